Context: an optimization exercise on an open-source flow, tuned for small area, a short achievable clock period and few clock cycles per item. The choices shown serve that exercise and are no tape-out recipe.
At most, simulation tests tie the RTL to the original design; equivalence was not proved.
Order is by start time. A run may have started before the one above it ended, and the first run may already hold edits.
Some runs may be left out. An edit can pass the tests and still lose a function that they never use.
The RTL of runs 1, 2 and 6 was laid out without a check of its function.

==> design/flow/design.v <==
module aes_sbox (
    input  wire [7:0] a,
    output wire [7:0] y
);
    function [3:0] gf4_mul;
        input [3:0] p;
        input [3:0] q;
        reg [6:0] r;
        begin
            r = ({7{q[0]}} & {3'b0, p}) ^ ({7{q[1]}} & {2'b0, p, 1'b0}) ^
                ({7{q[2]}} & {1'b0, p, 2'b0}) ^ ({7{q[3]}} & {p, 3'b0});
            if (r[6]) r = r ^ 7'b1001100;
            if (r[5]) r = r ^ 7'b0100110;
            if (r[4]) r = r ^ 7'b0010011;
            gf4_mul = r[3:0];
        end
    endfunction
    function [3:0] gf4_inv;
        input [3:0] p;
        case (p)
            4'd0: gf4_inv = 4'd0;
            4'd1: gf4_inv = 4'd1;
            4'd2: gf4_inv = 4'd9;
            4'd3: gf4_inv = 4'd14;
            4'd4: gf4_inv = 4'd13;
            4'd5: gf4_inv = 4'd11;
            4'd6: gf4_inv = 4'd7;
            4'd7: gf4_inv = 4'd6;
            4'd8: gf4_inv = 4'd15;
            4'd9: gf4_inv = 4'd2;
            4'd10: gf4_inv = 4'd12;
            4'd11: gf4_inv = 4'd5;
            4'd12: gf4_inv = 4'd10;
            4'd13: gf4_inv = 4'd4;
            4'd14: gf4_inv = 4'd3;
            4'd15: gf4_inv = 4'd8;
            default: gf4_inv = 4'd0;
        endcase
    endfunction
    wire [7:0] m;    
    assign m[0] = a[0] ^ a[5] ^ a[7];
    assign m[1] = a[2];
    assign m[2] = a[2] ^ a[3] ^ a[4] ^ a[5] ^ a[6] ^ a[7];
    assign m[3] = a[3] ^ a[4];
    assign m[4] = a[4] ^ a[5] ^ a[6];
    assign m[5] = a[1] ^ a[4] ^ a[6] ^ a[7];
    assign m[6] = a[2] ^ a[3] ^ a[5] ^ a[7];
    assign m[7] = a[5] ^ a[7];
    wire [3:0] h = m[7:4];
    wire [3:0] l = m[3:0];
    wire [3:0] d = gf4_mul(gf4_mul(h, h), 4'd8) ^ gf4_mul(h, l) ^ gf4_mul(l, l);
    wire [3:0] di = gf4_inv(d);
    wire [7:0] t = {gf4_mul(h, di), gf4_mul(h ^ l, di)};
    assign y[0] = t[0] ^ t[2] ^ t[6] ^ 1'b1;
    assign y[1] = t[0] ^ t[1] ^ t[2] ^ t[3] ^ t[4] ^ t[5] ^ 1'b1;
    assign y[2] = t[0] ^ t[3] ^ t[5] ^ t[6];
    assign y[3] = t[0] ^ t[2] ^ t[5];
    assign y[4] = t[0] ^ t[1] ^ t[3] ^ t[4] ^ t[5];
    assign y[5] = t[1] ^ t[2] ^ t[3] ^ t[5] ^ t[6] ^ t[7] ^ 1'b1;
    assign y[6] = t[4] ^ t[6] ^ t[7] ^ 1'b1;
    assign y[7] = t[1] ^ t[2];
endmodule
module aes_enc_core (
    input  wire         clk,
    input  wire         rst,         
    input  wire         in_valid,
    output wire         in_ready,
    input  wire         key_256,     
    input  wire [255:0] key,
    input  wire [127:0] block,
    output reg          out_valid,
    output wire [127:0] out_data
);
    function [7:0] xtime;
        input [7:0] b;
        xtime = {b[6:0], 1'b0} ^ (b[7] ? 8'h1b : 8'h00);
    endfunction
    function [31:0] mix_column;
        input [31:0] c;
        reg [7:0] a0, a1, a2, a3;
        begin
            a0 = c[31:24]; a1 = c[23:16]; a2 = c[15:8]; a3 = c[7:0];
            mix_column[31:24] = xtime(a0) ^ (xtime(a1) ^ a1) ^ a2 ^ a3;
            mix_column[23:16] = a0 ^ xtime(a1) ^ (xtime(a2) ^ a2) ^ a3;
            mix_column[15:8]  = a0 ^ a1 ^ xtime(a2) ^ (xtime(a3) ^ a3);
            mix_column[7:0]   = (xtime(a0) ^ a0) ^ a1 ^ a2 ^ xtime(a3);
        end
    endfunction
    function [7:0] rcon;
        input [3:0] i;
        case (i)
            4'd1:    rcon = 8'h01;
            4'd2:    rcon = 8'h02;
            4'd3:    rcon = 8'h04;
            4'd4:    rcon = 8'h08;
            4'd5:    rcon = 8'h10;
            4'd6:    rcon = 8'h20;
            4'd7:    rcon = 8'h40;
            4'd8:    rcon = 8'h80;
            4'd9:    rcon = 8'h1b;
            4'd10:   rcon = 8'h36;
            default: rcon = 8'h00;
        endcase
    endfunction
    reg [127:0] state;       
    reg [127:0] kp;          
    reg [127:0] kq;          
    reg [3:0]   round;       
    reg         busy;
    reg         is_256;
    wire [3:0] last_round = is_256 ? 4'd14 : 4'd10;
    assign in_ready = !busy;
    assign out_data = state;
    wire        k_rot  = is_256 ? !round[0] : 1'b1;
    wire [3:0]  k_rci  = is_256 ? {1'b0, round[3:1]} : round;
    wire [127:0] k_base = is_256 ? kp : kq;
    wire [31:0] k_last = kq[31:0];
    wire [31:0] k_word = k_rot ? {k_last[23:0], k_last[31:24]} : k_last;
    wire [31:0] k_sub;
    aes_sbox u_ks0 (.a(k_word[31:24]), .y(k_sub[31:24]));
    aes_sbox u_ks1 (.a(k_word[23:16]), .y(k_sub[23:16]));
    aes_sbox u_ks2 (.a(k_word[15:8]),  .y(k_sub[15:8]));
    aes_sbox u_ks3 (.a(k_word[7:0]),   .y(k_sub[7:0]));
    wire [31:0] k_t  = k_sub ^ {(k_rot ? rcon(k_rci) : 8'h00), 24'h0};
    wire [31:0] k_w0 = k_base[127:96] ^ k_t;
    wire [31:0] k_w1 = k_base[95:64]  ^ k_w0;
    wire [31:0] k_w2 = k_base[63:32]  ^ k_w1;
    wire [31:0] k_w3 = k_base[31:0]   ^ k_w2;
    wire [127:0] k_next = {k_w0, k_w1, k_w2, k_w3};
    wire         use_kq    = is_256 && (round == 4'd1);
    wire [127:0] round_key = use_kq ? kq : k_next;
    wire [127:0] sb;
    genvar i;
    generate
        for (i = 0; i < 16; i = i + 1) begin : g_sbox
            aes_sbox u_sb (.a(state[127-8*i -: 8]), .y(sb[127-8*i -: 8]));
        end
    endgenerate
    wire [127:0] sr;
    generate
        for (i = 0; i < 16; i = i + 1) begin : g_shift
            localparam integer R = i % 4;
            localparam integer C = i / 4;
            localparam integer SRC = 4 * ((C + R) % 4) + R;
            assign sr[127-8*i -: 8] = sb[127-8*SRC -: 8];
        end
    endgenerate
    wire [127:0] mc = {mix_column(sr[127:96]), mix_column(sr[95:64]),
                       mix_column(sr[63:32]),  mix_column(sr[31:0])};
    wire         final_round = (round == last_round);
    wire [127:0] round_out   = (final_round ? sr : mc) ^ round_key;
    always @(posedge clk) begin
        if (rst) begin
            busy      <= 1'b0;
            out_valid <= 1'b0;
            round     <= 4'd0;
        end else begin
            out_valid <= 1'b0;
            if (!busy) begin
                if (in_valid) begin
                    busy  <= 1'b1;
                    round <= 4'd1;
                end
            end else begin
                round <= round + 4'd1;
                if (final_round) begin
                    busy      <= 1'b0;
                    out_valid <= 1'b1;
                end
            end
        end
    end
    always @(posedge clk) begin
        if (!busy) begin
            if (in_valid) begin
                state  <= block ^ key[255:128];
                kp     <= key[255:128];
                kq     <= key_256 ? key[127:0] : key[255:128];
                is_256 <= key_256;
            end
        end else begin
            state <= round_out;
            if (!use_kq) begin
                kp <= kq;
                kq <= k_next;
            end
        end
    end
endmodule
==> design/flow/run.sh <==
#!/bin/bash
# synth_recipe.tcl (not shown) runs the flow's synth.tcl, then flattens the netlist and writes it again
# the make line also repeats each setting of config.mk as NAME=value (left out here)
make -C /OpenROAD-flow-scripts/flow DESIGN_CONFIG=/design/flow/config.mk WORK_HOME=/design/flow/orfs CLKGATE_MAP_FILE= SYNTH_SCRIPT=/design/flow/synth_recipe.tcl finish
==> design/flow/config.mk <==
export PLATFORM = sky130hd
export DESIGN_NAME = aes_enc_core
export DESIGN_NICKNAME = aes_enc_core
export VERILOG_FILES = /design/flow/design.v
export SDC_FILE = /design/flow/constraint.sdc
export NUM_CORES = 4
export LEC_CHECK = 0
export CAP_MARGIN = 20
export CORE_MARGIN = 2
export CORE_UTILIZATION = 30
export SLEW_MARGIN = 20
==> design/flow/constraint.sdc <==
create_clock -name core_clock -period 10.0 [get_ports {clk}]
set_input_delay 2.0000 -clock core_clock [delete_from_list [all_inputs] [get_ports {clk}]]
set_output_delay 2.0000 -clock core_clock [all_outputs]
set_load 0.01 [all_outputs]
==> flow_summary.ini, run 1 <==
[global_routing]
track_usage_pct = 24.2
grt_max_degree = 139
grt_overflow = 0
grt_pass1_wl_um = 394000
antenna_found_initial = 23
grt_pass1_vias = 53600

[timing]
rsz0062_at_grt = no
tightest_slew_ns = 1.23
finalSetupViolations = 0
hold_ws_ns = 0.612
fmax_mhz = 113
final.setup_skew_ns = 0.0315
relSlewSlack_pct = 18.0
finalSetupTns_ns = 0
fin_crit_ns = 8.82
report.final.hold_viol_count = 0
timing.final.ws_setup_ns = 1.18
fin_crit_sh_pct = 88.2
report.final.slew_viol_count = 0

[status]
status = complete, no violations

[clock_network]
path_clk_slew_ns = 0.07
insertion_delay_ns = 0.69
ctsHtreeMaxLevel = 2
clk_path_buf_depth = 3
cts_buffers = 54
tritoncts = built
clock-sinks = 391
cts_resized = 0
cts-root-buf = clkbuf_16
postCtsSetupRepairBufs = 0
hold_buffers = 0

[die]
coreArea_um2 = 218000
placementRows = 171
dieArea_um2 = 223000
fp.dieH_um = 473
start_util_pct = 30.3
die_w_um = 473
io_pins = 518

[worst_setup_path]
cp-end-kind = flop
cpMostUsedCell = xor2_1
worst-path-buf-inv = 2
critical_path_peak_fanout = 12
cp_top_family = XOR/XNOR gates
crit_chain = xor2_1, xnor2_1, xor2_1, inv_1, ha_1, xor2_1, xnor3_1, xor2_2, inv_2, ha_1, or4_1, a21oi_1, o21bai_1, mux2i_1, a221oi_2, xor2_1, xnor3_2, xnor3_2, xor2_2, xnor2_1, xnor2_1, a21oi_1, xor2_1, a21oi_1
required_ns = 10.37
worst-r2r-cell-count = 24
rr_startpoint = state[52]
startpoint_type = flop
worstSetupPathType = reg2reg
r2r_end = state[65]
r2r_slack_ns = 1.18
max_stage_delay_ns = 0.67
crit_slowest_cell = edfxtp_1
arrival_ns = 9.19

[logic_synthesis]
synth_seq_area_share_pct = 17.7
synth_seq_cells = 391
async_reset_ff_share_pct = 0
synth_area_per_cell_um2 = 9.01
synth_cell_types = 125
synth.cell_area_um2 = 65900
synth_edf_count = 385
synth.net_count = 7910
synthFlopType = edfxtp_1
yosysWarnings = 2
syn_inst = 7310

[placed_design]
post-dp-hpwl_um = 227000
dp_slack_ns = 1.23
port_buffers = 517
post_dp_cell_area_um2 = 73500
place.gp.congestion = 0.996

[route]
via_count = 55900
drt_wl_total_um = 281000
wl_per_cell_um = 26.9
vias_per_cell = 5.34
first_iter_violations = 5391
antenna_left = 0
drc_errors = 0
firstDrtPassIters = 6

[cells_and_area]
synthToLayoutAreaGrowth_pct = 14.4
final_cell_mix = xnor2_1 (1248), nand2_1 (776), xor2_1 (665), clkdlybuf4s50_1 (516), nor2_1 (466)
final_area_um2 = 75400
nFillCells = 22100
nets = 8157
drive_above_1_share_pct = 8.97
final_common_cell = xnor2_1

[worst_hold_path]
hold_depth = 1
min_path_type = reg2reg
holdPathEnd = kp[108]
worstHoldStart = kq[108]

[job]
drv_cap = 0
-- through the flow --
step	util, %	instances
after floorplan	-	7310
after global placement	33.8	10400
after detailed placement	33.8	10400
after CTS	34.6	10500
after global routing	34.6	10500
final	34.6	10500
-- layout make-up --
class                      count  area (um^2)  area share, %
clock buffer                  61         1400           1.86
tap                         2854         3570           4.74
multi-input combinational   6282        51500           68.3
inverter                     203          774           1.03
clock inverter                39          333          0.442
antenna                        8         20.0         0.0266
timing repair buffer         625         6070           8.05
sequential                   391        11700           15.5
-- how the worst max path moves through the flow --
stage / startpoint / endpoint / slack (ns) / cells past startpoint
6_report: state[52] / state[65] / 1.18 / 24
5_1_grt: state[95] / state[69] / 0.70 / 23
4_1_cts: state[15] / state[65] / 1.17 / 25
3_5_place_dp: state[15] / state[65] / 1.23 / 25
3_3_place_gp: state[36] / state[7] / 1.26 / 24
2_1_floorplan: is_256 / kp[0] / 0.75 / 10
-- state kept, by name, indices dropped and copies added (netlist names) --
name	flops
kq	128
out_valid	1
kp	128
busy	1
state	128
is_256	1
round	4
-- layer usage --
layer  track usage [%]  wire, um  up-vias
met1              30.8    115000    27300
met4              17.2     23500        6
met2              36.9    122000     2257
met3              4.21     20400      488
li1                  -         -    25800
met5                 0        40        -
-- logic make-up (layout without fill, tap and decap cells) --
| kind of cell | count (synthesis) | count (layout) | share of synthesized area, % |
|---|---|---|---|
| AOI/OAI and AO/OA | 1343 | 1343 | 13.2 |
| xor gates and xnor gates | 2315 | 2315 | 38.6 |
| adders and majority gates | 252 | 252 | 4.65 |
| buffers and inverters | 637 | 928 | 4.20 |
| DFF | 391 | 391 | 17.7 |
| muxes | 540 | 540 | 8.94 |
| other | 0 | 8 | 0 |
| and+or+nand+nor | 1832 | 1832 | 12.6 |
-- worst reg2reg max path, cell delays in order (launching register included) --
cell and delay (ns):
edfxtp_1 0.67, xor2_1 0.48, xnor2_1 0.25, xor2_1 0.41, inv_1 0.20, ha_1 0.36, xor2_1 0.21, xnor3_1 0.28
xor2_2 0.34, inv_2 0.12, ha_1 0.23, or4_1 0.55, a21oi_1 0.28, o21bai_1 0.45, mux2i_1 0.19, a221oi_2 0.27
xor2_1 0.34, xnor3_2 0.60, xnor3_2 0.51, xor2_2 0.23, xnor2_1 0.28, xnor2_1 0.12, a21oi_1 0.57, xor2_1 0.45
a21oi_1 0.14
-- cells in the mapped netlist, types with 34 or more instances --
master | n | area share [%]
nand2_1 | 777 | 4.4
o21ai_1 | 45 | 0.34
nor2b_1 | 116 | 1.1
edfxtp_1 | 385 | 18
and3_1 | 43 | 0.41
mux2_2 | 187 | 3.2
o22ai_1 | 40 | 0.38
xnor2_1 | 1250 | 17
o211ai_1 | 52 | 0.59
nand3_1 | 86 | 0.65
ha_1 | 212 | 4.0
o21ai_0 | 355 | 2.7
nor3_1 | 76 | 0.58
a21oi_1 | 342 | 2.6
buf_2 | 122 | 0.93
inv_1 | 180 | 1.0
clkbuf_1 | 238 | 1.4
a211oi_1 | 117 | 1.3
xnor3_1 | 212 | 7.2
xor3_1 | 52 | 1.9
mux2i_1 | 325 | 4.9
xor2_1 | 665 | 8.8
nor2_1 | 467 | 2.7
xnor2_2 | 67 | 1.7
and2_1 | 43 | 0.41
nand2b_1 | 49 | 0.47
maj3_1 | 34 | 0.52
Power of run 1 is not shown: default switching activity piles up to over one toggle a cycle in this logic, so the estimate is an artifact.
==> run 2: changes to the inputs <==
==> design/flow/design.v (replaced) <==
module aes_sbox (input wire [7:0] a, output wire [7:0] y);
    wire T1, T2, T3, T4, T5, T6, T7, T8, T9, T10, T11, T12, T13, T14, T15, T16, T17, T18, T19, T20, T21, T22, T23, T24, T25, T26, T27, M1, M2, M3, M4, M5, M6, M7, M8, M9, M10, M11, M12, M13, M14, M15, M16, M17, M18, M19, M20, M21, M22, M23, M24, M25, M26, M27, M28, M29, M30, M31, M32, M33, M34, M35, M36, M37, M38, M39, M40, M41, M42, M43, M44, M45, M46, M47, M48, M49, M50, M51, M52, M53, M54, M55, M56, M57, M58, M59, M60, M61, M62, M63, L0, L1, L2, L3, L4, L5, L6, L7, L8, L9, L10, L11, L12, L13, L14, L15, L16, L17, L18, L19, L20, L21, L22, L23, L24, L25, L26, L27, L28, L29;
    wire U0 = a[7], U1 = a[6], U2 = a[5], U3 = a[4], U4 = a[3], U5 = a[2], U6 = a[1], U7 = a[0];
    assign T1 = U0 ^ U3;
    assign T2 = U0 ^ U5;
    assign T3 = U0 ^ U6;
    assign T4 = U3 ^ U5;
    assign T5 = U4 ^ U6;
    assign T6 = T1 ^ T5;
    assign T7 = U1 ^ U2;
    assign T8 = U7 ^ T6;
    assign T9 = U7 ^ T7;
    assign T10 = T6 ^ T7;
    assign T11 = U1 ^ U5;
    assign T12 = U2 ^ U5;
    assign T13 = T3 ^ T4;
    assign T14 = T6 ^ T11;
    assign T15 = T5 ^ T11;
    assign T16 = T5 ^ T12;
    assign T17 = T9 ^ T16;
    assign T18 = U3 ^ U7;
    assign T19 = T7 ^ T18;
    assign T20 = T1 ^ T19;
    assign T21 = U6 ^ U7;
    assign T22 = T7 ^ T21;
    assign T23 = T2 ^ T22;
    assign T24 = T2 ^ T10;
    assign T25 = T20 ^ T17;
    assign T26 = T3 ^ T16;
    assign T27 = T1 ^ T12;
    assign M1 = T13 & T6;
    assign M2 = T23 & T8;
    assign M3 = T14 ^ M1;
    assign M4 = T19 & U7;
    assign M5 = M4 ^ M1;
    assign M6 = T3 & T16;
    assign M7 = T22 & T9;
    assign M8 = T26 ^ M6;
    assign M9 = T20 & T17;
    assign M10 = M9 ^ M6;
    assign M11 = T1 & T15;
    assign M12 = T4 & T27;
    assign M13 = M12 ^ M11;
    assign M14 = T2 & T10;
    assign M15 = M14 ^ M11;
    assign M16 = M3 ^ M2;
    assign M17 = M5 ^ T24;
    assign M18 = M8 ^ M7;
    assign M19 = M10 ^ M15;
    assign M20 = M16 ^ M13;
    assign M21 = M17 ^ M15;
    assign M22 = M18 ^ M13;
    assign M23 = M19 ^ T25;
    assign M24 = M22 ^ M23;
    assign M25 = M22 & M20;
    assign M26 = M21 ^ M25;
    assign M27 = M20 ^ M21;
    assign M28 = M23 ^ M25;
    assign M29 = M28 & M27;
    assign M30 = M26 & M24;
    assign M31 = M20 & M23;
    assign M32 = M27 & M31;
    assign M33 = M27 ^ M25;
    assign M34 = M21 & M22;
    assign M35 = M24 & M34;
    assign M36 = M24 ^ M25;
    assign M37 = M21 ^ M29;
    assign M38 = M32 ^ M33;
    assign M39 = M23 ^ M30;
    assign M40 = M35 ^ M36;
    assign M41 = M38 ^ M40;
    assign M42 = M37 ^ M39;
    assign M43 = M37 ^ M38;
    assign M44 = M39 ^ M40;
    assign M45 = M42 ^ M41;
    assign M46 = M44 & T6;
    assign M47 = M40 & T8;
    assign M48 = M39 & U7;
    assign M49 = M43 & T16;
    assign M50 = M38 & T9;
    assign M51 = M37 & T17;
    assign M52 = M42 & T15;
    assign M53 = M45 & T27;
    assign M54 = M41 & T10;
    assign M55 = M44 & T13;
    assign M56 = M40 & T23;
    assign M57 = M39 & T19;
    assign M58 = M43 & T3;
    assign M59 = M38 & T22;
    assign M60 = M37 & T20;
    assign M61 = M42 & T1;
    assign M62 = M45 & T4;
    assign M63 = M41 & T2;
    assign L0 = M61 ^ M62;
    assign L1 = M50 ^ M56;
    assign L2 = M46 ^ M48;
    assign L3 = M47 ^ M55;
    assign L4 = M54 ^ M58;
    assign L5 = M49 ^ M61;
    assign L6 = M62 ^ L5;
    assign L7 = M46 ^ L3;
    assign L8 = M51 ^ M59;
    assign L9 = M52 ^ M53;
    assign L10 = M53 ^ L4;
    assign L11 = M60 ^ L2;
    assign L12 = M48 ^ M51;
    assign L13 = M50 ^ L0;
    assign L14 = M52 ^ M61;
    assign L15 = M55 ^ L1;
    assign L16 = M56 ^ L0;
    assign L17 = M57 ^ L1;
    assign L18 = M58 ^ L8;
    assign L19 = M63 ^ L4;
    assign L20 = L0 ^ L1;
    assign L21 = L1 ^ L7;
    assign L22 = L3 ^ L12;
    assign L23 = L18 ^ L2;
    assign L24 = L15 ^ L9;
    assign L25 = L6 ^ L10;
    assign L26 = L7 ^ L9;
    assign L27 = L8 ^ L10;
    assign L28 = L11 ^ L14;
    assign L29 = L11 ^ L17;
    assign y[7] = L6 ^ L24;
    assign y[6] = ~(L16 ^ L26);
    assign y[5] = ~(L19 ^ L28);
    assign y[4] = L6 ^ L21;
    assign y[3] = L20 ^ L22;
    assign y[2] = L25 ^ L29;
    assign y[1] = ~(L13 ^ L27);
    assign y[0] = ~(L6 ^ L23);
endmodule
module aes_enc_core (
    input  wire         clk,
    input  wire         rst,         
    input  wire         in_valid,
    output wire         in_ready,
    input  wire         key_256,     
    input  wire [255:0] key,
    input  wire [127:0] block,
    output wire         out_valid,
    output wire [127:0] out_data
);
    function [7:0] xtime;
        input [7:0] b;
        xtime = {b[6:0], 1'b0} ^ (b[7] ? 8'h1b : 8'h00);
    endfunction
    function [31:0] mix_column;
        input [31:0] c;
        reg [7:0] a0, a1, a2, a3, t;
        begin
            a0 = c[31:24]; a1 = c[23:16]; a2 = c[15:8]; a3 = c[7:0];
            t = a0 ^ a1 ^ a2 ^ a3;
            mix_column[31:24] = a0 ^ t ^ xtime(a0 ^ a1);
            mix_column[23:16] = a1 ^ t ^ xtime(a1 ^ a2);
            mix_column[15:8]  = a2 ^ t ^ xtime(a2 ^ a3);
            mix_column[7:0]   = a3 ^ t ^ xtime(a3 ^ a0);
        end
    endfunction
    function [7:0] rcon;
        input       k256;
        input [3:0] r;
        reg   [3:0] i;
        begin
            i = k256 ? ({1'b0, r[3:1]} + 4'd1) : r;
            case (i)
                4'd1:    rcon = 8'h01;
                4'd2:    rcon = 8'h02;
                4'd3:    rcon = 8'h04;
                4'd4:    rcon = 8'h08;
                4'd5:    rcon = 8'h10;
                4'd6:    rcon = 8'h20;
                4'd7:    rcon = 8'h40;
                4'd8:    rcon = 8'h80;
                4'd9:    rcon = 8'h1b;
                4'd10:   rcon = 8'h36;
                default: rcon = 8'h00;
            endcase
        end
    endfunction
    reg [127:0] s1, x;
    reg [255:0] ks, kx;
    reg         vs, vx;          
    reg         ks256, kx256;    
    reg [3:0]   rs, rx;          
    reg         fin_x;           
    reg         out_v;
    reg         ready;
    wire fin_s = (rs == (ks256 ? 4'd14 : 4'd10));
    wire ld    = in_valid && ready;
    assign in_ready  = ready;
    assign out_valid = out_v;
    assign out_data  = x ^ kx[255:128];
    wire [127:0] sb;
    genvar i;
    generate
        for (i = 0; i < 16; i = i + 1) begin : g_sbox
            aes_sbox u_sb (.a(s1[127-8*i -: 8]), .y(sb[127-8*i -: 8]));
        end
    endgenerate
    wire [127:0] sr;
    generate
        for (i = 0; i < 16; i = i + 1) begin : g_shift
            localparam integer R = i % 4;
            localparam integer C = i / 4;
            localparam integer SRC = 4 * ((C + R) % 4) + R;
            assign sr[127-8*i -: 8] = sb[127-8*SRC -: 8];
        end
    endgenerate
    wire [127:0] ka   = ks[255:128];
    wire [127:0] kb   = ks[127:0];
    wire [31:0]  kw   = ks256 ? kb[31:0] : ka[31:0];
    wire         krot = !ks256 || rs[0];
    wire [31:0]  ksub;
    aes_sbox u_ks0 (.a(kw[31:24]), .y(ksub[31:24]));
    aes_sbox u_ks1 (.a(kw[23:16]), .y(ksub[23:16]));
    aes_sbox u_ks2 (.a(kw[15:8]),  .y(ksub[15:8]));
    aes_sbox u_ks3 (.a(kw[7:0]),   .y(ksub[7:0]));
    wire [31:0] kt = krot ? ({ksub[23:0], ksub[31:24]} ^ {rcon(ks256, rs), 24'h0})
                          : ksub;
    wire [31:0] kn0 = ka[127:96] ^ kt;
    wire [31:0] kn1 = ka[95:64]  ^ kn0;
    wire [31:0] kn2 = ka[63:32]  ^ kn1;
    wire [31:0] kn3 = ka[31:0]   ^ kn2;
    wire [127:0] knew = {kn0, kn1, kn2, kn3};
    always @(posedge clk) begin
        x  <= sr;
        kx <= {ks256 ? kb : knew, knew};
    end
    wire [127:0] mc = {mix_column(x[127:96]), mix_column(x[95:64]),
                       mix_column(x[63:32]),  mix_column(x[31:0])};
    always @(posedge clk) begin
        if (ld) begin
            s1 <= block ^ key[255:128];
            ks <= key;
        end else begin
            s1 <= mc ^ kx[255:128];
            ks <= kx;
        end
    end
    wire       vs_n   = ld || (vx && !fin_x);
    wire       k256_n = ld ? key_256 : kx256;
    wire [3:0] rs_n   = ld ? 4'd1 : rx + 4'd1;
    always @(posedge clk) begin
        kx256 <= ks256;
        rx    <= rs;
        fin_x <= fin_s;
        ks256 <= k256_n;
        rs    <= rs_n;
        if (rst) begin
            vs    <= 1'b0;
            vx    <= 1'b0;
            out_v <= 1'b0;
            ready <= 1'b1;
        end else begin
            vx    <= vs;
            vs    <= vs_n;
            out_v <= vs && fin_s;
            ready <= (!vs || fin_s) &&
                     (!vs_n || !k256_n || (rs_n >= 4'd5));
        end
    end
endmodule
--- a/design/flow/config.mk
+++ b/design/flow/config.mk
@@ -5,6 +5,7 @@
 export SDC_FILE = /design/flow/constraint.sdc
 export NUM_CORES = 4
 export LEC_CHECK = 0
+export ABC_AREA = 1
 export CAP_MARGIN = 20
 export CORE_MARGIN = 2
 export CORE_UTILIZATION = 30
==> run 2 against run 1 <==
Still clean on timing, DRC and antenna. Worst hold slack lost 0.23 ns. Global-route usage grew 1.1 points. Via count shrank 8.6%. Area after synthesis shrank 17%. Worst setup slack gained 2.0 ns.
==> flow_summary.ini, run 2 <==
[worst_setup_path]
critical_path_peak_fanout = 78
cpMostUsedCell = nand2_1
r2r_slack_ns = 3.18
worstSetupPathType = reg2reg
cp-end-kind = flop
rr_startpoint = ks256
crit_slowest_cell = buf_4
r2r_end = kx[145]
arrival_ns = 7.44
required_ns = 10.62
max_stage_delay_ns = 0.74
startpoint_type = flop
worst-r2r-cell-count = 34

[global_routing]
grt_pass1_vias = 48700
grt_max_degree = 148
antenna_found_initial = 22
track_usage_pct = 25.3
grt_pass1_wl_um = 340000
grt_overflow = 0

[cells_and_area]
final_cells = 10600
multi_input_area_um2 = 36600
final_common_cell = nand2_1
nFillCells = 19100
drive_above_1_share_pct = 5.18
largest_registers = ks (256), kx (256)
nets = 8623
synthToLayoutAreaGrowth_pct = 19.8
final_cell_mix = nand2_1 (2559), xor2_1 (1090), xnor2_1 (863), dfxtp_1 (782), nand3_1 (553)
seq_area_um2 = 15700

[timing]
tightest_slew_ns = 1.09
relSlewSlack_pct = 26.3
fmax_mhz = 147
finalSetupViolations = 0
final.setup_skew_ns = 0.0615
fin_crit_sh_pct = 68.2
fin_crit_ns = 6.82
report.final.hold_viol_count = 0
finalSetupTns_ns = 0
rsz0062_at_grt = no
report.final.slew_viol_count = 0

[route]
first_iter_violations = 4140
antenna_left = 0
via_count = 51100
vias_per_cell = 4.80
wl_per_cell_um = 23.0
drc_errors = 0
firstDrtPassIters = 8
drt_wl_total_um = 245000

[clock_network]
clk_path_buf_depth = 3
ctsHtreeMaxLevel = 3
insertion_delay_ns = 0.73
path_clk_slew_ns = 0.06
cts_resized = 0
tritoncts = built
cts_buffers = 91
hold_buffers = 0
postCtsSetupRepairBufs = 0
cts-root-buf = clkbuf_16
clock-sinks = 783

[worst_hold_path]
worstHoldStart = rs[1]
holdPathEnd = rx[1]
min_path_type = reg2reg
hold_depth = 0

[die]
start_util_pct = 30.3
io_pins = 518
coreArea_um2 = 181000
placementRows = 156
fp.dieH_um = 432
dieArea_um2 = 186000
die_w_um = 432

[placed_design]
dpl.cell_count = 10500
place.gp.congestion = 1.00
port_buffers = 517
post-dp-hpwl_um = 208000

[logic_synthesis]
yosysWarnings = 1
async_reset_ff_share_pct = 0
synth_area_per_cell_um2 = 7.11
synth_area_leaders = dfxtp_1 (29%), nand2_1 (18%), xor2_1 (17%), xnor2_1 (14%), nand3_1 (5.0%)
synth_top_area_share_pct = 28.6
synth_cell_types = 49
synth_common_cells = nand2_1 (2560), xor2_1 (1090), xnor2_1 (863), dfxtp_1 (783), nand3_1 (553)
yosysMostFrequentCell = nand2_1
synth_seq_cells = 783
syn_inst = 7719
synth.net_count = 8153
synthFlopType = dfxtp_1
synth_seq_area_share_pct = 28.6
synth_edf_count = 0
yosysTopAreaCell = dfxtp_1
synth.cell_area_um2 = 54800

[status]
status = complete, no violations

[job]
drv_cap = 0
run 2: cell count changes in the layout (fill, tap and decap cells not counted), moves of 385 or more:
cell / change
nand2_1: +1783
dfxtp_1: +777
nand3_1: +469
xor2_1: +425
edfxtp_1: -385
xnor2_1: -385
run 2: area by class of cell:
class,instances,area share [%]
diodes,9,0.0343
clock buffers,112,3.74
clock inverters,54,1.06
inverters,513,2.95
multi-input cells,6261,55.7
flip-flops and latches,783,23.9
well taps,2370,4.51
repair buffers,539,8.17
run 2: per-stage QoR:
stage	util, %	hold slack [ns]	setup WS [ns]	area (um^2)
finish	36.3	0.379	3.18	65700
global route	36.3	0.392	2.65	65700
CTS	36.2	0.379	3.36	65700
detailed placement	34.5	0.374	3.41	62500
global placement	34.5	0.368	3.42	62500
floorplan	-	0.351	5.54	54800
run 2: kinds of logic after synthesis:
group                      synth area share, %
DFF                                       28.6
muxes                                   0.0183
adders and majority gates                 1.05
xor gates and xnor gates                  32.2
buffers and inverters                     4.78
AOI/OAI and AO/OA                         4.57
and+or+nand+nor                           28.8
run 2: how the worst max path moves through the flow:
stage	slack (ns)	to	start
global route	2.65	kx[154]	ks256
global placement	3.42	kx[154]	ks256
floorplan	5.54	kx[10]	ks256
CTS	3.36	kx[154]	ks256
detailed placement	3.41	kx[17]	ks256
finish	3.18	kx[145]	ks256
run 2: layer usage:
metal / up-vias / wire [um] / GRT usage [%]
met5: - / 32 / 0
met4: 6 / 17300 / 15.5
met3: 412 / 12500 / 2.55
met2: 1749 / 114000 / 42.5
met1: 24000 / 101000 / 31.2
li1: 24900 / - / -
run 2: critical path: cells and delay by family, from the launching register on:
kind | cells | cell delay [ns]
XOR/XNOR | 2 | 0.43
adder cells (fa/ha/maj) | 1 | 0.29
buffers and inverters | 5 | 1.46
flip-flops | 1 | 0.53
AND/OR/NAND/NOR | 26 | 3.90
Power of run 2 is left out for the same reason.
==> run 3: changes to the inputs <==
--- a/design/flow/design.v
+++ b/design/flow/design.v
@@ -186,6 +186,8 @@
     reg         fin_x;           
     reg         out_v;
     reg         ready;
+    reg [31:0]  kw;              
+    reg [7:0]   rc;              
     wire fin_s = (rs == (ks256 ? 4'd14 : 4'd10));
     wire ld    = in_valid && ready;
     assign in_ready  = ready;
@@ -207,40 +209,40 @@
             assign sr[127-8*i -: 8] = sb[127-8*SRC -: 8];
         end
     endgenerate
-    wire [127:0] ka   = ks[255:128];
-    wire [127:0] kb   = ks[127:0];
-    wire [31:0]  kw   = ks256 ? kb[31:0] : ka[31:0];
-    wire         krot = !ks256 || rs[0];
+    wire [127:0] ka = ks[255:128];
+    wire [127:0] kb = ks[127:0];
     wire [31:0]  ksub;
     aes_sbox u_ks0 (.a(kw[31:24]), .y(ksub[31:24]));
     aes_sbox u_ks1 (.a(kw[23:16]), .y(ksub[23:16]));
     aes_sbox u_ks2 (.a(kw[15:8]),  .y(ksub[15:8]));
     aes_sbox u_ks3 (.a(kw[7:0]),   .y(ksub[7:0]));
-    wire [31:0] kt = krot ? ({ksub[23:0], ksub[31:24]} ^ {rcon(ks256, rs), 24'h0})
-                          : ksub;
-    wire [31:0] kn0 = ka[127:96] ^ kt;
-    wire [31:0] kn1 = ka[95:64]  ^ kn0;
-    wire [31:0] kn2 = ka[63:32]  ^ kn1;
-    wire [31:0] kn3 = ka[31:0]   ^ kn2;
-    wire [127:0] knew = {kn0, kn1, kn2, kn3};
+    wire [31:0] kt  = ksub ^ {rc, 24'h0};
+    wire [31:0] kp0 = ka[127:96];
+    wire [31:0] kp1 = kp0 ^ ka[95:64];
+    wire [31:0] kp2 = kp1 ^ ka[63:32];
+    wire [31:0] kp3 = kp2 ^ ka[31:0];
+    wire [127:0] knew = {kp0 ^ kt, kp1 ^ kt, kp2 ^ kt, kp3 ^ kt};
     always @(posedge clk) begin
         x  <= sr;
         kx <= {ks256 ? kb : knew, knew};
     end
     wire [127:0] mc = {mix_column(x[127:96]), mix_column(x[95:64]),
                        mix_column(x[63:32]),  mix_column(x[31:0])};
+    wire [255:0] ks_n = ld ? key : kx;
+    wire [31:0]  kw_w = ld ? (key_256 ? key[31:0] : key[159:128]) : kx[31:0];
+    wire         kw_rot;
+    wire [7:0]   rc_n;
     always @(posedge clk) begin
-        if (ld) begin
-            s1 <= block ^ key[255:128];
-            ks <= key;
-        end else begin
-            s1 <= mc ^ kx[255:128];
-            ks <= kx;
-        end
+        s1 <= (ld ? block : mc) ^ ks_n[255:128];
+        ks <= ks_n;
+        kw <= kw_rot ? {kw_w[23:0], kw_w[31:24]} : kw_w;
+        rc <= rc_n;
     end
     wire       vs_n   = ld || (vx && !fin_x);
     wire       k256_n = ld ? key_256 : kx256;
     wire [3:0] rs_n   = ld ? 4'd1 : rx + 4'd1;
+    assign kw_rot = !k256_n || rs_n[0];
+    assign rc_n   = kw_rot ? rcon(k256_n, rs_n) : 8'h00;
     always @(posedge clk) begin
         kx256 <= ks256;
         rx    <= rs;
==> design/flow/flow/run.sh (new file) <==
#!/bin/bash
# The standard layout (standard.sh), with flow/synth.tcl as the
# synthesis script. The make output goes to flow_make.log here; ORFS keeps
# each step's own log under orfs/logs/.
set -euo pipefail
W=$(pwd)
bash standard.sh SYNTH_SCRIPT="$W/flow/synth.tcl" finish > "$W/flow_make.log" 2>&1
==> design/flow/flow/synth.tcl (new file) <==
# The standard synthesis (synth_recipe.tcl), except that the technology
# mapping uses ABC's default liberty script (&nf mapper) in place of ORFS's
# abc_speed/abc_area scripts. Every other ABC argument ORFS passes is kept.
proc synth {args} { yosys synth -nofsm -noshare {*}$args }
proc abc {args} {
  set a {}
  set skip 0
  foreach x $args {
    if {$skip} { set skip 0; continue }
    if {$x eq "-script"} { set skip 1; continue }
    lappend a $x
  }
  yosys abc {*}$a
}
source $::env(SCRIPTS_DIR)/synth.tcl
# left out here: clear keep_hierarchy, flatten, clean up, hide names made inside functions, write 1_2_yosys.v
==> design/flow/standard.sh (new file) <==
#!/bin/bash
# synth_recipe.tcl (not shown) runs the flow's synth.tcl, then flattens the netlist and writes it again
# the make line also repeats each setting of config.mk as NAME=value (left out here)
make -C /OpenROAD-flow-scripts/flow DESIGN_CONFIG=/design/flow/config.mk WORK_HOME=/design/flow/orfs CLKGATE_MAP_FILE= SYNTH_SCRIPT=/design/flow/synth_recipe.tcl "${@:-finish}"
--- a/design/flow/config.mk
+++ b/design/flow/config.mk
@@ -5,7 +5,6 @@
 export SDC_FILE = /design/flow/constraint.sdc
 export NUM_CORES = 4
 export LEC_CHECK = 0
-export ABC_AREA = 1
 export CAP_MARGIN = 20
 export CORE_MARGIN = 2
 export CORE_UTILIZATION = 30
removed: design/flow/run.sh
==> run 3 against run 2 <==
Wire length is 15% lower. Utilization rose by 0.26 points. Global-route usage down 2.0 points. Clock skew is 0.010 ns lower. Synthesized cell count shrank 25%. Non-clock buffer count shrank 6. Critical endpoint is now kx[178]. Still clean. Critical path depth shrank 18. Worst hold slack got worse by 0.027 ns.
==> flow_summary.ini, run 3 <==
[worst_hold_path]
hold_depth = 0
worstHoldStart = rs[0]
holdPathEnd = rx[0]
min_path_type = reg2reg

[route]
drc_errors = 0
drt_wl_total_um = 208000
wl_met3_um = 8680
vias_per_cell = 4.63
firstDrtPassIters = 5
wl_met1_um = 81500
wl_per_cell_um = 24.3
first_iter_violations = 2593
wl_met2_um = 101000
dr.max_layer_used = met5
via_count = 39600
antenna_left = 0

[timing]
report.final.slew_viol_count = 0
fin_crit_sh_pct = 59.2
fin_crit_ns = 5.92
finalSetupTns_ns = 0
final.setup_skew_ns = 0.0511
rsz0062_at_grt = no
finalSetupViolations = 0
tightest_slew_ns = 1.12
relSlewSlack_pct = 24.5
report.final.hold_viol_count = 0
fmax_mhz = 169

[logic_synthesis]
synth_area_leaders = dfxtp_1 (32%), xnor2_1 (23%), xor2_1 (14%), nand2_1 (8.1%), xnor3_1 (3.6%)
yosysMostFrequentCell = xnor2_1
synth_compound_gate_area_share_pct = 6.13
synth_area_per_cell_um2 = 8.86
synthAdderAreaFrac_pct = 1.13
synth_edf_count = 0
synthXorXnorAreaFrac_pct = 42.3
synth_seq_cells = 823
synth_comb_area_leader = XOR/XNOR gates
yosysWarnings = 1
synth_seq_area_share_pct = 32.2
yosysTopAreaCell = dfxtp_1
synth_top_area_share_pct = 32.2
syn_inst = 5770
synth.cell_area_um2 = 51100
synth-simple-area-share_pct = 13.5
synth_common_cells = xnor2_1 (1325), nand2_1 (1107), dfxtp_1 (823), xor2_1 (812), nor2_1 (381)
synth.net_count = 6204
synth_cell_types = 85
yosys-mux-area-fraction_pct = 2.68
synthFlopType = dfxtp_1
async_reset_ff_share_pct = 0

[worst_setup_path]
r2r_slack_ns = 4.08
cp-end-kind = flop
arrival_ns = 6.54
rr_startpoint = kw[23]
worstSetupPathType = reg2reg
worst-r2r-cell-count = 16
required_ns = 10.61
r2r_end = kx[178]
startpoint_type = flop
critical_path_peak_fanout = 7

[cells_and_area]
final_cell_mix = xnor2_1 (1324), nand2_1 (1106), dfxtp_1 (822), xor2_1 (812), clkdlybuf4s50_1 (517)
nets = 6674
synthToLayoutAreaGrowth_pct = 20.9
final_common_cell = xnor2_1
drive_above_1_share_pct = 4.93
largest_registers = ks (256), kx (256)

[clock_network]
clock-sinks = 823
insertion_delay_ns = 0.74
tritoncts = built
hold_buffers = 0
cts_resized = 0
clk_path_buf_depth = 3
cts_buffers = 90
path_clk_slew_ns = 0.07
cts-root-buf = clkbuf_16
postCtsSetupRepairBufs = 0
ctsHtreeMaxLevel = 3

[global_routing]
grt_overflow = 0
grt_pass1_wl_um = 290000
antenna_found_initial = 25
track_usage_pct = 23.3
grt_max_degree = 177
grt_pass1_vias = 40800

[placed_design]
port_buffers = 517
post-dp-hpwl_um = 175000
place.gp.congestion = 0.979

[status]
status = complete, no violations

[job]
drv_cap = 0

[die]
io_pins = 518
placementRows = 151
start_util_pct = 30.2
dieArea_um2 = 174000
die_w_um = 417
coreArea_um2 = 169000
fp.dieH_um = 417
## run 3: cell count changes after synthesis, moves of 81 or more
| cell | delta |
|---|---|
| a21oi_1 | +230 |
| inv_1 | -359 |
| nand2_1 | -1453 |
| nand2_2 | -93 |
| nand3_1 | -528 |
| xnor2_1 | +462 |
| xnor3_1 | +81 |
| xor2_1 | -278 |
## run 3: per-stage QoR
stage	setup WS [ns]	hold slack [ns]	utilization, %	instances	cell area (um^2)
5_1_grt	3.74	0.359	36.5	8542	61800
4_1_cts	4.09	0.347	36.5	8531	61800
6_report	4.08	0.352	36.5	8548	61800
3_5_place_dp	4.14	0.334	34.6	8366	58600
3_3_place_gp	4.13	0.328	34.6	8366	58600
2_1_floorplan	5.23	0.322	-	5770	51100
## run 3: cells by family after synthesis
logic type	count (synthesis)
compound gates	528
xor+xnor	2271
fa+ha+maj	46
buf+inv	276
flops	823
mux	127
simple gates	1699
## run 3: final cells by class
class | count | area (um^2)
Antenna cell | 17 | 42.5
Clock buffer | 114 | 2450
Clock inverter | 51 | 676
Fill cell | 17300 | 107000
Inverter | 121 | 454
Multi-Input combinational cell | 4671 | 33600
Sequential cell | 823 | 16500
Tap cell | 2218 | 2780
Timing Repair Buffer | 533 | 5330
## run 3: worst max path at each step
stage | from | to | slack (ns) | cells past startpoint
floorplan | kw[25] | kx[153] | 5.23 | 18
global placement | kw[23] | kx[149] | 4.13 | 16
detailed placement | kw[23] | kx[178] | 4.14 | 16
CTS | kw[23] | kx[178] | 4.09 | 16
global route | kw[25] | kx[157] | 3.74 | 17
finish | kw[23] | kx[178] | 4.08 | 16
## run 3: critical path, cell delays in order, from the launching register on
cell and delay (ns):
dfxtp_1 0.48, xor2_1 0.17, xnor2_1 0.58, and2_1 0.24, nor2_1 0.05, ha_1 0.23
xor2_2 0.31, xor2_1 0.47, o21ai_0 0.21, xnor2_1 0.35, or2_0 0.41, xnor2_2 0.21
xor3_1 0.48, xor3_2 0.27, xnor3_1 0.85, xnor2_1 0.18, mux2_2 0.31
## run 3: metal layers
layer / track usage (%) / vias to the layer above
met3: 2.75 / 390
li1: - / 19200
met2: 40.1 / 1104
met4: 17.3 / 10
met5: 0 / -
met1: 26.6 / 18800
Testbench counts for the RTL of run 3, summed over its fixed seeds: cycles 77,312, items 6,400.
Power of run 3 is left out for the same reason.
==> run 4: changes to the inputs <==
==> design/flow/design.v (replaced) <==
module aes_sbox_a (
    input  wire [7:0]  a,
    output wire [11:0] p
);
    function [3:0] gf4_mul;
        input [3:0] a;
        input [3:0] b;
        reg   [6:0] r;
        begin
            r = ({7{b[0]}} & {3'b0, a}) ^ ({7{b[1]}} & {2'b0, a, 1'b0}) ^
                ({7{b[2]}} & {1'b0, a, 2'b0}) ^ ({7{b[3]}} & {a, 3'b0});
            if (r[6]) r = r ^ 7'b1001100;
            if (r[5]) r = r ^ 7'b0100110;
            if (r[4]) r = r ^ 7'b0010011;
            gf4_mul = r[3:0];
        end
    endfunction
    wire [7:0] m;    
    assign m[0] = a[0] ^ a[5] ^ a[7];
    assign m[1] = a[2];
    assign m[2] = a[2] ^ a[3] ^ a[4] ^ a[5] ^ a[6] ^ a[7];
    assign m[3] = a[3] ^ a[4];
    assign m[4] = a[4] ^ a[5] ^ a[6];
    assign m[5] = a[1] ^ a[4] ^ a[6] ^ a[7];
    assign m[6] = a[2] ^ a[3] ^ a[5] ^ a[7];
    assign m[7] = a[5] ^ a[7];
    wire [3:0] h = m[7:4];
    wire [3:0] l = m[3:0];
    assign p = {h, l, gf4_mul(gf4_mul(h, h), 4'd8) ^ gf4_mul(h, l) ^ gf4_mul(l, l)};
endmodule
module aes_sbox_b (
    input  wire [11:0] p,
    output wire [7:0]  t
);
    function [3:0] gf4_mul;
        input [3:0] a;
        input [3:0] b;
        reg   [6:0] r;
        begin
            r = ({7{b[0]}} & {3'b0, a}) ^ ({7{b[1]}} & {2'b0, a, 1'b0}) ^
                ({7{b[2]}} & {1'b0, a, 2'b0}) ^ ({7{b[3]}} & {a, 3'b0});
            if (r[6]) r = r ^ 7'b1001100;
            if (r[5]) r = r ^ 7'b0100110;
            if (r[4]) r = r ^ 7'b0010011;
            gf4_mul = r[3:0];
        end
    endfunction
    wire [3:0] h = p[11:8];
    wire [3:0] l = p[7:4];
    wire [3:0] d = p[3:0];
    reg  [3:0] di;
    always @(*) begin
        case (d)
            4'd0:  di = 4'd0;
            4'd1:  di = 4'd1;
            4'd2:  di = 4'd9;
            4'd3:  di = 4'd14;
            4'd4:  di = 4'd13;
            4'd5:  di = 4'd11;
            4'd6:  di = 4'd7;
            4'd7:  di = 4'd6;
            4'd8:  di = 4'd15;
            4'd9:  di = 4'd2;
            4'd10: di = 4'd12;
            4'd11: di = 4'd5;
            4'd12: di = 4'd10;
            4'd13: di = 4'd4;
            4'd14: di = 4'd3;
            default: di = 4'd8;
        endcase
    end
    assign t = {gf4_mul(h, di), gf4_mul(h ^ l, di)};
endmodule
module aes_enc_core (
    input  wire         clk,
    input  wire         rst,         
    input  wire         in_valid,
    output wire         in_ready,
    input  wire         key_256,     
    input  wire [255:0] key,
    input  wire [127:0] block,
    output wire         out_valid,
    output wire [127:0] out_data
);
    function [7:0] xtime;
        input [7:0] b;
        xtime = {b[6:0], 1'b0} ^ (b[7] ? 8'h1b : 8'h00);
    endfunction
    function [31:0] mix_column;
        input [31:0] c;
        reg [7:0] a0, a1, a2, a3, t;
        begin
            a0 = c[31:24]; a1 = c[23:16]; a2 = c[15:8]; a3 = c[7:0];
            t = a0 ^ a1 ^ a2 ^ a3;
            mix_column[31:24] = a0 ^ t ^ xtime(a0 ^ a1);
            mix_column[23:16] = a1 ^ t ^ xtime(a1 ^ a2);
            mix_column[15:8]  = a2 ^ t ^ xtime(a2 ^ a3);
            mix_column[7:0]   = a3 ^ t ^ xtime(a3 ^ a0);
        end
    endfunction
    function [7:0] sbox_af;
        input [7:0] t;
        begin
            sbox_af[0] = ~(t[0] ^ t[2] ^ t[6]);
            sbox_af[1] = ~(t[0] ^ t[1] ^ t[2] ^ t[3] ^ t[4] ^ t[5]);
            sbox_af[2] = t[0] ^ t[3] ^ t[5] ^ t[6];
            sbox_af[3] = t[0] ^ t[2] ^ t[5];
            sbox_af[4] = t[0] ^ t[1] ^ t[3] ^ t[4] ^ t[5];
            sbox_af[5] = ~(t[1] ^ t[2] ^ t[3] ^ t[5] ^ t[6] ^ t[7]);
            sbox_af[6] = ~(t[4] ^ t[6] ^ t[7]);
            sbox_af[7] = t[1] ^ t[2];
        end
    endfunction
    function [7:0] rcon;
        input       k256;
        input [3:0] r;
        reg   [3:0] i;
        begin
            i = k256 ? (r[0] ? ({1'b0, r[3:1]} + 4'd1) : 4'd0) : r;
            case (i)
                4'd1:    rcon = 8'h01;
                4'd2:    rcon = 8'h02;
                4'd3:    rcon = 8'h04;
                4'd4:    rcon = 8'h08;
                4'd5:    rcon = 8'h10;
                4'd6:    rcon = 8'h20;
                4'd7:    rcon = 8'h40;
                4'd8:    rcon = 8'h80;
                4'd9:    rcon = 8'h1b;
                4'd10:   rcon = 8'h36;
                default: rcon = 8'h00;
            endcase
        end
    endfunction
    reg [127:0] s;               
    reg [127:0] x;               
    reg [255:0] ks, kx;          
    reg [31:0]  kw;              
    reg [31:0]  kt;              
    reg         vs, vx;          
    reg         ws, wx;          
    reg [3:0]   rs, rx;          
    reg         fx;              
    reg [127:0] out_q;
    reg         out_v;
    reg         ready;
    assign in_ready  = ready;
    assign out_valid = out_v;
    assign out_data  = out_q;
    wire [191:0] pa;
    wire [127:0] xb;
    wire [47:0]  kpa;
    wire [31:0]  ktb;
    genvar i;
    generate
        for (i = 0; i < 16; i = i + 1) begin : g_sbox
            aes_sbox_a u_a (.a(s[8*i +: 8]),    .p(pa[12*i +: 12]));
            aes_sbox_b u_b (.p(pa[12*i +: 12]), .t(xb[8*i +: 8]));
        end
        for (i = 0; i < 4; i = i + 1) begin : g_ksbox
            aes_sbox_a u_a (.a(kw[8*i +: 8]),    .p(kpa[12*i +: 12]));
            aes_sbox_b u_b (.p(kpa[12*i +: 12]), .t(ktb[8*i +: 8]));
        end
    endgenerate
    wire fs = (rs == (ws ? 4'd14 : 4'd10));
    always @(posedge clk) begin
        x  <= xb;
        kx <= ks;
        kt <= ktb;
        wx <= ws;
        rx <= rs;
        fx <= fs;
    end
    wire [127:0] y;
    wire [31:0]  ky;
    generate
        for (i = 0; i < 16; i = i + 1) begin : g_aff
            assign y[8*i +: 8] = sbox_af(x[8*i +: 8]);
        end
        for (i = 0; i < 4; i = i + 1) begin : g_kaff
            assign ky[8*i +: 8] = sbox_af(kt[8*i +: 8]);
        end
    endgenerate
    wire [127:0] sr;
    generate
        for (i = 0; i < 16; i = i + 1) begin : g_shift
            localparam integer R = i % 4;
            localparam integer C = i / 4;
            localparam integer SRC = 4 * ((C + R) % 4) + R;
            assign sr[127-8*i -: 8] = y[127-8*SRC -: 8];
        end
    endgenerate
    wire [127:0] mc = {mix_column(sr[127:96]), mix_column(sr[95:64]),
                       mix_column(sr[63:32]),  mix_column(sr[31:0])};
    wire [127:0] ka  = kx[255:128];
    wire [127:0] kb  = kx[127:0];
    wire [31:0]  kt2 = ky ^ {rcon(wx, rx), 24'h0};
    wire [31:0]  kp0 = ka[127:96];
    wire [31:0]  kp1 = kp0 ^ ka[95:64];
    wire [31:0]  kp2 = kp1 ^ ka[63:32];
    wire [31:0]  kp3 = kp2 ^ ka[31:0];
    wire [127:0] knew = {kp0 ^ kt2, kp1 ^ kt2, kp2 ^ kt2, kp3 ^ kt2};
    wire [127:0] rk   = wx ? kb : knew;      
    wire       v_n = ready ? in_valid : (vx && !fx);
    wire       w_n = ready ? key_256  : wx;
    wire [3:0] r_n = ready ? 4'd1     : rx + 4'd1;
    wire        rot_n = !w_n || r_n[0];
    wire [31:0] kw_n  = ready ? (key_256 ? key[31:0] : key[159:128]) : knew[31:0];
    always @(posedge clk) begin
        out_q <= sr ^ rk;
        s     <= (ready ? block : mc) ^ (ready ? key[255:128] : rk);
        ks    <= ready ? key : (wx ? {kb, knew} : {knew, knew});
        kw    <= rot_n ? {kw_n[23:0], kw_n[31:24]} : kw_n;
        ws    <= w_n;
        rs    <= r_n;
    end
    wire early_n = v_n && w_n && (r_n < 4'd5);
    always @(posedge clk) begin
        if (rst) begin
            vs    <= 1'b0;
            vx    <= 1'b0;
            out_v <= 1'b0;
            ready <= 1'b1;
        end else begin
            vs    <= v_n;
            vx    <= vs;
            out_v <= vx && fx;
            ready <= (!vs || fs) && !early_n;
        end
    end
endmodule
==> design/flow/flow/run.sh (replaced) <==
#!/bin/bash
# The standard layout (standard.sh), with two changes:
#  - flow/synth.tcl as the synthesis script (ABC's default liberty mapping);
#  - the port buffers that global placement inserts are buf_1 cells.
# The make output goes to flow_make.log here; ORFS keeps each step's own
# log under orfs/logs/.
set -euo pipefail
W=$(pwd)
bash standard.sh SYNTH_SCRIPT="$W/flow/synth.tcl" \
  BUFFER_PORTS_ARGS="-buffer_cell sky130_fd_sc_hd__buf_1" finish > "$W/flow_make.log" 2>&1
--- a/design/flow/config.mk
+++ b/design/flow/config.mk
@@ -7,5 +7,6 @@
 export LEC_CHECK = 0
 export CAP_MARGIN = 20
 export CORE_MARGIN = 2
-export CORE_UTILIZATION = 30
+export CORE_UTILIZATION = 40
 export SLEW_MARGIN = 20
+export SYNTH_HIERARCHICAL = 1
==> run 4 against run 3 <==
Synthesized cell count grew 11%. Via count increased by 13%. Global-route usage up 1.9 points. Non-clock buffer count is 30 higher. Die area down 11%.
==> flow_summary.ini, run 4 <==
[timing]
timing.final.ws_setup_ns = 5.19
tightest_slew_ns = 1.26
report.final.slew_viol_count = 0
final.setup_skew_ns = 0.0486
fmax_mhz = 208
finalSetupViolations = 0
rsz0062_at_grt = no
report.final.hold_viol_count = 0
fin_crit_ns = 4.81
finalSetupTns_ns = 0
fin_crit_sh_pct = 48.1
relSlewSlack_pct = 15.3

[job]
drv_cap = 0

[route]
first_iter_violations = 3628
via_count = 44800
vias_per_cell = 4.98
drt_wl_total_um = 202000
antenna_left = 0
wl_per_cell_um = 22.5
drc_errors = 0
firstDrtPassIters = 5

[logic_synthesis]
synth_common_cells = xnor2_1 (1287), dfxtp_1 (975), nand2_1 (848), xor2_1 (719), nor2_1 (390)
yosysTopAreaCell = dfxtp_1
synth_seq_area_share_pct = 32.2
yosysWarnings = 9
synth_top_area_share_pct = 32.2
synth_seq_cells = 975
synth.net_count = 6958
synth_area_per_cell_um2 = 9.45
synthFlopType = dfxtp_1
synth_edf_count = 0
async_reset_ff_share_pct = 0
synth_cell_types = 61
syn_inst = 6423
synth_area_leaders = dfxtp_1 (32%), xnor2_1 (19%), xor2_1 (10%), nand2_1 (5.2%), ha_1 (3.0%)
synth.cell_area_um2 = 60700
yosysMostFrequentCell = xnor2_1

[global_routing]
grt_pass1_vias = 43400
top_usage_layer = met2
global_route.usage.met2_pct = 39.9
grt_util_met3_pct = 4.63
antenna_found_initial = 22
grt_pass1_wl_um = 290000
grt_max_degree = 195
grt_overflow = 0
use_met1_pct = 34.0
track_usage_pct = 25.3

[worst_setup_path]
cp-end-kind = flop
critPathLaunch = s[109]
rr_startpoint = s[109]
worstSetupEndpoint = x[109]
startpoint_type = flop
worstSetupPathType = reg2reg
critical_path_peak_fanout = 13
required_ns = 10.63
r2r_slack_ns = 5.19
r2r_end = x[109]
arrival_ns = 5.43
worst-r2r-cell-count = 13

[die]
io_pins = 518
dieArea_um2 = 155000
coreArea_um2 = 150000
placementRows = 142
start_util_pct = 40.4
fp.dieH_um = 393
die_w_um = 393

[clock_network]
hold_buffers = 0
cts_resized = 0
postCtsSetupRepairBufs = 0
insertion_delay_ns = 0.75
clock-sinks = 975
clk_path_buf_depth = 3
path_clk_slew_ns = 0.07
cts-root-buf = clkbuf_16
tritoncts = built
cts_buffers = 107
ctsHtreeMaxLevel = 3

[placed_design]
dp_slack_ns = 5.22
place.gp.congestion = 0.970
post-dp-hpwl_um = 165000
port_buffers = 517

[cells_and_area]
final_cell_mix = xnor2_1 (1279), dfxtp_1 (973), nand2_1 (848), xor2_1 (717), buf_1 (516)
drive_above_1_share_pct = 8.81
largest_registers = ks (256), kx (256)
final_common_cell = xnor2_1
synthToLayoutAreaGrowth_pct = 12.7
nets = 7424

[status]
status = complete, no violations

[worst_hold_path]
min_path_type = reg2reg
==> run 4: worst max-delay path, cell delays in order, from the launching register on <==
cell	delay [ns]
dfxtp_1	0.43
xor2_2	0.58
xor2_1	0.66
nand2_1	0.13
xnor3_2	0.44
xnor3_1	0.60
inv_1	0.16
ha_1	0.30
nor2b_1	0.14
o21ai_1	0.52
nand3_1	0.16
xor2_1	0.18
xnor2_1	0.19
xnor2_1	0.18
==> run 4: layout make-up <==
class,instances,area (um^2)
Fill cell,14600,82000
Multi-Input combinational cell,5076,39600
Sequential cell,975,19500
Clock buffer,149,3160
Tap cell,2016,2520
Timing Repair Buffer,563,2310
Clock inverter,52,652
Inverter,166,623
Antenna cell,4,10.0
==> run 4: through the flow <==
step / hold WS [ns] / cells / cell area (um^2) / util [%]
5_1_grt: 0.302 / 8998 / 68400 / 45.5
3_5_place_dp: 0.312 / 8794 / 64500 / 42.9
4_1_cts: 0.290 / 8995 / 68300 / 45.4
2_1_floorplan: 0.310 / 6423 / 60700 / -
3_3_place_gp: 0.310 / 8794 / 64500 / 42.9
6_report: 0.297 / 9001 / 68400 / 45.5
==> run 4: logic make-up (layout without fill, tap and decap cells) <==
kind of cell,after synthesis,in the layout,share of synthesized area [%]
other,0,4,0
AO/OA/AOI/OAI,822,822,8.98
AND/OR/NAND/NOR,1728,1728,13.2
adder cells (fa/ha/maj),167,167,3.36
multiplexers,85,85,1.49
XOR/XNOR,2274,2274,38.1
flip-flops,975,975,32.2
buffers and inverters,372,930,2.76
==> run 4: worst min path at each step <==
stage	start	endpoint	slack [ns]	cells after the start
after floorplan	ks[0]	kx[0]	0.31	0
after global placement	ks[96]	kx[96]	0.31	0
after detailed placement	ks[102]	kx[102]	0.31	0
after CTS	ks[156]	kx[156]	0.29	0
after global routing	ks[179]	kx[179]	0.30	0
final	ks[156]	kx[156]	0.30	0
==> run 4: Yosys stat by module, one instance, submodules excluded <==
module | area [um^2] | cells inside | flops+latches | times used
aes_enc_core | 36900 | 3463 | 975 | 1
aes_sbox_b | 768 | 101 | 0 | 20
aes_sbox_a | 419 | 47 | 0 | 20
==> run 4: metal layers <==
metal,share of wire (%),up-vias
li1,-,21500
met2,45,1439
met4,4.1,8
met5,0.027,-
met3,6.9,280
met1,44,21600
Testbench counts for the RTL of run 4, summed over its fixed seeds: cycles 77,320, items 6,400.
Power of run 4 is left out for the same reason.
==> run 5: changes to the inputs <==
==> design/flow/flow/run.sh (replaced) <==
#!/bin/bash
set -euo pipefail
W=$(pwd)
SETUP_MARGIN=${SETUP_MARGIN:-6.5}
bash standard.sh SYNTH_SCRIPT="$W/flow/synth.tcl" \
  BUFFER_PORTS_ARGS="-buffer_cell sky130_fd_sc_hd__buf_1" \
  SETUP_SLACK_MARGIN="$SETUP_MARGIN" finish > "$W/flow_make.log" 2>&1
==> run 5 against run 4 <==
Design area increased by 16%. Final cell count up 6.0%. Still clean on timing, DRC and antenna. Worst hold slack better by 0.014 ns. Worst setup slack improved by 1.2 ns. Die area did not move. Via count grew 7.7%. Area after synthesis stayed put.
==> flow_summary.ini, run 5 <==
[logic_synthesis]
synth_cell_types = 61
synth_top_area_share_pct = 32.2
yosysWarnings = 9
synth.cell_area_um2 = 60700
yosysMostFrequentCell = xnor2_1
synth_area_leaders = dfxtp_1 (32%), xnor2_1 (19%), xor2_1 (10%), nand2_1 (5.2%), ha_1 (3.0%)
yosysTopAreaCell = dfxtp_1
synthAdderAreaFrac_pct = 3.36
synth_area_per_cell_um2 = 9.45
synth_comb_area_leader = XOR/XNOR gates
syn_inst = 6423
synth_edf_count = 0
yosys-mux-area-fraction_pct = 1.49
async_reset_ff_share_pct = 0
synth_compound_gate_area_share_pct = 8.98
synth_common_cells = xnor2_1 (1287), dfxtp_1 (975), nand2_1 (848), xor2_1 (719), nor2_1 (390)
synth_seq_area_share_pct = 32.2
synth_seq_cells = 975
synthXorXnorAreaFrac_pct = 38.1
synth.net_count = 6958
synth-simple-area-share_pct = 13.2
synthFlopType = dfxtp_1

[placed_design]
post-dp-hpwl_um = 167000
port_buffers = 517
place.gp.congestion = 0.949

[global_routing]
grt_pass1_wl_um = 309000
grt_max_degree = 177
grt_overflow = 0
track_usage_pct = 26.9
grt_pass1_vias = 46600
antenna_found_initial = 19

[clock_network]
cts-root-buf = clkbuf_16
ctsHtreeMaxLevel = 3
tritoncts = built
hold_buffers = 0
insertion_delay_ns = 0.75
clock-sinks = 975
clk_path_buf_depth = 3
path_clk_slew_ns = 0.06
cts_buffers = 108

[route]
firstDrtPassIters = 6
first_iter_violations = 3940
vias_per_cell = 5.06
drc_errors = 0
antenna_left = 0
via_count = 48300
drt_wl_total_um = 222000
wl_per_cell_um = 23.3

[worst_hold_path]
min_path_type = reg2reg
holdPathEnd = kx[70]
worstHoldStart = ks[70]
hold_depth = 0

[worst_setup_path]
rr_startpoint = s[54]
max_stage_delay_ns = 0.48
required_ns = 10.64
arrival_ns = 4.28
cpMostUsedCell = xnor3_2
r2r_end = x[55]
crit_slowest_cell = xnor3_2
critical_path_peak_fanout = 8
cp-end-kind = flop
worstSetupPathType = reg2reg
startpoint_type = flop
worst-r2r-cell-count = 16
crit_chain = xnor3_2, xnor3_2, nand2_1, xnor3_2, buf_6, xnor3_2, inv_2, buf_6, ha_4, o21a_1, a2bb2oi_4, buf_4, nand2_1, xor2_1, xnor2_1, xnor2_1
r2r_slack_ns = 6.36

[die]
fp.dieH_um = 393
dieArea_um2 = 155000
io_pins = 518
placementRows = 142
die_w_um = 393
coreArea_um2 = 150000
start_util_pct = 40.4

[timing]
fin_crit_ns = 3.64
fmax_mhz = 275
finalSetupViolations = 0
tightest_slew_ns = 1.14
finalSetupTns_ns = 0
relSlewSlack_pct = 23.8
report.final.slew_viol_count = 0
fin_crit_sh_pct = 36.4
report.final.hold_viol_count = 0
rsz0062_at_grt = yes
final.setup_skew_ns = 0.0346

[cells_and_area]
final_common_cell = xnor2_1
largest_registers = ks (256), kx (256)
final_cell_mix = xnor2_1 (1122), dfxtp_1 (855), nand2_1 (757), xor2_1 (557), buf_1 (517)
synthToLayoutAreaGrowth_pct = 31.0
nets = 7961
drive_above_1_share_pct = 27.2

[status]
status = complete, no violations

[job]
drv_cap = 0
==> run 5: cell counts after synthesis <==
No cell type changed its count.
==> run 5: metal layers <==
layer	global-route usage [%]	vias to the layer above	part of all wire, %
met4	11.8	10	4.9
met2	42.4	1731	46
met3	4.13	398	6.5
met1	36.2	23600	43
met5	0	-	0.027
li1	-	22500	-
==> run 5: layout make-up <==
class	instances	area [um^2]
clock buffer	143	3040
antenna	9	22.5
tap	2016	2520
sequential	975	19900
inverter	166	694
clock inverter	58	757
multi-input combinational	5085	45600
timing repair buffer	1090	7010
fill	13400	70800
==> run 5: worst max-delay path by stage <==
| stage | cells after the start | endpoint | slack [ns] | start |
|---|---|---|---|---|
| after floorplan | 14 | kt[9] | 6.50 | kw[10] |
| after global placement | 11 | s[31] | 5.53 | wx |
| after detailed placement | 11 | s[31] | 5.56 | wx |
| after CTS | 10 | s[31] | 6.31 | wx |
| after global routing | 16 | x[55] | 6.26 | s[54] |
| final | 16 | x[55] | 6.36 | s[54] |
==> run 5: logic make-up (layout without fill, tap and decap cells) <==
kind of cell	Yosys count	count (layout)
xor+xnor	2274	2283
simple gates	1728	1728
flops	975	975
compound gates	822	822
buf+inv	372	1457
fa+ha+maj	167	167
mux	85	85
other cells	0	9
==> run 5: per-module statistics from Yosys (local to each module, per instance) <==
module,times used,flops+latches,area (um^2),cells
aes_sbox_b,20,0,768,101
aes_enc_core,1,975,36900,3463
aes_sbox_a,20,0,419,47
==> run 5: worst max-delay path: cells and delay by family, from the launching register on <==
family	cells	cell delay (ns)
xor gates and xnor gates	7	1.87
buffers and inverters	4	0.50
AOI/OAI and AO/OA	2	0.47
DFF	1	0.38
and+or+nand+nor	2	0.17
adders and majority gates	1	0.15
==> run 5: timing repair <==
action                                  in CTS  in global routing
pin swaps                                  329                500
endpoints found under the setup margin     291                185
gates cloned                                 2                  9
resized for setup                          401                686
setup buffers                              319                207
==> run 5: stage by stage <==
step / instance area [um^2] / setup slack (ns) / util [%] / hold slack, ns / std cells
after floorplan: 62000 / 6.50 / - / 0.310 / 6423
after global placement: 65700 / 5.53 / 43.7 / 0.310 / 8795
after detailed placement: 65700 / 5.56 / 43.7 / 0.312 / 8795
after CTS: 74100 / 6.31 / 49.3 / 0.304 / 9317
after global routing: 79400 / 6.26 / 52.9 / 0.311 / 9533
final: 79500 / 6.36 / 52.9 / 0.311 / 9542
Power of run 5 is left out for the same reason.
==> run 6: changes to the inputs <==
--- a/design/flow/design.v
+++ b/design/flow/design.v
@@ -30,7 +30,7 @@
 endmodule
 module aes_sbox_b (
     input  wire [11:0] p,
-    output wire [7:0]  t
+    output wire [7:0]  y
 );
     function [3:0] gf4_mul;
         input [3:0] a;
@@ -69,7 +69,15 @@
             default: di = 4'd8;
         endcase
     end
-    assign t = {gf4_mul(h, di), gf4_mul(h ^ l, di)};
+    wire [7:0] t = {gf4_mul(h, di), gf4_mul(h ^ l, di)};
+    assign y[0] = ~(t[0] ^ t[2] ^ t[6]);
+    assign y[1] = ~(t[0] ^ t[1] ^ t[2] ^ t[3] ^ t[4] ^ t[5]);
+    assign y[2] = t[0] ^ t[3] ^ t[5] ^ t[6];
+    assign y[3] = t[0] ^ t[2] ^ t[5];
+    assign y[4] = t[0] ^ t[1] ^ t[3] ^ t[4] ^ t[5];
+    assign y[5] = ~(t[1] ^ t[2] ^ t[3] ^ t[5] ^ t[6] ^ t[7]);
+    assign y[6] = ~(t[4] ^ t[6] ^ t[7]);
+    assign y[7] = t[1] ^ t[2];
 endmodule
 module aes_enc_core (
     input  wire         clk,
@@ -98,19 +106,6 @@
             mix_column[7:0]   = a3 ^ t ^ xtime(a3 ^ a0);
         end
     endfunction
-    function [7:0] sbox_af;
-        input [7:0] t;
-        begin
-            sbox_af[0] = ~(t[0] ^ t[2] ^ t[6]);
-            sbox_af[1] = ~(t[0] ^ t[1] ^ t[2] ^ t[3] ^ t[4] ^ t[5]);
-            sbox_af[2] = t[0] ^ t[3] ^ t[5] ^ t[6];
-            sbox_af[3] = t[0] ^ t[2] ^ t[5];
-            sbox_af[4] = t[0] ^ t[1] ^ t[3] ^ t[4] ^ t[5];
-            sbox_af[5] = ~(t[1] ^ t[2] ^ t[3] ^ t[5] ^ t[6] ^ t[7]);
-            sbox_af[6] = ~(t[4] ^ t[6] ^ t[7]);
-            sbox_af[7] = t[1] ^ t[2];
-        end
-    endfunction
     function [7:0] rcon;
         input       k256;
         input [3:0] r;
@@ -133,14 +128,16 @@
         end
     endfunction
     reg [127:0] s;               
+    reg [191:0] p;               
     reg [127:0] x;               
-    reg [255:0] ks, kx;          
+    reg [255:0] k0, k1, k2;      
     reg [31:0]  kw;              
+    reg [47:0]  kp;              
     reg [31:0]  kt;              
-    reg         vs, vx;          
-    reg         ws, wx;          
-    reg [3:0]   rs, rx;          
-    reg         fx;              
+    reg         v0, v1, v2;      
+    reg         w0, w1, w2;      
+    reg [3:0]   r0, r1, r2;      
+    reg         f1, f2;          
     reg [127:0] out_q;
     reg         out_v;
     reg         ready;
@@ -154,33 +151,29 @@
     genvar i;
     generate
         for (i = 0; i < 16; i = i + 1) begin : g_sbox
-            aes_sbox_a u_a (.a(s[8*i +: 8]),    .p(pa[12*i +: 12]));
-            aes_sbox_b u_b (.p(pa[12*i +: 12]), .t(xb[8*i +: 8]));
+            aes_sbox_a u_a (.a(s[8*i +: 8]),   .p(pa[12*i +: 12]));
+            aes_sbox_b u_b (.p(p[12*i +: 12]), .y(xb[8*i +: 8]));
         end
         for (i = 0; i < 4; i = i + 1) begin : g_ksbox
-            aes_sbox_a u_a (.a(kw[8*i +: 8]),    .p(kpa[12*i +: 12]));
-            aes_sbox_b u_b (.p(kpa[12*i +: 12]), .t(ktb[8*i +: 8]));
+            aes_sbox_a u_a (.a(kw[8*i +: 8]),   .p(kpa[12*i +: 12]));
+            aes_sbox_b u_b (.p(kp[12*i +: 12]), .y(ktb[8*i +: 8]));
         end
     endgenerate
-    wire fs = (rs == (ws ? 4'd14 : 4'd10));
     always @(posedge clk) begin
+        p  <= pa;
+        k1 <= k0;
+        kp <= kpa;
+        w1 <= w0;
+        r1 <= r0;
+        f1 <= (r0 == (w0 ? 4'd14 : 4'd10));
         x  <= xb;
-        kx <= ks;
-        kt <= ktb;
-        wx <= ws;
-        rx <= rs;
-        fx <= fs;
-    end
-    wire [127:0] y;
-    wire [31:0]  ky;
-    generate
-        for (i = 0; i < 16; i = i + 1) begin : g_aff
-            assign y[8*i +: 8] = sbox_af(x[8*i +: 8]);
-        end
-        for (i = 0; i < 4; i = i + 1) begin : g_kaff
-            assign ky[8*i +: 8] = sbox_af(kt[8*i +: 8]);
-        end
-    endgenerate
+        k2 <= k1;
+        kt <= ktb ^ {rcon(w1, r1), 24'h0};
+        w2 <= w1;
+        r2 <= r1;
+        f2 <= f1;
+    end
+    wire [127:0] y = x;
     wire [127:0] sr;
     generate
         for (i = 0; i < 16; i = i + 1) begin : g_shift
@@ -192,40 +185,44 @@
     endgenerate
     wire [127:0] mc = {mix_column(sr[127:96]), mix_column(sr[95:64]),
                        mix_column(sr[63:32]),  mix_column(sr[31:0])};
-    wire [127:0] ka  = kx[255:128];
-    wire [127:0] kb  = kx[127:0];
-    wire [31:0]  kt2 = ky ^ {rcon(wx, rx), 24'h0};
+    wire [127:0] ka  = k2[255:128];
+    wire [127:0] kb  = k2[127:0];
+    wire [31:0]  kt2 = kt;
     wire [31:0]  kp0 = ka[127:96];
     wire [31:0]  kp1 = kp0 ^ ka[95:64];
     wire [31:0]  kp2 = kp1 ^ ka[63:32];
     wire [31:0]  kp3 = kp2 ^ ka[31:0];
     wire [127:0] knew = {kp0 ^ kt2, kp1 ^ kt2, kp2 ^ kt2, kp3 ^ kt2};
-    wire [127:0] rk   = wx ? kb : knew;      
-    wire       v_n = ready ? in_valid : (vx && !fx);
-    wire       w_n = ready ? key_256  : wx;
-    wire [3:0] r_n = ready ? 4'd1     : rx + 4'd1;
-    wire        rot_n = !w_n || r_n[0];
-    wire [31:0] kw_n  = ready ? (key_256 ? key[31:0] : key[159:128]) : knew[31:0];
+    wire [127:0] rk   = w2 ? kb : knew;      
+    wire       v_n = ready ? in_valid : (v2 && !f2);
+    wire       w_n = ready ? key_256  : w2;
+    wire [3:0] r_n = ready ? 4'd1     : r2 + 4'd1;
+    wire        rot_c = !w2 || !r2[0];
+    wire [31:0] kw_l  = key_256 ? key[31:0] : key[159:128];
+    wire [31:0] kw_c  = rot_c ? {knew[23:0], knew[31:24]} : knew[31:0];
     always @(posedge clk) begin
         out_q <= sr ^ rk;
         s     <= (ready ? block : mc) ^ (ready ? key[255:128] : rk);
-        ks    <= ready ? key : (wx ? {kb, knew} : {knew, knew});
-        kw    <= rot_n ? {kw_n[23:0], kw_n[31:24]} : kw_n;
-        ws    <= w_n;
-        rs    <= r_n;
-    end
+        k0    <= ready ? key : (w2 ? {kb, knew} : {knew, knew});
+        kw    <= ready ? {kw_l[23:0], kw_l[31:24]} : kw_c;
+        w0    <= w_n;
+        r0    <= r_n;
+    end
+    wire early_s = v0  && w0  && (r0  < 4'd5);
     wire early_n = v_n && w_n && (r_n < 4'd5);
     always @(posedge clk) begin
         if (rst) begin
-            vs    <= 1'b0;
-            vx    <= 1'b0;
+            v0    <= 1'b0;
+            v1    <= 1'b0;
+            v2    <= 1'b0;
             out_v <= 1'b0;
             ready <= 1'b1;
         end else begin
-            vs    <= v_n;
-            vx    <= vs;
-            out_v <= vx && fx;
-            ready <= (!vs || fs) && !early_n;
+            v0    <= v_n;
+            v1    <= v0;
+            v2    <= v1;
+            out_v <= v2 && f2;
+            ready <= (!v1 || f1) && !early_s && !early_n;
         end
     end
 endmodule
--- a/design/flow/config.mk
+++ b/design/flow/config.mk
@@ -9,4 +9,3 @@
 export CORE_MARGIN = 2
 export CORE_UTILIZATION = 40
 export SLEW_MARGIN = 20
-export SYNTH_HIERARCHICAL = 1
==> run 6 against run 5 <==
Still clean on timing, DRC and antenna. First-iteration DRC count fell by 22%. Worst setup slack improved by 0.18 ns. Die area rose by 12%. Via count fell by 2.7%. Count of clock-buffer cells in the layout rose by 71. Wire length fell by 3.9%. Critical endpoint is now g_ksbox[0].u_b.di[0]. Largest cell class unchanged.
==> flow_summary.ini, run 6 <==
[status]
status = complete, no violations

[worst_setup_path]
crit_chain = xor2_2, xor2_2, inv_1, ha_1, xnor2_1, xnor2_1, xnor3_1, xnor2_4, inv_1, ha_1, mux4_2
startpoint_type = flop
required_ns = 10.68
cp_top_family = XOR/XNOR gates
arrival_ns = 4.13
worstSetupPathType = reg2reg
crit_slowest_cell = mux4_2
worst-path-buf-inv = 2
cp-end-kind = flop
critical_path_peak_fanout = 7
max_stage_delay_ns = 0.47

[timing]
report.final.slew_viol_count = 0
relSlewSlack_pct = 19.7
final.setup_skew_ns = 0.0378
fmax_mhz = 289
fin_crit_sh_pct = 34.5
hold_ws_ns = 0.311
finalSetupTns_ns = 0
tightest_slew_ns = 1.20
finalSetupViolations = 0
fin_crit_ns = 3.45
report.final.hold_viol_count = 0
rsz0062_at_grt = yes

[global_routing]
grt_overflow = 0
track_usage_pct = 24.0
grt_pass1_wl_um = 305000
grt_max_degree = 182
antenna_found_initial = 15
grt_pass1_vias = 46400

[logic_synthesis]
synth-simple-area-share_pct = 9.02
synth_seq_area_share_pct = 43.3
yosysMostFrequentCell = xnor2_1
synth_seq_cells = 1478
synth_cell_types = 53
synth_compound_gate_area_share_pct = 5.82
synth_comb_area_leader = XOR/XNOR gates
async_reset_ff_share_pct = 0
synth.net_count = 7488
synth_edf_count = 0
yosysTopAreaCell = dfxtp_1
synth_area_leaders = dfxtp_1 (43%), xnor2_1 (20%), xor2_1 (9.9%), nand2_1 (6.1%), ha_1 (3.0%)
synth_common_cells = xnor2_1 (1592), dfxtp_1 (1478), nand2_1 (1102), xor2_1 (773), nor2_1 (357)
synth_top_area_share_pct = 43.3
yosysWarnings = 3
yosys-mux-area-fraction_pct = 2.62
synthAdderAreaFrac_pct = 2.95
synth_area_per_cell_um2 = 9.84
synth.cell_area_um2 = 68300
synthXorXnorAreaFrac_pct = 34.1
synthFlopType = dfxtp_1
syn_inst = 6939

[cells_and_area]
nets = 8040
post-route-util_pct = 46.5
final_cell_mix = xnor2_1 (1541), dfxtp_1 (1468), nand2_1 (1102), xor2_1 (756), buf_1 (515)
drive_above_1_share_pct = 6.61
final_common_cell = xnor2_1
largest_registers = k0 (256), k1 (256), k2 (256)
final_area_um2 = 78700
synthToLayoutAreaGrowth_pct = 15.3

[job]
drv_cap = 0

[clock_network]
insertion_delay_ns = 0.82
clock-sinks = 1478
hold_buffers = 0
path_clk_slew_ns = 0.06
cts-root-buf = clkbuf_16
ctsHtreeMaxLevel = 4
clk_path_buf_depth = 3
tritoncts = built
cts_buffers = 154

[die]
start_util_pct = 40.3
dieArea_um2 = 174000
placementRows = 151
fp.dieH_um = 417
coreArea_um2 = 169000
die_w_um = 417
io_pins = 518

[route]
wl_per_cell_um = 21.7
via_count = 46900
firstDrtPassIters = 5
drc_errors = 0
vias_per_cell = 4.77
first_iter_violations = 3080
antenna_left = 0
drt_wl_total_um = 213000

[placed_design]
place.gp.congestion = 0.965
port_buffers = 517
post-dp-hpwl_um = 171000
post_dp_cell_area_um2 = 72700

[worst_hold_path]
min_path_type = reg2reg
==> run 6: layout make-up <==
cell class / instances / area (um^2)
inverters: 209 / 785
repair buffers: 568 / 2360
clock buffers: 214 / 4460
clock inverters: 65 / 916
flip-flops and latches: 1478 / 29600
multi-input cells: 5080 / 37800
fillers: 16000 / 90700
well taps: 2218 / 2780
diodes: 11 / 27.5
==> run 6: worst register-to-register path, delay by kind of cell (launching register included) <==
kind	cells	cell delay, ns
adders and majority gates	2	0.63
buffers and inverters	2	0.25
xor gates and xnor gates	6	1.55
muxes	1	0.47
DFF	1	0.42
==> run 6: cell families after synthesis <==
| group | after synthesis |
|---|---|
| simple gates | 1567 |
| flops | 1478 |
| fa+ha+maj | 161 |
| mux | 141 |
| compound gates | 728 |
| buf+inv | 381 |
| xor+xnor | 2483 |
==> run 6: metal layers <==
| metal | global-route usage (%) | part of all wire (%) | up-vias |
|---|---|---|---|
| met2 | 41.7 | 50 | 1209 |
| met3 | 3.72 | 4.2 | 425 |
| met5 | 0 | 0.022 | - |
| met1 | 27.4 | 39 | 22300 |
| li1 | - | - | 23000 |
| met4 | 15.0 | 6.9 | 8 |
==> run 6: repair_timing <==
item / CTS / global route
setup buffers: 3 / 19
setup endpoints to repair: 23 / 51
resized for setup: 18 / 63
pin swaps: 1 / 12
==> run 6: stage by stage <==
stage | setup WS (ns) | cells
final | 6.55 | 9843
after global routing | 6.32 | 9837
after CTS | 6.35 | 9813
after detailed placement | 6.22 | 9531
after global placement | 6.32 | 9531
after floorplan | 6.61 | 6939
==> run 6: final timing paths <==
kind | start | end | slack, ns | depth (start not counted)
worst max-delay path | kw[4] | g_ksbox[0].u_b.di[0] | 6.55 | 11
worst min-delay path | k1[124] | k2[124] | 0.31 | 0
worst max register to register | kw[4] | g_ksbox[0].u_b.di[0] | 6.55 | 11
worst min register to register | k1[124] | k2[124] | 0.31 | 0
Power of run 6 is left out for the same reason.
==> run 7: changes to the inputs <==
--- a/design/flow/design.v
+++ b/design/flow/design.v
@@ -26,7 +26,17 @@
     assign m[7] = a[5] ^ a[7];
     wire [3:0] h = m[7:4];
     wire [3:0] l = m[3:0];
-    assign p = {h, l, gf4_mul(gf4_mul(h, h), 4'd8) ^ gf4_mul(h, l) ^ gf4_mul(l, l)};
+    wire [3:0] d = gf4_mul(gf4_mul(h, h), 4'd8) ^ gf4_mul(h, l) ^ gf4_mul(l, l);
+    wire [3:0] di;
+    assign di[0] = d[0] ^ d[1] ^ d[2] ^ (d[0] & d[2]) ^ (d[1] & d[2]) ^
+                   (d[0] & d[1] & d[2]) ^ d[3] ^ (d[1] & d[2] & d[3]);
+    assign di[1] = (d[0] & d[1]) ^ (d[0] & d[2]) ^ (d[1] & d[2]) ^ d[3] ^
+                   (d[1] & d[3]) ^ (d[0] & d[1] & d[3]);
+    assign di[2] = (d[0] & d[1]) ^ d[2] ^ (d[0] & d[2]) ^ d[3] ^
+                   (d[0] & d[3]) ^ (d[0] & d[2] & d[3]);
+    assign di[3] = d[1] ^ d[2] ^ d[3] ^ (d[0] & d[3]) ^ (d[1] & d[3]) ^
+                   (d[2] & d[3]) ^ (d[1] & d[2] & d[3]);
+    assign p = {h, l, di};
 endmodule
 module aes_sbox_b (
     input  wire [11:0] p,
@@ -47,28 +57,7 @@
     endfunction
     wire [3:0] h = p[11:8];
     wire [3:0] l = p[7:4];
-    wire [3:0] d = p[3:0];
-    reg  [3:0] di;
-    always @(*) begin
-        case (d)
-            4'd0:  di = 4'd0;
-            4'd1:  di = 4'd1;
-            4'd2:  di = 4'd9;
-            4'd3:  di = 4'd14;
-            4'd4:  di = 4'd13;
-            4'd5:  di = 4'd11;
-            4'd6:  di = 4'd7;
-            4'd7:  di = 4'd6;
-            4'd8:  di = 4'd15;
-            4'd9:  di = 4'd2;
-            4'd10: di = 4'd12;
-            4'd11: di = 4'd5;
-            4'd12: di = 4'd10;
-            4'd13: di = 4'd4;
-            4'd14: di = 4'd3;
-            default: di = 4'd8;
-        endcase
-    end
+    wire [3:0] di = p[3:0];
     wire [7:0] t = {gf4_mul(h, di), gf4_mul(h ^ l, di)};
     assign y[0] = ~(t[0] ^ t[2] ^ t[6]);
     assign y[1] = ~(t[0] ^ t[1] ^ t[2] ^ t[3] ^ t[4] ^ t[5]);
==> design/flow/flow/run.sh (replaced) <==
#!/bin/bash
set -euo pipefail
W=$(pwd)
SETUP_MARGIN=${SETUP_MARGIN:-6.7}
bash standard.sh SYNTH_SCRIPT="$W/flow/synth.tcl" \
  BUFFER_PORTS_ARGS="-buffer_cell sky130_fd_sc_hd__buf_1" \
  SETUP_SLACK_MARGIN="$SETUP_MARGIN" finish > "$W/flow_make.log" 2>&1
--- a/design/flow/config.mk
+++ b/design/flow/config.mk
@@ -8,4 +8,5 @@
 export CAP_MARGIN = 20
 export CORE_MARGIN = 2
 export CORE_UTILIZATION = 40
+export CTS_BUF_LIST = sky130_fd_sc_hd__clkbuf_8
 export SLEW_MARGIN = 20
==> run 7 against run 6 <==
The layout now fails its checks (antenna violations). Sequential share of layout area is 0.74 points higher. Critical path depth down 10. Count of clock-buffer cells in the layout rose by 86. Die area is 3.2% lower. First-iteration DRC count grew 24%. Flip-flop and latch count unchanged. Area after synthesis down 3.3%. Wire length shrank 1.6%. Via count is 0.88% higher. Design area down 1.4%. Register-to-register slack better by 0.20 ns. Critical path type is now reg2out.
==> flow_summary.ini, run 7 <==
[worst_setup_path]
crit_slowest_cell = dfxtp_4
critical_path_peak_fanout = 1
arrival_ns = 1.54
max_stage_delay_ns = 0.43
required_ns = 8.00
worst-path-buf-inv = 1
crit_chain = buf_6
critPathLaunch = out_q[21]
cp-end-kind = primary output
rr_startpoint = kw[11]
startpoint_type = flop
worstSetupPathType = reg2out
cp_top_family = flip-flops

[timing]
hold_ws_ns = 0.297
report.final.hold_viol_count = 0
fin_crit_ns = 3.54
fin_crit_sh_pct = 35.4
tightest_slew_ns = 1.17
report.final.slew_viol_count = 0
rsz0062_at_grt = yes
finalSetupViolations = 0
timing.final.ws_setup_ns = 6.46
fmax_mhz = 282
relSlewSlack_pct = 21.1
final.setup_skew_ns = 0.0820
finalSetupTns_ns = 0

[cells_and_area]
seq_area_um2 = 29700
drive_above_1_share_pct = 11.1
final_cell_mix = xnor2_1 (1695), dfxtp_1 (1373), nand2_1 (1123), xor2_1 (721), nor2_1 (443)
final_common_cell = xnor2_1
final_cells = 9905
multi_input_area_um2 = 36200
largest_registers = k0 (256), k1 (256), k2 (256)
synthToLayoutAreaGrowth_pct = 17.5
nFillCells = 15600
nets = 7922

[global_routing]
grt_max_degree = 171
antenna_found_initial = 24
grt_pass1_wl_um = 300000
grt_pass1_vias = 45700
track_usage_pct = 24.2
grt_overflow = 0

[worst_hold_path]
worstHoldStart = k1[226]
min_path_type = reg2reg

[logic_synthesis]
async_reset_ff_share_pct = 0
syn_inst = 6852
synth.cell_area_um2 = 66000
yosysWarnings = 3
synth.net_count = 7266
synth_common_cells = xnor2_1 (1749), dfxtp_1 (1478), nand2_1 (1124), xor2_1 (753), nor2_1 (444)
synth_area_leaders = dfxtp_1 (45%), xnor2_1 (23%), xor2_1 (10%), nand2_1 (6.4%), o21ai_0 (2.7%)
synth_seq_cells = 1478
synth_area_per_cell_um2 = 9.64
yosysMostFrequentCell = xnor2_1
synthFlopType = dfxtp_1
synth_cell_types = 64
synth_edf_count = 0
synth_seq_area_share_pct = 44.8
synth_top_area_share_pct = 44.8
yosysTopAreaCell = dfxtp_1

[status]
violations = antenna violations
status = finished with violations

[clock_network]
cts-root-buf = clkbuf_8
clk_path_buf_depth = 3
cts_buffers = 238
ctsHtreeMaxLevel = 4
clock-sinks = 1478
path_clk_slew_ns = 0.06
insertion_delay_ns = 0.99
hold_buffers = 0
tritoncts = built

[die]
placementRows = 149
start_util_pct = 40.2
dieArea_um2 = 168000
die_w_um = 410
io_pins = 518
coreArea_um2 = 164000
fp.dieH_um = 410

[placed_design]
dp_slack_ns = 6.37
dpl.cell_count = 9420
post-dp-hpwl_um = 166000
port_buffers = 517
place.gp.congestion = 0.944

[route]
drc_errors = 0
firstDrtPassIters = 5
dr.max_layer_used = met5
first_iter_violations = 3809
antenna_left = 1
vias_per_cell = 4.78
via_count = 47400
wl_per_cell_um = 21.2
wl_met3_um = 13300
drt_wl_total_um = 210000
wl_met1_um = 95100
wl_met2_um = 93100

[job]
drv_cap = 0
-- run 7: cell families (layout without fill, tap and decap cells) --
| kind of cell | after synthesis | in the layout | share of synthesized area, % |
|---|---|---|---|
| other cells | 0 | 11 | 0 |
| simple gates | 1709 | 1709 | 10.2 |
| compound gates | 706 | 706 | 5.78 |
| fa+ha+maj | 26 | 26 | 0.493 |
| xor+xnor | 2593 | 2594 | 36.0 |
| mux | 78 | 78 | 1.18 |
| buf+inv | 262 | 1114 | 1.51 |
| flops | 1478 | 1478 | 44.8 |
-- run 7: worst register-to-register path: cells and delay by family (launching register included) --
family | cells | cell delay [ns]
xor+xnor | 6 | 1.94
flops | 1 | 0.43
compound gates | 2 | 0.37
simple gates | 3 | 0.36
-- run 7: path summary, 6_finish.rpt --
check	slack, ns	cells after the start	to
max	6.46	1	out_data[21]
min	0.30	0	k2[226]
max reg2reg	6.75	11	kp[15]
min reg2reg	0.30	0	k2[226]
-- run 7: cell type report --
type,instances,share of cell area (%)
clock inverters,137,1.52
well taps,2189,3.53
clock buffers,300,5.32
multi-input cells,5113,46.7
flip-flops and latches,1478,38.3
inverters,94,0.455
repair buffers,583,4.11
diodes,11,0.0355
-- run 7: timing repair --
item                       CTS  global route
setup buffers                7            27
setup endpoints to repair  154           176
gates resized for setup    260           182
cloned                       0             1
pin swaps                    4            25
-- run 7: through the flow --
step | utilization [%] | instance area [um^2]
2_1_floorplan | - | 66000
3_3_place_gp | 42.8 | 70400
3_5_place_dp | 42.8 | 70400
4_1_cts | 46.5 | 76500
5_1_grt | 47.2 | 77600
6_report | 47.2 | 77600
-- run 7: metal layers --
layer,vias up,global-route usage [%]
li1,22900,-
met1,22500,33.4
met2,1623,37.6
met5,-,0
met4,4,9.48
met3,327,4.11
Testbench counts for the RTL of run 7, summed over its fixed seeds: cycles 78,409, items 6,400.
Power of run 7 is left out for the same reason.
==> run 8: changes to the inputs <==
--- a/design/flow/config.mk
+++ b/design/flow/config.mk
@@ -8,5 +8,4 @@
 export CAP_MARGIN = 20
 export CORE_MARGIN = 2
 export CORE_UTILIZATION = 40
-export CTS_BUF_LIST = sky130_fd_sc_hd__clkbuf_8
 export SLEW_MARGIN = 20
==> run 8 against run 7 <==
Now clean on timing, DRC and antenna. Fmax up 5.0%. Final cell count decreased by 1.6%. Critical path depth unchanged. Die area unchanged. Flip-flop and latch count did not move. Worst setup slack better by 0.17 ns. Sequential share of layout area barely moved. First-iteration DRC count decreased by 3.3%. Design area down 0.12%. Area after synthesis stayed put. Non-clock buffer count grew 4. Via count fell by 0.99%. Critical endpoint unchanged. Largest cell class unchanged.
==> flow_summary.ini, run 8 <==
[status]
status = complete, no violations

[die]
coreArea_um2 = 164000
io_pins = 518
dieArea_um2 = 168000
start_util_pct = 40.2
fp.dieH_um = 410
placementRows = 149
die_w_um = 410

[global_routing]
grt_pass1_vias = 45000
grt_pass1_wl_um = 300000
grt_max_degree = 171
track_usage_pct = 24.2
grt_overflow = 0
antenna_found_initial = 17

[worst_setup_path]
r2r_end = s[4]
cp_top_family = flip-flops
crit_chain = buf_6
required_ns = 8.00
startpoint_type = flop
critical_path_peak_fanout = 1
r2r_slack_ns = 6.76
critPathLaunch = out_q[21]
worst-r2r-cell-count = 7
crit_slowest_cell = dfxtp_4
worstSetupPathType = reg2out
arrival_ns = 1.37
max_stage_delay_ns = 0.43
worst-path-buf-inv = 1
cp-end-kind = primary output
rr_startpoint = kt[4]

[logic_synthesis]
synth_edf_count = 0
synthFlopType = dfxtp_1
synth_cell_types = 64
synth_area_leaders = dfxtp_1 (45%), xnor2_1 (23%), xor2_1 (10%), nand2_1 (6.4%), o21ai_0 (2.7%)
async_reset_ff_share_pct = 0
synth.net_count = 7266
yosysTopAreaCell = dfxtp_1
synth_common_cells = xnor2_1 (1749), dfxtp_1 (1478), nand2_1 (1124), xor2_1 (753), nor2_1 (444)
yosysWarnings = 3
synth.cell_area_um2 = 66000
synth_top_area_share_pct = 44.8
synth_seq_cells = 1478
yosysMostFrequentCell = xnor2_1
synth_seq_area_share_pct = 44.8
syn_inst = 6852
synth_area_per_cell_um2 = 9.64

[job]
drv_cap = 0

[timing]
finalSetupViolations = 0
fin_crit_sh_pct = 33.7
finalSetupTns_ns = 0
fin_crit_ns = 3.37
tightest_slew_ns = 1.23
report.final.slew_viol_count = 0
report.final.hold_viol_count = 0
final.setup_skew_ns = 0.0596
rsz0062_at_grt = yes
relSlewSlack_pct = 17.4
fmax_mhz = 297

[placed_design]
place.gp.congestion = 0.944
post-dp-hpwl_um = 166000
port_buffers = 517

[cells_and_area]
synthToLayoutAreaGrowth_pct = 17.4
drive_above_1_share_pct = 9.31
nFillCells = 15500
largest_registers = k0 (256), k1 (256), k2 (256)
final_common_cell = xnor2_1
nets = 7845
final_cell_mix = xnor2_1 (1692), dfxtp_1 (1399), nand2_1 (1123), xor2_1 (722), nor2_1 (443)

[clock_network]
path_clk_slew_ns = 0.06
cts_buffers = 157
ctsHtreeMaxLevel = 4
insertion_delay_ns = 0.82
clk_path_buf_depth = 3
cts-root-buf = clkbuf_16
tritoncts = built
clock-sinks = 1478

[route]
vias_per_cell = 4.81
first_iter_violations = 3685
wl_per_cell_um = 21.5
drc_errors = 0
antenna_left = 0
via_count = 46900
firstDrtPassIters = 6
drt_wl_total_um = 209000

[worst_hold_path]
worstHoldStart = k1[182]
holdPathEnd = k2[182]
min_path_type = reg2reg
hold_depth = 0
-- run 8: cell counts after synthesis --
No cell type changed its count.
-- run 8: logic make-up (layout without fill, tap and decap cells) --
group,count (synthesis),count (layout),synth area share [%]
flip-flops,1478,1478,44.8
AND/OR/NAND/NOR,1709,1709,10.2
XOR/XNOR,2593,2594,36.0
other,0,5,0
AO/OA/AOI/OAI,706,706,5.78
multiplexers,78,78,1.18
buffers and inverters,262,964,1.51
adder cells (fa/ha/maj),26,26,0.493
-- run 8: routing by layer --
layer | track usage (%) | up-vias | part of all wire [%]
li1 | - | 22700 | -
met1 | 33.7 | 22400 | 46
met2 | 37.9 | 1463 | 44
met3 | 3.45 | 308 | 5.6
met4 | 9.12 | 4 | 3.9
met5 | 0 | - | 0.013
-- run 8: area by class of cell --
type / count / area [um^2] / share of cell area, %
flip-flops and latches: 1478 / 29700 / 38.3
clock buffers: 221 / 4560 / 5.89
inverters: 94 / 353 / 0.455
repair buffers: 587 / 2990 / 3.86
well taps: 2189 / 2740 / 3.53
multi-input cells: 5113 / 36300 / 46.8
clock inverters: 62 / 847 / 1.09
diodes: 5 / 12.5 / 0.0161
-- run 8: repair_timing --
action,in CTS,in global routing
gates cloned,0,1
pin swaps,3,28
hold buffers,0,0
resized for setup,240,143
setup buffers,6,34
endpoints found under the hold margin,0,0
setup endpoints to repair,146,73
-- run 8: worst max path at each step --
stage                   end  slack (ns)  depth (start not counted)
3_5_place_dp          kw[7]        6.37                          4
3_3_place_gp         kw[31]        6.42                          4
2_1_floorplan        p[183]        6.88                         11
5_1_grt        out_data[21]        6.61                          1
6_report       out_data[21]        6.63                          1
4_1_cts        out_data[21]        6.59                          1
-- run 8: per-stage QoR --
stage	setup WS [ns]	hold WS [ns]	std cells	utilization (%)	area (um^2)
3_3_place_gp	6.42	0.310	9419	42.8	70400
4_1_cts	6.59	0.312	9709	46.5	76500
6_report	6.63	0.306	9749	47.1	77500
5_1_grt	6.61	0.313	9744	47.1	77500
2_1_floorplan	6.88	0.310	6852	-	66000
3_5_place_dp	6.37	0.312	9420	42.8	70400
Power of run 8 is left out for the same reason.
==> run 9: changes to the inputs <==
--- a/design/flow/config.mk
+++ b/design/flow/config.mk
@@ -7,5 +7,6 @@
 export LEC_CHECK = 0
 export CAP_MARGIN = 20
 export CORE_MARGIN = 2
-export CORE_UTILIZATION = 40
+export CORE_UTILIZATION = 55
+export PLACE_DENSITY_LB_ADDON = 0.1
 export SLEW_MARGIN = 20
==> run 9 against run 8 <==
Worst setup slack better by 0.086 ns. Critical endpoint is now out_data[54]. Via count decreased by 0.71%. Still clean. Highest routed layer unchanged. Non-clock buffer count fell by 10.
==> flow_summary.ini, run 9 <==
[status]
status = complete, no violations

[timing]
tightest_slew_ns = 1.23
report.final.hold_viol_count = 0
fin_crit_ns = 3.29
fin_crit_sh_pct = 32.9
final.setup_skew_ns = 0.0414
fmax_mhz = 304
report.final.slew_viol_count = 0
rsz0062_at_grt = yes
relSlewSlack_pct = 17.4
finalSetupTns_ns = 0
finalSetupViolations = 0

[global_routing]
grt_max_degree = 177
grt_pass1_wl_um = 279000
antenna_found_initial = 15
track_usage_pct = 30.8
grt_pass1_vias = 44500
grt_overflow = 0

[die]
start_util_pct = 55.3
dieArea_um2 = 123000
fp.dieH_um = 351
io_pins = 518
die_w_um = 351
placementRows = 127
coreArea_um2 = 119000

[worst_setup_path]
required_ns = 8.00
max_stage_delay_ns = 0.38
rr_startpoint = ready
r2r_slack_ns = 6.74
r2r_end = s[68]
crit_slowest_cell = dfxtp_4
worstSetupPathType = reg2out
crit_chain = buf_6
cp_top_family = flip-flops
crit_cells = 1
cp-end-kind = primary output
worst-r2r-cell-count = 6
arrival_ns = 1.29
worst-path-buf-inv = 1
critical_path_peak_fanout = 1
startpoint_type = flop

[worst_hold_path]
worstHoldStart = k1[226]
hold_depth = 0
min_path_type = reg2reg
holdPathEnd = k2[226]

[route]
antenna_left = 0
wl_met3_um = 11700
wl_met2_um = 88100
dr.max_layer_used = met5
drt_wl_total_um = 194000
wl_per_cell_um = 21.2
vias_per_cell = 5.09
drc_errors = 0
first_iter_violations = 3672
wl_met1_um = 86300
firstDrtPassIters = 6
via_count = 46500

[cells_and_area]
synthToLayoutAreaGrowth_pct = 15.3
largest_registers = k0 (256), k1 (256), k2 (256)
final_common_cell = xnor2_1
multi_input_area_um2 = 36100
seq_area_um2 = 29700
drive_above_1_share_pct = 8.09
nets = 7831
post-route-util_pct = 63.7
nFillCells = 10000
final_cell_mix = xnor2_1 (1707), dfxtp_1 (1432), nand2_1 (1124), xor2_1 (731), nor2_1 (444)
final_area_um2 = 76100

[clock_network]
clock-sinks = 1478
clk_path_buf_depth = 3
cts_buffers = 153
cts-root-buf = clkbuf_16
tritoncts = built
ctsHtreeMaxLevel = 4
hold_buffers = 0
path_clk_slew_ns = 0.06
insertion_delay_ns = 0.81

[logic_synthesis]
synth_seq_area_share_pct = 44.8
yosysWarnings = 3
synth_area_leaders = dfxtp_1 (45%), xnor2_1 (23%), xor2_1 (10%), nand2_1 (6.4%), o21ai_0 (2.7%)
synth_common_cells = xnor2_1 (1749), dfxtp_1 (1478), nand2_1 (1124), xor2_1 (753), nor2_1 (444)
synth.cell_area_um2 = 66000
yosysTopAreaCell = dfxtp_1
synth.net_count = 7266
yosysMostFrequentCell = xnor2_1
synth_top_area_share_pct = 44.8
synthFlopType = dfxtp_1
synth_cell_types = 64
synth_edf_count = 0
async_reset_ff_share_pct = 0
syn_inst = 6852
synth_area_per_cell_um2 = 9.64
synth_seq_cells = 1478

[placed_design]
port_buffers = 517
post-dp-hpwl_um = 152000
post_dp_cell_area_um2 = 69600
place.gp.congestion = 0.932

[job]
drv_cap = 0
-- run 9: cell types whose count changed in the layout (fill, tap and decap cells not counted), moves of 15 or more --
cell | before | now
dfxtp_1 | 1399 | 1432
xnor2_1 | 1692 | 1707
buf_1 | 395 | 410
dfxtp_2 | 67 | 40
buf_6 | 46 | 20
xnor2_2 | 79 | 60
-- run 9: logic make-up after synthesis --
| logic type | Yosys count | share of synthesized area, % |
|---|---|---|
| buf+inv | 262 | 1.51 |
| xor+xnor | 2593 | 36.0 |
| flops | 1478 | 44.8 |
| simple gates | 1709 | 10.2 |
| compound gates | 706 | 5.78 |
| fa+ha+maj | 26 | 0.493 |
| mux | 78 | 1.18 |
-- run 9: worst register-to-register path, stage by stage, from the launching register on --
cell	delay, ns
dfxtp_4	0.35
buf_4	0.21
buf_4	0.35
buf_12	0.47
nor3b_1	1.40
a21oi_1	0.17
xnor2_1	0.19
-- run 9: how the worst max path moves through the flow --
stage	startpoint	endpoint	slack, ns
after floorplan	s[124]	p[183]	6.88
after global placement	key_256	kw[31]	6.32
after detailed placement	key_256	ready	6.49
after CTS	ready	in_ready	6.66
after global routing	s[53]	p[75]	6.63
final	out_q[54]	out_data[54]	6.71
-- run 9: through the flow --
step                setup WS (ns)  instances  hold slack [ns]
floorplan                    6.88       6852            0.310
global placement             6.32       8842            0.310
detailed placement           6.49       8842            0.312
CTS                          6.66       9125            0.301
global route                 6.63       9152            0.309
finish                       6.71       9153            0.294
-- run 9: layout make-up --
cell class / count / area share (%)
multi-input cells: 5113 / 47.5
clock buffers: 202 / 5.60
flip-flops and latches: 1478 / 39.0
well taps: 1612 / 2.65
inverters: 94 / 0.463
diodes: 1 / 0.00329
clock inverters: 76 / 1.38
repair buffers: 577 / 3.50
-- run 9: what timing repair did --
item,in CTS,in global routing
endpoints found under the setup margin,114,67
cloned,0,1
pin swaps,3,19
resized for setup,152,123
setup buffers,5,26
-- run 9: metal layers --
| layer | track usage (%) | vias to the layer above |
|---|---|---|
| met5 | 0 | - |
| met3 | 4.56 | 339 |
| li1 | - | 22700 |
| met4 | 12.4 | 12 |
| met2 | 49.2 | 1470 |
| met1 | 41.7 | 22100 |
Power of run 9 is left out for the same reason.
==> run 10: changes to the inputs <==
==> design/flow/flow/run.sh (replaced) <==
#!/bin/bash
set -euo pipefail
W=$(pwd)
SETUP_MARGIN=${SETUP_MARGIN:-6.9}
bash standard.sh SYNTH_SCRIPT="$W/flow/synth.tcl" \
  BUFFER_PORTS_ARGS="-buffer_cell sky130_fd_sc_hd__buf_1" \
  SETUP_SLACK_MARGIN="$SETUP_MARGIN" finish > "$W/flow_make.log" 2>&1
--- a/design/flow/config.mk
+++ b/design/flow/config.mk
@@ -7,6 +7,7 @@
 export LEC_CHECK = 0
 export CAP_MARGIN = 20
 export CORE_MARGIN = 2
-export CORE_UTILIZATION = 55
-export PLACE_DENSITY_LB_ADDON = 0.1
+export CORE_UTILIZATION = 40
+export CTS_CLUSTER_DIAMETER = 100
+export CTS_CLUSTER_SIZE = 30
 export SLEW_MARGIN = 20
==> run 10 against run 9 <==
Count of clock-buffer cells in the layout is 129 lower. First-iteration DRC count up 4.8%. Critical path type unchanged. Still clean. Synthesized cell count unchanged.
==> flow_summary.ini, run 10 <==
[worst_setup_path]
required_ns = 8.00
arrival_ns = 1.27
worst-path-buf-inv = 1
max_stage_delay_ns = 0.42
worstSetupPathType = reg2out
startpoint_type = flop
crit_chain = buf_6
cp_top_family = flip-flops
cp-end-kind = primary output
crit_slowest_cell = dfxtp_4
critical_path_peak_fanout = 1

[placed_design]
place.gp.congestion = 0.934
port_buffers = 517
post-dp-hpwl_um = 168000

[timing]
finalSetupViolations = 0
tightest_slew_ns = 1.17
rsz0062_at_grt = yes
report.final.hold_viol_count = 0
fin_crit_ns = 3.27
final.setup_skew_ns = 0.0529
finalSetupTns_ns = 0
relSlewSlack_pct = 22.2
report.final.slew_viol_count = 0
fmax_mhz = 306
fin_crit_sh_pct = 32.7

[logic_synthesis]
yosysMostFrequentCell = xnor2_1
syn_inst = 6852
synth_cell_types = 64
synth_area_per_cell_um2 = 9.64
synth_area_leaders = dfxtp_1 (45%), xnor2_1 (23%), xor2_1 (10%), nand2_1 (6.4%), o21ai_0 (2.7%)
synthFlopType = dfxtp_1
synth.net_count = 7266
synth_top_area_share_pct = 44.8
synth_common_cells = xnor2_1 (1749), dfxtp_1 (1478), nand2_1 (1124), xor2_1 (753), nor2_1 (444)
synth_seq_cells = 1478
synth.cell_area_um2 = 66000
async_reset_ff_share_pct = 0
yosysWarnings = 3
yosysTopAreaCell = dfxtp_1
synth_seq_area_share_pct = 44.8
synth_edf_count = 0

[clock_network]
tritoncts = built
path_clk_slew_ns = 0.12
hold_buffers = 0
insertion_delay_ns = 0.72
clk_path_buf_depth = 3
ctsHtreeMaxLevel = 3
cts_buffers = 66
clock-sinks = 1478
cts-root-buf = clkbuf_16

[global_routing]
antenna_found_initial = 9
grt_pass1_vias = 44800
track_usage_pct = 24.2
grt_overflow = 0
grt_pass1_wl_um = 300000
grt_max_degree = 217

[cells_and_area]
synthToLayoutAreaGrowth_pct = 15.2
multi_input_area_um2 = 37100
drive_above_1_share_pct = 10.6
seq_area_um2 = 29900
final_common_cell = xnor2_1
nets = 7835
nFillCells = 15700
final_cell_mix = xnor2_1 (1649), dfxtp_1 (1322), nand2_1 (1122), xor2_1 (710), nor2_1 (440)
largest_registers = k0 (256), k1 (256), k2 (256)

[die]
dieArea_um2 = 168000
fp.dieH_um = 410
io_pins = 518
coreArea_um2 = 164000
die_w_um = 410
start_util_pct = 40.2
placementRows = 149

[route]
first_iter_violations = 3850
drc_errors = 0
vias_per_cell = 4.82
antenna_left = 0
wl_per_cell_um = 21.9
drt_wl_total_um = 211000
via_count = 46400
firstDrtPassIters = 6

[status]
status = complete, no violations

[worst_hold_path]
min_path_type = reg2reg

[job]
drv_cap = 0
## run 10: cell count changes in the layout (fill, tap and decap cells not counted), moves of 23 or more
cell       previous run  this run
dfxtp_1            1432      1322
buf_4                56       144
clkbuf_16           154        71
dfxtp_2              40       123
buf_6                20        81
xnor2_1            1707      1649
xnor2_2              60       113
dfxtp_4               6        33
buf_2                76        51
clkbuf_1             25         0
buf_1               410       387
clkinv_2             25         2
## run 10: per-layer routing
layer	up-vias	part of all wire [%]	routed length [um]	GRT usage [%]
li1	22500	-	-	-
met1	22300	45	94500	33.3
met2	1328	46	96300	39.1
met3	265	5.4	11400	2.82
met4	2	4.1	8670	8.61
met5	-	0.0062	13	0
## run 10: cell families (layout without fill, tap and decap cells)
family / count (synthesis) / after routing / share of synthesized area, %
multiplexers: 78 / 78 / 1.18
buffers and inverters: 262 / 854 / 1.51
AND/OR/NAND/NOR: 1709 / 1709 / 10.2
other: 0 / 5 / 0
AO/OA/AOI/OAI: 706 / 706 / 5.78
flip-flops: 1478 / 1478 / 44.8
XOR/XNOR: 2593 / 2593 / 36.0
adder cells (fa/ha/maj): 26 / 26 / 0.493
## run 10: layout make-up
class / instances / area share [%]
antenna: 5 / 0.0164
clock buffer: 73 / 2.37
clock inverter: 18 / 0.525
inverter: 94 / 0.465
multi-input combinational: 5112 / 48.7
sequential: 1478 / 39.3
tap: 2189 / 3.60
timing repair buffer: 669 / 5.03
## run 10: per-stage QoR
| step | hold WS (ns) | setup WS [ns] | std cells | area (um^2) | util (%) |
|---|---|---|---|---|---|
| 2_1_floorplan | 0.310 | 6.94 | 6852 | 66000 | - |
| 3_3_place_gp | 0.310 | 6.54 | 9427 | 70400 | 42.8 |
| 3_5_place_dp | 0.312 | 6.47 | 9427 | 70400 | 42.8 |
| 4_1_cts | 0.315 | 6.68 | 9550 | 74200 | 45.1 |
| 5_1_grt | 0.320 | 6.68 | 9633 | 76100 | 46.3 |
| 6_report | 0.312 | 6.73 | 9638 | 76100 | 46.3 |
## run 10: final timing paths
path              from           end  slack (ns)  cells after the start
max reg2reg    k2[224]         s[64]        6.93                      6
max          out_q[53]  out_data[53]        6.73                      1
min reg2reg     k1[49]        k2[49]        0.31                      0
min             k1[49]        k2[49]        0.31                      0
## run 10: repair_timing
item                                    4_1_cts  5_1_grt
endpoints found under the setup margin      249      183
gates resized for setup                     383      262
pin swaps                                    27       81
setup buffers                                32       83
Power of run 10 is left out for the same reason.
==> run 11: changes to the inputs <==
==> design/flow/flow/run.sh (replaced) <==
#!/bin/bash
set -euo pipefail
W=$(pwd)
SETUP_MARGIN=${SETUP_MARGIN:-7.0}
bash standard.sh SYNTH_SCRIPT="$W/flow/synth.tcl" \
  BUFFER_PORTS_ARGS="-buffer_cell sky130_fd_sc_hd__buf_1" \
  SETUP_SLACK_MARGIN="$SETUP_MARGIN" finish > "$W/flow_make.log" 2>&1
--- a/design/flow/config.mk
+++ b/design/flow/config.mk
@@ -7,7 +7,8 @@
 export LEC_CHECK = 0
 export CAP_MARGIN = 20
 export CORE_MARGIN = 2
-export CORE_UTILIZATION = 40
-export CTS_CLUSTER_DIAMETER = 100
+export CORE_UTILIZATION = 55
+export CTS_CLUSTER_DIAMETER = 60
 export CTS_CLUSTER_SIZE = 30
+export PLACE_DENSITY_LB_ADDON = 0.1
 export SLEW_MARGIN = 20
==> run 11 against run 10 <==
Count of clock-buffer cells in the layout grew 43. First-iteration DRC count shrank 9.2%. Sequential share of layout area shrank 1.2 points. Via count rose by 1.7%. Critical path type unchanged.
==> flow_summary.ini, run 11 <==
[status]
status = complete, no violations

[worst_setup_path]
crit_chain = buf_6
critical_path_peak_fanout = 1
startpoint_type = flop
worst-r2r-cell-count = 11
crit_cells = 1
max_stage_delay_ns = 0.38
cp_top_family = flip-flops
required_ns = 8.00
crit_slowest_cell = dfxtp_4
worstSetupPathType = reg2out
worst-path-buf-inv = 1
cp-end-kind = primary output
arrival_ns = 1.27

[global_routing]
track_usage_pct = 31.5
grt_pass1_vias = 45000
grt_overflow = 0
grt_max_degree = 194
antenna_found_initial = 7
grt_pass1_wl_um = 286000

[logic_synthesis]
synth_seq_cells = 1478
synth_edf_count = 0
synth.net_count = 7266
synth_top_area_share_pct = 44.8
async_reset_ff_share_pct = 0
synth_common_cells = xnor2_1 (1749), dfxtp_1 (1478), nand2_1 (1124), xor2_1 (753), nor2_1 (444)
yosysTopAreaCell = dfxtp_1
synth.cell_area_um2 = 66000
synth_seq_area_share_pct = 44.8
synthFlopType = dfxtp_1
synth_area_leaders = dfxtp_1 (45%), xnor2_1 (23%), xor2_1 (10%), nand2_1 (6.4%), o21ai_0 (2.7%)
synth_area_per_cell_um2 = 9.64
synth_cell_types = 64
yosysWarnings = 3
syn_inst = 6852
yosysMostFrequentCell = xnor2_1

[placed_design]
port_buffers = 517
post-dp-hpwl_um = 155000
place.gp.congestion = 0.932

[clock_network]
tritoncts = built
insertion_delay_ns = 0.77
cts_buffers = 113
clock-sinks = 1478
hold_buffers = 0
cts-root-buf = clkbuf_16
clk_path_buf_depth = 3
path_clk_slew_ns = 0.11
ctsHtreeMaxLevel = 3

[route]
drt_wl_total_um = 200000
drc_errors = 0
antenna_left = 0
via_count = 47200
first_iter_violations = 3494
vias_per_cell = 5.13
wl_per_cell_um = 21.7
firstDrtPassIters = 6

[timing]
fin_crit_sh_pct = 32.7
tightest_slew_ns = 1.19
report.final.hold_viol_count = 0
relSlewSlack_pct = 20.2
rsz0062_at_grt = yes
final.setup_skew_ns = 0.0710
fmax_mhz = 306
fin_crit_ns = 3.27
report.final.slew_viol_count = 0
finalSetupViolations = 0
finalSetupTns_ns = 0

[cells_and_area]
nFillCells = 9764
nets = 7911
largest_registers = k0 (256), k1 (256), k2 (256)
final_cell_mix = xnor2_1 (1614), dfxtp_1 (1306), nand2_1 (1122), xor2_1 (708), nor2_1 (432)
final_common_cell = xnor2_1
drive_above_1_share_pct = 13.5
synthToLayoutAreaGrowth_pct = 19.0

[die]
die_w_um = 351
io_pins = 518
placementRows = 127
start_util_pct = 55.3
dieArea_um2 = 123000
fp.dieH_um = 351
coreArea_um2 = 119000

[job]
drv_cap = 0

[worst_hold_path]
min_path_type = reg2reg
hold_depth = 0
[run 11: cell counts after synthesis]
No cell type changed its count.
[run 11: repair_timing]
| item | in CTS | in global routing |
|---|---|---|
| pin swaps | 45 | 109 |
| gates resized for setup | 419 | 318 |
| setup buffers | 53 | 102 |
| cloned | 0 | 0 |
| setup endpoints to repair | 360 | 202 |
[run 11: cell type report]
cell class / count / area [um^2] / share of cell area (%)
clock buffer: 116 / 2900 / 3.69
timing repair buffer: 698 / 4070 / 5.17
sequential: 1478 / 29900 / 38.0
inverter: 94 / 355 / 0.452
multi-input combinational: 5112 / 37600 / 47.8
antenna: 6 / 15.0 / 0.0191
tap: 1612 / 2020 / 2.57
clock inverter: 100 / 1730 / 2.21
[run 11: path summary, 6_finish.rpt]
kind	startpoint	end	slack, ns
min reg2reg	k1[158]	k2[158]	0.30
max	out_q[32]	out_data[32]	6.73
min	k1[158]	k2[158]	0.30
max reg2reg	kw[18]	kp[27]	6.91
[run 11: routing by layer]
layer	track usage (%)	vias up	share of wire [%]
met2	49.4	1591	45
met5	0	-	0.011
li1	-	22800	-
met3	4.58	355	6.2
met1	43.2	22500	44
met4	14.1	4	5.1
[run 11: cell families after synthesis]
group,share of synthesized area [%]
muxes,1.18
DFF,44.8
and+or+nand+nor,10.2
adders and majority gates,0.493
xor gates and xnor gates,36.0
buffers and inverters,1.51
AOI/OAI and AO/OA,5.78
[run 11: per-stage QoR]
stage	cells	utilization, %	hold WS, ns	worst slack, ns	area (um^2)
after floorplan	6852	-	0.310	7.01	66100
after global placement	8838	58.3	0.310	6.24	69600
after detailed placement	8839	58.3	0.312	6.29	69700
after CTS	9108	63.8	0.304	6.70	76200
after global routing	9210	65.7	0.303	6.70	78500
final	9216	65.7	0.300	6.73	78600
Power of run 11 is left out for the same reason.
==> run 12: changes to the inputs <==
==> design/flow/flow/run.sh (replaced) <==
#!/bin/bash
set -euo pipefail
W=$(pwd)
SETUP_MARGIN=${SETUP_MARGIN:-6.9}
export FLOW_ABC_SCRIPT="$W/flow/abc.script"
bash standard.sh SYNTH_SCRIPT="$W/flow/synth.tcl" \
  BUFFER_PORTS_ARGS="-buffer_cell sky130_fd_sc_hd__buf_1" \
  SETUP_SLACK_MARGIN="$SETUP_MARGIN" finish > "$W/flow_make.log" 2>&1
==> design/flow/flow/abc.script (new file) <==
strash
&get -n
&fraig -x
&put
scorr
dc2
dretime
strash
&get -n
&dch -f
&nf -D 10
&put
strash
&get -n
&dch -f
&nf -D 10
&put
==> design/flow/flow/synth.tcl (replaced) <==
# The standard synthesis (synth_recipe.tcl), except that the technology
# mapping uses flow/abc.script (ABC's default liberty script with the &nf
# mapping run twice) in place of ORFS's abc_speed/abc_area scripts. Every
# other ABC argument ORFS passes is kept.
proc synth {args} { yosys synth -nofsm -noshare {*}$args }
proc abc {args} {
  set a {}
  set skip 0
  foreach x $args {
    if {$skip} { set skip 0; continue }
    if {$x eq "-script"} { set skip 1; continue }
    lappend a $x
  }
  yosys abc -script $::env(FLOW_ABC_SCRIPT) {*}$a
}
source $::env(SCRIPTS_DIR)/synth.tcl
# left out here: clear keep_hierarchy, flatten, clean up, hide names made inside functions, write 1_2_yosys.v
--- a/design/flow/config.mk
+++ b/design/flow/config.mk
@@ -8,7 +8,7 @@
 export CAP_MARGIN = 20
 export CORE_MARGIN = 2
 export CORE_UTILIZATION = 55
-export CTS_CLUSTER_DIAMETER = 60
-export CTS_CLUSTER_SIZE = 30
+export CTS_CLUSTER_DIAMETER = 80
+export CTS_CLUSTER_SIZE = 25
 export PLACE_DENSITY_LB_ADDON = 0.1
 export SLEW_MARGIN = 20
==> run 12 against run 11 <==
Global-route usage is 1.5 points lower. Clock skew decreased by 0.041 ns. Area after synthesis down 2.2%. Sequential share of layout area up 1.9 points. Critical path depth unchanged. Worst setup slack better by 0.041 ns.
==> flow_summary.ini, run 12 <==
[worst_setup_path]
worst-r2r-cell-count = 7
required_ns = 8.00
cp-end-kind = primary output
worstSetupPathType = reg2out
r2r_slack_ns = 6.86
crit_slowest_cell = dfxtp_4
rr_startpoint = k2[231]
r2r_end = s[7]
crit_chain = buf_6
startpoint_type = flop
arrival_ns = 1.22
worst-path-buf-inv = 1
max_stage_delay_ns = 0.40
cp_top_family = flip-flops
critical_path_peak_fanout = 4

[status]
status = complete, no violations

[timing]
finalSetupTns_ns = 0
rsz0062_at_grt = yes
report.final.slew_viol_count = 0
fmax_mhz = 310
tightest_slew_ns = 1.15
fin_crit_sh_pct = 32.2
finalSetupViolations = 0
fin_crit_ns = 3.22
hold_ws_ns = 0.311
report.final.hold_viol_count = 0
final.setup_skew_ns = 0.0296
relSlewSlack_pct = 22.9

[route]
drt_wl_total_um = 187000
vias_per_cell = 5.15
antenna_left = 0
firstDrtPassIters = 5
first_iter_violations = 3261
drc_errors = 0
wl_per_cell_um = 21.1
via_count = 45800

[global_routing]
top_usage_layer = met2
global_route.usage.met2_pct = 48.7
use_met1_pct = 41.6
grt_pass1_wl_um = 271000
track_usage_pct = 30.0
antenna_found_initial = 13
grt_max_degree = 218
grt_pass1_vias = 43400
grt_overflow = 0
grt_util_met3_pct = 3.09

[logic_synthesis]
synth_seq_area_share_pct = 45.8
synth_common_cells = xnor2_1 (1752), dfxtp_1 (1478), nand2_1 (1134), xor2_1 (777), nor2_1 (373)
yosysTopAreaCell = dfxtp_1
yosysMostFrequentCell = xnor2_1
synth_top_area_share_pct = 45.8
synth_cell_types = 44
synth_edf_count = 0
synth_area_leaders = dfxtp_1 (46%), xnor2_1 (24%), xor2_1 (11%), nand2_1 (6.6%), o21ai_0 (2.8%)
synthFlopType = dfxtp_1
yosysWarnings = 3
synth.cell_area_um2 = 64600
syn_inst = 6612
async_reset_ff_share_pct = 0
synth_area_per_cell_um2 = 9.77
synth.net_count = 7026
synth_seq_cells = 1478

[die]
coreArea_um2 = 116000
dieArea_um2 = 120000
start_util_pct = 55.5
fp.dieH_um = 347
die_w_um = 347
placementRows = 125
io_pins = 518

[worst_hold_path]
hold_depth = 0
holdPathEnd = k2[171]
min_path_type = reg2reg
worstHoldStart = k1[171]

[clock_network]
ctsHtreeMaxLevel = 3
cts_buffers = 74
path_clk_slew_ns = 0.10
clk_path_buf_depth = 3
insertion_delay_ns = 0.69
hold_buffers = 0
clock-sinks = 1478
tritoncts = built
cts-root-buf = clkbuf_16

[cells_and_area]
largest_registers = k0 (256), k1 (256), k2 (256)
nFillCells = 9720
nets = 7752
final_common_cell = xnor2_1
final_cell_mix = xnor2_1 (1655), dfxtp_1 (1330), nand2_1 (1133), xor2_1 (701), buf_1 (387)
synthToLayoutAreaGrowth_pct = 15.5
drive_above_1_share_pct = 10.3

[placed_design]
port_buffers = 517
post-dp-hpwl_um = 145000
place.gp.congestion = 0.944

[job]
drv_cap = 0
run 12: cell count changes after synthesis, moves of 15 or more:
cell | previous run | this run
nor2_1 | 444 | 373
clkbuf_1 | 158 | 0
a21o_1 | 2 | 17
xnor2_2 | 22 | 0
xor2_1 | 753 | 777
inv_1 | 90 | 0
clkinv_1 | 2 | 86
a21oi_1 | 252 | 294
run 12: logic make-up after synthesis:
logic type,after synthesis,synth area share [%]
xor gates and xnor gates,2577,36.0
and+or+nand+nor,1625,9.86
DFF,1478,45.8
AOI/OAI and AO/OA,750,6.27
buffers and inverters,86,0.500
muxes,69,1.08
adders and majority gates,27,0.519
run 12: metrics by stage:
| step | setup WS [ns] | instance area, um^2 | cells | utilization, % |
|---|---|---|---|---|
| 4_1_cts | 6.62 | 72600 | 8821 | 62.4 |
| 3_3_place_gp | 6.57 | 68800 | 8677 | 59.1 |
| 5_1_grt | 6.71 | 74600 | 8891 | 64.1 |
| 6_report | 6.78 | 74600 | 8895 | 64.1 |
| 2_1_floorplan | 4.24 | 64700 | 6612 | - |
| 3_5_place_dp | 6.53 | 68800 | 8677 | 59.1 |
run 12: cell type report:
type                            count  area, um^2  area share [%]
Clock inverter                     19         264           0.354
Timing Repair Buffer              650        3670            4.91
Antenna cell                        5        12.5          0.0168
Sequential cell                  1478       29800            39.9
Multi-Input combinational cell   5048       36600            49.1
Inverter                           86         330           0.443
Clock buffer                       85        1990            2.66
Tap cell                         1524        1910            2.56
run 12: how the worst max path moves through the flow:
stage	from	end	slack (ns)	cells past startpoint
6_report	ready	in_ready	6.78	1
5_1_grt	ready	in_ready	6.71	1
4_1_cts	ready	in_ready	6.62	1
3_5_place_dp	ready	ready	6.53	7
3_3_place_gp	ready	ready	6.57	7
2_1_floorplan	ready	in_ready	4.24	0
run 12: per-layer routing:
layer	part of all wire, %	routed length, um	vias up
li1	-	-	22300
met1	45	83900	21800
met2	46	86600	1361
met3	5.2	9790	273
met4	3.8	7190	2
met5	0.0069	13	-
run 12: repair_timing:
| item | in CTS | in global routing |
|---|---|---|
| setup buffers | 40 | 69 |
| hold endpoints to repair | 0 | 0 |
| resized for setup | 348 | 306 |
| pin swaps | 40 | 82 |
| cloned | 0 | 0 |
| setup endpoints to repair | 252 | 263 |
Power of run 12 is left out for the same reason.
==> run 13: changes to the inputs <==
--- a/design/flow/config.mk
+++ b/design/flow/config.mk
@@ -7,8 +7,7 @@
 export LEC_CHECK = 0
 export CAP_MARGIN = 20
 export CORE_MARGIN = 2
-export CORE_UTILIZATION = 55
+export CORE_UTILIZATION = 40
 export CTS_CLUSTER_DIAMETER = 80
 export CTS_CLUSTER_SIZE = 25
-export PLACE_DENSITY_LB_ADDON = 0.1
 export SLEW_MARGIN = 20
==> run 13 against run 12 <==
Register-to-register slack lost 0.11 ns. Sequential share of layout area shrank 1.0 points. Count of clock-buffer cells in the layout grew 7. Via count shrank 0.19%. Global-route usage shrank 6.3 points. Worst setup slack lost 0.14 ns.
==> flow_summary.ini, run 13 <==
[route]
via_count = 45700
drt_wl_total_um = 202000
wl_per_cell_um = 21.1
first_iter_violations = 3652
drc_errors = 0
antenna_left = 0
vias_per_cell = 4.76
firstDrtPassIters = 5

[placed_design]
port_buffers = 517
place.gp.congestion = 0.908
post-dp-hpwl_um = 158000
dpl.cell_count = 9320

[die]
placementRows = 147
fp.dieH_um = 406
coreArea_um2 = 161000
dieArea_um2 = 165000
start_util_pct = 40.2
io_pins = 518
die_w_um = 406

[clock_network]
cts_buffers = 86
clk_path_buf_depth = 3
path_clk_slew_ns = 0.09
ctsHtreeMaxLevel = 3
tritoncts = built
cts-root-buf = clkbuf_16
hold_buffers = 0
clock-sinks = 1478
insertion_delay_ns = 0.76

[worst_setup_path]
critical_path_peak_fanout = 6
startpoint_type = flop
worst-path-buf-inv = 1
cp_top_family = flip-flops
arrival_ns = 1.36
crit_slowest_cell = dfxtp_4
cp-end-kind = primary output
required_ns = 8.00
crit_chain = buf_6
max_stage_delay_ns = 0.46
worstSetupPathType = reg2out

[logic_synthesis]
synth_top_area_share_pct = 45.8
synth_seq_cells = 1478
synth_seq_area_share_pct = 45.8
synth.cell_area_um2 = 64600
async_reset_ff_share_pct = 0
syn_inst = 6612
synth_cell_types = 44
yosysTopAreaCell = dfxtp_1
yosysWarnings = 3
synth.net_count = 7026
synth_common_cells = xnor2_1 (1752), dfxtp_1 (1478), nand2_1 (1134), xor2_1 (777), nor2_1 (373)
synth_area_leaders = dfxtp_1 (46%), xnor2_1 (24%), xor2_1 (11%), nand2_1 (6.6%), o21ai_0 (2.8%)
synth_edf_count = 0
yosysMostFrequentCell = xnor2_1
synth_area_per_cell_um2 = 9.77
synthFlopType = dfxtp_1

[timing]
finalSetupViolations = 0
relSlewSlack_pct = 19.3
fin_crit_sh_pct = 33.6
fmax_mhz = 298
report.final.slew_viol_count = 0
report.final.hold_viol_count = 0
rsz0062_at_grt = yes
tightest_slew_ns = 1.20
finalSetupTns_ns = 0
fin_crit_ns = 3.36
final.setup_skew_ns = 0.0401

[cells_and_area]
synthToLayoutAreaGrowth_pct = 18.6
final_common_cell = xnor2_1
seq_area_um2 = 29800
multi_input_area_um2 = 36900
final_cells = 9607
nets = 7796
largest_registers = k0 (256), k1 (256), k2 (256)
final_cell_mix = xnor2_1 (1649), dfxtp_1 (1331), nand2_1 (1131), xor2_1 (688), buf_1 (387)
nFillCells = 15000
drive_above_1_share_pct = 11.6

[global_routing]
antenna_found_initial = 20
grt_pass1_vias = 43700
grt_pass1_wl_um = 287000
grt_overflow = 0
track_usage_pct = 23.7
grt_max_degree = 129

[job]
drv_cap = 0

[status]
status = complete, no violations

[worst_hold_path]
min_path_type = reg2reg
[run 13: per-stage QoR]
step	cell area, um^2	util, %	hold WS, ns	setup WS (ns)
6_report	76600	47.7	0.303	6.64
5_1_grt	76600	47.7	0.322	6.60
4_1_cts	74400	46.4	0.309	6.58
3_5_place_dp	69700	43.4	0.312	6.17
3_3_place_gp	69600	43.4	0.310	6.23
2_1_floorplan	64700	-	0.310	4.24
[run 13: final timing paths]
kind	slack (ns)	startpoint	cells past startpoint	end
worst max-delay path	6.64	ready	1	in_ready
worst min-delay path	0.30	k1[250]	0	k2[250]
worst max register to register	6.75	s[60]	13	p[87]
worst min register to register	0.30	k1[250]	0	k2[250]
[run 13: timing repair]
item	4_1_cts	5_1_grt
setup buffers	50	82
endpoints found under the hold margin	0	0
pin swaps	45	105
gates cloned	2	0
endpoints found under the setup margin	338	218
resized for setup	380	319
[run 13: final cells by class]
| type | instances | area share [%] |
|---|---|---|
| clock buffers | 92 | 2.89 |
| repair buffers | 681 | 5.05 |
| flip-flops and latches | 1478 | 38.9 |
| diodes | 9 | 0.0294 |
| well taps | 2160 | 3.53 |
| multi-input cells | 5049 | 48.2 |
| inverters | 86 | 0.429 |
| clock inverters | 52 | 0.983 |
[run 13: metal layers]
layer  vias up  GRT usage (%)  share of wire (%)  routed length, um
li1      22400              -                  -                  -
met1     21700           32.4                 45              90900
met2      1262           38.8                 47              94300
met3       267           2.59                4.8               9770
met4         6           7.94                3.7               7410
met5         -              0              0.019                 38
[run 13: kinds of logic after synthesis]
| family | synth area share, % |
|---|---|
| buffers and inverters | 0.500 |
| muxes | 1.08 |
| xor gates and xnor gates | 36.0 |
| AOI/OAI and AO/OA | 6.27 |
| adders and majority gates | 0.519 |
| and+or+nand+nor | 9.86 |
| DFF | 45.8 |
Power of run 13 is left out for the same reason.
==> run 14: changes to the inputs <==
==> design/flow/flow/run.sh (replaced) <==
#!/bin/bash
set -euo pipefail
W=$(pwd)
SETUP_MARGIN=${SETUP_MARGIN:-6.9}
bash standard.sh SYNTH_SCRIPT="$W/flow/synth.tcl" \
  BUFFER_PORTS_ARGS="-buffer_cell sky130_fd_sc_hd__buf_1" \
  SETUP_SLACK_MARGIN="$SETUP_MARGIN" finish > "$W/flow_make.log" 2>&1
==> design/flow/flow/synth.tcl (replaced) <==
# The standard synthesis (synth_recipe.tcl), except that the technology
# mapping uses ABC's default liberty script (&nf mapper) in place of ORFS's
# abc_speed/abc_area scripts. Every other ABC argument ORFS passes is kept.
proc synth {args} { yosys synth -nofsm -noshare {*}$args }
proc abc {args} {
  set a {}
  set skip 0
  foreach x $args {
    if {$skip} { set skip 0; continue }
    if {$x eq "-script"} { set skip 1; continue }
    lappend a $x
  }
  yosys abc {*}$a
}
source $::env(SCRIPTS_DIR)/synth.tcl
# left out here: clear keep_hierarchy, flatten, clean up, hide names made inside functions, write 1_2_yosys.v
--- a/design/flow/config.mk
+++ b/design/flow/config.mk
@@ -7,7 +7,7 @@
 export LEC_CHECK = 0
 export CAP_MARGIN = 20
 export CORE_MARGIN = 2
-export CORE_UTILIZATION = 40
+export CORE_UTILIZATION = 45
 export CTS_CLUSTER_DIAMETER = 80
 export CTS_CLUSTER_SIZE = 25
 export SLEW_MARGIN = 20
removed: design/flow/flow/abc.script
==> run 14 against run 13 <==
Still clean on timing, DRC and antenna. Area after synthesis grew 2.2%. Final cell count shrank 2.2%. Fmax grew 2.6%. First-iteration DRC count shrank 3.5%. Utilization grew 4.6 points. Largest cell class unchanged. Highest routed layer unchanged.
==> flow_summary.ini, run 14 <==
[status]
status = complete, no violations

[clock_network]
insertion_delay_ns = 0.74
cts_buffers = 82
clk_path_buf_depth = 3
tritoncts = built
ctsHtreeMaxLevel = 3
path_clk_slew_ns = 0.10
cts-root-buf = clkbuf_16
clock-sinks = 1478

[cells_and_area]
nFillCells = 13400
drive_above_1_share_pct = 10.8
final_common_cell = xnor2_1
nets = 7842
final_cell_mix = xnor2_1 (1645), dfxtp_1 (1335), nand2_1 (1121), xor2_1 (707), nor2_1 (443)
synthToLayoutAreaGrowth_pct = 15.5
largest_registers = k0 (256), k1 (256), k2 (256)

[logic_synthesis]
synth_seq_cells = 1478
synth_top_area_share_pct = 44.8
synthAdderAreaFrac_pct = 0.493
syn_inst = 6852
yosysWarnings = 3
synthXorXnorAreaFrac_pct = 36.0
synth_cell_types = 64
async_reset_ff_share_pct = 0
synth-simple-area-share_pct = 10.2
synth_comb_area_leader = XOR/XNOR gates
synth_area_leaders = dfxtp_1 (45%), xnor2_1 (23%), xor2_1 (10%), nand2_1 (6.4%), o21ai_0 (2.7%)
yosysMostFrequentCell = xnor2_1
synth.net_count = 7266
yosys-mux-area-fraction_pct = 1.18
synth_edf_count = 0
synth_area_per_cell_um2 = 9.64
synth.cell_area_um2 = 66000
synth_seq_area_share_pct = 44.8
synthFlopType = dfxtp_1
synth_common_cells = xnor2_1 (1749), dfxtp_1 (1478), nand2_1 (1124), xor2_1 (753), nor2_1 (444)
synth_compound_gate_area_share_pct = 5.78
yosysTopAreaCell = dfxtp_1

[worst_setup_path]
worstSetupPathType = reg2out
crit_slowest_cell = dfxtp_4
crit_chain = buf_6
worst-path-buf-inv = 1
cp_top_family = flip-flops
arrival_ns = 1.27
critical_path_peak_fanout = 1
max_stage_delay_ns = 0.42
required_ns = 8.00
startpoint_type = flop
cp-end-kind = primary output

[timing]
relSlewSlack_pct = 14.1
finalSetupViolations = 0
report.final.slew_viol_count = 0
tightest_slew_ns = 1.28
finalSetupTns_ns = 0
fin_crit_ns = 3.27
report.final.hold_viol_count = 0
fmax_mhz = 305
rsz0062_at_grt = yes
timing.final.ws_setup_ns = 6.73
hold_ws_ns = 0.311
final.setup_skew_ns = 0.0449
fin_crit_sh_pct = 32.7

[die]
coreArea_um2 = 146000
io_pins = 518
dieArea_um2 = 150000
placementRows = 140
fp.dieH_um = 387
die_w_um = 387
start_util_pct = 45.3

[global_routing]
track_usage_pct = 26.1
grt_pass1_wl_um = 291000
antenna_found_initial = 9
grt_overflow = 0
grt_max_degree = 185
grt_pass1_vias = 44700

[route]
drc_errors = 0
antenna_left = 0
via_count = 46300
vias_per_cell = 4.93
first_iter_violations = 3525
drt_wl_total_um = 202000
wl_per_cell_um = 21.5
firstDrtPassIters = 5

[placed_design]
place.gp.congestion = 0.924
post-dp-hpwl_um = 159000
dp_slack_ns = 6.13
port_buffers = 517

[job]
drv_cap = 0

[worst_hold_path]
min_path_type = reg2reg
-- run 14: cell types whose count changed after synthesis, moves of 24 or more --
cell	before	now
clkinv_1	86	2
nor2_1	373	444
inv_1	0	90
xor2_1	777	753
clkbuf_1	0	158
a21oi_1	294	252
-- run 14: cell families after synthesis --
kind of cell | count (synthesis)
simple gates | 1709
mux | 78
buf+inv | 262
flops | 1478
xor+xnor | 2593
fa+ha+maj | 26
compound gates | 706
-- run 14: path summary, 6_finish.rpt --
| kind | startpoint | to | slack [ns] | cells past startpoint |
|---|---|---|---|---|
| setup / recovery | out_q[22] | out_data[22] | 6.73 | 1 |
| hold / removal | k0[68] | k1[68] | 0.31 | 0 |
| setup reg to reg | s[110] | p[159] | 6.93 | 12 |
| hold reg to reg | k0[68] | k1[68] | 0.31 | 0 |
-- run 14: layout make-up --
type	count	area (um^2)	share of cell area (%)
Timing Repair Buffer	659	3760	4.93
Clock inverter	38	558	0.732
Multi-Input combinational cell	5113	37200	48.7
Inverter	94	354	0.464
Clock buffer	92	2180	2.86
Antenna cell	6	15.0	0.0197
Sequential cell	1478	29800	39.1
Tap cell	1917	2400	3.15
-- run 14: timing repair --
item,4_1_cts,5_1_grt
setup buffers,31,79
pin swaps,27,77
gates resized for setup,352,283
hold buffers,0,0
setup endpoints to repair,274,211
cloned,1,0
-- run 14: metrics by stage --
step           cell area [um^2]  std cells  utilization [%]
6_report                  76300       9397             52.3
5_1_grt                   76200       9392             52.3
4_1_cts                   74200       9312             50.9
3_5_place_dp              70100       9150             48.1
3_3_place_gp              70100       9150             48.1
2_1_floorplan             66000       6852                -
-- run 14: layer usage --
metal	GRT usage [%]	wire length, um	vias up
met5	0	9	-
met4	9.69	8610	2
met3	3.48	11400	293
met2	41.6	91100	1344
met1	36.0	91100	22100
li1	-	-	22600
Power of run 14 is left out for the same reason.
==> run 15: changes to the inputs <==
==> design/flow/flow/run.sh (replaced) <==
#!/bin/bash
set -euo pipefail
W=$(pwd)
SETUP_MARGIN=${SETUP_MARGIN:-6.9}
export FLOW_ABC_SCRIPT="$W/flow/abc.script"
bash standard.sh SYNTH_SCRIPT="$W/flow/synth.tcl" \
  BUFFER_PORTS_ARGS="-buffer_cell sky130_fd_sc_hd__buf_1" \
  SETUP_SLACK_MARGIN="$SETUP_MARGIN" finish > "$W/flow_make.log" 2>&1
==> design/flow/flow/abc.script (new file) <==
strash
&get -n
&fraig -x
&put
scorr
dc2
dretime
strash
&get -n
&dch -f
&nf -p -R 30
&put
strash
&get -n
&dch -f
&nf -p -R 30
&put
==> design/flow/flow/synth.tcl (replaced) <==
# The standard synthesis (synth_recipe.tcl), except that the technology
# mapping uses flow/abc.script (ABC's default liberty script with the &nf
# mapping run twice, with pin permutation and some delay relaxation) in place of ORFS's abc_speed/abc_area scripts. Every
# other ABC argument ORFS passes is kept.
proc synth {args} { yosys synth -nofsm -noshare {*}$args }
proc abc {args} {
  set a {}
  set skip 0
  foreach x $args {
    if {$skip} { set skip 0; continue }
    if {$x eq "-script"} { set skip 1; continue }
    lappend a $x
  }
  yosys abc -script $::env(FLOW_ABC_SCRIPT) {*}$a
}
source $::env(SCRIPTS_DIR)/synth.tcl
# left out here: clear keep_hierarchy, flatten, clean up, hide names made inside functions, write 1_2_yosys.v
==> run 15 against run 14 <==
Still clean. Worst setup slack lost 0.099 ns. Wire length is 3.1% lower. Critical endpoint is now in_ready. Fmax shrank 2.9%.
==> flow_summary.ini, run 15 <==
[status]
status = complete, no violations

[cells_and_area]
synthToLayoutAreaGrowth_pct = 18.8
final_cell_mix = xnor2_1 (1629), dfxtp_1 (1336), nand2_1 (1128), xor2_1 (687), buf_1 (387)
final_cells = 9325
nets = 7797
post-route-util_pct = 53.8
largest_registers = k0 (256), k1 (256), k2 (256)
final_area_um2 = 76100
drive_above_1_share_pct = 11.8
nFillCells = 12700
final_common_cell = xnor2_1

[placed_design]
place.gp.congestion = 0.906
post-dp-hpwl_um = 151000
port_buffers = 517
dpl.cell_count = 9037
post_dp_cell_area_um2 = 68700

[clock_network]
clock-sinks = 1478
clk_path_buf_depth = 3
cts_buffers = 82
ctsHtreeMaxLevel = 3
tritoncts = built
path_clk_slew_ns = 0.10
cts-root-buf = clkbuf_16
insertion_delay_ns = 0.73
hold_buffers = 0

[logic_synthesis]
synth_common_cells = xnor2_1 (1814), dfxtp_1 (1478), nand2_1 (1132), xor2_1 (767), o21ai_0 (357)
synth_cell_types = 38
yosysMostFrequentCell = xnor2_1
yosysTopAreaCell = dfxtp_1
synth_top_area_share_pct = 46.2
synth.net_count = 7018
async_reset_ff_share_pct = 0
syn_inst = 6604
synth_seq_area_share_pct = 46.2
yosysWarnings = 3
synth_area_per_cell_um2 = 9.70
synth.cell_area_um2 = 64100
synthFlopType = dfxtp_1
synth_seq_cells = 1478
synth_area_leaders = dfxtp_1 (46%), xnor2_1 (25%), xor2_1 (10%), nand2_1 (6.6%), o21ai_0 (2.8%)
synth_edf_count = 0

[timing]
finalSetupTns_ns = 0
report.final.hold_viol_count = 0
finalSetupViolations = 0
rsz0062_at_grt = yes
fin_crit_sh_pct = 33.7
fin_crit_ns = 3.37
tightest_slew_ns = 1.22
relSlewSlack_pct = 17.8
final.setup_skew_ns = 0.0386
report.final.slew_viol_count = 0
fmax_mhz = 296

[worst_setup_path]
crit_chain = buf_6
critical_path_peak_fanout = 2
arrival_ns = 1.37
crit_slowest_cell = dfxtp_4
max_stage_delay_ns = 0.49
cp-end-kind = primary output
worst-path-buf-inv = 1
cp_top_family = flip-flops
startpoint_type = flop
worstSetupPathType = reg2out
required_ns = 8.00

[worst_hold_path]
min_path_type = reg2reg

[global_routing]
antenna_found_initial = 11
grt_max_degree = 206
grt_pass1_wl_um = 280000
grt_overflow = 0
track_usage_pct = 25.9
grt_pass1_vias = 43800

[die]
dieArea_um2 = 145000
fp.dieH_um = 381
io_pins = 518
start_util_pct = 45.3
placementRows = 138
die_w_um = 381
coreArea_um2 = 141000

[route]
drc_errors = 0
first_iter_violations = 3276
antenna_left = 0
wl_per_cell_um = 21.0
via_count = 45700
drt_wl_total_um = 196000
firstDrtPassIters = 5
vias_per_cell = 4.90

[job]
drv_cap = 0
## run 15: routing by layer
| layer | track usage, % | vias to the layer above | wire length [um] |
|---|---|---|---|
| met2 | 41.6 | 1162 | 89900 |
| met5 | 0 | - | 13 |
| met1 | 35.2 | 21800 | 87700 |
| li1 | - | 22400 | - |
| met4 | 11.0 | 2 | 9160 |
| met3 | 2.88 | 272 | 9160 |
## run 15: repair_timing
| action | CTS | global route |
|---|---|---|
| setup endpoints to repair | 314 | 225 |
| cloned | 0 | 0 |
| setup buffers | 44 | 108 |
| pin swaps | 33 | 130 |
| gates resized for setup | 387 | 345 |
## run 15: area by class of cell
type	instances	area [um^2]	share of cell area [%]
clock buffers	91	2170	2.85
well taps	1890	2360	3.11
diodes	9	22.5	0.0296
inverters	76	292	0.383
flip-flops and latches	1478	29800	39.2
repair buffers	695	4030	5.29
clock inverters	36	557	0.731
multi-input cells	5050	36900	48.5
## run 15: logic make-up after synthesis
logic type | Yosys count | share of synthesized area (%)
xor+xnor | 2586 | 35.4
buf+inv | 76 | 0.445
flops | 1478 | 46.2
compound gates | 747 | 6.29
simple gates | 1614 | 9.93
mux | 77 | 1.21
fa+ha+maj | 26 | 0.508
## run 15: worst paths after layout
kind           from       end  depth (start not counted)  slack, ns
max           ready  in_ready                          1       6.63
min          k0[25]    k1[25]                          0       0.32
max reg2reg   s[51]     p[75]                         16       6.90
min reg2reg  k0[25]    k1[25]                          0       0.32
## run 15: stage by stage
step / hold WS, ns / setup slack, ns
after floorplan: 0.310 / 4.24
after global placement: 0.310 / 6.41
after detailed placement: 0.312 / 6.39
after CTS: 0.320 / 6.56
after global routing: 0.319 / 6.60
final: 0.320 / 6.63
Power of run 15 is left out for the same reason.
==> run 16: changes to the inputs <==
==> design/flow/flow/run.sh (replaced) <==
#!/bin/bash
set -euo pipefail
W=$(pwd)
SETUP_MARGIN=${SETUP_MARGIN:-6.6}
bash standard.sh SYNTH_SCRIPT="$W/flow/synth.tcl" \
  BUFFER_PORTS_ARGS="-buffer_cell sky130_fd_sc_hd__buf_1" \
  SETUP_SLACK_MARGIN="$SETUP_MARGIN" finish > "$W/flow_make.log" 2>&1
==> design/flow/flow/synth.tcl (replaced) <==
# The standard synthesis (synth_recipe.tcl), except that the technology
# mapping uses ABC's default liberty script (&nf mapper) in place of ORFS's
# abc_speed/abc_area scripts. Every other ABC argument ORFS passes is kept.
proc synth {args} { yosys synth -nofsm -noshare {*}$args }
proc abc {args} {
  set a {}
  set skip 0
  foreach x $args {
    if {$skip} { set skip 0; continue }
    if {$x eq "-script"} { set skip 1; continue }
    lappend a $x
  }
  yosys abc {*}$a
}
source $::env(SCRIPTS_DIR)/synth.tcl
# left out here: clear keep_hierarchy, flatten, clean up, hide names made inside functions, write 1_2_yosys.v
removed: design/flow/flow/abc.script
==> run 16 against run 15 <==
Synthesized cell count up 3.8%. Via count up 1.1%. Worst setup slack better by 0.040 ns. Worst hold slack worse by 0.015 ns. Design area down 3.0%. Critical path depth unchanged. Final cell count about the same. Global-route usage up 0.72 points. Highest routed layer unchanged.
==> flow_summary.ini, run 16 <==
[status]
status = complete, no violations

[worst_setup_path]
rr_startpoint = kt[17]
worstSetupPathType = reg2out
critical_path_peak_fanout = 1
required_ns = 8.00
arrival_ns = 1.33
startpoint_type = flop
worst-r2r-cell-count = 7
worst-path-buf-inv = 1
crit_chain = buf_1
max_stage_delay_ns = 0.42
cp_top_family = flip-flops
crit_slowest_cell = dfxtp_1
r2r_end = s[17]
cp-end-kind = primary output
r2r_slack_ns = 6.73

[logic_synthesis]
synth_cell_types = 64
synth_seq_cells = 1478
synth_edf_count = 0
synth_top_area_share_pct = 44.8
yosysTopAreaCell = dfxtp_1
async_reset_ff_share_pct = 0
syn_inst = 6852
synth_area_per_cell_um2 = 9.64
synth_common_cells = xnor2_1 (1749), dfxtp_1 (1478), nand2_1 (1124), xor2_1 (753), nor2_1 (444)
synthFlopType = dfxtp_1
synth.cell_area_um2 = 66000
yosysWarnings = 3
synth_area_leaders = dfxtp_1 (45%), xnor2_1 (23%), xor2_1 (10%), nand2_1 (6.4%), o21ai_0 (2.7%)
synth.net_count = 7266
synth_seq_area_share_pct = 44.8
yosysMostFrequentCell = xnor2_1

[global_routing]
grt_pass1_vias = 45100
grt_max_degree = 194
track_usage_pct = 26.6
antenna_found_initial = 10
grt_overflow = 0
grt_pass1_wl_um = 296000

[route]
antenna_left = 0
first_iter_violations = 3120
drt_wl_total_um = 203000
firstDrtPassIters = 8
drc_errors = 0
wl_per_cell_um = 21.8
vias_per_cell = 4.95
via_count = 46100

[timing]
finalSetupViolations = 0
report.final.slew_viol_count = 0
fin_crit_sh_pct = 33.3
rsz0062_at_grt = no
finalSetupTns_ns = 0
timing.final.ws_setup_ns = 6.67
final.setup_skew_ns = 0.0500
relSlewSlack_pct = 13.1
fin_crit_ns = 3.33
tightest_slew_ns = 1.29
report.final.hold_viol_count = 0
fmax_mhz = 300

[placed_design]
post-dp-hpwl_um = 164000
port_buffers = 517
dp_slack_ns = 6.34
place.gp.congestion = 0.929

[clock_network]
hold_buffers = 0
cts-root-buf = clkbuf_16
ctsHtreeMaxLevel = 3
tritoncts = built
insertion_delay_ns = 0.74
cts_buffers = 84
path_clk_slew_ns = 0.10
clk_path_buf_depth = 3
clock-sinks = 1478

[cells_and_area]
nets = 7756
synthToLayoutAreaGrowth_pct = 11.8
nFillCells = 13600
drive_above_1_share_pct = 4.68
final_cell_mix = xnor2_1 (1708), dfxtp_1 (1457), nand2_1 (1124), xor2_1 (733), buf_1 (517)
largest_registers = k0 (256), k1 (256), k2 (256)
final_common_cell = xnor2_1

[worst_hold_path]
hold_depth = 0
holdPathEnd = k1[195]
min_path_type = reg2reg
worstHoldStart = k0[195]

[job]
drv_cap = 0

[die]
coreArea_um2 = 146000
die_w_um = 387
io_pins = 518
start_util_pct = 45.3
dieArea_um2 = 150000
fp.dieH_um = 387
placementRows = 140
==> run 16: changes by cell type in the layout (fill, tap and decap cells not counted), sizes merged, moves of 9 or more <==
cell,delta
xor3,+19
inv,+84
xnor2,-43
buf,-123
xnor3,+31
a221o,-13
a21o,-14
a21oi,-41
clkinv,-60
a22oi,+9
nor2,+89
==> run 16: timing repair <==
| item | 4_1_cts | 5_1_grt |
|---|---|---|
| gates resized for setup | 19 | 88 |
| setup endpoints to repair | 107 | 58 |
| setup buffers | 6 | 17 |
| pin swaps | 2 | 13 |
==> run 16: final cells by class <==
class	instances	area, um^2	share of cell area, %
Antenna cell	7	17.5	0.0237
Clock buffer	93	2230	3.02
Clock inverter	47	759	1.03
Inverter	94	353	0.478
Multi-Input combinational cell	5112	36100	48.8
Sequential cell	1478	29600	40.1
Tap cell	1917	2400	3.25
Timing Repair Buffer	572	2400	3.26
==> run 16: logic make-up after synthesis <==
family | Yosys count | synth area share [%]
AO/OA/AOI/OAI | 706 | 5.78
XOR/XNOR | 2593 | 36.0
adder cells (fa/ha/maj) | 26 | 0.493
buffers and inverters | 262 | 1.51
flip-flops | 1478 | 44.8
multiplexers | 78 | 1.18
AND/OR/NAND/NOR | 1709 | 10.2
==> run 16: how the worst max path moves through the flow <==
stage | start | end | slack (ns) | cells past startpoint
2_1_floorplan | s[124] | p[183] | 6.88 | 11
3_3_place_gp | ready | s[34] | 6.36 | 7
3_5_place_dp | ready | s[56] | 6.34 | 5
4_1_cts | s[108] | p[157] | 6.60 | 12
5_1_grt | s[109] | p[159] | 6.59 | 12
6_report | out_q[65] | out_data[65] | 6.67 | 1
==> run 16: routing by layer <==
layer  GRT usage (%)  share of wire, %  up-vias
met3            3.58               5.8      269
met4            9.62               3.8        4
met2            42.7                45     1373
li1                -                 -    22500
met1            36.5                45    22000
met5               0             0.013        -
==> run 16: metrics by stage <==
| step | instance area [um^2] | utilization [%] | instances | hold WS [ns] |
|---|---|---|---|---|
| 6_report | 73800 | 50.7 | 9320 | 0.305 |
| 3_5_place_dp | 70000 | 48.1 | 9150 | 0.312 |
| 3_3_place_gp | 70000 | 48.0 | 9150 | 0.310 |
| 5_1_grt | 73800 | 50.7 | 9313 | 0.317 |
| 4_1_cts | 73200 | 50.2 | 9296 | 0.315 |
| 2_1_floorplan | 66000 | - | 6852 | 0.310 |
Power of run 16 is left out for the same reason.
==> run 17: changes to the inputs <==
==> design/flow/flow/run.sh (replaced) <==
#!/bin/bash
set -euo pipefail
W=$(pwd)
SETUP_MARGIN=${SETUP_MARGIN:-6.75}
bash standard.sh SYNTH_SCRIPT="$W/flow/synth.tcl" \
  BUFFER_PORTS_ARGS="-buffer_cell sky130_fd_sc_hd__buf_1" \
  SETUP_SLACK_MARGIN="$SETUP_MARGIN" finish > "$W/flow_make.log" 2>&1
==> run 17 against run 16 <==
Count of clock-buffer cells in the layout unchanged. Critical path depth unchanged. Die area unchanged. Area after synthesis unchanged. Global-route usage increased by 0.057 points. First-iteration DRC count about the same. Design area increased by 1.2%.
==> flow_summary.ini, run 17 <==
[logic_synthesis]
synth_seq_area_share_pct = 44.8
synthFlopType = dfxtp_1
yosysMostFrequentCell = xnor2_1
synth.cell_area_um2 = 66000
synth_edf_count = 0
syn_inst = 6852
synth_area_leaders = dfxtp_1 (45%), xnor2_1 (23%), xor2_1 (10%), nand2_1 (6.4%), o21ai_0 (2.7%)
yosysTopAreaCell = dfxtp_1
synth_common_cells = xnor2_1 (1749), dfxtp_1 (1478), nand2_1 (1124), xor2_1 (753), nor2_1 (444)
synth_area_per_cell_um2 = 9.64
yosysWarnings = 3
synth_seq_cells = 1478
synth.net_count = 7266
synth_cell_types = 64
synth_top_area_share_pct = 44.8
async_reset_ff_share_pct = 0

[global_routing]
grt_pass1_wl_um = 297000
grt_pass1_vias = 45200
track_usage_pct = 26.6
antenna_found_initial = 8
grt_overflow = 0
grt_max_degree = 194

[worst_setup_path]
r2r_slack_ns = 6.84
worst-path-buf-inv = 1
rr_startpoint = s[122]
required_ns = 8.00
cp-end-kind = primary output
startpoint_type = flop
cp_top_family = flip-flops
r2r_end = p[183]
critical_path_peak_fanout = 1
worst-r2r-cell-count = 11
crit_chain = buf_6
crit_slowest_cell = dfxtp_4
worstSetupPathType = reg2out
max_stage_delay_ns = 0.39
arrival_ns = 1.24

[clock_network]
hold_buffers = 0
path_clk_slew_ns = 0.09
tritoncts = built
clk_path_buf_depth = 3
cts-root-buf = clkbuf_16
clock-sinks = 1478
cts_buffers = 84
ctsHtreeMaxLevel = 3
insertion_delay_ns = 0.74

[route]
via_count = 46100
drt_wl_total_um = 204000
first_iter_violations = 3117
firstDrtPassIters = 5
wl_per_cell_um = 21.9
drc_errors = 0
antenna_left = 0
vias_per_cell = 4.94

[timing]
report.final.hold_viol_count = 0
fin_crit_sh_pct = 32.4
final.setup_skew_ns = 0.0500
relSlewSlack_pct = 19.6
fin_crit_ns = 3.24
report.final.slew_viol_count = 0
finalSetupViolations = 0
rsz0062_at_grt = yes
finalSetupTns_ns = 0
fmax_mhz = 309
tightest_slew_ns = 1.20

[cells_and_area]
nets = 7784
drive_above_1_share_pct = 7.44
post-route-util_pct = 51.3
final_cell_mix = xnor2_1 (1689), dfxtp_1 (1409), nand2_1 (1123), xor2_1 (724), nor2_1 (444)
synthToLayoutAreaGrowth_pct = 13.1
final_common_cell = xnor2_1
largest_registers = k0 (256), k1 (256), k2 (256)

[job]
drv_cap = 0

[placed_design]
port_buffers = 517
post-dp-hpwl_um = 164000
place.gp.congestion = 0.929

[die]
die_w_um = 387
fp.dieH_um = 387
coreArea_um2 = 146000
dieArea_um2 = 150000
start_util_pct = 45.3
placementRows = 140
io_pins = 518

[worst_hold_path]
min_path_type = reg2reg
holdPathEnd = k1[195]
hold_depth = 0
worstHoldStart = k0[195]

[status]
status = complete, no violations
[run 17: stage by stage]
step	cells	instance area, um^2	hold slack (ns)	worst slack [ns]
global route	9341	74700	0.317	6.55
finish	9348	74700	0.307	6.76
CTS	9308	73600	0.315	6.68
global placement	9150	70000	0.310	6.36
floorplan	6852	66000	0.310	6.88
detailed placement	9150	70000	0.312	6.34
[run 17: metal layers]
metal	GRT usage (%)	routed length (um)	up-vias
met4	9.67	7800	2
met5	0	13	-
met1	36.5	93200	22100
met2	42.8	92200	1301
met3	3.56	11200	258
li1	-	-	22500
[run 17: final cells by class]
cell class                      instances  area [um^2]
Fill cell                           13500        71000
Timing Repair Buffer                  599         2810
Tap cell                             1917         2400
Clock inverter                         47          759
Multi-Input combinational cell       5113        36400
Inverter                               94          353
Sequential cell                      1478        29700
Antenna cell                            7         17.5
Clock buffer                           93         2230
[run 17: timing repair]
action | 4_1_cts | 5_1_grt
setup buffers | 18 | 32
resized for setup | 169 | 159
endpoints found under the hold margin | 0 | 0
gates cloned | 0 | 1
endpoints found under the setup margin | 259 | 126
pin swaps | 13 | 25
[run 17: worst register-to-register path, stage by stage, from the launching register on]
cell	delay, ns
dfxtp_1	0.49
xor2_1	0.34
xnor2_1	0.30
nor2b_1	0.23
xnor2_1	0.16
xnor2_1	0.16
xnor2_1	0.14
xnor2_2	0.32
ha_1	0.27
xor3_1	0.41
nor2_1	0.12
xor2_1	0.15
[run 17: worst max-delay path by stage]
stage	from	endpoint	slack, ns	cells past startpoint
global placement	ready	s[34]	6.36	7
global route	s[127]	p[183]	6.55	11
floorplan	s[124]	p[183]	6.88	11
CTS	ready	in_ready	6.68	1
detailed placement	ready	s[56]	6.34	5
finish	out_q[53]	out_data[53]	6.76	1
[run 17: kinds of logic (layout without fill, tap and decap cells)]
kind of cell             Yosys count  after routing  share of synthesized area [%]
buffers and inverters            262            833                           1.51
adder cells (fa/ha/maj)           26             26                          0.493
AND/OR/NAND/NOR                 1709           1709                           10.2
AO/OA/AOI/OAI                    706            706                           5.78
flip-flops                      1478           1478                           44.8
other                              0              7                              0
multiplexers                      78             78                           1.18
XOR/XNOR                        2593           2594                           36.0
Power of run 17 is left out for the same reason.
==> run 18: changes to the inputs <==
--- a/design/flow/config.mk
+++ b/design/flow/config.mk
@@ -9,5 +9,5 @@
 export CORE_MARGIN = 2
 export CORE_UTILIZATION = 45
 export CTS_CLUSTER_DIAMETER = 80
-export CTS_CLUSTER_SIZE = 25
+export CTS_CLUSTER_SIZE = 30
 export SLEW_MARGIN = 20
==> run 18 against run 17 <==
Count of clock-buffer cells in the layout down 6. Flip-flop and latch count did not move. Wire length is essentially flat. Clock skew increased by 0.011 ns. Global-route usage about the same. Area after synthesis did not move. Final cell count hardly changed. Worst setup slack got worse by 0.018 ns. Non-clock buffer count decreased by 1. Worst hold slack improved by 0.0021 ns. First-iteration DRC count down 5.3%. Sequential share of layout area about the same.
==> flow_summary.ini, run 18 <==
[global_routing]
antenna_found_initial = 12
track_usage_pct = 26.6
grt_pass1_wl_um = 297000
grt_pass1_vias = 45000
grt_max_degree = 194
grt_overflow = 0

[timing]
rsz0062_at_grt = yes
fin_crit_sh_pct = 32.6
relSlewSlack_pct = 18.8
final.setup_skew_ns = 0.0610
fmax_mhz = 307
report.final.slew_viol_count = 0
finalSetupViolations = 0
tightest_slew_ns = 1.21
fin_crit_ns = 3.26
report.final.hold_viol_count = 0
finalSetupTns_ns = 0

[worst_setup_path]
cp_top_family = flip-flops
worst-path-buf-inv = 1
r2r_slack_ns = 6.86
rr_startpoint = s[44]
required_ns = 8.00
critPathLaunch = out_q[53]
cp-end-kind = primary output
arrival_ns = 1.26
worstSetupPathType = reg2out
crit_slowest_cell = dfxtp_4
crit_chain = buf_6
startpoint_type = flop
max_stage_delay_ns = 0.41
critical_path_peak_fanout = 1

[die]
dieArea_um2 = 150000
die_w_um = 387
fp.dieH_um = 387
coreArea_um2 = 146000
placementRows = 140
io_pins = 518
start_util_pct = 45.3

[job]
drv_cap = 0

[logic_synthesis]
yosysWarnings = 3
syn_inst = 6852
synth_seq_cells = 1478
yosysMostFrequentCell = xnor2_1
synth_common_cells = xnor2_1 (1749), dfxtp_1 (1478), nand2_1 (1124), xor2_1 (753), nor2_1 (444)
synth.net_count = 7266
synth.cell_area_um2 = 66000
synth_cell_types = 64
yosysTopAreaCell = dfxtp_1
async_reset_ff_share_pct = 0
synthFlopType = dfxtp_1
synth_seq_area_share_pct = 44.8
synth_top_area_share_pct = 44.8
synth_area_leaders = dfxtp_1 (45%), xnor2_1 (23%), xor2_1 (10%), nand2_1 (6.4%), o21ai_0 (2.7%)
synth_area_per_cell_um2 = 9.64
synth_edf_count = 0

[route]
drt_wl_total_um = 205000
via_count = 46100
wl_per_cell_um = 21.9
vias_per_cell = 4.94
first_iter_violations = 2953
drc_errors = 0
antenna_left = 0
firstDrtPassIters = 5

[placed_design]
place.gp.congestion = 0.929
port_buffers = 517
post-dp-hpwl_um = 164000

[cells_and_area]
largest_registers = k0 (256), k1 (256), k2 (256)
nFillCells = 13500
final_common_cell = xnor2_1
multi_input_area_um2 = 36400
nets = 7778
seq_area_um2 = 29700
synthToLayoutAreaGrowth_pct = 13.2
final_cell_mix = xnor2_1 (1683), dfxtp_1 (1391), nand2_1 (1124), xor2_1 (726), nor2_1 (444)
drive_above_1_share_pct = 7.99

[clock_network]
cts-root-buf = clkbuf_16
insertion_delay_ns = 0.74
ctsHtreeMaxLevel = 3
path_clk_slew_ns = 0.11
clk_path_buf_depth = 3
cts_buffers = 79
clock-sinks = 1478
tritoncts = built

[worst_hold_path]
min_path_type = reg2reg
worstHoldStart = k0[195]

[status]
status = complete, no violations
## run 18: worst paths after layout
| path | end | depth (start not counted) |
|---|---|---|
| max reg2reg | p[63] | 11 |
| min reg2reg | k1[195] | 0 |
| min | k1[195] | 0 |
| max | out_data[53] | 1 |
## run 18: per-stage QoR
| step | instance area [um^2] | util (%) | hold WS [ns] | cells | setup slack (ns) |
|---|---|---|---|---|---|
| detailed placement | 70000 | 48.1 | 0.312 | 9150 | 6.34 |
| floorplan | 66000 | - | 0.310 | 6852 | 6.88 |
| global route | 74800 | 51.3 | 0.319 | 9337 | 6.67 |
| finish | 74800 | 51.3 | 0.309 | 9345 | 6.74 |
| global placement | 70000 | 48.0 | 0.310 | 9150 | 6.36 |
| CTS | 73700 | 50.6 | 0.310 | 9304 | 6.70 |
## run 18: per-layer routing
layer	track usage [%]	vias up	part of all wire (%)	wire length, um
li1	-	22500	-	-
met1	36.8	22000	46	93800
met2	42.9	1331	45	92200
met3	3.36	261	5.3	10800
met4	9.37	4	3.8	7680
met5	0	-	0.013	27
## run 18: final cells by class
| type | count | share of cell area [%] |
|---|---|---|
| clock inverters | 50 | 1.09 |
| flip-flops and latches | 1478 | 39.8 |
| clock buffers | 87 | 2.82 |
| multi-input cells | 5113 | 48.7 |
| inverters | 94 | 0.472 |
| diodes | 8 | 0.0268 |
| repair buffers | 598 | 3.89 |
| well taps | 1917 | 3.21 |
## run 18: cells by family (layout without fill, tap and decap cells)
group | after synthesis | after routing | synth area share (%)
xor+xnor | 2593 | 2594 | 36.0
compound gates | 706 | 706 | 5.78
fa+ha+maj | 26 | 26 | 0.493
flops | 1478 | 1478 | 44.8
buf+inv | 262 | 829 | 1.51
mux | 78 | 78 | 1.18
simple gates | 1709 | 1709 | 10.2
other cells | 0 | 8 | 0
## run 18: what timing repair did
action | in CTS | in global routing
endpoints found under the setup margin | 281 | 129
setup buffers | 17 | 32
pin swaps | 12 | 24
cloned | 0 | 1
resized for setup | 208 | 172
hold buffers | 0 | 0
Power of run 18 is left out for the same reason.

[what the ideal ports hide]
Ports are ideal in the flow. The routed layouts listed here were re-timed in OpenROAD. Step 1: set_driving_cell puts a clkbuf_16 on clk and a buf_2 on each other input, an assumption about the parent block. Step 2 adds t to the input delays and takes it off the output delays; t is the mean of the earliest and latest rising clock arrival at the registers after step 1. Input paths then give back, and output paths get back, about the clock's delay inside the block. Slacks: ideal / step 1 / step 2; pairs: ideal / step 1.
run | shift t [ns] | slack for setup (ns) | worst register clock-pin slew, ns
run 1 | 0.769 | 1.178 / 1.178 / 1.178 | 0.07 / 0.07
run 2 | 0.789 | 3.182 / 3.182 / 3.182 | 0.07 / 0.07
run 3 | 0.796 | 4.078 / 4.078 / 4.078 | 0.08 / 0.08
run 4 | 0.811 | 5.195 / 5.195 / 5.195 | 0.07 / 0.07
run 5 | 0.814 | 6.363 / 6.363 / 5.949 | 0.07 / 0.07
run 6 | 0.881 | 6.545 / 6.483 / 6.358 | 0.07 / 0.07
run 7 | 1.031 | 6.460 / 6.381 / 6.441 | 0.07 / 0.07
run 8 | 0.865 | 6.629 / 6.549 / 6.452 | 0.07 / 0.07
run 9 | 0.867 | 6.714 / 6.637 / 6.473 | 0.07 / 0.07
run 10 | 0.774 | 6.734 / 6.656 / 6.482 | 0.12 / 0.12
run 11 | 0.810 | 6.734 / 6.659 / 6.660 | 0.11 / 0.11
run 12 | 0.760 | 6.775 / 6.696 / 6.804 | 0.10 / 0.10
run 13 | 0.818 | 6.639 / 6.558 / 6.541 | 0.10 / 0.10
run 14 | 0.808 | 6.725 / 6.639 / 6.497 | 0.10 / 0.10
run 15 | 0.791 | 6.626 / 6.544 / 6.734 | 0.10 / 0.10
run 16 | 0.795 | 6.665 / 6.586 / 6.502 | 0.10 / 0.10
run 17 | 0.794 | 6.762 / 6.683 / 6.502 | 0.10 / 0.10
run 18 | 0.793 | 6.743 / 6.662 / 6.497 | 0.11 / 0.11
The setup slack of run 5, which loses most, moves by 0.000 ns with the drivers and by -0.414 ns with both steps.
